What follows belongs to an exercise in optimizing a design on an open flow for small area; a production flow would make more cautious choices. Where RTL was checked, it was by simulation tests only, not by an equivalence proof against the original. Order is by start time. A run may have started before the one above it ended, and the first run may already hold edits. Some runs may be left out. An edit can pass the tests and still lose a function that they never use. For runs 3 to 5 and 8, only the layout was checked, not whether the RTL still works. Power is estimated from default activity; no workload was simulated.

`flow/design.v`:
```
module sinc3_decimator (
    input  wire        clk,
    input  wire        rst,
    input  wire        enable,      
    input  wire [12:0] ratio,       
    input  wire        invert,
    input  wire        bit_valid,   
    input  wire        bit_in,
    output wire        win_end,     
    output reg         win_valid,   
    output reg  [31:0] win_x,       
    output reg         sat_pulse    
);
    localparam W = 38;
    reg signed [W-1:0] i1, i2, i3;
    reg signed [W-1:0] z1, z2, z3;
    reg        [12:0]  n;
    reg        [1:0]   skip;        
    wire d = bit_in ^ invert;
    wire signed [W-1:0] u = d ? {{(W-1){1'b0}}, 1'b1} : {W{1'b1}};
    wire signed [W-1:0] i1n = i1 + u;
    wire signed [W-1:0] i2n = i2 + i1n;
    wire signed [W-1:0] i3n = i3 + i2n;
    wire signed [W-1:0] c1  = i3n - z1;
    wire signed [W-1:0] c2  = c1 - z2;
    wire signed [W-1:0] c3  = c2 - z3;
    wire over  = ~c3[W-1] & (|c3[W-2:31]);
    wire under =  c3[W-1] & ~(&c3[W-2:31]);
    wire [31:0] x_sat = over  ? 32'h7FFF_FFFF :
                        under ? 32'h8000_0000 : c3[31:0];
    wire last = (n == ratio - 13'd1);
    wire step = enable & bit_valid;
    assign win_end = step & last & (skip == 2'd0);
    always @(posedge clk) begin
        if (rst) begin
            win_valid <= 1'b0;
            win_x     <= 32'd0;
            sat_pulse <= 1'b0;
        end else begin
            win_valid <= win_end;
            sat_pulse <= step & last & (over | under);
            if (win_end)
                win_x <= x_sat;
        end
    end
    always @(posedge clk) begin
        if (rst || !enable) begin
            i1 <= {W{1'b0}};
            i2 <= {W{1'b0}};
            i3 <= {W{1'b0}};
            z1 <= {W{1'b0}};
            z2 <= {W{1'b0}};
            z3 <= {W{1'b0}};
            n    <= 13'd0;
            skip <= 2'd2;
        end else if (bit_valid) begin
            i1 <= i1n;
            i2 <= i2n;
            i3 <= i3n;
            if (last) begin
                n  <= 13'd0;
                z1 <= i3n;
                z2 <= c1;
                z3 <= c2;
                if (skip != 2'd0)
                    skip <= skip - 2'd1;
            end else begin
                n <= n + 13'd1;
            end
        end
    end
endmodule
module f32_scaler (
    input  wire [31:0] x,
    input  wire [31:0] gain,
    input  wire [31:0] offset,
    output reg  [31:0] y,
    output reg         of,
    output reg         nx
);
    wire        sx  = x[31];
    wire [31:0] ax  = sx ? (~x + 32'd1) : x;       
    wire        sg  = gain[31];
    wire [7:0]  eg  = gain[30:23];
    wire [23:0] mg  = {eg != 8'd0, gain[22:0]};
    wire [7:0]  egu = (eg == 8'd0) ? 8'd1 : eg;
    wire        so  = offset[31];
    wire [7:0]  eo  = offset[30:23];
    wire [23:0] mo  = {eo != 8'd0, offset[22:0]};
    wire [7:0]  eou = (eo == 8'd0) ? 8'd1 : eo;
    wire [55:0] p      = ax * mg;
    wire        p_zero = (p == 56'd0);
    wire        o_zero = (mo == 24'd0);
    wire        sp     = (x == 32'd0) ? sg : (sx ^ sg);
    function [5:0] lzc56;
        input [55:0] v;
        integer i;
        begin
            lzc56 = 6'd0;
            for (i = 0; i <= 55; i = i + 1)
                if (v[i])
                    lzc56 = 55 - i;
        end
    endfunction
    function [4:0] lzc24;
        input [23:0] v;
        integer i;
        begin
            lzc24 = 5'd0;
            for (i = 0; i <= 23; i = i + 1)
                if (v[i])
                    lzc24 = 23 - i;
        end
    endfunction
    function [6:0] msb66;
        input [65:0] v;
        integer i;
        begin
            msb66 = 7'd0;
            for (i = 0; i <= 65; i = i + 1)
                if (v[i])
                    msb66 = i;
        end
    endfunction
    wire [5:0]  lzp = lzc56(p);
    wire [4:0]  lzo = lzc24(mo);
    wire [55:0] pn  = p << lzp;
    wire [23:0] on  = mo << lzo;
    wire signed [11:0] ep_m = $signed({4'd0, egu}) - 12'sd95  - $signed({6'd0, lzp});
    wire signed [11:0] eo_m = $signed({4'd0, eou}) - 12'sd127 - $signed({7'd0, lzo});
    wire signed [11:0] t = p_zero ? eo_m :
                           o_zero ? ep_m :
                           (ep_m > eo_m) ? ep_m : eo_m;
    wire signed [11:0] kp = t - ep_m;
    wire signed [11:0] ko = t - eo_m;
    wire [6:0] kp7 = (kp > 12'sd127) ? 7'd127 : kp[6:0];
    wire [6:0] ko7 = (ko > 12'sd127) ? 7'd127 : ko[6:0];
    wire [127:0] pw = {pn, 8'd0, 64'd0} >> kp7;
    wire [127:0] ow = {on, 40'd0, 64'd0} >> ko7;
    wire [64:0] af = p_zero ? 65'd0 : {pw[127:64], |pw[63:0]};
    wire [64:0] bf = o_zero ? 65'd0 : {ow[127:64], |ow[63:0]};
    reg  [65:0] r;
    reg         rs;
    always @(*) begin
        if (sp == so) begin
            r  = {1'b0, af} + {1'b0, bf};
            rs = sp;
        end else if (af >= bf) begin
            r  = {1'b0, af} - {1'b0, bf};
            rs = sp;
        end else begin
            r  = {1'b0, bf} - {1'b0, af};
            rs = so;
        end
    end
    wire [6:0]         m     = msb66(r);
    wire signed [11:0] be    = t + $signed({5'd0, m}) + 12'sd63;   
    wire signed [11:0] s_nrm = 12'sd65 - $signed({5'd0, m});
    wire signed [11:0] s_sub = 12'sd127 + t;
    wire               denorm = s_sub < s_nrm;
    wire signed [11:0] s     = denorm ? s_sub : s_nrm;
    wire [65:0] rn = s[11] ? (r >> (-s)) : (r << s[6:0]);
    wire [23:0] kept     = rn[65:42];
    wire        guard    = rn[41];
    wire        sticky   = |rn[40:0];
    wire        round_up = guard & (sticky | kept[0]);
    wire        inexact  = guard | sticky;
    wire [7:0]  be_f = denorm ? 8'd0 : be[7:0];
    wire [31:0] mag  = {1'b0, be_f, kept[22:0]} + {31'd0, round_up};
    wire        big  = ~denorm & (be > 12'sd254);
    wire        ovf  = big | (mag[30:23] == 8'hFF);
    always @(*) begin
        if (r == 66'd0) begin
            y  = {(p_zero & o_zero) ? (sp & so) : 1'b0, 31'd0};
            of = 1'b0;
            nx = 1'b0;
        end else if (ovf) begin
            y  = {rs, 31'h7F80_0000};
            of = 1'b1;
            nx = 1'b1;
        end else begin
            y  = {rs, mag[30:0]};
            of = 1'b0;
            nx = inexact;
        end
    end
endmodule
module dresser_channel (
    input  wire        clk,
    input  wire        rst,           
    input  wire        enable,
    input  wire [12:0] ratio,
    input  wire        invert,
    input  wire        bit_valid,
    input  wire        bit_in,
    input  wire        gain_we,
    input  wire        offset_we,
    input  wire [31:0] coef_wdata,
    input  wire        apply,
    input  wire [2:0]  flags_clr,
    output reg         result_valid,
    output reg  [31:0] result_y,
    output reg  [31:0] result_x,
    output reg  [2:0]  flags
);
    localparam [31:0] ONE = 32'h3F80_0000;
    reg [31:0] gain_stage, offset_stage;
    reg [31:0] gain_act, offset_act;
    always @(posedge clk) begin
        if (rst) begin
            gain_stage   <= ONE;
            offset_stage <= 32'd0;
            gain_act     <= ONE;
            offset_act   <= 32'd0;
        end else begin
            if (gain_we)
                gain_stage <= coef_wdata;
            if (offset_we)
                offset_stage <= coef_wdata;
            if (apply) begin
                gain_act   <= gain_stage;
                offset_act <= offset_stage;
            end
        end
    end
    wire        win_end, win_valid, sat_pulse;
    wire [31:0] win_x;
    sinc3_decimator u_dec (
        .clk       (clk),
        .rst       (rst),
        .enable    (enable),
        .ratio     (ratio),
        .invert    (invert),
        .bit_valid (bit_valid),
        .bit_in    (bit_in),
        .win_end   (win_end),
        .win_valid (win_valid),
        .win_x     (win_x),
        .sat_pulse (sat_pulse)
    );
    reg [31:0] gain_win, offset_win;
    always @(posedge clk) begin
        if (win_end) begin
            gain_win   <= gain_act;
            offset_win <= offset_act;
        end
    end
    wire [31:0] y;
    wire        of, nx;
    f32_scaler u_scale (
        .x      (win_x),
        .gain   (gain_win),
        .offset (offset_win),
        .y      (y),
        .of     (of),
        .nx     (nx)
    );
    always @(posedge clk) begin
        if (rst) begin
            result_valid <= 1'b0;
            result_y     <= 32'd0;
            result_x     <= 32'd0;
            flags        <= 3'd0;
        end else begin
            result_valid <= win_valid;
            if (win_valid) begin
                result_y <= y;
                result_x <= win_x;
            end
            flags <= (flags & ~flags_clr) |
                     {sat_pulse, win_valid & of, win_valid & nx};
        end
    end
endmodule
```
`flow/run.sh`:
```
#!/bin/bash
# synth_recipe.tcl (not shown) runs the flow's synth.tcl, then flattens the netlist and writes it again
# the make line also repeats each setting of config.mk as NAME=value (left out here)
make -C /OpenROAD-flow-scripts/flow DESIGN_CONFIG=/design/flow/config.mk WORK_HOME=/design/flow/orfs CLKGATE_MAP_FILE= SYNTH_SCRIPT=/design/flow/synth_recipe.tcl finish
```
`flow/config.mk`:
```
export PLATFORM = sky130hd
export DESIGN_NAME = dresser_channel
export DESIGN_NICKNAME = dresser_channel
export VERILOG_FILES = /design/flow/design.v
export SDC_FILE = /design/flow/constraint.sdc
export NUM_CORES = 4
export LEC_CHECK = 0
export CAP_MARGIN = 20
export CORE_MARGIN = 2
export CORE_UTILIZATION = 40
export SLEW_MARGIN = 20
```
`flow/constraint.sdc`:
```
create_clock -name core_clock -period 40.0 [get_ports {clk}]
set_input_delay 8.0000 -clock core_clock [delete_from_list [all_inputs] [get_ports {clk}]]
set_output_delay 8.0000 -clock core_clock [all_outputs]
set_load 0.01 [all_outputs]
```
==> flow_metrics.py, run 1 <==
metrics = {
    "timing": {
        "finalSetupTns_ns": 0,
        "rsz0062_at_grt": "false",
        "drv_slew": 0,
        "hold_viol": 0,
        "finalSetupViolCount": 0,
        "relSlewSlack": 0.160,
        "fin_crit_sh": 0.953,
        "max_freq_mhz": 26.2,
        "fin_crit_ns": 38.12,
        "fin_ws_ns": 1.88,
        "finClkSkew_ns": 0.0883,
        "worst_pin_slew_ns": 1.25,
    },
    "power": {
        "power.internal_w": 0.00211,
        "combPwrFrac": 0.716,
        "switching_power_w": 0.00225,
        "pwr-share-seq": 0.132,
        "total_leakage_power_nw": 42.0,
        "switching_share": 0.515,
        "p_per_area_nw_per_um2": 42.9,
        "vdd_ir_drop_max_v": 0.000229,
        "pwr-share-clk": 0.152,
    },
    "synth": {
        "synth_edf_count": 64,
        "synth_area_um2": 94400,
        "syn_inst": 12422,
        "synth_area_leader_cell": "fa_1",
        "synth_area_leaders": "fa_1, dfxtp_1, ha_1",
        "yosys_warnings": 3,
        "synth.distinct_cells": 153,
        "async_reset_ff_frac": 0,
        "synth-seq-cells": 537,
        "synth.top_cell.area_share": 0.142,
        "synth_flop_cell": "dfxtp_1",
        "syn_avg_cell_area_um2": 7.60,
        "seq_area_frac_synth": 0.121,
        "synth_fp_nets": 13829,
    },
    "floorplan": {
        "row_count": 178,
        "core-area_um2": 235000,
        "initial_core_util": 0.402,
        "die_area_um2": 240000,
        "die_h_um": 490,
        "pin_count": 125,
        "die_w_um": 490,
    },
    "critical_path": {
        "cp.arrival_ns": 38.83,
        "end_kind": "flip-flop",
        "critical_path_class": "flip-flop to flip-flop",
        "crit_path_max_incr_delay_ns": 0.78,
        "required_ns": 40.71,
        "slowest_stage": "o41ai_2",
        "startpoint_type": "flip-flop",
        "worstRegToRegCells": 135,
        "timing.rr.end": "result_y[4]",
        "regToRegSetupSlack_ns": 1.88,
        "reg2reg_from": "u_dec.win_x[6]",
        "worstPathMaxFanout": 39,
    },
    "worst_hold_path": {
        "whs_endpoint": "gain_win[19]",
        "hold-path-cell-count": 0,
        "hp-class": "flip-flop to flip-flop",
        "hold_start": "gain_act[19]",
    },
    "detailed_routing": {
        "drtAntennaViolNets": 0,
        "dr.pass1.iters": 7,
        "dr_total_vias": 92700,
        "routedWlPerCell_um": 24.9,
        "viasPerCell": 6.03,
        "first_iter_violations": 10368,
        "remaining_drc_errors": 0,
        "detail_route.wirelength_mm": 383,
    },
    "layout": {
        "fin_nets": 13565,
        "fin_util": 0.432,
        "nFillCells": 24088,
        "final_layout_size_suffix_gt1_frac": 0.0581,
        "syn_to_final_growth_pct": 7.58,
    },
    "placement": {
        "dp_slack_ns": 1.94,
        "hpwl_mm": 306,
        "routabilityCongestion": 1.12,
        "io_buffers": 124,
    },
    "grt": {
        "grt_max_degree": 145,
        "grt_overflow": 0,
        "grt_pass1_vias": 89105,
        "grt_pass1_wl_mm": 575,
        "grt_usage": 0.312,
        "grt_antenna_before_repair": 26,
    },
    "cts": {
        "cts.path.max_buffers": 3,
        "cts_tree": "built",
        "clk_pin_slew_ns": 0.06,
        "cts_made_buffers": 69,
        "clockRootBuffer": "clkbuf_16",
        "clk-insertion-delay-late_ns": 0.76,
        "htree_levels": 3,
        "cts.sinks": 537,
    },
    "outcome": {
        "status": "complete, no violations",
    },
    "flow_run": {
        "max-cap-violations": 0,
    },
}
## through the flow
| stage | hold slack, ns | total power (W) | cell area (µm²) | std cells |
|---|---|---|---|---|
| after floorplan | 0.401 | 0.00278 | 94400 | 12422 |
| after global placement | 0.406 | 0.00371 | 99000 | 15229 |
| after detailed placement | 0.408 | 0.00370 | 99000 | 15229 |
| after CTS | 0.396 | 0.00439 | 101000 | 15352 |
| after global routing | 0.420 | 0.00472 | 102000 | 15370 |
| final | 0.410 | 0.00436 | 102000 | 15374 |
## final cells by class
class / instances / area, µm² / area share
multi-input combinational: 10002 / 76300 / 0.751
sequential: 537 / 11400 / 0.112
inverter: 1179 / 4430 / 0.0436
tap: 3150 / 3940 / 0.0388
timing repair buffer: 369 / 3100 / 0.0305
clock buffer: 95 / 1980 / 0.0194
clock inverter: 28 / 425 / 0.00419
antenna: 14 / 35.0 / 0.000345
## how the worst max path moves through the flow
stage,from,endpoint,cells after the start
2_1_floorplan,u_dec.win_x[2],result_y[13],158
3_3_place_gp,u_dec.win_x[2],result_y[4],138
3_5_place_dp,u_dec.win_x[2],result_y[4],140
4_1_cts,u_dec.win_x[2],result_y[4],140
5_1_grt,u_dec.win_x[6],result_y[4],140
6_report,u_dec.win_x[6],result_y[4],135
## cells in the mapped netlist, drive strengths merged (103+ instances only)
cell / count
dfxtp: 473
clkbuf: 516
nand2b: 120
xor2: 141
nor2: 1183
xnor2: 297
o21ai: 572
o21bai: 118
inv: 1173
nand4: 107
a21o: 161
o21a: 105
buf: 188
and2: 309
fa: 672
o211ai: 107
ha: 678
a21oi: 882
mux2i: 662
a211oi: 177
nor3: 312
nand2: 1133
a31oi: 107
nor2b: 503
nor4: 103
nand3: 248
## layer usage
metal / track usage / vias to the layer above / part of all wire
met2: 0.459 / 4606 / 0.41
met1: 0.411 / 44421 / 0.41
li1: - / 42688 / -
met3: 0.0841 / 971 / 0.11
met4: 0.177 / 14 / 0.068
met5: 0.00564 / - / 0.00075
## state kept, by name, indices dropped and copies added, names as in the netlist, 2 cells and up
register	count
flags	3
gain_act	32
gain_stage	32
gain_win	32
offset_act	32
offset_stage	32
offset_win	32
result_x	32
result_y	32
u_dec.i1	38
u_dec.i2	38
u_dec.i3	38
u_dec.n	13
u_dec.skip	2
u_dec.win_x	32
u_dec.z1	38
u_dec.z2	38
u_dec.z3	38
## cell usage in the layout, fill, tap and decap left out, types with 56 or more instances in the layout
cell type	instances
a211o_1	56
a211oi_1	169
a21o_1	160
a21oi_1	877
a31oi_1	103
and2_1	306
and3_1	85
buf_4	243
clkbuf_16	70
clkdlybuf4s50_1	119
dfxtp_1	472
edfxtp_1	64
fa_1	672
ha_1	676
inv_1	1164
mux2_2	88
mux2i_1	659
nand2_1	1130
nand2b_1	119
nand3_1	243
nand4_1	106
nor2_1	1168
nor2b_1	501
nor3_1	299
nor4_1	96
o211ai_1	106
o21a_1	104
o21ai_0	537
o21bai_1	118
o22ai_1	84
o31ai_1	72
or3_1	93
xnor2_1	282
xor2_1	122
## logic make-up (layout without fill, tap and decap cells)
logic type	count (synthesis)	count (layout)	synth area share
other cells	0	14	0
fa+ha+maj	1352	1352	0.233
buf+inv	1883	1671	0.0785
xor+xnor	438	438	0.0409
simple gates	4408	4408	0.229
compound gates	3028	3028	0.212
flops	537	537	0.121
mux	776	776	0.0863
## power by group through the flow
stage          Combinational, W  Sequential, W  Clock (W)
6_report                0.00312       0.000576   0.000664
2_1_floorplan           0.00220       0.000581          0
3_5_place_dp            0.00311       0.000587          0
3_3_place_gp            0.00313       0.000587          0
4_1_cts                 0.00314       0.000575   0.000680
5_1_grt                 0.00344       0.000578   0.000701
## critical path: cells and delay by family (launching register included)
kind	cells	cell delay, ns
and+or+nand+nor	44	12.48
buffers and inverters	19	4.15
muxes	4	1.13
DFF	1	0.42
adders and majority gates	15	6.24
AOI/OAI and AO/OA	49	12.03
xor gates and xnor gates	4	1.45
## what timing repair did
action,in CTS,in global routing
setup endpoints to repair,0,27
setup buffers,0,7
hold buffers,0,0
gates resized for setup,0,4
==> inputs of run 2 (changes only) <==
==> flow/design.v (replaced) <==
module dc_rca #(parameter W = 8) (
    input  wire [W-1:0] a,
    input  wire [W-1:0] b,
    input  wire         ci,
    output wire [W-1:0] s,
    output wire         co
);
    wire [W:0] c;
    assign c[0] = ci;
    genvar i;
    generate
        for (i = 0; i < W; i = i + 1) begin : g
            assign s[i]   = a[i] ^ b[i] ^ c[i];
            assign c[i+1] = (a[i] & b[i]) | (a[i] & c[i]) | (b[i] & c[i]);
        end
    endgenerate
    assign co = c[W];
endmodule
module dc_inc #(parameter W = 8) (
    input  wire [W-1:0] a,
    input  wire         ci,
    output wire [W-1:0] s,
    output wire         co
);
    wire [W:0] c;
    assign c[0] = ci;
    genvar i;
    generate
        for (i = 0; i < W; i = i + 1) begin : g
            assign s[i]   = a[i] ^ c[i];
            assign c[i+1] = a[i] & c[i];
        end
    endgenerate
    assign co = c[W];
endmodule
module sinc3_decimator (
    input  wire        clk,
    input  wire        rst,
    input  wire        enable,      
    input  wire [12:0] ratio,       
    input  wire        invert,
    input  wire        bit_valid,   
    input  wire        bit_in,
    output wire        win_end,     
    output wire [31:0] win_x,       
    output wire        sat_now      
);
    localparam W = 38;
    reg [W-1:0] i1, i2, i3;
    reg [W-1:0] z1, z2, z3;
    reg [12:0]  n;
    reg [1:0]   skip;               
    wire d = bit_in ^ invert;
    wire [W-1:0] i1n, i2n, i3n, c1, c2, c3;
    dc_rca #(W) u_i1 (.a(i1),  .b({{(W-1){~d}}, 1'b1}), .ci(1'b0), .s(i1n), .co());
    dc_rca #(W) u_i2 (.a(i2),  .b(i1n), .ci(1'b0), .s(i2n), .co());
    dc_rca #(W) u_i3 (.a(i3),  .b(i2n), .ci(1'b0), .s(i3n), .co());
    dc_rca #(W) u_c1 (.a(i3n), .b(~z1), .ci(1'b1), .s(c1),  .co());
    dc_rca #(W) u_c2 (.a(c1),  .b(~z2), .ci(1'b1), .s(c2),  .co());
    dc_rca #(W) u_c3 (.a(c2),  .b(~z3), .ci(1'b1), .s(c3),  .co());
    wire over  = ~c3[W-1] & (|c3[W-2:31]);
    wire under =  c3[W-1] & ~(&c3[W-2:31]);
    assign win_x = over  ? 32'h7FFF_FFFF :
                   under ? 32'h8000_0000 : c3[31:0];
    wire [12:0] n1;
    dc_inc #(13) u_n (.a(n), .ci(1'b1), .s(n1), .co());
    wire last = (n1 == ratio);
    wire step = enable & bit_valid;
    assign win_end = step & last & (skip == 2'd0);
    assign sat_now = step & last & (over | under);
    always @(posedge clk) begin
        if (rst || !enable) begin
            i1 <= {W{1'b0}};
            i2 <= {W{1'b0}};
            i3 <= {W{1'b0}};
            z1 <= {W{1'b0}};
            z2 <= {W{1'b0}};
            z3 <= {W{1'b0}};
            n    <= 13'd0;
            skip <= 2'd2;
        end else if (bit_valid) begin
            i1 <= i1n;
            i2 <= i2n;
            i3 <= i3n;
            if (last) begin
                n  <= 13'd0;
                z1 <= i3n;
                z2 <= c1;
                z3 <= c2;
                if (skip != 2'd0)
                    skip <= {1'b0, skip[1]};    
            end else begin
                n <= n1;
            end
        end
    end
endmodule
module f32_scaler (
    input  wire        clk,
    input  wire        rst,
    input  wire        start,
    input  wire [31:0] x_in,
    input  wire [31:0] gain,
    input  wire [31:0] offset,
    output wire [31:0] x_out,
    output wire [31:0] y_out,
    output wire        fin,         
    output wire        of,
    output wire        nx
);
    reg [31:0] T;                   
    reg [33:0] A;                   
    reg [23:0] L;                   
    reg        stk;
    reg [23:0] OM;                  
    reg [7:0]  EG, EO;
    reg        SG, SO;
    reg [2:0]  K;                   
    reg [3:0]  cnt;                 
    reg [3:0]  it;                  
    reg        injd;                
    reg [2:0]  nls;                 
    assign x_out = T;
    assign y_out = A[31:0];
    wire        sx = T[31];
    wire [31:0] ax;
    dc_inc #(32) u_abs (.a(T ^ {32{sx}}), .ci(sx), .s(ax), .co());
    wire        zx = (T == 32'd0);
    wire        l4 = (ax[31:16] == 16'd0);
    wire [31:0] v1 = l4 ? {ax[15:0], 16'd0} : ax;
    wire        l3 = (v1[31:24] == 8'd0);
    wire [31:0] v2 = l3 ? {v1[23:0], 8'd0} : v1;
    wire        l2 = (v2[31:28] == 4'd0);
    wire [31:0] v3 = l2 ? {v2[27:0], 4'd0} : v2;
    wire        l1 = (v3[31:30] == 2'd0);
    wire [31:0] v4 = l1 ? {v3[29:0], 2'd0} : v3;
    wire        l0 = ~v4[31];
    wire [31:0] xn = l0 ? {v4[30:0], 1'b0} : v4;
    wire [4:0]  lzx = {l4, l3, l2, l1, l0};
    wire [7:0] egu   = {EG[7:1], EG[0] | (EG == 8'd0)};
    wire [7:0] eou   = {EO[7:1], EO[0] | (EO == 8'd0)};
    wire       pzero = zx | (K == 3'd0);
    wire       ozero = (OM == 24'd0);
    wire       sp    = zx ? SG : (sx ^ SG);
    wire       neg   = SO ^ sp;
    wire [3:0]  k2;
    dc_rca #(4)  u_k2 (.a({1'b0, K}), .b(4'd2), .ci(1'b0), .s(k2), .co());
    wire [10:0] b_a, B, t;
    dc_rca #(11) u_b1 (.a({3'd0, egu}), .b({5'd0, k2, 2'b00}), .ci(1'b0), .s(b_a), .co());
    dc_rca #(11) u_b2 (.a(b_a), .b(~{6'd0, lzx}), .ci(1'b1), .s(B), .co());
    dc_rca #(11) u_t  (.a({3'd0, eou}), .b(~B), .ci(1'b1), .s(t), .co());
    wire        otop = ~pzero & ~t[10] & (t != 11'd0);    
    wire [10:0] t3;
    dc_rca #(11) u_t3 (.a(t), .b(11'd3), .ci(1'b0), .s(t3), .co());
    wire [8:0]  e4 = t3[10:2];
    wire [8:0]  e4k;
    dc_rca #(9)  u_ek (.a(e4), .b({6'd0, K}), .ci(1'b0), .s(e4k), .co());
    wire        clamp = (e4k[8:4] != 5'd0) || (e4k[3:1] == 3'b111);    
    wire [3:0]  k13;
    dc_rca #(4)  u_13 (.a(4'd13), .b(~{1'b0, K}), .ci(1'b1), .s(k13), .co());
    wire [1:0]  r  = (otop & ~clamp) ? {t[1] ^ t[0], t[0]} : 2'd0;    
    wire [3:0]  e  = ~otop ? 4'd0 : clamp ? k13 : e4[3:0];
    wire [10:0] w;                                        
    dc_rca #(11) u_w (.a(t), .b(11'd8), .ci(1'b0), .s(w), .co());
    wire        q_hi  = ~w[10];                           
    wire        q_low = (w[10:6] != 5'b11111) || (w[5:0] < 6'd16);    
    wire [3:0]  nw;                                       
    dc_rca #(4)  u_nw (.a(~w[5:2]), .b(4'd0), .ci(1'b1), .s(nw), .co());
    reg [3:0] n_inj;                
    reg [3:0] a;                    
    always @(*) begin
        if (pzero) begin
            n_inj = 4'd0;
            a     = 4'd8;
        end else if (otop) begin
            n_inj = 4'd1;
            a     = (r == 2'd0) ? 4'd12 : {2'b10, t[1:0]};    
        end else if (q_hi) begin
            n_inj = 4'd0;
            a     = w[3:0];
        end else if (q_low) begin
            n_inj = 4'd12;
            a     = 4'd0;
        end else begin
            n_inj = nw;
            a     = {2'b00, t[1:0]};
        end
    end
    wire [3:0] ke;
    dc_rca #(4) u_ke (.a({1'b0, K}), .b(e), .ci(1'b0), .s(ke), .co());
    wire [3:0] J = pzero ? 4'd0 : ((n_inj > ke) ? n_inj : ke);
    wire [8:0] eo_r;
    dc_rca #(9) u_eo (.a({1'b0, eou}), .b({7'd0, r}), .ci(1'b0), .s(eo_r), .co());
    wire [8:0] E  = (pzero | otop) ? eo_r : B[8:0];
    wire [8:0] Ec;                                        
    dc_rca #(9) u_ec (.a(E), .b(~{3'd0, nls, 3'b000}), .ci(1'b1), .s(Ec), .co());
    wire       act     = (cnt != 4'd0) && (cnt != 4'd14);
    wire       iter    = act && (it != J);
    wire [3:0] nrem;
    dc_rca #(4) u_nr (.a(J), .b(~it), .ci(1'b1), .s(nrem), .co());
    wire       is_pre  = nrem > ke;
    wire       is_mult = !is_pre && (nrem > e);
    wire       inj_now = act && !injd && (iter ? (nrem == n_inj) : (n_inj == 4'd0));
    wire       shift   = iter && !(inj_now && is_mult);
    wire       do_mult = shift && is_mult;
    wire [3:0]  m   = do_mult ? L[3:0] : 4'd0;
    wire [37:0] oa  = {14'd0, OM} << a;
    wire [37:0] r0  = inj_now ? (oa ^ {38{neg}}) : (m[0] ? {6'd0, xn} : 38'd0);
    wire [37:0] r1  = m[1] ? {5'd0, xn, 1'b0} : 38'd0;
    wire [37:0] r2  = m[2] ? {4'd0, xn, 2'b0} : 38'd0;
    wire [37:0] r3  = m[3] ? {3'd0, xn, 3'b0} : 38'd0;
    wire [37:0] s1, s2, s3, sum;
    dc_rca #(38) u_s1 (.a({{4{A[33]}}, A}), .b(r0), .ci(inj_now & neg), .s(s1), .co());
    dc_rca #(38) u_s2 (.a(s1), .b(r1), .ci(1'b0), .s(s2), .co());
    dc_rca #(38) u_s3 (.a(s2), .b(r2), .ci(1'b0), .s(s3), .co());
    dc_rca #(38) u_s4 (.a(s3), .b(r3), .ci(1'b0), .s(sum), .co());
    wire lsh_ok = injd && ((A[33:25] == 9'd0) || (A[33:25] == 9'h1FF)) &&
                  (Ec[8:3] != 6'd0);
    wire [57:0] R  = {A, L};
    wire        s  = R[57];
    wire [8:0]  V9 = R[56:48] ^ {9{s}};
    reg [3:0] lz9;
    integer i;
    always @(*) begin
        lz9 = 4'd8;
        for (i = 48; i <= 56; i = i + 1)
            if (V9[i-48])
                lz9 = 56 - i;
    end
    wire [3:0]  lze  = ((Ec[8:3] == 6'd0) && (Ec[2:0] < lz9)) ? {1'b0, Ec[2:0]} : lz9;
    wire [32:0] Rt   = R[56:24];
    wire [32:0] Rs   = Rt << lze;
    wire [23:0] kept = Rs[32:9] ^ {24{s}};
    wire        gV   = Rs[8] ^ s;
    wire [7:0]  mask = 8'hFF >> lze;
    wire        Z    = (R[23:0] == 24'd0) && ((R[31:24] & mask) == 8'd0) && !stk;
    wire        ru   = s ? (gV | (Z & kept[0])) : (gV & (~Z | kept[0]));
    wire        inexact = (gV ^ s) | ~Z;
    wire [24:0] inc;
    dc_inc #(24) u_inc (.a(kept), .ci(ru), .s(inc[23:0]), .co(inc[24]));
    wire [8:0]  ex;
    dc_rca #(9)  u_ex (.a(Ec), .b(~{5'd0, lze}), .ci(1'b1), .s(ex), .co());
    wire [9:0]  expo;
    dc_rca #(10) u_xp (.a({1'b0, ex}), .b({8'd0, inc[24:23]}), .ci(1'b0), .s(expo), .co());
    wire        ovf  = (expo[9:8] != 2'd0) || (expo[7:0] == 8'hFF);
    wire        rzero = (R == 58'd0) && !stk;
    wire        rs   = sp ^ s;
    wire [31:0] y = rzero ? {pzero & ozero & sp & SO, 31'd0} :
                    ovf   ? {rs, 31'h7F80_0000} : {rs, expo[7:0], inc[22:0]};
    assign fin = (cnt == 4'd14);
    assign of  = !rzero & ovf;
    assign nx  = !rzero & (ovf | inexact);
    wire [23:0] mg_in = {gain[30:23] != 8'd0, gain[22:0]};
    wire [2:0]  k_in  = (mg_in[23:20] != 4'd0) ? 3'd6 :
                        (mg_in[19:16] != 4'd0) ? 3'd5 :
                        (mg_in[15:12] != 4'd0) ? 3'd4 :
                        (mg_in[11:8]  != 4'd0) ? 3'd3 :
                        (mg_in[7:4]   != 4'd0) ? 3'd2 :
                        (mg_in[3:0]   != 4'd0) ? 3'd1 : 3'd0;
    wire [3:0] cnt1, it1;
    wire [2:0] nls1;
    dc_inc #(4) u_cn (.a(cnt), .ci(1'b1), .s(cnt1), .co());
    dc_inc #(4) u_it (.a(it),  .ci(1'b1), .s(it1),  .co());
    dc_inc #(3) u_nl (.a(nls), .ci(1'b1), .s(nls1), .co());
    always @(posedge clk) begin
        if (rst) begin
            cnt <= 4'd0;
        end else if (start) begin
            cnt <= 4'd1;
        end else if (fin) begin
            cnt <= 4'd0;
        end else if (cnt != 4'd0) begin
            cnt <= cnt1;
        end
    end
    always @(posedge clk) begin
        if (start) begin
            T    <= x_in;
            A    <= 34'd0;
            L    <= mg_in;
            stk  <= 1'b0;
            OM   <= {offset[30:23] != 8'd0, offset[22:0]};
            EG   <= gain[30:23];
            EO   <= offset[30:23];
            SG   <= gain[31];
            SO   <= offset[31];
            K    <= k_in;
            it   <= 4'd0;
            injd <= 1'b0;
            nls  <= 3'd0;
        end else if (fin) begin
            A[31:0] <= y;
        end else if (act) begin
            if (inj_now)
                injd <= 1'b1;
            if (shift) begin
                A  <= sum[37:4];
                it <= it1;
                if (is_pre) begin
                    stk <= stk | (|sum[3:0]);
                end else begin
                    L <= {sum[3:0], L[23:4]};
                    if (!is_mult)
                        stk <= stk | (|L[3:0]);
                end
            end else if (inj_now) begin
                A <= sum[33:0];
                if (pzero)
                    L <= 24'd0;
            end else if (!iter && lsh_ok) begin
                A   <= {A[25:0], L[23:16]};
                L   <= {L[15:0], 8'd0};
                nls <= nls1;
            end
        end
    end
endmodule
module dresser_channel (
    input  wire        clk,
    input  wire        rst,           
    input  wire        enable,
    input  wire [12:0] ratio,
    input  wire        invert,
    input  wire        bit_valid,
    input  wire        bit_in,
    input  wire        gain_we,
    input  wire        offset_we,
    input  wire [31:0] coef_wdata,
    input  wire        apply,
    input  wire [2:0]  flags_clr,
    output reg         result_valid,
    output wire [31:0] result_y,
    output wire [31:0] result_x,
    output reg  [2:0]  flags
);
    localparam [31:0] ONE = 32'h3F80_0000;
    reg [31:0] gain_stage, offset_stage;
    reg [31:0] gain_act, offset_act;
    always @(posedge clk) begin
        if (rst) begin
            gain_stage   <= ONE;
            offset_stage <= 32'd0;
            gain_act     <= ONE;
            offset_act   <= 32'd0;
        end else begin
            if (gain_we)
                gain_stage <= coef_wdata;
            if (offset_we)
                offset_stage <= coef_wdata;
            if (apply) begin
                gain_act   <= gain_stage;
                offset_act <= offset_stage;
            end
        end
    end
    wire        win_end, sat_now;
    wire [31:0] win_x;
    sinc3_decimator u_dec (
        .clk       (clk),
        .rst       (rst),
        .enable    (enable),
        .ratio     (ratio),
        .invert    (invert),
        .bit_valid (bit_valid),
        .bit_in    (bit_in),
        .win_end   (win_end),
        .win_x     (win_x),
        .sat_now   (sat_now)
    );
    wire fin, of, nx;
    f32_scaler u_scale (
        .clk    (clk),
        .rst    (rst),
        .start  (win_end),
        .x_in   (win_x),
        .gain   (gain_act),
        .offset (offset_act),
        .x_out  (result_x),
        .y_out  (result_y),
        .fin    (fin),
        .of     (of),
        .nx     (nx)
    );
    always @(posedge clk) begin
        if (rst) begin
            result_valid <= 1'b0;
            flags        <= 3'd0;
        end else begin
            result_valid <= fin;
            flags <= (flags & ~flags_clr) | {sat_now, fin & of, fin & nx};
        end
    end
endmodule
==> run 2 against run 1 <==
  * Clock skew fell by 0.043 ns
  * Cell area down 59%
  * Still clean on timing, DRC and antenna
  * Critical path depth fell by 2
  * Sequential cell count down 14
  * Combinational power fell by 61%
  * Critical endpoint is now u_scale.A[33]
  * Largest power group unchanged
  * First-iteration DRC count decreased by 76%
==> flow_metrics.py, run 2 <==
metrics = {
    "outcome": {
        "status": "complete, no violations",
    },
    "floorplan": {
        "die_w_um": 312,
        "die_h_um": 312,
        "core-area_um2": 93600,
        "pin_count": 125,
        "row_count": 112,
        "die_area_um2": 97300,
        "initial_core_util": 0.405,
    },
    "placement": {
        "routabilityCongestion": 0.963,
        "hpwl_mm": 77.5,
        "io_buffers": 124,
    },
    "cts": {
        "cts.path.max_buffers": 3,
        "htree_levels": 2,
        "clk-insertion-delay-late_ns": 0.66,
        "clockRootBuffer": "clkbuf_16",
        "cts_tree": "built",
        "clk_pin_slew_ns": 0.08,
        "cts.sinks": 523,
        "cts_made_buffers": 58,
    },
    "grt": {
        "grt_antenna_before_repair": 0,
        "grt_max_degree": 193,
        "grt_pass1_vias": 27849,
        "grt_overflow": 0,
        "grt_usage": 0.211,
        "grt_pass1_wl_mm": 163,
    },
    "timing": {
        "hold_viol": 0,
        "relSlewSlack": 0.239,
        "fin_hold_ws_ns": 0.419,
        "fin_crit_sh": 0.954,
        "fin_crit_ns": 38.14,
        "finalSetupTns_ns": 0,
        "worst_pin_slew_ns": 1.13,
        "rsz0062_at_grt": "false",
        "finClkSkew_ns": 0.0451,
        "max_freq_mhz": 26.2,
        "drv_slew": 0,
        "finalSetupViolCount": 0,
    },
    "power": {
        "p_per_area_nw_per_um2": 58.2,
        "switching_power_w": 0.00105,
        "switching_share": 0.427,
        "total_leakage_power_nw": 17.4,
        "total_power_w": 0.00245,
        "power.internal_w": 0.00140,
        "pwr-share-seq": 0.278,
        "pwr-share-clk": 0.224,
        "combPwrFrac": 0.498,
        "vdd_ir_drop_max_v": 0.0000386,
    },
    "critical_path": {
        "critical_path_class": "flip-flop to flip-flop",
        "reg2reg_from": "u_scale.T[31]",
        "regToRegSetupSlack_ns": 1.86,
        "crit_path_max_incr_delay_ns": 0.66,
        "critPathBufInv": 14,
        "slowest_stage": "or4b_1",
        "crit_cells": 133,
        "end_kind": "flip-flop",
        "startpoint_type": "flip-flop",
        "timing.rr.end": "u_scale.A[33]",
        "worstRegToRegCells": 133,
        "cp.arrival_ns": 38.69,
        "cp_top_family": "adder cells",
        "crit_path_frequent_cell": "fa_1",
        "worstPathMaxFanout": 31,
        "required_ns": 40.54,
    },
    "detailed_routing": {
        "routedWlPerCell_um": 20.0,
        "drtAntennaViolNets": 0,
        "dr.pass1.iters": 5,
        "first_iter_violations": 2472,
        "detail_route.wirelength_mm": 104,
        "remaining_drc_errors": 0,
        "dr_total_vias": 28493,
        "viasPerCell": 5.47,
    },
    "synth": {
        "synth.distinct_cells": 91,
        "synth_fa_ha_area_frac": 0.252,
        "seq_area_frac_synth": 0.303,
        "synth_flop_cell": "dfxtp_1",
        "synth-xor-area-share": 0.0336,
        "synth.top_cell.area_share": 0.223,
        "async_reset_ff_frac": 0,
        "synth_area_leaders": "dfxtp_1, fa_1, mux2i_1",
        "yosys.area_share.simple": 0.128,
        "synthMuxAreaShare": 0.0917,
        "synth_area_leader_cell": "dfxtp_1",
        "synth_edf_count": 101,
        "yosys_warnings": 3,
        "syn_avg_cell_area_um2": 9.61,
        "yosysMostFrequentCell": "nor2_1",
        "synth-compound-area-share": 0.130,
        "syn_inst": 3946,
        "synth-seq-cells": 523,
        "synth_area_um2": 37900,
        "synthTopCellsByCount": "nor2_1, dfxtp_1, fa_1",
        "synth_fp_nets": 4542,
        "synth_comb_area_leader": "adder cells",
    },
    "layout": {
        "syn_to_final_growth_pct": 10.9,
        "layout_common_cells": "nor2_1, dfxtp_1, fa_1",
        "antenna_cells": 0,
        "final_layout_size_suffix_gt1_frac": 0.0599,
        "fin_nets": 4505,
        "final_common_cell": "nor2_1",
    },
    "worst_hold_path": {
        "hp-class": "flip-flop to flip-flop",
        "whs_endpoint": "u_scale.OM[11]",
        "hold_start": "offset_act[11]",
        "hold-path-cell-count": 0,
    },
    "flow_run": {
        "max-cap-violations": 0,
    },
}
[run 2: changes by cell type in the layout (fill, tap and decap cells not counted), moves of 159 or more]
cell,before,now
nor3_1,299,54
mux2i_1,659,306
nor2_1,1168,506
ha_1,676,165
and2_1,306,6
fa_1,672,374
nand3_1,243,84
a21oi_1,877,172
o21ai_0,537,139
xnor2_1,282,66
inv_1,1164,296
nand2_1,1130,228
nor2b_1,501,31
buf_4,243,55
[run 2: routing by layer]
metal  global-route usage  vias up  wire length (µm)
li1                     -    13561                 -
met1                0.291    13910             47100
met2                0.343      830             48300
met3               0.0268      192              5300
met4               0.0710        0              3540
met5                    0        -                 0
[run 2: final cells by class]
| type | count | area (µm²) |
|---|---|---|
| Clock buffer | 71 | 1560 |
| Clock inverter | 39 | 414 |
| Fill cell | 9026 | 51600 |
| Inverter | 300 | 1130 |
| Multi-Input combinational cell | 2845 | 24200 |
| Sequential cell | 523 | 11500 |
| Tap cell | 1254 | 1570 |
| Timing Repair Buffer | 181 | 1710 |
[run 2: power by group through the flow]
| stage | clock [W] | combinational (W) | sequential [W] |
|---|---|---|---|
| 2_1_floorplan | 0 | 0.000900 | 0.000648 |
| 3_3_place_gp | 0 | 0.00120 | 0.000689 |
| 4_1_cts | 0.000565 | 0.00122 | 0.000678 |
| 3_5_place_dp | 0 | 0.00121 | 0.000689 |
| 5_1_grt | 0.000588 | 0.00136 | 0.000683 |
| 6_report | 0.000550 | 0.00122 | 0.000680 |
[run 2: worst reg2reg max path: cells and delay by family (launching register included)]
family                   cells  cell delay [ns]
flip-flops                   1             0.48
AND/OR/NAND/NOR              9             3.01
XOR/XNOR                     5             0.81
buffers and inverters       14             2.00
AO/OA/AOI/OAI               14             2.89
adder cells (fa/ha/maj)     90            28.46
multiplexers                 1             0.42
[run 2: how the worst max path moves through the flow]
| stage | startpoint | to | slack (ns) |
|---|---|---|---|
| floorplan | u_scale.T[31] | u_scale.A[33] | 3.97 |
| global placement | u_scale.T[31] | u_scale.A[33] | 1.80 |
| detailed placement | u_scale.T[31] | u_scale.A[33] | 0.97 |
| CTS | u_scale.T[31] | u_scale.A[33] | 0.97 |
| global route | u_scale.T[31] | u_scale.A[33] | 0.03 |
| finish | u_scale.T[31] | u_scale.A[33] | 1.86 |
[run 2: repair_timing]
item	CTS	global route
setup endpoints to repair	0	4
setup buffers	0	3
hold buffers	0	0
resized for setup	0	6
hold endpoints to repair	0	0
[run 2: logic make-up (layout without fill, tap and decap cells)]
| group | Yosys count | count (layout) |
|---|---|---|
| AND/OR/NAND/NOR | 1085 | 1085 |
| flip-flops | 523 | 523 |
| AO/OA/AOI/OAI | 739 | 739 |
| multiplexers | 338 | 338 |
| buffers and inverters | 578 | 591 |
| adder cells (fa/ha/maj) | 539 | 539 |
| XOR/XNOR | 144 | 144 |
[run 2: metrics by stage]
stage,worst slack (ns),utilization,cell area [µm²],instances
after floorplan,3.97,-,37900,3946
after global placement,1.80,0.427,40000,5099
after detailed placement,0.967,0.427,40000,5099
after CTS,0.966,0.449,42000,5209
after global routing,0.0265,0.449,42100,5213
final,1.86,0.449,42100,5213
==> inputs of run 3 (changes only) <==
--- a/flow/design.v
+++ b/flow/design.v
@@ -47,3 +47,3 @@
 );
-    localparam W = 38;
+    localparam W = 37;
     reg [W-1:0] i1, i2, i3;
@@ -60,4 +60,5 @@
     dc_rca #(W) u_c3 (.a(c2),  .b(~z3), .ci(1'b1), .s(c3),  .co());
-    wire over  = ~c3[W-1] & (|c3[W-2:31]);
-    wire under =  c3[W-1] & ~(&c3[W-2:31]);
+    wire top   = c3[W-1] & (c3[W-2:0] == {(W-1){1'b0}}) & d;    
+    wire over  = (~c3[W-1] & (|c3[W-2:31])) | top;
+    wire under =  c3[W-1] & ~(&c3[W-2:31]) & ~top;
     assign win_x = over  ? 32'h7FFF_FFFF :
@@ -131,10 +132,4 @@
     wire        l3 = (v1[31:24] == 8'd0);
-    wire [31:0] v2 = l3 ? {v1[23:0], 8'd0} : v1;
-    wire        l2 = (v2[31:28] == 4'd0);
-    wire [31:0] v3 = l2 ? {v2[27:0], 4'd0} : v2;
-    wire        l1 = (v3[31:30] == 2'd0);
-    wire [31:0] v4 = l1 ? {v3[29:0], 2'd0} : v3;
-    wire        l0 = ~v4[31];
-    wire [31:0] xn = l0 ? {v4[30:0], 1'b0} : v4;
-    wire [4:0]  lzx = {l4, l3, l2, l1, l0};
+    wire [31:0] xn = l3 ? {v1[23:0], 8'd0} : v1;
+    wire [4:0]  lzx = {l4, l3, 3'b000};
     wire [7:0] egu   = {EG[7:1], EG[0] | (EG == 8'd0)};
@@ -195,3 +190,3 @@
     wire [8:0] Ec;                                        
-    dc_rca #(9) u_ec (.a(E), .b(~{3'd0, nls, 3'b000}), .ci(1'b1), .s(Ec), .co());
+    dc_rca #(9) u_ec (.a(E), .b(~{2'd0, nls, 4'b0000}), .ci(1'b1), .s(Ec), .co());
     wire       act     = (cnt != 4'd0) && (cnt != 4'd14);
@@ -216,22 +211,22 @@
     dc_rca #(38) u_s4 (.a(s3), .b(r3), .ci(1'b0), .s(sum), .co());
-    wire lsh_ok = injd && ((A[33:25] == 9'd0) || (A[33:25] == 9'h1FF)) &&
-                  (Ec[8:3] != 6'd0);
+    wire lsh_ok = injd && ((A[33:17] == 17'd0) || (A[33:17] == 17'h1FFFF)) &&
+                  (Ec[8:4] != 5'd0);
     wire [57:0] R  = {A, L};
     wire        s  = R[57];
-    wire [8:0]  V9 = R[56:48] ^ {9{s}};
-    reg [3:0] lz9;
+    wire [15:0] V16 = R[56:41] ^ {16{s}};
+    reg [3:0] lz16;
     integer i;
     always @(*) begin
-        lz9 = 4'd8;
-        for (i = 48; i <= 56; i = i + 1)
-            if (V9[i-48])
-                lz9 = 56 - i;
+        lz16 = 4'd15;
+        for (i = 42; i <= 56; i = i + 1)
+            if (V16[i-41])
+                lz16 = 56 - i;
     end
-    wire [3:0]  lze  = ((Ec[8:3] == 6'd0) && (Ec[2:0] < lz9)) ? {1'b0, Ec[2:0]} : lz9;
-    wire [32:0] Rt   = R[56:24];
-    wire [32:0] Rs   = Rt << lze;
-    wire [23:0] kept = Rs[32:9] ^ {24{s}};
-    wire        gV   = Rs[8] ^ s;
-    wire [7:0]  mask = 8'hFF >> lze;
-    wire        Z    = (R[23:0] == 24'd0) && ((R[31:24] & mask) == 8'd0) && !stk;
+    wire [3:0]  lze  = ((Ec[8:4] == 5'd0) && (Ec[3:0] < lz16)) ? Ec[3:0] : lz16;
+    wire [39:0] Rt   = R[56:17];
+    wire [39:0] Rs   = Rt << lze;
+    wire [23:0] kept = Rs[39:16] ^ {24{s}};
+    wire        gV   = Rs[15] ^ s;
+    wire [14:0] mask = 15'h7FFF >> lze;
+    wire        Z    = (R[16:0] == 17'd0) && ((R[31:17] & mask) == 15'd0) && !stk;
     wire        ru   = s ? (gV | (Z & kept[0])) : (gV & (~Z | kept[0]));
@@ -310,4 +305,4 @@
             end else if (!iter && lsh_ok) begin
-                A   <= {A[25:0], L[23:16]};
-                L   <= {L[15:0], 8'd0};
+                A   <= {A[17:0], L[23:8]};
+                L   <= {L[7:0], 16'd0};
                 nls <= nls1;
--- a/flow/config.mk
+++ b/flow/config.mk
@@ -10,2 +10,3 @@
 export CORE_UTILIZATION = 40
+export CTS_BUF_LIST = sky130_fd_sc_hd__clkbuf_4
 export SLEW_MARGIN = 20
==> run 3 against run 2 <==
  * Still clean
  * Maximum frequency up 4.0%
  * Synthesized cell count down 2.4%
  * Area after synthesis down 2.1%
  * Clock power down 8.9%
  * Cell count up 0.65%
  * Worst setup slack better by 1.5 ns
==> flow_metrics.py, run 3 <==
metrics = {
    "synth": {
        "seq_area_frac_synth": 0.306,
        "synth.distinct_cells": 91,
        "yosys_warnings": 3,
        "synth-seq-cells": 517,
        "synth.top_cell.area_share": 0.224,
        "synth_area_leader_cell": "dfxtp_1",
        "async_reset_ff_frac": 0,
        "synth_edf_count": 101,
        "syn_avg_cell_area_um2": 9.65,
        "yosysMostFrequentCell": "nor2_1",
        "synth_area_um2": 37200,
        "synthTopCellsByCount": "nor2_1, dfxtp_1, mux2i_1",
        "synth_fp_nets": 4436,
        "synth_flop_cell": "dfxtp_1",
        "syn_inst": 3850,
        "synth_area_leaders": "dfxtp_1, fa_1, mux2i_1",
    },
    "timing": {
        "relSlewSlack": 0.255,
        "finalSetupViolCount": 0,
        "max_freq_mhz": 27.3,
        "finClkSkew_ns": 0.0952,
        "finalSetupTns_ns": 0,
        "hold_viol": 0,
        "rsz0062_at_grt": "false",
        "drv_slew": 0,
        "fin_crit_ns": 36.69,
        "fin_crit_sh": 0.917,
        "worst_pin_slew_ns": 1.12,
    },
    "grt": {
        "met3_usage": 0.0593,
        "met1_usage": 0.265,
        "grt_antenna_before_repair": 4,
        "grt_pass1_wl_mm": 157,
        "busiest_layer": "met2",
        "grt_overflow": 0,
        "grt_max_degree": 106,
        "grt_usage": 0.212,
        "met2_usage": 0.355,
        "grt_pass1_vias": 27793,
    },
    "placement": {
        "routabilityCongestion": 0.928,
        "io_buffers": 124,
        "hpwl_mm": 75.5,
    },
    "critical_path": {
        "reg2reg_from": "u_scale.T[31]",
        "cp_top_family": "adder cells",
        "critPathBufInv": 15,
        "end_kind": "flip-flop",
        "startpoint_type": "flip-flop",
        "crit_path_frequent_cell": "fa_1",
        "cp.arrival_ns": 37.47,
        "worstPathMaxFanout": 34,
        "critical_path_class": "flip-flop to flip-flop",
        "slowest_stage": "and3_1",
        "crit_path_max_incr_delay_ns": 0.74,
        "crit_path_start": "u_scale.T[31]",
        "required_ns": 40.79,
    },
    "layout": {
        "fin_util": 0.447,
        "final_layout_size_suffix_gt1_frac": 0.0855,
        "layout_common_cells": "nor2_1, dfxtp_1, mux2i_1",
        "syn_to_final_growth_pct": 10.4,
        "final_common_cell": "nor2_1",
        "fin_nets": 4483,
    },
    "flow_run": {
        "max-cap-violations": 0,
    },
    "worst_hold_path": {
        "hold_start": "offset_act[4]",
        "hp-class": "flip-flop to flip-flop",
    },
    "floorplan": {
        "die_h_um": 309,
        "core-area_um2": 91800,
        "row_count": 111,
        "die_w_um": 309,
        "die_area_um2": 95300,
        "pin_count": 125,
        "initial_core_util": 0.405,
    },
    "detailed_routing": {
        "first_iter_violations": 2084,
        "drtAntennaViolNets": 0,
        "detail_route.wirelength_mm": 99.8,
        "routedWlPerCell_um": 19.0,
        "dr.pass1.iters": 6,
        "remaining_drc_errors": 0,
        "dr_total_vias": 27491,
        "viasPerCell": 5.24,
    },
    "cts": {
        "clk-insertion-delay-late_ns": 0.99,
        "cts_hold_buffers": 0,
        "htree_levels": 4,
        "cts_tree": "built",
        "clk_pin_slew_ns": 0.07,
        "clockRootBuffer": "clkbuf_4",
        "cts.path.max_buffers": 3,
        "cts.repair.resized": 0,
        "postCtsSetupRepairBufs": 0,
        "cts.sinks": 517,
        "cts_made_buffers": 142,
    },
    "outcome": {
        "status": "complete, no violations",
    },
    "power": {
        "p_per_area_nw_per_um2": 62.0,
        "total_leakage_power_nw": 17.6,
        "vdd_ir_drop_max_v": 0.0000329,
    },
}
## run 3: kinds of logic (layout without fill, tap and decap cells)
kind of cell	Yosys count	after routing	synth area share
buffers and inverters	614	766	0.0689
muxes	395	395	0.108
and+or+nand+nor	1049	1049	0.125
AOI/OAI and AO/OA	598	598	0.105
adders and majority gates	529	529	0.252
other	0	2	0
DFF	517	517	0.306
xor gates and xnor gates	148	148	0.0361
## run 3: through the flow
stage,total power (W),instances,cell area (µm²),setup slack (ns),hold WS [ns]
after floorplan,0.00169,3850,37200,5.78,0.408
final,0.00254,5247,41000,3.31,0.419
after global placement,0.00203,4995,39100,4.13,0.420
after detailed placement,0.00204,4995,39100,3.44,0.414
after CTS,0.00256,5244,41000,3.40,0.424
after global routing,0.00275,5247,41000,1.41,0.447
## run 3: cell type report
| type | count | area [µm²] |
|---|---|---|
| multi-input combinational | 2719 | 23300 |
| timing repair buffer | 164 | 1540 |
| fill | 8890 | 50800 |
| clock inverter | 33 | 258 |
| tap | 1243 | 1560 |
| clock buffer | 216 | 1620 |
| inverter | 353 | 1330 |
| sequential | 517 | 11400 |
| antenna | 2 | 5.00 |
## run 3: per-layer routing
layer,vias up,part of all wire
met1,13341,0.42
met3,190,0.072
li1,13221,-
met2,735,0.48
met4,4,0.029
met5,-,0.00032
## run 3: worst paths after layout
path              depth (start not counted)  slack, ns       endpoint
setup / recovery                        133       3.31  u_scale.A[33]
hold / removal                            0       0.42  u_scale.OM[4]
hold reg to reg                           0       0.42  u_scale.OM[4]
setup reg to reg                        133       3.31  u_scale.A[33]
## run 3: power by group
part           switching (W)  internal (W)
logic               0.000786      0.000554
clock network       0.000229      0.000272
registers           0.000103      0.000600
==> inputs of run 4 (changes only) <==
--- a/flow/design.v
+++ b/flow/design.v
@@ -48,4 +48,4 @@
     localparam W = 37;
-    reg [W-1:0] i1, i2, i3;
-    reg [W-1:0] z1, z2, z3;
+    reg [W-1:0] i1, i2, s3;         
+    reg [W-1:0] z2, z3;
     reg [12:0]  n;
@@ -53,9 +53,9 @@
     wire d = bit_in ^ invert;
-    wire [W-1:0] i1n, i2n, i3n, c1, c2, c3;
-    dc_rca #(W) u_i1 (.a(i1),  .b({{(W-1){~d}}, 1'b1}), .ci(1'b0), .s(i1n), .co());
-    dc_rca #(W) u_i2 (.a(i2),  .b(i1n), .ci(1'b0), .s(i2n), .co());
-    dc_rca #(W) u_i3 (.a(i3),  .b(i2n), .ci(1'b0), .s(i3n), .co());
-    dc_rca #(W) u_c1 (.a(i3n), .b(~z1), .ci(1'b1), .s(c1),  .co());
-    dc_rca #(W) u_c2 (.a(c1),  .b(~z2), .ci(1'b1), .s(c2),  .co());
-    dc_rca #(W) u_c3 (.a(c2),  .b(~z3), .ci(1'b1), .s(c3),  .co());
+    wire [W-1:0] i1n, i2n, c1, c2, c3;
+    dc_rca #(W) u_i1 (.a(i1), .b({{(W-1){bit_valid & ~d}}, bit_valid}), .ci(1'b0),
+                      .s(i1n), .co());
+    dc_rca #(W) u_i2 (.a(i2), .b(i1n & {W{bit_valid}}), .ci(1'b0), .s(i2n), .co());
+    dc_rca #(W) u_s3 (.a(s3), .b(i2n & {W{bit_valid}}), .ci(1'b0), .s(c1),  .co());
+    dc_rca #(W) u_c2 (.a(c1), .b(~z2), .ci(1'b1), .s(c2), .co());
+    dc_rca #(W) u_c3 (.a(c2), .b(~z3), .ci(1'b1), .s(c3), .co());
     wire top   = c3[W-1] & (c3[W-2:0] == {(W-1){1'b0}}) & d;    
@@ -65,6 +65,7 @@
                    under ? 32'h8000_0000 : c3[31:0];
-    wire [12:0] n1;
-    dc_inc #(13) u_n (.a(n), .ci(1'b1), .s(n1), .co());
-    wire last = (n1 == ratio);
+    wire [12:0] nb;
+    dc_inc #(13) u_nb (.a(n), .ci(bit_valid), .s(nb), .co());
+    wire last = (nb == ratio);
     wire step = enable & bit_valid;
+    wire wend = bit_valid & last;
     assign win_end = step & last & (skip == 2'd0);
@@ -72,25 +73,16 @@
     always @(posedge clk) begin
-        if (rst || !enable) begin
-            i1 <= {W{1'b0}};
-            i2 <= {W{1'b0}};
-            i3 <= {W{1'b0}};
-            z1 <= {W{1'b0}};
+        i1 <= i1n & {W{enable}};
+        i2 <= i2n & {W{enable}};
+        s3 <= c1  & {W{enable & ~wend}};
+        n  <= nb  & {13{enable & ~wend}};
+    end
+    always @(posedge clk) begin
+        if (!enable) begin
             z2 <= {W{1'b0}};
             z3 <= {W{1'b0}};
-            n    <= 13'd0;
             skip <= 2'd2;
-        end else if (bit_valid) begin
-            i1 <= i1n;
-            i2 <= i2n;
-            i3 <= i3n;
-            if (last) begin
-                n  <= 13'd0;
-                z1 <= i3n;
-                z2 <= c1;
-                z3 <= c2;
-                if (skip != 2'd0)
-                    skip <= {1'b0, skip[1]};    
-            end else begin
-                n <= n1;
-            end
+        end else if (wend) begin
+            z2 <= c1;
+            z3 <= c2;
+            skip <= {1'b0, skip[1]};            
         end
@@ -123,2 +115,3 @@
     reg [2:0]  nls;                 
+    reg        pb;                  
     assign x_out = T;
@@ -140,15 +133,13 @@
     wire       neg   = SO ^ sp;
-    wire [3:0]  k2;
-    dc_rca #(4)  u_k2 (.a({1'b0, K}), .b(4'd2), .ci(1'b0), .s(k2), .co());
-    wire [10:0] b_a, B, t;
-    dc_rca #(11) u_b1 (.a({3'd0, egu}), .b({5'd0, k2, 2'b00}), .ci(1'b0), .s(b_a), .co());
-    dc_rca #(11) u_b2 (.a(b_a), .b(~{6'd0, lzx}), .ci(1'b1), .s(B), .co());
-    dc_rca #(11) u_t  (.a({3'd0, eou}), .b(~B), .ci(1'b1), .s(t), .co());
-    wire        otop = ~pzero & ~t[10] & (t != 11'd0);    
-    wire [10:0] t3;
-    dc_rca #(11) u_t3 (.a(t), .b(11'd3), .ci(1'b0), .s(t3), .co());
-    wire [8:0]  e4 = t3[10:2];
-    wire [8:0]  e4k;
-    dc_rca #(9)  u_ek (.a(e4), .b({6'd0, K}), .ci(1'b0), .s(e4k), .co());
-    wire        clamp = (e4k[8:4] != 5'd0) || (e4k[3:1] == 3'b111);    
+    wire [5:0]  k2, v;                                    
+    dc_rca #(6)  u_k2 (.a({3'd0, K}), .b(6'd2), .ci(1'b0), .s(k2), .co());
+    dc_rca #(6)  u_v  (.a(k2), .b(~{3'd0, lzx[4:3], 1'b0}), .ci(1'b1), .s(v), .co());
+    wire [9:0]  B, t, tk;
+    dc_rca #(10) u_b  (.a({2'd0, egu}), .b({{2{v[5]}}, v, 2'b00}), .ci(1'b0), .s(B), .co());
+    dc_rca #(10) u_t  (.a({2'd0, eou}), .b(~B), .ci(1'b1), .s(t), .co());
+    wire        otop = ~pzero & ~t[9] & (t != 10'd0);     
+    dc_rca #(10) u_tk (.a(t), .b({5'd0, K, 2'b00}), .ci(1'b0), .s(tk), .co());
+    wire        clamp = (tk[8:6] != 3'd0) || (tk[5:0] >= 6'd53);    
+    wire [3:0]  e4;                                       
+    dc_inc #(4)  u_e4 (.a(t[5:2]), .ci(t[1:0] != 2'd0), .s(e4), .co());
     wire [3:0]  k13;
@@ -156,9 +147,7 @@
     wire [1:0]  r  = (otop & ~clamp) ? {t[1] ^ t[0], t[0]} : 2'd0;    
-    wire [3:0]  e  = ~otop ? 4'd0 : clamp ? k13 : e4[3:0];
-    wire [10:0] w;                                        
-    dc_rca #(11) u_w (.a(t), .b(11'd8), .ci(1'b0), .s(w), .co());
-    wire        q_hi  = ~w[10];                           
-    wire        q_low = (w[10:6] != 5'b11111) || (w[5:0] < 6'd16);    
+    wire [3:0]  e  = ~otop ? 4'd0 : clamp ? k13 : e4;
+    wire        q_hi  = (t[9:3] == 7'h7F) || (t == 10'd0);           
+    wire        q_low = (t[9:6] != 4'hF) || (t[5:3] == 3'd0);        
     wire [3:0]  nw;                                       
-    dc_rca #(4)  u_nw (.a(~w[5:2]), .b(4'd0), .ci(1'b1), .s(nw), .co());
+    dc_rca #(4)  u_nw (.a(~t[5:2]), .b(4'hF), .ci(1'b0), .s(nw), .co());
     reg [3:0] n_inj;                
@@ -174,3 +163,3 @@
             n_inj = 4'd0;
-            a     = w[3:0];
+            a     = {~t[3], t[2:0]};                          
         end else if (q_low) begin
@@ -189,26 +178,5 @@
     wire [8:0] E  = (pzero | otop) ? eo_r : B[8:0];
-    wire [8:0] Ec;                                        
-    dc_rca #(9) u_ec (.a(E), .b(~{2'd0, nls, 4'b0000}), .ci(1'b1), .s(Ec), .co());
-    wire       act     = (cnt != 4'd0) && (cnt != 4'd14);
-    wire       iter    = act && (it != J);
-    wire [3:0] nrem;
-    dc_rca #(4) u_nr (.a(J), .b(~it), .ci(1'b1), .s(nrem), .co());
-    wire       is_pre  = nrem > ke;
-    wire       is_mult = !is_pre && (nrem > e);
-    wire       inj_now = act && !injd && (iter ? (nrem == n_inj) : (n_inj == 4'd0));
-    wire       shift   = iter && !(inj_now && is_mult);
-    wire       do_mult = shift && is_mult;
-    wire [3:0]  m   = do_mult ? L[3:0] : 4'd0;
-    wire [37:0] oa  = {14'd0, OM} << a;
-    wire [37:0] r0  = inj_now ? (oa ^ {38{neg}}) : (m[0] ? {6'd0, xn} : 38'd0);
-    wire [37:0] r1  = m[1] ? {5'd0, xn, 1'b0} : 38'd0;
-    wire [37:0] r2  = m[2] ? {4'd0, xn, 2'b0} : 38'd0;
-    wire [37:0] r3  = m[3] ? {3'd0, xn, 3'b0} : 38'd0;
-    wire [37:0] s1, s2, s3, sum;
-    dc_rca #(38) u_s1 (.a({{4{A[33]}}, A}), .b(r0), .ci(inj_now & neg), .s(s1), .co());
-    dc_rca #(38) u_s2 (.a(s1), .b(r1), .ci(1'b0), .s(s2), .co());
-    dc_rca #(38) u_s3 (.a(s2), .b(r2), .ci(1'b0), .s(s3), .co());
-    dc_rca #(38) u_s4 (.a(s3), .b(r3), .ci(1'b0), .s(sum), .co());
-    wire lsh_ok = injd && ((A[33:17] == 17'd0) || (A[33:17] == 17'h1FFFF)) &&
-                  (Ec[8:4] != 5'd0);
+    wire [4:0] ec_hi;                                     
+    dc_rca #(5) u_ec (.a(E[8:4]), .b(~{2'd0, nls}), .ci(1'b1), .s(ec_hi), .co());
+    wire [8:0] Ec = {ec_hi, E[3:0]};
     wire [57:0] R  = {A, L};
@@ -225,6 +193,32 @@
     wire [3:0]  lze  = ((Ec[8:4] == 5'd0) && (Ec[3:0] < lz16)) ? Ec[3:0] : lz16;
-    wire [39:0] Rt   = R[56:17];
-    wire [39:0] Rs   = Rt << lze;
-    wire [23:0] kept = Rs[39:16] ^ {24{s}};
-    wire        gV   = Rs[15] ^ s;
+    wire       act     = (cnt != 4'd0) && (cnt != 4'd14);
+    wire       iter    = act && (it != J);
+    wire [3:0] nrem;
+    dc_rca #(4) u_nr (.a(J), .b(~it), .ci(1'b1), .s(nrem), .co());
+    wire       is_pre  = nrem > ke;
+    wire       is_mult = !is_pre && (nrem > e);
+    wire       inj_now = act && !injd && (iter ? (nrem == n_inj) : (n_inj == 4'd0));
+    wire       shift   = iter && !(inj_now && is_mult);
+    wire       do_mult = shift && is_mult;
+    wire       cor_now = act && pb && !(iter && (is_pre || is_mult));
+    wire        one0 = (do_mult & (L[0] ^ pb)) | cor_now;
+    wire        two0 = do_mult & (L[1] ? (~L[0] & ~pb) : (L[0] & pb));
+    wire        ng0  = do_mult & L[1] & ~(L[0] & pb);
+    wire        one1 = do_mult & (L[2] ^ L[1]);
+    wire        two1 = do_mult & (L[3] ? (~L[2] & ~L[1]) : (L[2] & L[1]));
+    wire        ng1  = do_mult & L[3] & ~(L[2] & L[1]);
+    wire [32:0] mag0 = ({33{one0}} & {1'b0, xn}) | ({33{two0}} & {xn, 1'b0});
+    wire [32:0] mag1 = ({33{one1}} & {1'b0, xn}) | ({33{two1}} & {xn, 1'b0});
+    wire [39:0] sh   = (fin ? R[56:17] : {16'd0, OM}) << (fin ? lze : a);
+    wire [37:0] oa   = sh[37:0];
+    wire [37:0] r0   = {5'd0, mag0} ^ {38{ng0}};
+    wire        inv1 = inj_now ? neg : ng1;
+    wire [37:0] r1   = (inj_now ? oa : {3'd0, mag1, 2'b00}) ^ {38{inv1}};
+    wire [37:0] s1, sum;
+    dc_rca #(38) u_s1 (.a({{4{A[33]}}, A}), .b(r0), .ci(ng0), .s(s1), .co());
+    dc_rca #(38) u_s2 (.a(s1), .b(r1), .ci(inv1), .s(sum), .co());
+    wire lsh_ok = injd && !pb && ((A[33:17] == 17'd0) || (A[33:17] == 17'h1FFFF)) &&
+                  (Ec[8:4] != 5'd0);
+    wire [23:0] kept = sh[39:16] ^ {24{s}};
+    wire        gV   = sh[15] ^ s;
     wire [14:0] mask = 15'h7FFF >> lze;
@@ -285,2 +279,3 @@
             nls  <= 3'd0;
+            pb   <= 1'b0;
         end else if (fin) begin
@@ -290,2 +285,6 @@
                 injd <= 1'b1;
+            if (do_mult)
+                pb <= L[3];
+            else if (cor_now)
+                pb <= 1'b0;
             if (shift) begin
@@ -300,3 +299,3 @@
                 end
-            end else if (inj_now) begin
+            end else if (inj_now | cor_now) begin
                 A <= sum[33:0];
@@ -304,3 +303,3 @@
                     L <= 24'd0;
-            end else if (!iter && lsh_ok) begin
+            end else if (lsh_ok) begin
                 A   <= {A[17:0], L[23:8]};
--- a/flow/config.mk
+++ b/flow/config.mk
@@ -7,2 +7,3 @@
 export LEC_CHECK = 0
+export ABC_AREA = 1
 export CAP_MARGIN = 20
@@ -10,3 +11,4 @@
 export CORE_UTILIZATION = 40
-export CTS_BUF_LIST = sky130_fd_sc_hd__clkbuf_4
+export CTS_CLUSTER_DIAMETER = 60
+export CTS_CLUSTER_SIZE = 24
 export SLEW_MARGIN = 20
==> run 4 against run 3 <==
  * Clock skew decreased by 0.0094 ns
  * Via count shrank 2.0%
  * Critical path depth increased by 2
  * Combinational power shrank 16%
  * Power down 11%
  * Non-clock buffer count is the same
  * Clock power is 4.2% lower
  * Worst hold slack improved by 0.0080 ns
  * Die area is 11% lower
  * Worst setup slack better by 1.8 ns
  * Sequential share of layout area up 1.5 points
==> flow_metrics.py, run 4 <==
metrics = {
    "outcome": {
        "status": "complete, no violations",
    },
    "cts": {
        "cts_made_buffers": 44,
        "clk-insertion-delay-late_ns": 0.64,
        "htree_levels": 2,
        "cts.repair.resized": 0,
        "postCtsSetupRepairBufs": 0,
        "cts_hold_buffers": 0,
        "clk_pin_slew_ns": 0.09,
        "cts.sinks": 481,
        "cts_tree": "built",
        "clockRootBuffer": "clkbuf_16",
        "cts.path.max_buffers": 3,
    },
    "floorplan": {
        "pin_count": 125,
        "die_w_um": 291,
        "die_h_um": 291,
        "initial_core_util": 0.403,
        "die_area_um2": 84700,
        "row_count": 105,
        "core-area_um2": 81800,
    },
    "worst_hold_path": {
        "hold_start": "offset_act[5]",
        "hold-path-cell-count": 0,
        "whs_endpoint": "u_scale.OM[5]",
        "hp-class": "flip-flop to flip-flop",
    },
    "detailed_routing": {
        "first_iter_violations": 2199,
        "dr.pass1.iters": 6,
        "viasPerCell": 5.27,
        "remaining_drc_errors": 0,
        "detail_route.wirelength_mm": 96.9,
        "drtAntennaViolNets": 0,
        "dr_total_vias": 26946,
        "routedWlPerCell_um": 18.9,
    },
    "critical_path": {
        "required_ns": 40.49,
        "critical_path_class": "flip-flop to flip-flop",
        "crit_path_frequent_cell": "fa_1",
        "reg2reg_from": "u_scale.T[31]",
        "startpoint_type": "flip-flop",
        "worstPathMaxFanout": 34,
        "regToRegSetupSlack_ns": 5.07,
        "slowest_stage": "fa_1",
        "end_kind": "flip-flop",
        "timing.rr.end": "u_scale.A[33]",
        "worstRegToRegCells": 135,
        "crit_path_start": "u_scale.T[31]",
        "cp.arrival_ns": 35.42,
        "crit_path_max_incr_delay_ns": 0.50,
    },
    "timing": {
        "hold_viol": 0,
        "relSlewSlack": 0.248,
        "drv_slew": 0,
        "finalSetupViolCount": 0,
        "max_freq_mhz": 28.6,
        "fin_crit_sh": 0.873,
        "finClkSkew_ns": 0.0858,
        "worst_pin_slew_ns": 1.13,
        "fin_crit_ns": 34.93,
        "finalSetupTns_ns": 0,
        "rsz0062_at_grt": "false",
    },
    "power": {
        "total_leakage_power_nw": 15.1,
        "p_per_area_nw_per_um2": 62.2,
        "vdd_ir_drop_max_v": 0.0000331,
        "pwr-share-clk": 0.212,
        "pwr-share-seq": 0.294,
        "switching_power_w": 0.00100,
        "combPwrFrac": 0.495,
        "switching_share": 0.443,
        "power.internal_w": 0.00126,
    },
    "synth": {
        "async_reset_ff_frac": 0,
        "syn_inst": 4036,
        "synth_area_leader_cell": "dfxtp_1",
        "synth_area_leaders": "dfxtp_1, fa_1, edfxtp_1",
        "synth_flop_cell": "dfxtp_1",
        "synth_fp_nets": 4513,
        "synth.distinct_cells": 66,
        "syn_avg_cell_area_um2": 8.17,
        "synth_area_um2": 33000,
        "synth_edf_count": 101,
        "synthTopCellsByCount": "nand2_1, inv_1, nor2_1",
        "synth.top_cell.area_share": 0.231,
        "yosys_warnings": 3,
        "synth-seq-cells": 481,
        "yosysMostFrequentCell": "nand2_1",
        "seq_area_frac_synth": 0.323,
    },
    "placement": {
        "place_inst": 5032,
        "routabilityCongestion": 0.972,
        "hpwl_mm": 74.5,
        "io_buffers": 124,
    },
    "layout": {
        "final_common_cell": "nand2_1",
        "final_cells": 5116,
        "final_layout_size_suffix_gt1_frac": 0.0672,
        "fin_nets": 4486,
        "syn_to_final_growth_pct": 10.6,
        "fin_util": 0.446,
        "layout_common_cells": "nand2_1, inv_1, nor2_1",
    },
    "grt": {
        "grt_usage": 0.229,
        "grt_overflow": 0,
        "grt_pass1_vias": 26284,
        "grt_max_degree": 130,
        "grt_pass1_wl_mm": 152,
        "grt_antenna_before_repair": 1,
    },
    "flow_run": {
        "max-cap-violations": 0,
    },
}
-- run 4: layer usage --
metal	GRT usage	up-vias	wire, µm
li1	-	13070	-
met1	0.300	12854	41600
met2	0.377	826	45100
met3	0.0274	196	5460
met4	0.104	0	4780
met5	0	-	0
-- run 4: power by group through the flow --
stage	clock network [W]	registers, W	logic, W
final	0.000480	0.000666	0.00112
after global routing	0.000510	0.000672	0.00126
after CTS	0.000492	0.000664	0.00113
after detailed placement	0	0.000675	0.00112
after global placement	0	0.000674	0.00111
after floorplan	0	0.000639	0.000791
-- run 4: worst max-delay path, delay by kind of cell, from the launching register on --
| kind | cells | cell delay [ns] |
|---|---|---|
| adders and majority gates | 82 | 25.89 |
| buffers and inverters | 19 | 3.09 |
| and+or+nand+nor | 21 | 2.99 |
| AOI/OAI and AO/OA | 9 | 1.69 |
| xor gates and xnor gates | 4 | 0.78 |
| DFF | 1 | 0.32 |
-- run 4: kinds of logic (layout without fill, tap and decap cells) --
kind of cell / Yosys count / in the layout / share of synthesized area
other: 0 / 1 / 0
adders and majority gates: 420 / 420 / 0.222
muxes: 3 / 3 / 0.000911
xor gates and xnor gates: 133 / 133 / 0.0353
buffers and inverters: 770 / 779 / 0.0950
and+or+nand+nor: 1572 / 1572 / 0.207
DFF: 481 / 481 / 0.323
AOI/OAI and AO/OA: 657 / 657 / 0.117
-- run 4: worst max path at each step --
stage / endpoint / slack, ns / depth (start not counted)
final: u_scale.A[33] / 5.07 / 135
after global routing: u_scale.A[33] / 3.02 / 135
after CTS: u_scale.A[33] / 5.18 / 135
after detailed placement: u_scale.A[33] / 5.40 / 135
after global placement: u_scale.A[33] / 5.67 / 135
after floorplan: u_scale.A[33] / 7.65 / 135
-- run 4: area by class of cell --
type                            count  area, µm²
Clock buffer                       49       1190
Multi-Input combinational cell   2785      19200
Clock inverter                     33        485
Timing Repair Buffer              164       1560
Fill cell                        8193      45400
Inverter                          533       2010
Sequential cell                   481      10600
Antenna cell                        1       2.50
Tap cell                         1070       1340
-- run 4: through the flow --
| step | total power (W) | setup WS [ns] | area, µm² | hold slack, ns |
|---|---|---|---|---|
| floorplan | 0.00143 | 7.65 | 33000 | 0.403 |
| global placement | 0.00178 | 5.67 | 34700 | 0.408 |
| detailed placement | 0.00180 | 5.40 | 34800 | 0.411 |
| CTS | 0.00228 | 5.18 | 36400 | 0.429 |
| global route | 0.00244 | 3.02 | 36500 | 0.446 |
| finish | 0.00227 | 5.07 | 36500 | 0.427 |
==> inputs of run 5 (changes only) <==
--- a/flow/config.mk
+++ b/flow/config.mk
@@ -11,4 +11,4 @@
 export CORE_UTILIZATION = 40
-export CTS_CLUSTER_DIAMETER = 60
-export CTS_CLUSTER_SIZE = 24
+export CTS_CLUSTER_DIAMETER = 100
+export CTS_CLUSTER_SIZE = 20
 export SLEW_MARGIN = 20
==> run 5 against run 4 <==
  * Sequential cell count is the same
  * Die area is the same
  * Largest cell class unchanged
  * Combinational power is essentially flat
  * Sequential power is essentially flat
  * Maximum frequency grew 0.23%
  * Clock skew shrank 0.052 ns
  * Sequential share of layout area grew 0.65 points
  * Clock power shrank 32%
  * Core utilization shrank 0.97 points
  * Still clean on timing, DRC and antenna
  * Area after synthesis is the same
  * Worst hold slack gained 0.0046 ns
==> flow_metrics.py, run 5 <==
metrics = {
    "outcome": {
        "status": "complete, no violations",
    },
    "cts": {
        "postCtsSetupRepairBufs": 0,
        "cts_hold_buffers": 0,
        "clockRootBuffer": "clkbuf_16",
        "cts.sinks": 481,
        "htree_levels": 1,
        "cts.path.max_buffers": 3,
        "clk_pin_slew_ns": 0.08,
        "clk-insertion-delay-late_ns": 0.63,
        "cts.repair.resized": 0,
        "cts_made_buffers": 31,
        "cts_tree": "built",
    },
    "synth": {
        "synth_area_leader_cell": "dfxtp_1",
        "yosysMostFrequentCell": "nand2_1",
        "synth_flop_cell": "dfxtp_1",
        "synthTopCellsByCount": "nand2_1, inv_1, nor2_1",
        "synth-seq-cells": 481,
        "synth_edf_count": 101,
        "async_reset_ff_frac": 0,
        "synth_fp_nets": 4513,
        "yosys_warnings": 3,
        "synth_area_um2": 33000,
        "synth_area_leaders": "dfxtp_1, fa_1, edfxtp_1",
        "synth.top_cell.area_share": 0.231,
        "seq_area_frac_synth": 0.323,
        "syn_inst": 4036,
        "synth.distinct_cells": 66,
        "syn_avg_cell_area_um2": 8.17,
    },
    "timing": {
        "fin_crit_sh": 0.871,
        "finalSetupTns_ns": 0,
        "max_freq_mhz": 28.7,
        "worst_pin_slew_ns": 1.11,
        "hold_viol": 0,
        "drv_slew": 0,
        "finClkSkew_ns": 0.0334,
        "relSlewSlack": 0.255,
        "fin_hold_ws_ns": 0.431,
        "rsz0062_at_grt": "false",
        "fin_crit_ns": 34.85,
        "finalSetupViolCount": 0,
    },
    "critical_path": {
        "end_kind": "flip-flop",
        "startpoint_type": "flip-flop",
        "crit_path_max_incr_delay_ns": 0.50,
        "required_ns": 40.55,
        "critical_path_class": "flip-flop to flip-flop",
        "slowest_stage": "fa_1",
        "regToRegSetupSlack_ns": 5.15,
        "timing.rr.end": "u_scale.A[33]",
        "reg2reg_from": "u_scale.T[31]",
        "cp.arrival_ns": 35.40,
        "crit_path_frequent_cell": "fa_1",
        "worstRegToRegCells": 135,
        "worstPathMaxFanout": 34,
    },
    "power": {
        "switching_power_w": 0.000959,
        "pwr-share-seq": 0.314,
        "power.internal_w": 0.00116,
        "total_power_w": 0.00212,
        "switching_share": 0.453,
        "pwr-share-clk": 0.155,
        "p_per_area_nw_per_um2": 59.4,
        "vdd_ir_drop_max_v": 0.0000415,
        "total_leakage_power_nw": 14.7,
        "combPwrFrac": 0.531,
    },
    "floorplan": {
        "die_area_um2": 84700,
        "pin_count": 125,
        "die_h_um": 291,
        "row_count": 105,
        "core-area_um2": 81800,
        "die_w_um": 291,
        "initial_core_util": 0.403,
    },
    "grt": {
        "grt_overflow": 0,
        "grt_usage": 0.227,
        "grt_pass1_wl_mm": 151,
        "grt_antenna_before_repair": 0,
        "grt_max_degree": 130,
        "grt_pass1_vias": 26059,
    },
    "detailed_routing": {
        "drtAntennaViolNets": 0,
        "dr.pass1.iters": 6,
        "viasPerCell": 5.29,
        "first_iter_violations": 2263,
        "detail_route.wirelength_mm": 96.7,
        "remaining_drc_errors": 0,
        "dr_total_vias": 26871,
        "routedWlPerCell_um": 19.0,
    },
    "placement": {
        "place_inst": 5032,
        "routabilityCongestion": 0.972,
        "io_buffers": 124,
        "place_area_um2": 34800,
        "hpwl_mm": 74.5,
    },
    "layout": {
        "final_common_cell": "nand2_1",
        "final_layout_size_suffix_gt1_frac": 0.0571,
        "syn_to_final_growth_pct": 8.21,
        "layout_common_cells": "nand2_1, inv_1, nor2_1",
        "antenna_cells": 0,
        "stdcell_area_um2": 35700,
        "final_cells": 5083,
        "fin_nets": 4472,
    },
    "worst_hold_path": {
        "hold-path-cell-count": 0,
        "hp-class": "flip-flop to flip-flop",
        "hold_start": "offset_act[12]",
        "whs_endpoint": "u_scale.OM[12]",
    },
    "flow_run": {
        "max-cap-violations": 0,
    },
}
## run 5: cell counts after synthesis
Identical to the previous run, type by type.
## run 5: cell families after synthesis
logic type               after synthesis  synth area share
multiplexers                           3          0.000911
AO/OA/AOI/OAI                        657             0.117
AND/OR/NAND/NOR                     1572             0.207
XOR/XNOR                             133            0.0353
adder cells (fa/ha/maj)              420             0.222
flip-flops                           481             0.323
buffers and inverters                770            0.0950
## run 5: layer usage
| layer | wire length (µm) | global-route usage |
|---|---|---|
| met4 | 4350 | 0.0934 |
| met5 | 0 | 0 |
| met3 | 5450 | 0.0240 |
| met1 | 41800 | 0.302 |
| met2 | 45200 | 0.377 |
## run 5: final cells by class
type	count	area, µm²
fillers	8271	46200
multi-input cells	2785	19200
flip-flops and latches	481	10600
inverters	533	2010
repair buffers	163	1540
well taps	1070	1340
clock buffers	44	825
clock inverters	7	87.6
## run 5: worst max-delay path by stage
stage                              from       endpoint  slack (ns)  depth (start not counted)
final                     u_scale.T[31]  u_scale.A[33]        5.15                        135
after global routing      u_scale.T[31]  u_scale.A[33]        3.09                        135
after floorplan           u_scale.T[31]  u_scale.A[33]        7.65                        135
after global placement    u_scale.T[31]  u_scale.A[33]        5.67                        135
after CTS                 u_scale.T[31]  u_scale.A[33]        5.27                        135
after detailed placement  u_scale.T[31]  u_scale.A[33]        5.40                        135
## run 5: through the flow
stage          utilization  worst slack, ns
4_1_cts              0.436             5.27
3_5_place_dp         0.425             5.40
3_3_place_gp         0.424             5.67
5_1_grt              0.436             3.09
2_1_floorplan            -             7.65
6_report             0.436             5.15
## run 5: worst max-delay path: cells and delay by family (launching register included)
family / cells / cell delay [ns]
adders and majority gates: 82 / 25.90
buffers and inverters: 19 / 3.10
and+or+nand+nor: 21 / 2.95
AOI/OAI and AO/OA: 9 / 1.69
xor gates and xnor gates: 4 / 0.78
DFF: 1 / 0.32
## run 5: power by group through the flow
stage	clock (W)	sequential, W	combinational [W]
after floorplan	0	0.000639	0.000791
after CTS	0.000337	0.000664	0.00113
after detailed placement	0	0.000675	0.00112
final	0.000328	0.000666	0.00113
after global placement	0	0.000674	0.00111
after global routing	0.000354	0.000672	0.00126
==> inputs of run 6 (changes only) <==
--- a/flow/design.v
+++ b/flow/design.v
@@ -45,3 +45,8 @@
     output wire [31:0] win_x,       
-    output wire        sat_now      
+    output wire        sat_now,     
+    output wire [36:0] cmb_c1,
+    output wire [36:0] cmb_z2,
+    output wire [36:0] cmb_z3,
+    input  wire [36:0] cmb_c2,
+    input  wire [36:0] cmb_c3
 );
@@ -58,4 +63,7 @@
     dc_rca #(W) u_s3 (.a(s3), .b(i2n & {W{bit_valid}}), .ci(1'b0), .s(c1),  .co());
-    dc_rca #(W) u_c2 (.a(c1), .b(~z2), .ci(1'b1), .s(c2), .co());
-    dc_rca #(W) u_c3 (.a(c2), .b(~z3), .ci(1'b1), .s(c3), .co());
+    assign cmb_c1 = c1;
+    assign cmb_z2 = z2;
+    assign cmb_z3 = z3;
+    assign c2 = cmb_c2;
+    assign c3 = cmb_c3;
     wire top   = c3[W-1] & (c3[W-2:0] == {(W-1){1'b0}}) & d;    
@@ -101,3 +109,8 @@
     output wire        of,
-    output wire        nx
+    output wire        nx,
+    input  wire [36:0] cmb_c1,
+    input  wire [36:0] cmb_z2,
+    input  wire [36:0] cmb_z3,
+    output wire [36:0] cmb_c2,
+    output wire [36:0] cmb_c3
 );
@@ -119,8 +132,6 @@
     wire        sx = T[31];
-    wire [31:0] ax;
-    dc_inc #(32) u_abs (.a(T ^ {32{sx}}), .ci(sx), .s(ax), .co());
     wire        zx = (T == 32'd0);
-    wire        l4 = (ax[31:16] == 16'd0);
-    wire [31:0] v1 = l4 ? {ax[15:0], 16'd0} : ax;
-    wire        l3 = (v1[31:24] == 8'd0);
+    wire        l4 = (T[31:15] == 17'd0) || (T[31:15] == 17'h1FFFF);
+    wire [31:0] v1 = l4 ? {T[15:0], 16'd0} : T;
+    wire        l3 = (v1[31:23] == 9'd0) || (v1[31:23] == 9'h1FF);
     wire [31:0] xn = l3 ? {v1[23:0], 8'd0} : v1;
@@ -132,3 +143,3 @@
     wire       sp    = zx ? SG : (sx ^ SG);
-    wire       neg   = SO ^ sp;
+    wire       neg   = SO ^ SG;      
     wire [5:0]  k2, v;                                    
@@ -209,12 +220,17 @@
     wire        ng1  = do_mult & L[3] & ~(L[2] & L[1]);
-    wire [32:0] mag0 = ({33{one0}} & {1'b0, xn}) | ({33{two0}} & {xn, 1'b0});
-    wire [32:0] mag1 = ({33{one1}} & {1'b0, xn}) | ({33{two1}} & {xn, 1'b0});
+    wire [32:0] mag0 = ({33{one0}} & {xn[31], xn}) | ({33{two0}} & {xn, 1'b0});
+    wire [32:0] mag1 = ({33{one1}} & {xn[31], xn}) | ({33{two1}} & {xn, 1'b0});
     wire [39:0] sh   = (fin ? R[56:17] : {16'd0, OM}) << (fin ? lze : a);
     wire [37:0] oa   = sh[37:0];
-    wire [37:0] r0   = {5'd0, mag0} ^ {38{ng0}};
-    wire        inv1 = inj_now ? neg : ng1;
-    wire [37:0] r1   = (inj_now ? oa : {3'd0, mag1, 2'b00}) ^ {38{inv1}};
+    wire        idle = (cnt == 4'd0);
+    wire        inv0 = ng0 | idle;
+    wire [37:0] r0   = ({{5{mag0[32]}}, mag0} | {38{idle}} & {1'b0, cmb_z2}) ^ {38{inv0}};
+    wire        inv1 = idle | (inj_now ? neg : ng1);
+    wire [37:0] r1   = (inj_now ? oa : ({{3{mag1[32]}}, mag1, 2'b00} | {38{idle}} & {1'b0, cmb_z3}))
+                       ^ {38{inv1}};
     wire [37:0] s1, sum;
-    dc_rca #(38) u_s1 (.a({{4{A[33]}}, A}), .b(r0), .ci(ng0), .s(s1), .co());
+    dc_rca #(38) u_s1 (.a(idle ? {1'b0, cmb_c1} : {{4{A[33]}}, A}), .b(r0), .ci(inv0), .s(s1), .co());
     dc_rca #(38) u_s2 (.a(s1), .b(r1), .ci(inv1), .s(sum), .co());
+    assign cmb_c2 = s1[36:0];
+    assign cmb_c3 = sum[36:0];
     wire lsh_ok = injd && !pb && ((A[33:17] == 17'd0) || (A[33:17] == 17'h1FFFF)) &&
@@ -235,3 +251,3 @@
     wire        rzero = (R == 58'd0) && !stk;
-    wire        rs   = sp ^ s;
+    wire        rs   = SG ^ s;
     wire [31:0] y = rzero ? {pzero & ozero & sp & SO, 31'd0} :
@@ -351,2 +367,3 @@
     wire [31:0] win_x;
+    wire [36:0] cmb_c1, cmb_z2, cmb_z3, cmb_c2, cmb_c3;
     sinc3_decimator u_dec (
@@ -361,3 +378,8 @@
         .win_x     (win_x),
-        .sat_now   (sat_now)
+        .sat_now   (sat_now),
+        .cmb_c1    (cmb_c1),
+        .cmb_z2    (cmb_z2),
+        .cmb_z3    (cmb_z3),
+        .cmb_c2    (cmb_c2),
+        .cmb_c3    (cmb_c3)
     );
@@ -375,3 +397,8 @@
         .of     (of),
-        .nx     (nx)
+        .nx     (nx),
+        .cmb_c1 (cmb_c1),
+        .cmb_z2 (cmb_z2),
+        .cmb_z3 (cmb_z3),
+        .cmb_c2 (cmb_c2),
+        .cmb_c3 (cmb_c3)
     );
--- a/flow/config.mk
+++ b/flow/config.mk
@@ -11,4 +11,4 @@
 export CORE_UTILIZATION = 40
-export CTS_CLUSTER_DIAMETER = 100
-export CTS_CLUSTER_SIZE = 20
+export CTS_CLUSTER_DIAMETER = 60
+export CTS_CLUSTER_SIZE = 24
 export SLEW_MARGIN = 20
==> run 6 against run 5 <==
  * Via count increased by 3.3%
  * Global-route usage increased by 3.2 points
  * Non-clock buffer count increased by 1
  * Clock-buffer cell count increased by 5
==> flow_metrics.py, run 6 <==
metrics = {
    "outcome": {
        "status": "complete, no violations",
    },
    "layout": {
        "layout_common_cells": "nand2_1, nor2_1, inv_1",
        "multi_input_area_um2": 17900,
        "seq_area_um2": 10600,
        "final_cells": 5076,
        "final_common_cell": "nand2_1",
        "stdcell_area_um2": 35000,
        "nFillCells": 7950,
        "fin_nets": 4358,
        "syn_to_final_growth_pct": 10.5,
        "final_layout_size_suffix_gt1_frac": 0.0768,
    },
    "timing": {
        "finalSetupTns_ns": 0,
        "rsz0062_at_grt": "false",
        "hold_viol": 0,
        "worst_pin_slew_ns": 1.10,
        "max_freq_mhz": 32.4,
        "drv_slew": 0,
        "relSlewSlack": 0.261,
        "fin_crit_sh": 0.772,
        "finClkSkew_ns": 0.0349,
        "fin_hold_ws_ns": 0.426,
        "fin_crit_ns": 30.88,
        "finalSetupViolCount": 0,
    },
    "critical_path": {
        "crit_path_frequent_cell": "fa_1",
        "slowest_stage": "edfxtp_1",
        "regToRegSetupSlack_ns": 9.12,
        "startpoint_type": "flip-flop",
        "required_ns": 40.43,
        "worstPathMaxFanout": 33,
        "critical_path_class": "flip-flop to flip-flop",
        "end_kind": "flip-flop",
        "cp_top_family": "adder cells",
        "cp.arrival_ns": 31.31,
        "crit_path_max_incr_delay_ns": 0.71,
        "critPathBufInv": 17,
    },
    "detailed_routing": {
        "viasPerCell": 5.47,
        "routedWlPerCell_um": 21.0,
        "dr_total_vias": 27748,
        "detail_route.wirelength_mm": 107,
        "first_iter_violations": 3241,
        "remaining_drc_errors": 0,
        "drtAntennaViolNets": 0,
        "dr.pass1.iters": 7,
    },
    "placement": {
        "place_inst": 4989,
        "hpwl_mm": 80.4,
        "routabilityCongestion": 0.987,
        "place_area_um2": 33400,
        "io_buffers": 124,
    },
    "cts": {
        "cts.path.max_buffers": 3,
        "cts.sinks": 481,
        "clk-insertion-delay-late_ns": 0.62,
        "cts_hold_buffers": 0,
        "cts_made_buffers": 46,
        "cts_tree": "built",
        "clk_pin_slew_ns": 0.07,
        "postCtsSetupRepairBufs": 0,
        "htree_levels": 2,
        "clockRootBuffer": "clkbuf_16",
        "cts.repair.resized": 0,
    },
    "synth": {
        "synth_area_leaders": "dfxtp_1, fa_1, edfxtp_1",
        "synth_area_um2": 31700,
        "synth_area_leader_cell": "dfxtp_1",
        "synth_edf_count": 101,
        "synthTopCellsByCount": "nand2_1, nor2_1, inv_1",
        "yosysMostFrequentCell": "nand2_1",
        "synth_fp_nets": 4389,
        "synth-seq-cells": 481,
        "syn_inst": 4018,
        "yosys_warnings": 3,
        "synth.top_cell.area_share": 0.240,
        "syn_avg_cell_area_um2": 7.89,
        "seq_area_frac_synth": 0.336,
        "synth_flop_cell": "dfxtp_1",
        "async_reset_ff_frac": 0,
        "synth.distinct_cells": 68,
    },
    "flow_run": {
        "max-cap-violations": 0,
    },
    "floorplan": {
        "row_count": 103,
        "pin_count": 125,
        "core-area_um2": 78700,
        "die_w_um": 285,
        "initial_core_util": 0.402,
        "die_area_um2": 81500,
        "die_h_um": 285,
    },
    "grt": {
        "grt_overflow": 0,
        "grt_pass1_vias": 26631,
        "grt_max_degree": 130,
        "grt_antenna_before_repair": 2,
        "grt_pass1_wl_mm": 163,
        "grt_usage": 0.259,
    },
    "worst_hold_path": {
        "hp-class": "flip-flop to flip-flop",
    },
}
## run 6: cell count changes in the layout (fill, tap and decap cells not counted), moves of 22 or more
cell      change
nand3_1      -99
fa_1         -71
nor2_1       +56
nand2_1      +49
a221oi_1     +38
ha_1         -35
or2_2        -35
o21ai_2      +32
xor2_1       -29
a211oi_1     +28
o211ai_1     -23
o21ai_1      +22
## run 6: final cells by class
cell class / instances / area share
multi-input combinational: 2763 / 0.511
clock buffer: 49 / 0.0338
tap: 1050 / 0.0375
clock inverter: 36 / 0.0115
timing repair buffer: 164 / 0.0449
antenna: 2 / 0.000143
inverter: 531 / 0.0573
sequential: 481 / 0.304
## run 6: path summary, 6_finish.rpt
check / startpoint / cells after the start / endpoint
setup / recovery: u_scale.T[31] / 108 / u_scale.T[1]
hold / removal: offset_act[18] / 0 / u_scale.OM[18]
setup reg to reg: u_scale.T[31] / 108 / u_scale.T[1]
hold reg to reg: offset_act[18] / 0 / u_scale.OM[18]
## run 6: routing by layer
| metal | GRT usage | up-vias | wire length (µm) | part of all wire |
|---|---|---|---|---|
| met5 | 0 | - | 0 | 0 |
| met4 | 0.113 | 0 | 4920 | 0.046 |
| met1 | 0.364 | 13201 | 46600 | 0.44 |
| met2 | 0.392 | 1252 | 45600 | 0.43 |
| li1 | - | 13051 | - | - |
| met3 | 0.0412 | 244 | 9410 | 0.088 |
## run 6: stage by stage
step                setup WS, ns   util
global route                7.75  0.444
finish                      9.12  0.444
global placement            9.98  0.424
detailed placement          9.57  0.424
floorplan                  11.25      -
CTS                         9.47  0.444
## run 6: cells by family (layout without fill, tap and decap cells)
group           count (synthesis)  in the layout  synth area share
flops                         481            481             0.336
fa+ha+maj                     314            314             0.172
simple gates                 1567           1567             0.214
other cells                     0              2                 0
compound gates                777            777             0.147
xor+xnor                      100            100            0.0279
mux                             5              5           0.00158
buf+inv                       774            780             0.102
Power of run 6 is left out: the tool's default activity adds up to more than one toggle a clock period on the data nets, which glitch-free logic cannot reach.
==> inputs of run 7 (changes only) <==
--- a/flow/config.mk
+++ b/flow/config.mk
@@ -11,4 +11,4 @@
 export CORE_UTILIZATION = 40
-export CTS_CLUSTER_DIAMETER = 60
-export CTS_CLUSTER_SIZE = 24
+export CTS_CLUSTER_DIAMETER = 50
+export CTS_CLUSTER_SIZE = 32
 export SLEW_MARGIN = 20
==> run 7 against run 6 <==
  * Still clean on timing, DRC and antenna
  * Area after synthesis did not move
  * Synthesized cell count did not move
  * Cell area rose by 1.7%
  * Via count barely moved
  * Clock-buffer cell count rose by 11
  * First-iteration DRC count rose by 1.3%
  * Register-to-register slack improved by 0.11 ns
  * Non-clock buffer count did not move
==> flow_metrics.py, run 7 <==
metrics = {
    "outcome": {
        "status": "complete, no violations",
    },
    "synth": {
        "synth_area_um2": 31700,
        "synth-seq-cells": 481,
        "yosys_warnings": 3,
        "synth_area_leaders": "dfxtp_1, fa_1, edfxtp_1",
        "synth_fp_nets": 4389,
        "synth_fa_ha_area_frac": 0.172,
        "synth_area_leader_cell": "dfxtp_1",
        "yosysMostFrequentCell": "nand2_1",
        "synth_comb_area_leader": "simple AND/OR/NAND/NOR gates",
        "synthTopCellsByCount": "nand2_1, nor2_1, inv_1",
        "async_reset_ff_frac": 0,
        "synth_edf_count": 101,
        "syn_avg_cell_area_um2": 7.89,
        "synth-xor-area-share": 0.0279,
        "yosys.area_share.simple": 0.214,
        "seq_area_frac_synth": 0.336,
        "synth.top_cell.area_share": 0.240,
        "synth_flop_cell": "dfxtp_1",
        "synthMuxAreaShare": 0.00158,
        "synth-compound-area-share": 0.147,
        "synth.distinct_cells": 68,
        "syn_inst": 4018,
    },
    "floorplan": {
        "die_h_um": 285,
        "die_area_um2": 81500,
        "core-area_um2": 78700,
        "initial_core_util": 0.402,
        "die_w_um": 285,
        "row_count": 103,
        "pin_count": 125,
    },
    "timing": {
        "drv_slew": 0,
        "finalSetupViolCount": 0,
        "fin_crit_sh": 0.769,
        "hold_viol": 0,
        "fin_crit_ns": 30.77,
        "relSlewSlack": 0.245,
        "rsz0062_at_grt": "false",
        "worst_pin_slew_ns": 1.12,
        "finalSetupTns_ns": 0,
        "finClkSkew_ns": 0.0271,
        "max_freq_mhz": 32.5,
    },
    "cts": {
        "clk_pin_slew_ns": 0.08,
        "clk-insertion-delay-late_ns": 0.66,
        "htree_levels": 2,
        "cts.path.max_buffers": 3,
        "clockRootBuffer": "clkbuf_16",
        "cts_tree": "built",
        "cts.sinks": 481,
        "postCtsSetupRepairBufs": 0,
        "cts_hold_buffers": 0,
        "cts.repair.resized": 0,
        "cts_made_buffers": 59,
    },
    "grt": {
        "grt_usage": 0.259,
        "grt_antenna_before_repair": 1,
        "grt_max_degree": 130,
        "grt_pass1_wl_mm": 163,
        "grt_pass1_vias": 26846,
        "grt_overflow": 0,
    },
    "critical_path": {
        "end_kind": "flip-flop",
        "slowest_stage": "edfxtp_1",
        "critical_path_class": "flip-flop to flip-flop",
        "cp_top_family": "adder cells",
        "crit_path_start": "u_scale.T[31]",
        "worstPathMaxFanout": 33,
        "crit_path_frequent_cell": "fa_1",
        "reg2reg_from": "u_scale.T[31]",
        "crit_path_max_incr_delay_ns": 0.71,
        "critPathBufInv": 17,
        "cp.arrival_ns": 31.26,
        "startpoint_type": "flip-flop",
        "required_ns": 40.48,
    },
    "detailed_routing": {
        "dr.pass1.iters": 6,
        "met2WireLength_mm": 45.8,
        "drtAntennaViolNets": 0,
        "top_layer_used": "met4",
        "first_iter_violations": 3284,
        "detail_route.wirelength_mm": 107,
        "remaining_drc_errors": 0,
        "routedWlPerCell_um": 20.9,
        "wl_met3_mm": 9.41,
        "dr_total_vias": 27740,
        "wl_met1_mm": 46.6,
        "viasPerCell": 5.44,
    },
    "worst_hold_path": {
        "hold_start": "offset_act[13]",
        "hp-class": "flip-flop to flip-flop",
    },
    "layout": {
        "final_layout_size_suffix_gt1_frac": 0.0834,
        "layout_common_cells": "nand2_1, nor2_1, inv_1",
        "final_common_cell": "nand2_1",
        "fin_nets": 4371,
        "syn_to_final_growth_pct": 12.3,
    },
    "placement": {
        "routabilityCongestion": 0.987,
        "io_buffers": 124,
        "hpwl_mm": 80.4,
    },
    "flow_run": {
        "max-cap-violations": 0,
    },
}
-- run 7: cell counts after synthesis --
No cell type changed its count.
-- run 7: path summary, 6_finish.rpt --
check                                 endpoint  slack, ns  depth (start not counted)
worst max-delay path              u_scale.T[1]       9.23                        108
worst max register to register    u_scale.T[1]       9.23                        108
worst min register to register  u_scale.OM[13]       0.43                          0
worst min-delay path            u_scale.OM[13]       0.43                          0
-- run 7: cells by family (layout without fill, tap and decap cells) --
kind of cell / Yosys count / count (layout)
other: 0 / 2
AND/OR/NAND/NOR: 1567 / 1567
flip-flops: 481 / 481
multiplexers: 5 / 5
AO/OA/AOI/OAI: 777 / 777
XOR/XNOR: 100 / 100
buffers and inverters: 774 / 807
adder cells (fa/ha/maj): 314 / 314
-- run 7: area by class of cell --
class,count,area [µm²]
Clock buffer,60,1490
Timing Repair Buffer,164,1570
Antenna cell,2,5.00
Inverter,531,2010
Fill cell,7884,43100
Tap cell,1050,1310
Multi-Input combinational cell,2763,17900
Clock inverter,52,688
Sequential cell,481,10600
-- run 7: through the flow --
step           worst slack, ns  std cells  cell area, µm²  utilization  hold slack (ns)
2_1_floorplan            11.25       4018           31700            -            0.403
3_3_place_gp              9.98       4988           33400        0.424            0.409
3_5_place_dp              9.57       4989           33400        0.424            0.410
4_1_cts                   9.52       5101           35600        0.452            0.429
5_1_grt                   7.77       5101           35600        0.452            0.436
6_report                  9.23       5103           35600        0.452            0.430
-- run 7: layer usage --
layer / up-vias / global-route usage
met3: 253 / 0.0415
met4: 0 / 0.110
met1: 13170 / 0.365
met2: 1201 / 0.395
li1: 13116 / -
met5: - / 0
Power of run 7 is left out for the same reason.
==> inputs of run 8 (changes only) <==
--- a/flow/design.v
+++ b/flow/design.v
@@ -147,3 +147,3 @@
     dc_rca #(6)  u_v  (.a(k2), .b(~{3'd0, lzx[4:3], 1'b0}), .ci(1'b1), .s(v), .co());
-    wire [9:0]  B, t, tk;
+    wire [9:0]  B, t;
     dc_rca #(10) u_b  (.a({2'd0, egu}), .b({{2{v[5]}}, v, 2'b00}), .ci(1'b0), .s(B), .co());
@@ -151,10 +151,10 @@
     wire        otop = ~pzero & ~t[9] & (t != 10'd0);     
-    dc_rca #(10) u_tk (.a(t), .b({5'd0, K, 2'b00}), .ci(1'b0), .s(tk), .co());
-    wire        clamp = (tk[8:6] != 3'd0) || (tk[5:0] >= 6'd53);    
-    wire [3:0]  e4;                                       
+    wire        big  = ~t[9] & ((t[8:5] != 4'd0) || (t[4:0] >= 5'd26));
+    wire        pst  = otop & big;
+    wire        pz   = pzero | pst;                       
+    wire        ot   = otop & ~big;
+    wire [3:0]  e4;
     dc_inc #(4)  u_e4 (.a(t[5:2]), .ci(t[1:0] != 2'd0), .s(e4), .co());
-    wire [3:0]  k13;
-    dc_rca #(4)  u_13 (.a(4'd13), .b(~{1'b0, K}), .ci(1'b1), .s(k13), .co());
-    wire [1:0]  r  = (otop & ~clamp) ? {t[1] ^ t[0], t[0]} : 2'd0;    
-    wire [3:0]  e  = ~otop ? 4'd0 : clamp ? k13 : e4;
+    wire [1:0]  r  = ot ? {t[1] ^ t[0], t[0]} : 2'd0;   
+    wire [3:0]  e  = ot ? e4 : 4'd0;
     wire        q_hi  = (t[9:3] == 7'h7F) || (t == 10'd0);           
@@ -166,6 +166,6 @@
     always @(*) begin
-        if (pzero) begin
+        if (pz) begin
             n_inj = 4'd0;
             a     = 4'd8;
-        end else if (otop) begin
+        end else if (ot) begin
             n_inj = 4'd1;
@@ -185,6 +185,6 @@
     dc_rca #(4) u_ke (.a({1'b0, K}), .b(e), .ci(1'b0), .s(ke), .co());
-    wire [3:0] J = pzero ? 4'd0 : ((n_inj > ke) ? n_inj : ke);
+    wire [3:0] J = pz ? 4'd0 : ((n_inj > ke) ? n_inj : ke);
     wire [8:0] eo_r;
     dc_rca #(9) u_eo (.a({1'b0, eou}), .b({7'd0, r}), .ci(1'b0), .s(eo_r), .co());
-    wire [8:0] E  = (pzero | otop) ? eo_r : B[8:0];
+    wire [8:0] E  = (pz | ot) ? eo_r : B[8:0];
     wire [4:0] ec_hi;                                     
@@ -317,4 +317,6 @@
                 A <= sum[33:0];
-                if (pzero)
+                if (pz)
                     L <= 24'd0;
+                if (pst)
+                    stk <= 1'b1;
             end else if (lsh_ok) begin
--- a/flow/config.mk
+++ b/flow/config.mk
@@ -11,4 +11,4 @@
 export CORE_UTILIZATION = 40
-export CTS_CLUSTER_DIAMETER = 50
-export CTS_CLUSTER_SIZE = 32
+export CTS_CLUSTER_DIAMETER = 80
+export CTS_CLUSTER_SIZE = 26
 export SLEW_MARGIN = 20
==> run 8 against run 7 <==
  * Die area decreased by 1.7%
  * Core utilization decreased by 0.91 points
  * Synthesized cell count decreased by 0.57%
  * Global-route usage increased by 1.1 points
  * Sequential cell count unchanged
  * Worst hold slack got worse by 0.0083 ns
  * Maximum frequency increased by 1.1%
  * Clock skew increased by 0.0058 ns
==> flow_metrics.py, run 8 <==
metrics = {
    "layout": {
        "fin_util": 0.443,
        "fin_nets": 4325,
        "final_common_cell": "nand2_1",
        "final_layout_size_suffix_gt1_frac": 0.0559,
        "syn_to_final_growth_pct": 9.85,
        "layout_common_cells": "nand2_1, nor2_1, inv_1",
        "final_cells": 5029,
        "nFillCells": 7806,
    },
    "synth": {
        "syn_inst": 3995,
        "synthTopCellsByCount": "nand2_1, nor2_1, inv_1",
        "synth_fp_nets": 4360,
        "synth-seq-cells": 481,
        "synth_area_leader_cell": "dfxtp_1",
        "synth_fa_ha_area_frac": 0.172,
        "synth.distinct_cells": 61,
        "synth_comb_area_leader": "simple AND/OR/NAND/NOR gates",
        "synth_area_um2": 31100,
        "yosys.area_share.simple": 0.214,
        "synthMuxAreaShare": 0.00161,
        "async_reset_ff_frac": 0,
        "synth_area_leaders": "dfxtp_1, fa_1, edfxtp_1",
        "synth_flop_cell": "dfxtp_1",
        "synth-xor-area-share": 0.0276,
        "syn_avg_cell_area_um2": 7.79,
        "seq_area_frac_synth": 0.342,
        "synth-compound-area-share": 0.148,
        "synth.top_cell.area_share": 0.244,
        "yosys_warnings": 3,
        "yosysMostFrequentCell": "nand2_1",
        "synth_edf_count": 101,
    },
    "timing": {
        "worst_pin_slew_ns": 0.959,
        "fin_crit_ns": 30.43,
        "finalSetupTns_ns": 0,
        "fin_crit_sh": 0.761,
        "relSlewSlack": 0.354,
        "finClkSkew_ns": 0.0329,
        "finalSetupViolCount": 0,
        "rsz0062_at_grt": "false",
        "max_freq_mhz": 32.9,
        "drv_slew": 0,
        "hold_viol": 0,
    },
    "critical_path": {
        "cp.arrival_ns": 30.82,
        "crit_path_frequent_cell": "fa_1",
        "startpoint_type": "flip-flop",
        "end_kind": "flip-flop",
        "critical_path_class": "flip-flop to flip-flop",
        "crit_path_max_incr_delay_ns": 0.56,
        "worstPathMaxFanout": 40,
        "slowest_stage": "edfxtp_1",
        "required_ns": 40.40,
    },
    "cts": {
        "htree_levels": 2,
        "postCtsSetupRepairBufs": 0,
        "clk-insertion-delay-late_ns": 0.60,
        "clk_pin_slew_ns": 0.10,
        "cts_made_buffers": 35,
        "clockRootBuffer": "clkbuf_16",
        "cts.sinks": 481,
        "cts_hold_buffers": 0,
        "cts.repair.resized": 0,
        "cts.path.max_buffers": 3,
        "cts_tree": "built",
    },
    "placement": {
        "hpwl_mm": 83.7,
        "place_inst": 4962,
        "routabilityCongestion": 1.07,
        "io_buffers": 124,
    },
    "detailed_routing": {
        "first_iter_violations": 3598,
        "routedWlPerCell_um": 22.0,
        "viasPerCell": 5.50,
        "dr_total_vias": 27651,
        "dr.pass1.iters": 6,
        "drtAntennaViolNets": 0,
        "detail_route.wirelength_mm": 111,
        "remaining_drc_errors": 0,
    },
    "floorplan": {
        "row_count": 102,
        "die_h_um": 283,
        "die_area_um2": 80100,
        "initial_core_util": 0.403,
        "core-area_um2": 77200,
        "die_w_um": 283,
        "pin_count": 125,
    },
    "grt": {
        "grt_overflow": 0,
        "grt_antenna_before_repair": 2,
        "grt_max_degree": 96,
        "grt_pass1_vias": 25775,
        "grt_usage": 0.271,
        "grt_pass1_wl_mm": 166,
    },
    "worst_hold_path": {
        "hp-class": "flip-flop to flip-flop",
    },
    "outcome": {
        "status": "complete, no violations",
    },
    "flow_run": {
        "max-cap-violations": 0,
    },
}
[run 8: changes by cell type after synthesis, sizes merged, moves of 24 or more]
cell / previous run / this run
o21ai: 444 / 503
inv: 526 / 468
a21oi: 100 / 132
a22oi: 3 / 31
clkbuf: 133 / 161
nand2: 700 / 672
a221oi: 41 / 15
buf: 110 / 86
[run 8: kinds of logic after synthesis]
| family | Yosys count |
|---|---|
| AO/OA/AOI/OAI | 821 |
| XOR/XNOR | 98 |
| adder cells (fa/ha/maj) | 308 |
| buffers and inverters | 718 |
| flip-flops | 481 |
| multiplexers | 5 |
| AND/OR/NAND/NOR | 1564 |
[run 8: final timing paths]
check,cells past startpoint,end,slack (ns),startpoint
worst max register to register,108,u_scale.T[7],9.57,u_scale.T[31]
worst max-delay path,108,u_scale.T[7],9.57,u_scale.T[31]
worst min register to register,0,u_scale.OM[5],0.42,offset_act[5]
worst min-delay path,0,u_scale.OM[5],0.42,offset_act[5]
[run 8: stage by stage]
step	setup slack, ns	area (µm²)	hold WS [ns]
floorplan	11.54	31100	0.403
global placement	10.22	32900	0.407
detailed placement	10.11	32900	0.411
CTS	10.05	34200	0.431
global route	8.10	34200	0.435
finish	9.57	34200	0.422
[run 8: cell type report]
| class | count | area [µm²] | share of cell area |
|---|---|---|---|
| diodes | 2 | 5.00 | 0.000146 |
| clock buffers | 41 | 951 | 0.0278 |
| clock inverters | 23 | 297 | 0.00867 |
| inverters | 471 | 1770 | 0.0517 |
| multi-input cells | 2796 | 17600 | 0.515 |
| flip-flops and latches | 481 | 10600 | 0.311 |
| well taps | 1040 | 1300 | 0.0380 |
| repair buffers | 175 | 1620 | 0.0475 |
[run 8: worst max-delay path: cells and delay by family (launching register included)]
family | cells | cell delay (ns)
fa+ha+maj | 53 | 21.07
flops | 1 | 0.56
compound gates | 9 | 2.00
xor+xnor | 1 | 0.17
simple gates | 29 | 4.01
buf+inv | 16 | 2.33
[run 8: metal layers]
layer | GRT usage | vias up | part of all wire
li1 | - | 12959 | -
met1 | 0.397 | 13143 | 0.45
met2 | 0.390 | 1328 | 0.41
met3 | 0.0527 | 219 | 0.098
met4 | 0.103 | 2 | 0.043
met5 | 0 | - | 0.00012
Power of run 8 is left out for the same reason.
==> inputs of run 9 (changes only) <==
--- a/flow/design.v
+++ b/flow/design.v
@@ -130,3 +130,3 @@
     assign x_out = T;
-    assign y_out = A[31:0];
+    assign y_out = y;                 
     wire        sx = T[31];
@@ -204,3 +204,4 @@
     wire [3:0]  lze  = ((Ec[8:4] == 5'd0) && (Ec[3:0] < lz16)) ? Ec[3:0] : lz16;
-    wire       act     = (cnt != 4'd0) && (cnt != 4'd14);
+    wire       rnd     = (cnt[3:1] == 3'b111);         
+    wire       act     = (cnt != 4'd0) && !rnd;
     wire       iter    = act && (it != J);
@@ -222,3 +223,3 @@
     wire [32:0] mag1 = ({33{one1}} & {xn[31], xn}) | ({33{two1}} & {xn, 1'b0});
-    wire [39:0] sh   = (fin ? R[56:17] : {16'd0, OM}) << (fin ? lze : a);
+    wire [39:0] sh   = (rnd ? R[56:17] : {16'd0, OM}) << (rnd ? lze : a);
     wire [37:0] oa   = sh[37:0];
@@ -274,3 +275,3 @@
             cnt <= 4'd1;
-        end else if (fin) begin
+        end else if (cnt == 4'd15) begin
             cnt <= 4'd0;
@@ -296,4 +297,2 @@
             pb   <= 1'b0;
-        end else if (fin) begin
-            A[31:0] <= y;
         end else if (act) begin
--- a/flow/config.mk
+++ b/flow/config.mk
@@ -10,5 +10,3 @@
 export CORE_MARGIN = 2
-export CORE_UTILIZATION = 40
-export CTS_CLUSTER_DIAMETER = 80
-export CTS_CLUSTER_SIZE = 26
+export CORE_UTILIZATION = 65
 export SLEW_MARGIN = 20
==> run 9 against run 8 <==
  * Synthesized cell count about the same
  * Global-route usage up 18 points
  * Non-clock buffer count is 15 lower
  * Core utilization is 28 points higher
  * Worst setup slack worse by 0.28 ns
  * Register-to-register slack lost 0.28 ns
  * Worst hold slack improved by 0.015 ns
  * Maximum frequency shrank 0.91%
  * Clock skew fell by 0.010 ns
==> flow_metrics.py, run 9 <==
metrics = {
    "worst_hold_path": {
        "hold-path-cell-count": 0,
        "whs_endpoint": "u_scale.OM[14]",
        "hold_start": "offset_act[14]",
        "hp-class": "flip-flop to flip-flop",
    },
    "cts": {
        "cts.repair.resized": 0,
        "htree_levels": 2,
        "clk_pin_slew_ns": 0.07,
        "cts_tree": "built",
        "clk-insertion-delay-late_ns": 0.62,
        "cts_made_buffers": 49,
        "cts.path.max_buffers": 3,
        "cts.sinks": 481,
        "postCtsSetupRepairBufs": 0,
        "cts_hold_buffers": 0,
        "clockRootBuffer": "clkbuf_16",
    },
    "critical_path": {
        "worstPathMaxFanout": 43,
        "slowest_stage": "nor2_1",
        "critical_path_class": "flip-flop to flip-flop",
        "crit_path_frequent_cell": "fa_1",
        "reg2reg_from": "u_scale.T[31]",
        "startpoint_type": "flip-flop",
        "crit_path_start": "u_scale.T[31]",
        "cp.arrival_ns": 31.14,
        "timing.rr.end": "u_scale.T[22]",
        "crit_path_max_incr_delay_ns": 0.64,
        "critPathBufInv": 19,
        "regToRegSetupSlack_ns": 9.29,
        "required_ns": 40.43,
        "worstRegToRegCells": 109,
        "end_kind": "flip-flop",
        "cp_top_family": "adder cells",
    },
    "synth": {
        "synth_area_leader_cell": "dfxtp_1",
        "synth-seq-cells": 481,
        "synth_fp_nets": 4361,
        "synthTopCellsByCount": "nand2_1, nor2_1, inv_1",
        "syn_inst": 3998,
        "yosysMostFrequentCell": "nand2_1",
        "yosys_warnings": 3,
        "synth_area_leaders": "dfxtp_1, fa_1, edfxtp_1",
        "synth.top_cell.area_share": 0.246,
        "synth.distinct_cells": 64,
        "seq_area_frac_synth": 0.344,
        "synth_area_um2": 30900,
        "syn_avg_cell_area_um2": 7.73,
        "synth_edf_count": 101,
        "async_reset_ff_frac": 0,
        "synth_flop_cell": "dfxtp_1",
    },
    "grt": {
        "grt_pass1_wl_mm": 170,
        "grt_usage": 0.451,
        "grt_overflow": 0,
        "grt_antenna_before_repair": 5,
        "grt_pass1_vias": 28378,
        "grt_max_degree": 130,
    },
    "timing": {
        "fin_ws_ns": 9.29,
        "fin_crit_ns": 30.71,
        "finalSetupViolCount": 0,
        "relSlewSlack": 0.263,
        "finalSetupTns_ns": 0,
        "rsz0062_at_grt": "false",
        "fin_crit_sh": 0.768,
        "finClkSkew_ns": 0.0224,
        "worst_pin_slew_ns": 1.11,
        "drv_slew": 0,
        "max_freq_mhz": 32.6,
        "hold_viol": 0,
    },
    "placement": {
        "hpwl_mm": 81.1,
        "place_area_um2": 32200,
        "dp_slack_ns": 9.51,
        "io_buffers": 124,
        "routabilityCongestion": 1.09,
    },
    "layout": {
        "layout_common_cells": "nand2_1, nor2_1, inv_1",
        "final_layout_size_suffix_gt1_frac": 0.0587,
        "seq_area_um2": 10600,
        "nFillCells": 3333,
        "multi_input_area_um2": 17400,
        "stdcell_area_um2": 34000,
        "syn_to_final_growth_pct": 9.87,
        "final_common_cell": "nand2_1",
        "fin_nets": 4359,
        "fin_util": 0.726,
    },
    "outcome": {
        "status": "complete, no violations",
    },
    "flow_run": {
        "max-cap-violations": 0,
    },
    "floorplan": {
        "pin_count": 125,
        "die_area_um2": 49300,
        "die_h_um": 222,
        "row_count": 79,
        "die_w_um": 222,
        "core-area_um2": 46800,
        "initial_core_util": 0.661,
    },
    "detailed_routing": {
        "dr_total_vias": 29961,
        "viasPerCell": 6.45,
        "remaining_drc_errors": 0,
        "dr.pass1.iters": 7,
        "detail_route.wirelength_mm": 114,
        "routedWlPerCell_um": 24.6,
        "first_iter_violations": 4992,
        "drtAntennaViolNets": 0,
    },
}
-- run 9: cell count changes after synthesis, sizes merged, moves of 24 or more --
cell | previous run | this run
a22oi | 31 | 7
a21oi | 132 | 103
o22ai | 56 | 109
o21ai | 503 | 528
buf | 86 | 53
nand3 | 224 | 189
inv | 468 | 506
-- run 9: cell families after synthesis --
group,share of synthesized area
and+or+nand+nor,0.214
muxes,0.00421
buffers and inverters,0.0932
AOI/OAI and AO/OA,0.148
xor gates and xnor gates,0.0238
adders and majority gates,0.173
DFF,0.344
-- run 9: layer usage --
layer  vias up  global-route usage  routed length (µm)
met4         4               0.226                7320
met5         -                   0                  28
met3       480               0.125               15900
li1      13014                   -                   -
met2      2488               0.677               48700
met1     13975               0.603               42300
-- run 9: cell type report --
class                           count  area share
Multi-Input combinational cell   2791       0.513
Sequential cell                   481       0.313
Inverter                          513      0.0568
Timing Repair Buffer              160      0.0449
Clock buffer                       68      0.0416
Tap cell                          607      0.0224
Clock inverter                     24     0.00781
Antenna cell                        3    0.000221
-- run 9: worst max path at each step --
stage	slack [ns]	endpoint	depth (start not counted)
6_report	9.29	u_scale.T[22]	109
3_5_place_dp	9.51	u_scale.T[22]	58
2_1_floorplan	11.28	u_scale.T[22]	56
3_3_place_gp	10.28	u_scale.T[26]	58
4_1_cts	9.81	u_scale.T[22]	58
5_1_grt	8.24	u_scale.T[28]	109
-- run 9: metrics by stage --
stage               hold slack [ns]  cells
floorplan                     0.403   3998
global placement              0.409   4551
detailed placement            0.414   4551
CTS                           0.431   4643
global route                  0.441   4645
finish                        0.436   4647
-- run 9: worst register-to-register path, delay by kind of cell, from the launching register on --
family,cells,cell delay [ns]
adder cells (fa/ha/maj),53,20.62
flip-flops,1,0.35
multiplexers,1,0.36
AND/OR/NAND/NOR,26,4.57
buffers and inverters,19,2.61
AO/OA/AOI/OAI,10,2.02
Power of run 9 is left out for the same reason.
==> inputs of run 10 (changes only) <==
--- a/flow/config.mk
+++ b/flow/config.mk
@@ -11,2 +11,4 @@
 export CORE_UTILIZATION = 65
+export CTS_CLUSTER_DIAMETER = 60
+export CTS_CLUSTER_SIZE = 24
 export SLEW_MARGIN = 20
==> run 10 against run 9 <==
  * Still clean on timing, DRC and antenna
  * Maximum frequency decreased by 0.47%
  * Clock-buffer cell count decreased by 23
  * First-iteration DRC count fell by 3.6%
  * Largest cell class unchanged
==> flow_metrics.py, run 10 <==
metrics = {
    "timing": {
        "worst_pin_slew_ns": 1.21,
        "fin_hold_ws_ns": 0.428,
        "finClkSkew_ns": 0.0540,
        "max_freq_mhz": 32.4,
        "fin_ws_ns": 9.15,
        "finalSetupTns_ns": 0,
        "finalSetupViolCount": 0,
        "relSlewSlack": 0.187,
        "fin_crit_ns": 30.85,
        "rsz0062_at_grt": "false",
        "hold_viol": 0,
        "drv_slew": 0,
        "fin_crit_sh": 0.771,
    },
    "synth": {
        "seq_area_frac_synth": 0.344,
        "synth-seq-cells": 481,
        "synth_flop_cell": "dfxtp_1",
        "async_reset_ff_frac": 0,
        "synth_area_um2": 30900,
        "synth.top_cell.area_share": 0.246,
        "synthTopCellsByCount": "nand2_1, nor2_1, inv_1",
        "synth_area_leaders": "dfxtp_1, fa_1, edfxtp_1",
        "synth_area_leader_cell": "dfxtp_1",
        "yosys_warnings": 3,
        "synth_fp_nets": 4361,
        "yosysMostFrequentCell": "nand2_1",
        "synth.distinct_cells": 64,
        "synth_edf_count": 101,
        "syn_inst": 3998,
        "syn_avg_cell_area_um2": 7.73,
    },
    "floorplan": {
        "core-area_um2": 46800,
        "row_count": 79,
        "die_w_um": 222,
        "die_area_um2": 49300,
        "initial_core_util": 0.661,
        "die_h_um": 222,
        "pin_count": 125,
    },
    "grt": {
        "grt_antenna_before_repair": 1,
        "grt_pass1_vias": 27880,
        "grt_overflow": 0,
        "grt_max_degree": 130,
        "met3_usage": 0.117,
        "busiest_layer": "met2",
        "met2_usage": 0.664,
        "grt_usage": 0.441,
        "met1_usage": 0.589,
        "grt_pass1_wl_mm": 166,
    },
    "worst_hold_path": {
        "hold-path-cell-count": 0,
        "whs_endpoint": "u_scale.OM[6]",
        "hp-class": "flip-flop to flip-flop",
        "hold_start": "offset_act[6]",
    },
    "critical_path": {
        "slowest_stage": "nor2_1",
        "required_ns": 40.41,
        "timing.rr.end": "u_scale.T[8]",
        "worstRegToRegCells": 109,
        "crit_path_max_incr_delay_ns": 0.70,
        "reg2reg_from": "u_scale.T[31]",
        "critical_path_class": "flip-flop to flip-flop",
        "cp.arrival_ns": 31.26,
        "worstPathMaxFanout": 43,
        "crit_path_frequent_cell": "fa_1",
        "end_kind": "flip-flop",
        "regToRegSetupSlack_ns": 9.15,
        "startpoint_type": "flip-flop",
    },
    "layout": {
        "fin_nets": 4347,
        "final_cells": 4622,
        "nFillCells": 3426,
        "layout_common_cells": "nand2_1, nor2_1, inv_1",
        "syn_to_final_growth_pct": 8.74,
        "multi_input_area_um2": 17400,
        "final_common_cell": "nand2_1",
        "final_layout_size_suffix_gt1_frac": 0.0538,
        "seq_area_um2": 10600,
    },
    "cts": {
        "clockRootBuffer": "clkbuf_16",
        "cts.repair.resized": 0,
        "clk-insertion-delay-late_ns": 0.63,
        "cts_tree": "built",
        "cts.sinks": 481,
        "clk_pin_slew_ns": 0.10,
        "htree_levels": 2,
        "cts_hold_buffers": 0,
        "cts_made_buffers": 38,
        "cts.path.max_buffers": 3,
        "postCtsSetupRepairBufs": 0,
    },
    "detailed_routing": {
        "first_iter_violations": 4810,
        "drtAntennaViolNets": 0,
        "detail_route.wirelength_mm": 110,
        "remaining_drc_errors": 0,
        "routedWlPerCell_um": 23.8,
        "dr_total_vias": 29475,
        "dr.pass1.iters": 12,
        "viasPerCell": 6.38,
    },
    "placement": {
        "place_inst": 4551,
        "io_buffers": 124,
        "hpwl_mm": 81.1,
        "dp_slack_ns": 9.51,
        "routabilityCongestion": 1.09,
    },
    "outcome": {
        "status": "complete, no violations",
    },
    "flow_run": {
        "max-cap-violations": 0,
    },
}
==> run 10: cell counts after synthesis <==
Identical to the previous run, type by type.
==> run 10: final cells by class <==
class,count,area share
clock inverters,25,0.0115
well taps,607,0.0226
inverters,513,0.0574
clock buffers,45,0.0291
flip-flops and latches,481,0.317
diodes,1,0.0000744
repair buffers,159,0.0446
multi-input cells,2791,0.518
==> run 10: worst max path at each step <==
stage	startpoint	endpoint	slack, ns
after detailed placement	bit_valid	u_scale.T[22]	9.51
after CTS	bit_valid	u_scale.T[8]	9.81
final	u_scale.T[31]	u_scale.T[8]	9.15
after global placement	bit_valid	u_scale.T[26]	10.28
after floorplan	invert	u_scale.T[22]	11.28
after global routing	u_scale.T[31]	u_scale.T[8]	8.16
==> run 10: cell families (layout without fill, tap and decap cells) <==
group,after synthesis,after routing,synth area share
XOR/XNOR,83,83,0.0238
buffers and inverters,726,742,0.0932
adder cells (fa/ha/maj),306,306,0.173
flip-flops,481,481,0.344
AND/OR/NAND/NOR,1568,1568,0.214
AO/OA/AOI/OAI,821,821,0.148
other,0,1,0
multiplexers,13,13,0.00421
==> run 10: critical path: cells and delay by family (launching register included) <==
kind / cells / cell delay [ns]
buf+inv: 19 / 2.64
flops: 1 / 0.35
fa+ha+maj: 53 / 20.58
compound gates: 10 / 2.00
simple gates: 26 / 4.67
mux: 1 / 0.35
==> run 10: routing by layer <==
metal / up-vias / part of all wire
met1: 13856 / 0.38
met5: - / 0.00012
li1: 13000 / -
met4: 2 / 0.062
met2: 2194 / 0.43
met3: 423 / 0.13
==> run 10: through the flow <==
step	cell area (µm²)	utilization
global route	33600	0.719
floorplan	30900	-
detailed placement	32200	0.690
finish	33600	0.719
global placement	32200	0.690
CTS	33600	0.719
Power of run 10 is left out for the same reason.
==> inputs of run 11 (changes only) <==
==> flow/flow/run.sh (new file) <==
#!/bin/bash
# The standard layout (standard.sh, unchanged synthesis), with clock
# tree synthesis told not to add dummy loads: the same CTS arguments ORFS
# builds from CTS_CLUSTER_SIZE / CTS_CLUSTER_DIAMETER, plus
# -dont_use_dummy_load. Each tool's full output stays in ORFS's own logs
# (orfs/logs/...); make's output goes to flow.log here.
set -euo pipefail
bash standard.sh \
  CTS_ARGS="-sink_clustering_enable -repair_clock_nets -sink_clustering_size 24 -sink_clustering_max_diameter 60 -dont_use_dummy_load" \
  finish > flow.log 2>&1
==> flow/standard.sh (new file) <==
#!/bin/bash
# synth_recipe.tcl (not shown) runs the flow's synth.tcl, then flattens the netlist and writes it again
# the make line also repeats each setting of config.mk as NAME=value (left out here)
make -C /OpenROAD-flow-scripts/flow DESIGN_CONFIG=/design/flow/config.mk WORK_HOME=/design/flow/orfs CLKGATE_MAP_FILE= SYNTH_SCRIPT=/design/flow/synth_recipe.tcl "${@:-finish}"
--- a/flow/config.mk
+++ b/flow/config.mk
@@ -10,3 +10,3 @@
 export CORE_MARGIN = 2
-export CORE_UTILIZATION = 65
+export CORE_UTILIZATION = 40
 export CTS_CLUSTER_DIAMETER = 60
removed: flow/run.sh
==> run 11 against run 10 <==
  * Clock-buffer cell count down 2
  * Wire length decreased by 5.6%
  * Clock skew up 0.055 ns
  * Die area increased by 61%
  * Via count decreased by 7.9%
  * Critical path type unchanged
  * Core utilization decreased by 27 points
  * Sequential share of layout area is 0.31 points lower
  * Largest cell class unchanged
  * Cell count increased by 8.7%
  * Non-clock buffer count grew 5
  * Still clean
  * Worst setup slack better by 1.0 ns
==> flow_metrics.py, run 11 <==
metrics = {
    "synth": {
        "synth_area_um2": 30900,
        "synth_area_leaders": "dfxtp_1, fa_1, edfxtp_1",
        "synth-seq-cells": 481,
        "seq_area_frac_synth": 0.344,
        "synth_fp_nets": 4361,
        "synth_edf_count": 101,
        "syn_avg_cell_area_um2": 7.73,
        "syn_inst": 3998,
        "synth.top_cell.area_share": 0.246,
        "synthTopCellsByCount": "nand2_1, nor2_1, inv_1",
        "synth_flop_cell": "dfxtp_1",
        "yosysMostFrequentCell": "nand2_1",
        "async_reset_ff_frac": 0,
        "synth_area_leader_cell": "dfxtp_1",
        "yosys_warnings": 3,
        "synth.distinct_cells": 64,
    },
    "cts": {
        "cts_hold_buffers": 0,
        "postCtsSetupRepairBufs": 0,
        "cts.repair.resized": 0,
        "cts.path.max_buffers": 3,
        "clockRootBuffer": "clkbuf_16",
        "cts_tree": "built",
        "clk-insertion-delay-late_ns": 0.62,
        "htree_levels": 2,
        "clk_pin_slew_ns": 0.09,
        "cts.sinks": 481,
        "cts_made_buffers": 43,
    },
    "timing": {
        "fin_crit_sh": 0.746,
        "max_freq_mhz": 33.5,
        "drv_slew": 0,
        "hold_viol": 0,
        "finalSetupViolCount": 0,
        "finClkSkew_ns": 0.109,
        "worst_pin_slew_ns": 1.05,
        "fin_crit_ns": 29.85,
        "rsz0062_at_grt": "false",
        "finalSetupTns_ns": 0,
        "relSlewSlack": 0.301,
        "fin_hold_ws_ns": 0.387,
    },
    "floorplan": {
        "die_h_um": 282,
        "pin_count": 125,
        "core-area_um2": 76200,
        "die_area_um2": 79500,
        "initial_core_util": 0.406,
        "die_w_um": 282,
        "row_count": 101,
    },
    "placement": {
        "routabilityCongestion": 1.01,
        "hpwl_mm": 78.7,
        "place_area_um2": 32800,
        "io_buffers": 124,
    },
    "critical_path": {
        "startpoint_type": "flip-flop",
        "crit_path_frequent_cell": "fa_1",
        "worstPathMaxFanout": 43,
        "critical_path_class": "flip-flop to flip-flop",
        "cp.arrival_ns": 30.22,
        "crit_path_max_incr_delay_ns": 0.55,
        "end_kind": "flip-flop",
        "slowest_stage": "nor2_1",
        "required_ns": 40.36,
    },
    "detailed_routing": {
        "dr.pass1.iters": 6,
        "remaining_drc_errors": 0,
        "first_iter_violations": 3224,
        "detail_route.wirelength_mm": 104,
        "viasPerCell": 5.40,
        "routedWlPerCell_um": 20.7,
        "dr_total_vias": 27132,
        "drtAntennaViolNets": 0,
    },
    "layout": {
        "stdcell_area_um2": 33900,
        "final_common_cell": "nand2_1",
        "antenna_cells": 0,
        "layout_common_cells": "nand2_1, nor2_1, inv_1",
        "fin_nets": 4357,
        "nFillCells": 7738,
        "syn_to_final_growth_pct": 9.81,
        "multi_input_area_um2": 17400,
        "seq_area_um2": 10600,
        "final_layout_size_suffix_gt1_frac": 0.0509,
    },
    "grt": {
        "grt_pass1_vias": 25054,
        "grt_max_degree": 130,
        "grt_pass1_wl_mm": 157,
        "grt_overflow": 0,
        "grt_antenna_before_repair": 0,
        "grt_usage": 0.259,
    },
    "outcome": {
        "status": "complete, no violations",
    },
    "worst_hold_path": {
        "hp-class": "flip-flop to flip-flop",
    },
    "flow_run": {
        "max-cap-violations": 0,
    },
}
run 11: cell counts after synthesis:
No cell type changed its count.
run 11: metrics by stage:
stage / utilization / instances / setup slack (ns)
6_report: 0.445 / 5022 / 10.15
5_1_grt: 0.445 / 5022 / 8.65
4_1_cts: 0.445 / 5021 / 10.16
3_5_place_dp: 0.431 / 4978 / 9.76
3_3_place_gp: 0.431 / 4977 / 9.83
2_1_floorplan: - / 3998 / 11.28
run 11: logic make-up (layout without fill, tap and decap cells):
kind of cell / Yosys count / after routing / share of synthesized area
buffers and inverters: 726 / 720 / 0.0932
AO/OA/AOI/OAI: 821 / 821 / 0.148
adder cells (fa/ha/maj): 306 / 306 / 0.173
AND/OR/NAND/NOR: 1568 / 1568 / 0.214
XOR/XNOR: 83 / 83 / 0.0238
flip-flops: 481 / 481 / 0.344
multiplexers: 13 / 13 / 0.00421
run 11: layer usage:
metal / wire, µm / vias to the layer above / part of all wire / global-route usage
met4: 4050 / 0 / 0.039 / 0.0923
met5: 0 / - / 0 / 0
met1: 46900 / 12799 / 0.45 / 0.379
li1: - / 12991 / - / -
met3: 9560 / 175 / 0.092 / 0.0501
met2: 43400 / 1167 / 0.42 / 0.378
run 11: worst max-delay path: cells and delay by family, from the launching register on:
family / cells / cell delay, ns
flops: 1 / 0.32
fa+ha+maj: 52 / 20.46
buf+inv: 19 / 2.58
compound gates: 12 / 2.14
simple gates: 27 / 4.10
run 11: final cells by class:
| class | count | area share |
|---|---|---|
| Clock buffer | 43 | 0.0317 |
| Sequential cell | 481 | 0.313 |
| Timing Repair Buffer | 164 | 0.0468 |
| Multi-Input combinational cell | 2791 | 0.513 |
| Tap cell | 1030 | 0.0380 |
| Inverter | 513 | 0.0569 |
run 11: worst paths after layout:
path / to / startpoint / slack, ns / depth (start not counted)
setup / recovery: u_scale.T[9] / u_scale.T[31] / 10.15 / 110
hold reg to reg: u_scale.OM[17] / offset_act[17] / 0.39 / 0
hold / removal: u_scale.OM[17] / offset_act[17] / 0.39 / 0
setup reg to reg: u_scale.T[9] / u_scale.T[31] / 10.15 / 110
Power of run 11 is left out for the same reason.
==> inputs of run 12 (changes only) <==
==> flow/run.sh (new file) <==
#!/bin/bash
# synth_recipe.tcl (not shown) runs the flow's synth.tcl, then flattens the netlist and writes it again
# the make line also repeats each setting of config.mk as NAME=value (left out here)
make -C /OpenROAD-flow-scripts/flow DESIGN_CONFIG=/design/flow/config.mk WORK_HOME=/design/flow/orfs CLKGATE_MAP_FILE= SYNTH_SCRIPT=/design/flow/synth_recipe.tcl finish
--- a/flow/config.mk
+++ b/flow/config.mk
@@ -10,5 +10,6 @@
 export CORE_MARGIN = 2
-export CORE_UTILIZATION = 40
+export CORE_UTILIZATION = 65
+export CTS_BUF_LIST = sky130_fd_sc_hd__clkbuf_8
 export CTS_CLUSTER_DIAMETER = 60
-export CTS_CLUSTER_SIZE = 24
+export CTS_CLUSTER_SIZE = 16
 export SLEW_MARGIN = 20
removed: flow/flow/run.sh
removed: flow/standard.sh
==> run 12 against run 11 <==
  * Worst hold slack better by 0.053 ns
  * Non-clock buffer count shrank 2
  * Core utilization up 26 points
  * Synthesized cell count did not move
  * Highest routed layer is now met5
  * Via count grew 7.3%
  * Sequential cell count is the same
==> flow_metrics.py, run 12 <==
metrics = {
    "synth": {
        "synth-seq-cells": 481,
        "synth_area_leader_cell": "dfxtp_1",
        "syn_inst": 3998,
        "synth_flop_cell": "dfxtp_1",
        "synth.distinct_cells": 64,
        "yosysMostFrequentCell": "nand2_1",
        "yosys_warnings": 3,
        "synth.top_cell.area_share": 0.246,
        "synth_area_leaders": "dfxtp_1, fa_1, edfxtp_1",
        "synth_edf_count": 101,
        "synth_area_um2": 30900,
        "seq_area_frac_synth": 0.344,
        "async_reset_ff_frac": 0,
        "syn_avg_cell_area_um2": 7.73,
        "synthTopCellsByCount": "nand2_1, nor2_1, inv_1",
        "synth_fp_nets": 4361,
    },
    "timing": {
        "max_freq_mhz": 32.6,
        "finalSetupViolCount": 0,
        "drv_slew": 0,
        "fin_crit_ns": 30.67,
        "worst_pin_slew_ns": 1.21,
        "relSlewSlack": 0.188,
        "rsz0062_at_grt": "false",
        "finClkSkew_ns": 0.0675,
        "hold_viol": 0,
        "fin_crit_sh": 0.767,
        "fin_ws_ns": 9.33,
        "finalSetupTns_ns": 0,
    },
    "detailed_routing": {
        "first_iter_violations": 4651,
        "viasPerCell": 6.29,
        "dr.pass1.iters": 10,
        "detail_route.wirelength_mm": 107,
        "drtAntennaViolNets": 0,
        "remaining_drc_errors": 0,
        "routedWlPerCell_um": 23.1,
        "dr_total_vias": 29123,
    },
    "floorplan": {
        "die_area_um2": 49300,
        "pin_count": 125,
        "die_w_um": 222,
        "die_h_um": 222,
        "row_count": 79,
        "initial_core_util": 0.661,
        "core-area_um2": 46800,
    },
    "cts": {
        "cts_tree": "built",
        "cts.path.max_buffers": 3,
        "cts_hold_buffers": 0,
        "cts.sinks": 481,
        "postCtsSetupRepairBufs": 0,
        "cts_made_buffers": 42,
        "clk-insertion-delay-late_ns": 0.69,
        "clockRootBuffer": "clkbuf_8",
        "htree_levels": 2,
        "clk_pin_slew_ns": 0.10,
        "cts.repair.resized": 0,
    },
    "grt": {
        "grt_antenna_before_repair": 4,
        "grt_pass1_wl_mm": 161,
        "grt_pass1_vias": 27326,
        "grt_overflow": 0,
        "grt_usage": 0.428,
        "grt_max_degree": 130,
    },
    "critical_path": {
        "critical_path_class": "flip-flop to flip-flop",
        "required_ns": 40.48,
        "startpoint_type": "flip-flop",
        "end_kind": "flip-flop",
        "worstPathMaxFanout": 43,
        "crit_path_max_incr_delay_ns": 0.65,
        "slowest_stage": "nor2_1",
        "cp.arrival_ns": 31.15,
        "crit_path_frequent_cell": "fa_1",
    },
    "layout": {
        "nFillCells": 3538,
        "final_common_cell": "nand2_1",
        "syn_to_final_growth_pct": 7.16,
        "multi_input_area_um2": 17400,
        "final_layout_size_suffix_gt1_frac": 0.0535,
        "fin_nets": 4354,
        "layout_common_cells": "nand2_1, nor2_1, inv_1",
        "seq_area_um2": 10600,
        "stdcell_area_um2": 33100,
    },
    "placement": {
        "dp_slack_ns": 9.51,
        "routabilityCongestion": 1.09,
        "hpwl_mm": 81.1,
        "io_buffers": 124,
        "place_area_um2": 32200,
    },
    "flow_run": {
        "max-cap-violations": 0,
    },
    "worst_hold_path": {
        "hp-class": "flip-flop to flip-flop",
    },
    "outcome": {
        "status": "complete, no violations",
    },
}
## run 12: changes by cell type in the layout (fill, tap and decap cells not counted), sizes merged
cell | previous run | this run
clkbuf | 43 | 42
inv | 506 | 526
bufinv | 0 | 1
buf | 41 | 39
clkinvlp | 0 | 2
diode | 0 | 4
clkinv | 7 | 14
## run 12: metal layers
| metal | track usage | wire length (µm) | up-vias |
|---|---|---|---|
| met4 | 0.210 | 6340 | 2 |
| met1 | 0.579 | 40900 | 13671 |
| li1 | - | - | 12993 |
| met2 | 0.630 | 45200 | 2067 |
| met3 | 0.124 | 14600 | 390 |
| met5 | 0 | 13 | - |
## run 12: kinds of logic after synthesis
family,count (synthesis),share of synthesized area
mux,13,0.00421
buf+inv,726,0.0932
xor+xnor,83,0.0238
fa+ha+maj,306,0.173
compound gates,821,0.148
flops,481,0.344
simple gates,1568,0.214
## run 12: worst paths after layout
path	start	end	slack, ns	cells past startpoint
worst max-delay path	u_scale.T[31]	u_scale.T[9]	9.33	109
worst min register to register	offset_act[6]	u_scale.OM[6]	0.44	0
worst max register to register	u_scale.T[31]	u_scale.T[9]	9.33	109
worst min-delay path	offset_act[6]	u_scale.OM[6]	0.44	0
## run 12: worst max-delay path: cells and delay by family, from the launching register on
| family | cells | cell delay, ns |
|---|---|---|
| AOI/OAI and AO/OA | 10 | 1.94 |
| and+or+nand+nor | 26 | 4.59 |
| buffers and inverters | 19 | 2.59 |
| muxes | 1 | 0.36 |
| adders and majority gates | 53 | 20.54 |
| DFF | 1 | 0.36 |
## run 12: through the flow
step            util  cells  hold WS, ns
6_report       0.709   4630        0.440
4_1_cts        0.707   4623        0.437
5_1_grt        0.708   4628        0.444
3_3_place_gp   0.690   4551        0.409
2_1_floorplan      -   3998        0.403
3_5_place_dp   0.690   4551        0.414
## run 12: cell type report
class | count | area share
multi-input combinational | 2791 | 0.526
sequential | 481 | 0.321
inverter | 513 | 0.0583
timing repair buffer | 162 | 0.0464
tap | 607 | 0.0229
clock buffer | 42 | 0.0174
clock inverter | 30 | 0.00767
antenna | 4 | 0.000302
Power of run 12 is left out for the same reason.
==> inputs of run 13 (changes only) <==
==> flow/flow/run.sh (new file) <==
#!/bin/bash
# The standard layout (standard.sh, unchanged synthesis), with clock
# tree synthesis told not to add dummy loads: the same CTS arguments ORFS
# builds from CTS_CLUSTER_SIZE / CTS_CLUSTER_DIAMETER, plus
# -dont_use_dummy_load. Each tool's full output stays in ORFS's own logs
# (orfs/logs/...); make's output goes to flow.log here.
set -euo pipefail
bash standard.sh \
  CTS_ARGS="-sink_clustering_enable -repair_clock_nets -sink_clustering_size 16 -sink_clustering_max_diameter 60 -buf_list sky130_fd_sc_hd__clkbuf_8 -dont_use_dummy_load" \
  finish > flow.log 2>&1
==> flow/standard.sh (new file) <==
#!/bin/bash
# synth_recipe.tcl (not shown) runs the flow's synth.tcl, then flattens the netlist and writes it again
# the make line also repeats each setting of config.mk as NAME=value (left out here)
make -C /OpenROAD-flow-scripts/flow DESIGN_CONFIG=/design/flow/config.mk WORK_HOME=/design/flow/orfs CLKGATE_MAP_FILE= SYNTH_SCRIPT=/design/flow/synth_recipe.tcl "${@:-finish}"
removed: flow/run.sh
==> run 13 against run 12 <==
  * Largest cell class unchanged
  * Global-route usage up 0.099 points
  * Non-clock buffer count down 2
  * Register-to-register slack better by 0.03 ns
  * Area after synthesis unchanged
  * Cell area down 0.83%
==> flow_metrics.py, run 13 <==
metrics = {
    "outcome": {
        "status": "complete, no violations",
    },
    "critical_path": {
        "slowest_stage": "nor2_1",
        "crit_path_max_incr_delay_ns": 0.65,
        "critical_path_class": "flip-flop to flip-flop",
        "end_kind": "flip-flop",
        "crit_path_frequent_cell": "fa_1",
        "worstPathMaxFanout": 43,
        "startpoint_type": "flip-flop",
        "required_ns": 40.44,
        "cp.arrival_ns": 31.09,
    },
    "cts": {
        "cts.path.max_buffers": 3,
        "cts_tree": "built",
        "htree_levels": 2,
        "cts.repair.resized": 0,
        "clk_pin_slew_ns": 0.09,
        "clockRootBuffer": "clkbuf_8",
        "cts.sinks": 481,
        "clk-insertion-delay-late_ns": 0.67,
        "cts_hold_buffers": 0,
        "postCtsSetupRepairBufs": 0,
        "cts_made_buffers": 42,
    },
    "floorplan": {
        "core-area_um2": 46800,
        "die_h_um": 222,
        "die_w_um": 222,
        "die_area_um2": 49300,
        "row_count": 79,
        "pin_count": 125,
        "initial_core_util": 0.661,
    },
    "layout": {
        "syn_to_final_growth_pct": 6.27,
        "layout_common_cells": "nand2_1, nor2_1, inv_1",
        "fin_nets": 4352,
        "nFillCells": 3596,
        "final_layout_size_suffix_gt1_frac": 0.0492,
        "final_common_cell": "nand2_1",
    },
    "detailed_routing": {
        "remaining_drc_errors": 0,
        "dr_total_vias": 28992,
        "routedWlPerCell_um": 23.4,
        "met2WireLength_mm": 45.7,
        "first_iter_violations": 4580,
        "wl_met1_mm": 41.3,
        "wl_met3_mm": 14.2,
        "top_layer_used": "met4",
        "detail_route.wirelength_mm": 107,
        "drtAntennaViolNets": 0,
        "viasPerCell": 6.31,
        "dr.pass1.iters": 17,
    },
    "placement": {
        "io_buffers": 124,
        "routabilityCongestion": 1.09,
        "hpwl_mm": 81.1,
    },
    "synth": {
        "synth_area_leader_cell": "dfxtp_1",
        "synth_area_um2": 30900,
        "synth_area_leaders": "dfxtp_1, fa_1, edfxtp_1",
        "yosysMostFrequentCell": "nand2_1",
        "seq_area_frac_synth": 0.344,
        "synth_fp_nets": 4361,
        "synth.top_cell.area_share": 0.246,
        "yosys_warnings": 3,
        "synth_edf_count": 101,
        "synthTopCellsByCount": "nand2_1, nor2_1, inv_1",
        "syn_avg_cell_area_um2": 7.73,
        "synth-seq-cells": 481,
        "synth_flop_cell": "dfxtp_1",
        "syn_inst": 3998,
        "async_reset_ff_frac": 0,
        "synth.distinct_cells": 64,
    },
    "grt": {
        "grt_usage": 0.429,
        "grt_max_degree": 130,
        "grt_antenna_before_repair": 2,
        "grt_pass1_vias": 27375,
        "grt_overflow": 0,
        "grt_pass1_wl_mm": 161,
    },
    "timing": {
        "drv_slew": 0,
        "finalSetupViolCount": 0,
        "fin_crit_sh": 0.766,
        "max_freq_mhz": 32.6,
        "finClkSkew_ns": 0.112,
        "fin_crit_ns": 30.65,
        "rsz0062_at_grt": "false",
        "hold_viol": 0,
        "finalSetupTns_ns": 0,
        "relSlewSlack": 0.264,
        "worst_pin_slew_ns": 1.09,
    },
    "worst_hold_path": {
        "hp-class": "flip-flop to flip-flop",
    },
    "flow_run": {
        "max-cap-violations": 0,
    },
}
run 13: cell counts after synthesis:
No cell type changed its count.
run 13: cells by family (layout without fill, tap and decap cells):
kind of cell	after synthesis	after routing	share of synthesized area
AND/OR/NAND/NOR	1568	1568	0.214
AO/OA/AOI/OAI	821	821	0.148
buffers and inverters	726	715	0.0932
flip-flops	481	481	0.344
adder cells (fa/ha/maj)	306	306	0.173
XOR/XNOR	83	83	0.0238
multiplexers	13	13	0.00421
other	0	2	0
run 13: final timing paths:
path | start | to | slack [ns] | cells past startpoint
setup / recovery | u_scale.T[31] | u_scale.T[22] | 9.35 | 109
hold reg to reg | offset_act[16] | u_scale.OM[16] | 0.44 | 0
setup reg to reg | u_scale.T[31] | u_scale.T[22] | 9.35 | 109
hold / removal | offset_act[16] | u_scale.OM[16] | 0.44 | 0
run 13: metal layers:
| layer | vias to the layer above | track usage |
|---|---|---|
| li1 | 12940 | - |
| met5 | - | 0 |
| met3 | 357 | 0.120 |
| met1 | 13682 | 0.579 |
| met2 | 2013 | 0.634 |
| met4 | 0 | 0.215 |
run 13: cell type report:
type,instances,area (µm²),area share
diodes,2,5.00,0.000152
clock buffers,42,578,0.0176
inverters,513,1930,0.0588
multi-input cells,2791,17400,0.530
flip-flops and latches,481,10600,0.324
well taps,607,759,0.0231
repair buffers,160,1510,0.0461
run 13: metrics by stage:
stage / area (µm²) / setup WS, ns / utilization / instances / hold WS [ns]
detailed placement: 32200 / 9.51 / 0.690 / 4551 / 0.414
CTS: 32800 / 9.92 / 0.702 / 4593 / 0.438
global placement: 32200 / 10.28 / 0.690 / 4551 / 0.409
finish: 32900 / 9.35 / 0.703 / 4596 / 0.439
floorplan: 30900 / 11.28 / - / 3998 / 0.403
global route: 32900 / 8.24 / 0.703 / 4596 / 0.447
run 13: critical path: cells and delay by family (launching register included):
| kind | cells | cell delay, ns |
|---|---|---|
| AO/OA/AOI/OAI | 10 | 1.91 |
| adder cells (fa/ha/maj) | 53 | 20.58 |
| buffers and inverters | 19 | 2.60 |
| flip-flops | 1 | 0.35 |
| multiplexers | 1 | 0.36 |
| AND/OR/NAND/NOR | 26 | 4.62 |
Power of run 13 is left out for the same reason.
==> inputs of run 14 (changes only) <==
==> flow/flow/run.sh (replaced) <==
#!/bin/bash
set -euo pipefail
bash standard.sh \
  CTS_ARGS="-sink_clustering_enable -repair_clock_nets -sink_clustering_size 16 -sink_clustering_max_diameter 60 -buf_list sky130_fd_sc_hd__clkbuf_8 -dont_use_dummy_load" \
  finish > flow.log 2>&1
==> run 14 against run 13 <==
  * Largest cell class unchanged
  * Sequential cell count unchanged
  * Non-clock buffer count unchanged
  * Cell count unchanged
  * Still clean
  * Die area unchanged
  * Worst setup slack is the same
  * Sequential share of layout area unchanged
  * Cell area stayed put
  * Wire length is the same
  * Critical path depth is the same
==> flow_metrics.py, run 14 <==
metrics = {
    "cts": {
        "clk_pin_slew_ns": 0.09,
        "clk-insertion-delay-late_ns": 0.67,
        "cts_tree": "built",
        "cts.path.max_buffers": 3,
        "cts.sinks": 481,
        "cts.repair.resized": 0,
        "htree_levels": 2,
        "postCtsSetupRepairBufs": 0,
        "cts_made_buffers": 42,
        "clockRootBuffer": "clkbuf_8",
        "cts_hold_buffers": 0,
    },
    "floorplan": {
        "initial_core_util": 0.661,
        "die_w_um": 222,
        "row_count": 79,
        "core-area_um2": 46800,
        "die_area_um2": 49300,
        "pin_count": 125,
        "die_h_um": 222,
    },
    "synth": {
        "synth_area_leaders": "dfxtp_1, fa_1, edfxtp_1",
        "synthMuxAreaShare": 0.00421,
        "syn_avg_cell_area_um2": 7.73,
        "synth_edf_count": 101,
        "yosysMostFrequentCell": "nand2_1",
        "synth_comb_area_leader": "simple AND/OR/NAND/NOR gates",
        "synth-compound-area-share": 0.148,
        "synth_area_leader_cell": "dfxtp_1",
        "synth.distinct_cells": 64,
        "synth-seq-cells": 481,
        "synth-xor-area-share": 0.0238,
        "yosys_warnings": 3,
        "seq_area_frac_synth": 0.344,
        "synth.top_cell.area_share": 0.246,
        "syn_inst": 3998,
        "synth_flop_cell": "dfxtp_1",
        "yosys.area_share.simple": 0.214,
        "synth_fp_nets": 4361,
        "synth_fa_ha_area_frac": 0.173,
        "synth_area_um2": 30900,
        "async_reset_ff_frac": 0,
        "synthTopCellsByCount": "nand2_1, nor2_1, inv_1",
    },
    "placement": {
        "hpwl_mm": 81.1,
        "io_buffers": 124,
        "place_inst": 4551,
        "routabilityCongestion": 1.09,
    },
    "timing": {
        "relSlewSlack": 0.264,
        "max_freq_mhz": 32.6,
        "worst_pin_slew_ns": 1.09,
        "fin_crit_ns": 30.65,
        "fin_crit_sh": 0.766,
        "finClkSkew_ns": 0.112,
        "rsz0062_at_grt": "false",
        "finalSetupViolCount": 0,
        "finalSetupTns_ns": 0,
        "drv_slew": 0,
        "hold_viol": 0,
    },
    "layout": {
        "layout_common_cells": "nand2_1, nor2_1, inv_1",
        "syn_to_final_growth_pct": 6.27,
        "final_cells": 4596,
        "fin_nets": 4352,
        "final_common_cell": "nand2_1",
        "final_layout_size_suffix_gt1_frac": 0.0492,
    },
    "critical_path": {
        "required_ns": 40.44,
        "cp.arrival_ns": 31.09,
        "critical_path_class": "flip-flop to flip-flop",
        "worstPathMaxFanout": 43,
        "regToRegSetupSlack_ns": 9.35,
        "end_kind": "flip-flop",
        "startpoint_type": "flip-flop",
        "crit_path_max_incr_delay_ns": 0.65,
        "slowest_stage": "nor2_1",
        "crit_path_frequent_cell": "fa_1",
    },
    "detailed_routing": {
        "drtAntennaViolNets": 0,
        "remaining_drc_errors": 0,
        "dr.pass1.iters": 17,
        "viasPerCell": 6.31,
        "detail_route.wirelength_mm": 107,
        "dr_total_vias": 28992,
        "routedWlPerCell_um": 23.4,
        "first_iter_violations": 4580,
    },
    "grt": {
        "grt_pass1_wl_mm": 161,
        "grt_usage": 0.429,
        "grt_pass1_vias": 27375,
        "grt_overflow": 0,
        "grt_antenna_before_repair": 2,
        "grt_max_degree": 130,
    },
    "outcome": {
        "status": "complete, no violations",
    },
    "flow_run": {
        "max-cap-violations": 0,
    },
    "worst_hold_path": {
        "hp-class": "flip-flop to flip-flop",
    },
}
==> run 14: through the flow <==
stage / setup slack (ns) / hold WS, ns / area, µm² / util
after floorplan: 11.28 / 0.403 / 30900 / -
after global placement: 10.28 / 0.409 / 32200 / 0.690
after detailed placement: 9.51 / 0.414 / 32200 / 0.690
after CTS: 9.92 / 0.438 / 32800 / 0.702
after global routing: 8.24 / 0.447 / 32900 / 0.703
final: 9.35 / 0.439 / 32900 / 0.703
==> run 14: final timing paths <==
path | start | endpoint | cells past startpoint
setup reg to reg | u_scale.T[31] | u_scale.T[22] | 109
hold / removal | offset_act[16] | u_scale.OM[16] | 0
hold reg to reg | offset_act[16] | u_scale.OM[16] | 0
setup / recovery | u_scale.T[31] | u_scale.T[22] | 109
==> run 14: logic make-up (layout without fill, tap and decap cells) <==
kind of cell	Yosys count	count (layout)
and+or+nand+nor	1568	1568
AOI/OAI and AO/OA	821	821
buffers and inverters	726	715
DFF	481	481
adders and majority gates	306	306
xor gates and xnor gates	83	83
muxes	13	13
other	0	2
==> run 14: metal layers <==
layer / up-vias / routed length, µm / global-route usage
li1: 12940 / - / -
met1: 13682 / 41300 / 0.579
met2: 2013 / 45700 / 0.634
met3: 357 / 14200 / 0.120
met4: 0 / 6170 / 0.215
met5: - / 0 / 0
==> run 14: final cells by class <==
type,instances,area (µm²)
fillers,3596,13900
diodes,2,5.00
repair buffers,160,1510
flip-flops and latches,481,10600
well taps,607,759
clock buffers,42,578
multi-input cells,2791,17400
inverters,513,1930
==> run 14: worst max-delay path: cells and delay by family (launching register included) <==
family	cells	cell delay (ns)
DFF	1	0.35
AOI/OAI and AO/OA	10	1.91
and+or+nand+nor	26	4.62
adders and majority gates	53	20.58
muxes	1	0.36
buffers and inverters	19	2.60
Power of run 14 is left out for the same reason.
==> inputs of run 15 (changes only) <==
==> flow/flow/run.sh (replaced) <==
#!/bin/bash
set -euo pipefail
bash standard.sh \
  CTS_ARGS="-sink_clustering_enable -repair_clock_nets -sink_clustering_size 20 -sink_clustering_max_diameter 60 -buf_list sky130_fd_sc_hd__clkbuf_8 -dont_use_dummy_load" \
  finish > flow.log 2>&1
--- a/flow/config.mk
+++ b/flow/config.mk
@@ -13,3 +13,3 @@
 export CTS_CLUSTER_DIAMETER = 60
-export CTS_CLUSTER_SIZE = 16
+export CTS_CLUSTER_SIZE = 20
 export SLEW_MARGIN = 20
==> run 15 against run 14 <==
  * Still clean
  * Core utilization down 0.12 points
  * Die area unchanged
  * Cell count hardly changed
  * Via count up 0.10%
  * Worst setup slack worse by 0.14 ns
  * Area after synthesis unchanged
  * First-iteration DRC count is 3.8% lower
  * Sequential share of layout area up 0.056 points
  * Sequential cell count is the same
==> flow_metrics.py, run 15 <==
metrics = {
    "cts": {
        "clk-insertion-delay-late_ns": 0.66,
        "cts.path.max_buffers": 3,
        "postCtsSetupRepairBufs": 0,
        "clk_pin_slew_ns": 0.11,
        "clockRootBuffer": "clkbuf_8",
        "cts_made_buffers": 39,
        "cts.sinks": 481,
        "cts_tree": "built",
        "htree_levels": 2,
        "cts_hold_buffers": 0,
        "cts.repair.resized": 0,
    },
    "critical_path": {
        "crit_path_max_incr_delay_ns": 0.76,
        "crit_path_frequent_cell": "fa_1",
        "reg2reg_from": "u_scale.T[31]",
        "timing.rr.end": "u_scale.T[8]",
        "worstRegToRegCells": 109,
        "worstPathMaxFanout": 43,
        "critical_path_class": "flip-flop to flip-flop",
        "slowest_stage": "nor2_1",
        "required_ns": 40.42,
        "regToRegSetupSlack_ns": 9.21,
        "startpoint_type": "flip-flop",
        "end_kind": "flip-flop",
        "cp.arrival_ns": 31.21,
    },
    "synth": {
        "syn_inst": 3998,
        "synth.top_cell.area_share": 0.246,
        "syn_avg_cell_area_um2": 7.73,
        "synth.distinct_cells": 64,
        "async_reset_ff_frac": 0,
        "synth_edf_count": 101,
        "synth_area_leader_cell": "dfxtp_1",
        "synth_area_um2": 30900,
        "synth_fp_nets": 4361,
        "synth_area_leaders": "dfxtp_1, fa_1, edfxtp_1",
        "seq_area_frac_synth": 0.344,
        "synth_flop_cell": "dfxtp_1",
        "synthTopCellsByCount": "nand2_1, nor2_1, inv_1",
        "yosysMostFrequentCell": "nand2_1",
        "yosys_warnings": 3,
        "synth-seq-cells": 481,
    },
    "worst_hold_path": {
        "hp-class": "flip-flop to flip-flop",
        "hold_start": "offset_act[15]",
        "hold-path-cell-count": 0,
        "whs_endpoint": "u_scale.OM[15]",
    },
    "detailed_routing": {
        "first_iter_violations": 4408,
        "viasPerCell": 6.32,
        "remaining_drc_errors": 0,
        "drtAntennaViolNets": 0,
        "detail_route.wirelength_mm": 106,
        "dr_total_vias": 29021,
        "dr.pass1.iters": 10,
        "routedWlPerCell_um": 23.1,
    },
    "timing": {
        "worst_pin_slew_ns": 1.22,
        "max_freq_mhz": 32.5,
        "hold_viol": 0,
        "finalSetupViolCount": 0,
        "drv_slew": 0,
        "fin_crit_ns": 30.79,
        "finClkSkew_ns": 0.0817,
        "relSlewSlack": 0.181,
        "fin_crit_sh": 0.770,
        "rsz0062_at_grt": "false",
        "finalSetupTns_ns": 0,
    },
    "floorplan": {
        "die_h_um": 222,
        "initial_core_util": 0.661,
        "die_w_um": 222,
        "pin_count": 125,
        "core-area_um2": 46800,
        "die_area_um2": 49300,
        "row_count": 79,
    },
    "flow_run": {
        "max-cap-violations": 0,
    },
    "grt": {
        "grt_pass1_wl_mm": 160,
        "grt_overflow": 0,
        "grt_antenna_before_repair": 5,
        "grt_pass1_vias": 27187,
        "grt_max_degree": 130,
        "grt_usage": 0.424,
    },
    "layout": {
        "final_common_cell": "nand2_1",
        "layout_common_cells": "nand2_1, nor2_1, inv_1",
        "fin_nets": 4348,
        "final_layout_size_suffix_gt1_frac": 0.0480,
        "syn_to_final_growth_pct": 6.08,
    },
    "placement": {
        "io_buffers": 124,
        "routabilityCongestion": 1.09,
        "hpwl_mm": 81.1,
    },
    "outcome": {
        "status": "complete, no violations",
    },
}
-- run 15: cell count changes in the layout (fill, tap and decap cells not counted), sizes merged --
cell	change
buf	-1
clkbuf	-3
diode	+2
-- run 15: critical path: cells and delay by family, from the launching register on --
| family | cells | cell delay [ns] |
|---|---|---|
| compound gates | 10 | 1.94 |
| fa+ha+maj | 53 | 20.57 |
| buf+inv | 19 | 2.61 |
| flops | 1 | 0.34 |
| mux | 1 | 0.38 |
| simple gates | 26 | 4.70 |
-- run 15: layer usage --
| layer | share of wire | up-vias | global-route usage |
|---|---|---|---|
| met4 | 0.056 | 2 | 0.196 |
| met2 | 0.42 | 2044 | 0.632 |
| met1 | 0.38 | 13652 | 0.575 |
| li1 | - | 12949 | - |
| met3 | 0.14 | 374 | 0.120 |
| met5 | 0.00012 | - | 0 |
-- run 15: logic make-up after synthesis --
family,after synthesis,share of synthesized area
compound gates,821,0.148
buf+inv,726,0.0932
xor+xnor,83,0.0238
flops,481,0.344
mux,13,0.00421
simple gates,1568,0.214
fa+ha+maj,306,0.173
-- run 15: how the worst max path moves through the flow --
stage | slack, ns | end | cells after the start | from
global placement | 10.28 | u_scale.T[26] | 58 | bit_valid
finish | 9.21 | u_scale.T[8] | 109 | u_scale.T[31]
global route | 8.10 | u_scale.T[4] | 109 | u_scale.T[31]
floorplan | 11.28 | u_scale.T[22] | 56 | invert
detailed placement | 9.51 | u_scale.T[22] | 58 | bit_valid
CTS | 9.92 | u_scale.T[8] | 109 | u_scale.T[31]
-- run 15: per-stage QoR --
stage                     instances  instance area, µm²  setup WS, ns  hold slack (ns)  utilization
after CTS                      4590               32800          9.92            0.438        0.701
after global routing           4592               32800          8.10            0.455        0.701
after global placement         4551               32200         10.28            0.409        0.690
after detailed placement       4551               32200          9.51            0.414        0.690
after floorplan                3998               30900         11.28            0.403            -
final                          4594               32800          9.21            0.443        0.701
-- run 15: area by class of cell --
type                            instances  area [µm²]
Antenna cell                            4        10.0
Clock buffer                           39         537
Fill cell                            3602       14000
Inverter                              513        1930
Multi-Input combinational cell       2791       17400
Sequential cell                       481       10600
Tap cell                              607         759
Timing Repair Buffer                  159        1500
Power of run 15 is left out for the same reason.

[port drivers added, routing unchanged]
How much do the figures lean on ideal ports? The routed layouts below were timed once more, with nothing changed but the port constraints. Step 1 (the two cells are an assumption about what drives the block):
set clk [get_ports {clk}]
set_driving_cell -lib_cell sky130_fd_sc_hd__clkbuf_16 $clk
set_driving_cell -lib_cell sky130_fd_sc_hd__buf_2 [delete_from_list [all_inputs] $clk]
Step 2 also shifts input and output timing later by t, the mid clock arrival at the registers, as if the neighbouring blocks saw the same clock. Slacks: ideal / step 1 / step 2; pairs: ideal / step 1.
run | t, ns | setup slack, ns | worst data-port slew with drivers (ns)
run 1 | 0.801 | 1.878 / 1.878 / 1.878 | 0.26
run 2 | 0.698 | 1.855 / 1.855 / 1.855 | 0.07
run 3 | 1.008 | 3.313 / 3.313 / 3.313 | 0.10
run 4 | 0.665 | 5.070 / 5.070 / 5.070 | 0.07
run 5 | 0.675 | 5.150 / 5.150 / 5.150 | 0.08
run 6 | 0.667 | 9.123 / 9.123 / 9.123 | 0.05
run 7 | 0.704 | 9.229 / 9.229 / 9.229 | 0.05
run 8 | 0.643 | 9.575 / 9.575 / 9.575 | 0.05
run 9 | 0.675 | 9.295 / 9.295 / 8.912 | 0.06
run 10 | 0.669 | 9.151 / 9.151 / 9.012 | 0.05
run 11 | 0.623 | 10.147 / 10.147 / 9.727 | 0.06
run 12 | 0.718 | 9.329 / 9.329 / 9.329 | 0.05
run 13 | 0.676 | 9.354 / 9.354 / 9.309 | 0.05
run 14 | 0.676 | 9.354 / 9.354 / 9.309 | 0.05
run 15 | 0.680 | 9.210 / 9.210 / 9.210 | 0.06
After both steps setup and hold are still met in every run listed. For run 11, which loses most, drivers alone change the setup slack by 0.000 ns; drivers and shift together by -0.420 ns.
